Background: an optimization exercise with open tools, aiming at small area, a short achievable clock period and few clock cycles per item. Do not read the settings as production practice.
Only simulation tests tie the RTL to the original design; equivalence was not proved.
The runs stand in the order in which they began. Some may have run side by side, so a run need not build on the results above it, and the first need not be the original design.
Some runs may be left out. An edit can pass the tests and still lose a function that they never use.
Power is estimated from default activity; no workload was simulated.

==> flow/design.v <==
module qe_imu (
    input  wire        clk,
    input  wire        rst,
    input  wire        in_valid,
    output wire        in_ready,
    input  wire [5:0]  in_fn,
    input  wire [31:0] in_a,
    input  wire [31:0] in_b,
    output reg         out_valid,
    output reg  [31:0] out_res,
    output reg         out_pred,
    output reg         out_illegal
);
    localparam [5:0] F_ADD   = 6'h00, F_SUB   = 6'h01, F_AND  = 6'h02,
                     F_OR    = 6'h03, F_XOR   = 6'h04, F_SHL  = 6'h05,
                     F_SHR   = 6'h06, F_SRA   = 6'h07, F_MUL  = 6'h08,
                     F_MULH  = 6'h09, F_MULHU = 6'h0A, F_DIV  = 6'h0B,
                     F_DIVU  = 6'h0C, F_REM   = 6'h0D, F_REMU = 6'h0E,
                     F_MIN   = 6'h0F, F_MAX   = 6'h10, F_MINU = 6'h11,
                     F_MAXU  = 6'h12, F_EQ    = 6'h18, F_NE   = 6'h19,
                     F_LT    = 6'h1A, F_GE    = 6'h1B, F_LTU  = 6'h1C,
                     F_GEU   = 6'h1D;
    wire signed [31:0] sa = in_a;
    wire signed [31:0] sb = in_b;
    wire        lts = sa < sb;
    wire        ltu = in_a < in_b;
    wire        msgn = (in_fn == F_MULH);
    wire signed [32:0] ma = {msgn & in_a[31], in_a};
    wire signed [32:0] mb = {msgn & in_b[31], in_b};
    wire signed [65:0] prod = ma * mb;
    wire is_div = (in_fn == F_DIV) || (in_fn == F_DIVU) ||
                  (in_fn == F_REM) || (in_fn == F_REMU);
    reg [31:0] res;
    reg        pred;
    reg        bad;
    always @(*) begin
        res  = 32'd0;
        pred = 1'b0;
        bad  = 1'b0;
        case (in_fn)
            F_ADD:   res = in_a + in_b;
            F_SUB:   res = in_a - in_b;
            F_AND:   res = in_a & in_b;
            F_OR:    res = in_a | in_b;
            F_XOR:   res = in_a ^ in_b;
            F_SHL:   res = in_a << in_b[4:0];
            F_SHR:   res = in_a >> in_b[4:0];
            F_SRA:   res = sa >>> in_b[4:0];
            F_MUL:   res = prod[31:0];
            F_MULH:  res = prod[63:32];
            F_MULHU: res = prod[63:32];
            F_MIN:   res = lts ? in_a : in_b;
            F_MAX:   res = lts ? in_b : in_a;
            F_MINU:  res = ltu ? in_a : in_b;
            F_MAXU:  res = ltu ? in_b : in_a;
            F_EQ:    pred = (in_a == in_b);
            F_NE:    pred = (in_a != in_b);
            F_LT:    pred = lts;
            F_GE:    pred = !lts;
            F_LTU:   pred = ltu;
            F_GEU:   pred = !ltu;
            F_DIV, F_DIVU, F_REM, F_REMU: ;
            default: bad = 1'b1;
        endcase
    end
    reg        busy;
    reg        fixup;
    reg [5:0]  count;
    reg [31:0] quo;
    reg [31:0] rem;
    reg [31:0] dvs;
    reg [31:0] dvd_orig;
    reg        want_rem;
    reg        neg_q;
    reg        neg_r;
    reg        by_zero;
    assign in_ready = !busy;
    wire        dsgn = (in_fn == F_DIV) || (in_fn == F_REM);
    wire        a_neg = dsgn & in_a[31];
    wire        b_neg = dsgn & in_b[31];
    wire [31:0] a_mag = a_neg ? -in_a : in_a;
    wire [31:0] b_mag = b_neg ? -in_b : in_b;
    wire [32:0] rem_sh = {rem, quo[31]};
    wire [32:0] trial  = rem_sh - {1'b0, dvs};
    wire        take   = !trial[32];
    wire [31:0] q_fin = neg_q ? -quo : quo;
    wire [31:0] r_fin = neg_r ? -rem : rem;
    always @(posedge clk) begin
        if (rst) begin
            busy      <= 1'b0;
            fixup     <= 1'b0;
            out_valid <= 1'b0;
        end else begin
            out_valid <= 1'b0;
            if (busy) begin
                if (!fixup) begin
                    rem   <= take ? trial[31:0] : rem_sh[31:0];
                    quo   <= {quo[30:0], take};
                    count <= count - 6'd1;
                    if (count == 6'd1)
                        fixup <= 1'b1;
                end else begin
                    busy        <= 1'b0;
                    fixup       <= 1'b0;
                    out_valid   <= 1'b1;
                    out_pred    <= 1'b0;
                    out_illegal <= 1'b0;
                    if (by_zero)
                        out_res <= want_rem ? dvd_orig : 32'hFFFF_FFFF;
                    else
                        out_res <= want_rem ? r_fin : q_fin;
                end
            end else if (in_valid) begin
                if (is_div) begin
                    busy     <= 1'b1;
                    count    <= 6'd32;
                    quo      <= a_mag;
                    rem      <= 32'd0;
                    dvs      <= b_mag;
                    dvd_orig <= in_a;
                    want_rem <= (in_fn == F_REM) || (in_fn == F_REMU);
                    neg_q    <= a_neg ^ b_neg;
                    neg_r    <= a_neg;
                    by_zero  <= (in_b == 32'd0);
                end else begin
                    out_valid   <= 1'b1;
                    out_res     <= res;
                    out_pred    <= pred;
                    out_illegal <= bad;
                end
            end
        end
    end
endmodule
==> flow/run.sh <==
#!/bin/bash
# synth_recipe.tcl (not shown) runs the flow's synth.tcl, then flattens the netlist and writes it again
# the make line also repeats each setting of config.mk as NAME=value (left out here)
make -C /OpenROAD-flow-scripts/flow DESIGN_CONFIG=/design/flow/config.mk WORK_HOME=/design/flow/orfs CLKGATE_MAP_FILE= SYNTH_SCRIPT=/design/flow/synth_recipe.tcl finish
==> flow/config.mk <==
export PLATFORM = sky130hd
export DESIGN_NAME = qe_imu
export DESIGN_NICKNAME = qe_imu
export VERILOG_FILES = /design/flow/design.v
export SDC_FILE = /design/flow/constraint.sdc
export NUM_CORES = 4
export LEC_CHECK = 0
export CAP_MARGIN = 20
export CORE_MARGIN = 2
export CORE_UTILIZATION = 40
export SLEW_MARGIN = 20
==> flow/constraint.sdc <==
create_clock -name core_clock -period 13.0 [get_ports {clk}]
set_input_delay 2.6000 -clock core_clock [delete_from_list [all_inputs] [get_ports {clk}]]
set_output_delay 2.6000 -clock core_clock [all_outputs]
set_load 0.01 [all_outputs]
==> results of run 1 <==
==> cell type report <==
type | count | area share (%)
diodes | 7 | 0.0284
clock buffers | 17 | 0.690
clock inverters | 15 | 0.276
inverters | 1303 | 7.94
multi-input cells | 4805 | 74.6
flip-flops and latches | 175 | 8.49
well taps | 1903 | 3.86
repair buffers | 330 | 4.16
==> state kept, by name, summed over array words and instances (netlist names) <==
name / cells
fixup: 1
busy: 1
out_valid: 1
out_pred: 1
out_res: 32
quo: 32
rem: 32
out_illegal: 1
neg_r: 1
dvs: 32
by_zero: 1
want_rem: 1
neg_q: 1
dvd_orig: 32
count: 6
==> cell families after synthesis <==
group	count (synthesis)	synth area share [%]
AND/OR/NAND/NOR	1919	14.0
buffers and inverters	1730	11.3
adder cells (fa/ha/maj)	1475	46.7
AO/OA/AOI/OAI	1025	11.9
XOR/XNOR	233	3.54
flip-flops	175	9.07
multiplexers	153	3.45
==> worst max-delay path by stage <==
stage | from | end
after detailed placement | in_fn[4] | out_res[27]
after floorplan | in_fn[4] | out_res[28]
after global placement | in_fn[4] | out_res[27]
after CTS | in_fn[4] | out_res[27]
final | in_fn[4] | out_res[27]
after global routing | in_fn[4] | out_res[27]
==> repair_timing <==
| item | 4_1_cts | 5_1_grt |
|---|---|---|
| setup buffers | 0 | 0 |
| setup endpoints to repair | 0 | 1 |
| gates resized for setup | 0 | 1 |
==> through the flow <==
| stage | std cells | util, % | setup WS, ns |
|---|---|---|---|
| after floorplan | 6710 | - | 1.16 |
| after global placement | 8515 | 42.6 | -0.344 |
| after detailed placement | 8515 | 42.6 | -0.351 |
| after CTS | 8547 | 43.0 | 0.177 |
| after global routing | 8548 | 43.0 | 0.0693 |
| final | 8555 | 43.0 | 0.466 |
==> layer usage <==
| metal | global-route usage [%] | vias to the layer above | wire length [µm] |
|---|---|---|---|
| met5 | 0 | - | 37 |
| met2 | 52.1 | 2722 | 110000 |
| li1 | - | 21100 | - |
| met3 | 6.86 | 554 | 23600 |
| met4 | 19.4 | 6 | 17400 |
| met1 | 46.3 | 26000 | 102000 |
==> synthesized netlist by cell type (14+ instances only) <==
| library cell | count |
|---|---|
| sky130_fd_sc_hd__a211o_1 | 14 |
| sky130_fd_sc_hd__a211oi_1 | 33 |
| sky130_fd_sc_hd__a21o_1 | 59 |
| sky130_fd_sc_hd__a21oi_1 | 217 |
| sky130_fd_sc_hd__a221o_1 | 43 |
| sky130_fd_sc_hd__a221oi_1 | 68 |
| sky130_fd_sc_hd__a22oi_1 | 20 |
| sky130_fd_sc_hd__a31oi_1 | 49 |
| sky130_fd_sc_hd__and3_1 | 27 |
| sky130_fd_sc_hd__buf_1 | 100 |
| sky130_fd_sc_hd__clkbuf_1 | 316 |
| sky130_fd_sc_hd__edfxtp_1 | 172 |
| sky130_fd_sc_hd__fa_1 | 1128 |
| sky130_fd_sc_hd__ha_1 | 347 |
| sky130_fd_sc_hd__inv_1 | 1282 |
| sky130_fd_sc_hd__mux2_2 | 15 |
| sky130_fd_sc_hd__mux2i_1 | 103 |
| sky130_fd_sc_hd__mux4_2 | 35 |
| sky130_fd_sc_hd__nand2_1 | 1015 |
| sky130_fd_sc_hd__nand2b_1 | 27 |
| sky130_fd_sc_hd__nand3_1 | 56 |
| sky130_fd_sc_hd__nand4_1 | 32 |
| sky130_fd_sc_hd__nor2_1 | 550 |
| sky130_fd_sc_hd__nor2b_1 | 28 |
| sky130_fd_sc_hd__nor3_1 | 48 |
| sky130_fd_sc_hd__nor4_1 | 39 |
| sky130_fd_sc_hd__o2111ai_1 | 15 |
| sky130_fd_sc_hd__o211ai_1 | 44 |
| sky130_fd_sc_hd__o21a_1 | 15 |
| sky130_fd_sc_hd__o21ai_0 | 248 |
| sky130_fd_sc_hd__o21bai_1 | 20 |
| sky130_fd_sc_hd__o221ai_1 | 16 |
| sky130_fd_sc_hd__o22ai_1 | 27 |
| sky130_fd_sc_hd__o31ai_1 | 46 |
| sky130_fd_sc_hd__o41ai_1 | 15 |
| sky130_fd_sc_hd__or2_2 | 17 |
| sky130_fd_sc_hd__or3_1 | 27 |
| sky130_fd_sc_hd__xnor2_1 | 172 |
| sky130_fd_sc_hd__xor2_1 | 61 |
==> worst max-delay path, delay by kind of cell <==
kind	cells	cell delay (ns)
AOI/OAI and AO/OA	8	2.17
adders and majority gates	9	4.67
buffers and inverters	8	1.88
and+or+nand+nor	6	1.43
==> results.txt, run 1 <==
run status=timing/DRC/antenna clean; sort of element at the start of the critical path=input port; type of the worst setup path=in -> reg; Synth async-reset ratio=0%; largest net degree at the start of global routing=71; register cell area after layout=0.00523 mm²; area of the multi-input gates=0.0459 mm²; Die Area=0.147 mm²; Least-Margin Pin Slew=1.30 ns; antenna violations before repair=15; Inserted Clock Buffers=17; highest clock rate=79.8 MHz; Post-Syn Nets=8258; Die Span X=384 µm; leading area contributor after synthesis=sky130_fd_sc_hd__fa_1; Row Count=139; number of input and output port buffers inserted=108; most prevalent standard cell on the critical path=sky130_fd_sc_hd__fa_1; worst hold margin=0.573 ns; DRC marker count from the first detailed-route iteration=5512; data required time of the critical path=13.26 ns; DRC viols=0; Hold Path End=quo[1]; startpoint of the most critical register-to-register path=quo[31]; number of enable flip-flop cells after synthesis=172; Hold-fix buffers, CTS=0; worst-path maximum fanout=12; share of layout cells above drive strength 1=6.28%; number of I/O pins=109; total core area=0.143 mm²; hold path cells=2; worst skew pair latency=0.51 ns; max-slew headroom at the worst pin=13.7%; total number of clock tree sinks=175; Final Slew Violations=0; Max-Cap Viols=0; Setup Viol. Count Final=0; number of global-route vias before repair=51300; global-route usage over all layers=34.5%; CTS clock-pin slew for the worst setup and hold paths=0.09 ns; Mapped Cells=6710; cell at the slowest stage of the critical path=sky130_fd_sc_hd__fa_1; worst reg2reg setup slack=8.09 ns; most common cell after layout, fill and taps aside=sky130_fd_sc_hd__inv_1; effective utilization at floorplan=40.2%; H-tree Lvls=4; number of endpoints with negative hold slack in the final report=0; crit-path max cell delay=0.83 ns; residual overflow from global routing=0; ratio of final minimum period to clock period=96.4%; clock tree from TritonCTS=built; Area after DPL=0.0610 mm²; number of optimization iterations in the first detailed-route pass=6; routed vias=50400; DP Wirelength=204 mm; Synth top area share=39.2%; WL/cell=29.6 µm; synth-to-layout area growth=6.94%; skew final=0.0245 ns; HP Class=reg -> reg; dominant cells by area after synthesis=sky130_fd_sc_hd__fa_1, sky130_fd_sc_hd__edfxtp_1, sky130_fd_sc_hd__inv_1; ratio of routed vias to standard cells=5.89; antenna viol nets, final=0; endpoint of the most critical register-to-register path=rem[31]; Die Ht=384 µm; data arrival time of the critical path=12.80 ns; critical hold path startpoint=quo[0]; summed instance area of the synthesized netlist=0.0576 mm²; Nets=8180; kind of end point of the critical path=flop; cells on worst reg2reg path=15; setup repair after global routing missed its margin=false; routability congestion estimate from global placement=1.06; Syn Area/Cell=8.59 µm²; synth unique cells=88; # fillers=14400; cell chosen for the clock root=sky130_fd_sc_hd__clkbuf_16; detailed-route wire length=253 mm; area of all placed cells without fillers=0.0616 mm²; most frequent cells in the layout=sky130_fd_sc_hd__inv_1, sky130_fd_sc_hd__fa_1, sky130_fd_sc_hd__nand2_1; number of synthesis warnings=1; final critical path time including I/O delays and setup=12.53 ns; global-route wire length before repair=366 mm; sequential area share after synthesis=9.07%; primary flip-flop cell chosen by synthesis mapping=sky130_fd_sc_hd__edfxtp_1; number of buffers between clock root and the deepest sink=2; post-synthesis register bit count=175; final-layout setup total negative slack=0 ns
Testbench counts, summed over its fixed seeds: cycles 36,096, items 12,000.
Power of run 1 is not shown: default switching activity piles up to over one toggle a cycle in this logic, so the estimate is an artifact.
==> inputs of run 2 (changes only) <==
==> flow/design.v (replaced) <==
module qe_imu (
    input  wire        clk,
    input  wire        rst,
    input  wire        in_valid,
    output wire        in_ready,
    input  wire [5:0]  in_fn,
    input  wire [31:0] in_a,
    input  wire [31:0] in_b,
    output reg         out_valid,
    output reg  [31:0] out_res,
    output reg         out_pred,
    output reg         out_illegal
);
    localparam [5:0] F_ADD   = 6'h00, F_SUB   = 6'h01, F_AND  = 6'h02,
                     F_OR    = 6'h03, F_XOR   = 6'h04, F_SHL  = 6'h05,
                     F_SHR   = 6'h06, F_SRA   = 6'h07, F_MUL  = 6'h08,
                     F_MULH  = 6'h09, F_MULHU = 6'h0A, F_DIV  = 6'h0B,
                     F_DIVU  = 6'h0C, F_REM   = 6'h0D, F_REMU = 6'h0E,
                     F_MIN   = 6'h0F, F_MAX   = 6'h10, F_MINU = 6'h11,
                     F_MAXU  = 6'h12, F_EQ    = 6'h18, F_NE   = 6'h19,
                     F_LT    = 6'h1A, F_GE    = 6'h1B, F_LTU  = 6'h1C,
                     F_GEU   = 6'h1D;
    reg        rdy;
    reg        v0;
    reg [5:0]  fn0;
    reg [31:0] a0, b0;
    assign in_ready = rdy;
    wire in_div = (in_fn == F_DIV) || (in_fn == F_DIVU) ||
                  (in_fn == F_REM) || (in_fn == F_REMU);
    always @(posedge clk) begin
        fn0 <= in_fn;
        a0  <= in_a;
        b0  <= in_b;
        if (rst) v0 <= 1'b0;
        else     v0 <= in_valid & rdy;
    end
    wire op_add  = (fn0 == F_ADD);
    wire [32:0] sum = {1'b0, a0} + {1'b0, b0 ^ {32{!op_add}}} + {32'd0, !op_add};
    wire ltu = !sum[32];
    wire lts = (a0[31] ^ b0[31]) ? a0[31] : sum[31];
    wire eq  = (a0 == b0);
    wire        op_shl = (fn0 == F_SHL);
    wire        fill   = (fn0 == F_SRA) & a0[31];
    wire [31:0] a_rev, sh_rev;
    genvar gi;
    generate for (gi = 0; gi < 32; gi = gi + 1) begin : g_rev
        assign a_rev[gi]  = a0[31 - gi];
        assign sh_rev[gi] = sh_out[31 - gi];
    end endgenerate
    wire [31:0] sh_in  = op_shl ? a_rev : a0;
    wire [63:0] sh_ext = {{32{fill}}, sh_in} >> b0[4:0];
    wire [31:0] sh_out = sh_ext[31:0];
    reg [31:0] res_a;
    reg        pred_a;
    reg        bad_a;
    reg        mul_a;      
    reg        mulhi_a;    
    always @(*) begin
        res_a   = 32'd0;
        pred_a  = 1'b0;
        bad_a   = 1'b0;
        mul_a   = 1'b0;
        mulhi_a = 1'b0;
        case (fn0)
            F_ADD, F_SUB: res_a = sum[31:0];
            F_AND:   res_a = a0 & b0;
            F_OR:    res_a = a0 | b0;
            F_XOR:   res_a = a0 ^ b0;
            F_SHL:   res_a = sh_rev;
            F_SHR, F_SRA: res_a = sh_out;
            F_MUL:   mul_a = 1'b1;
            F_MULH, F_MULHU: begin mul_a = 1'b1; mulhi_a = 1'b1; end
            F_MIN:   res_a = lts ? a0 : b0;
            F_MAX:   res_a = lts ? b0 : a0;
            F_MINU:  res_a = ltu ? a0 : b0;
            F_MAXU:  res_a = ltu ? b0 : a0;
            F_EQ:    pred_a = eq;
            F_NE:    pred_a = !eq;
            F_LT:    pred_a = lts;
            F_GE:    pred_a = !lts;
            F_LTU:   pred_a = ltu;
            F_GEU:   pred_a = !ltu;
            F_DIV, F_DIVU, F_REM, F_REMU: ;
            default: bad_a = 1'b1;
        endcase
    end
    wire div0 = (fn0 == F_DIV) || (fn0 == F_DIVU) ||
                (fn0 == F_REM) || (fn0 == F_REMU);
    wire        msgn = (fn0 == F_MULH);
    wire [34:0] ax = {msgn & a0[31], msgn & a0[31], a0, 1'b0};   
    wire [34:0] bx = {msgn & b0[31], msgn & b0[31], b0, 1'b0};   
    reg  [16:0] bneg, bone, btwo;
    reg  [33:0] pp [0:16];
    integer d, j;
    always @(*) begin
        for (d = 0; d < 17; d = d + 1) begin
            bneg[d] = bx[2*d+2];
            bone[d] = bx[2*d+1] ^ bx[2*d];
            btwo[d] = (bx[2*d+2] & ~bx[2*d+1] & ~bx[2*d]) |
                      (~bx[2*d+2] & bx[2*d+1] & bx[2*d]);
            for (j = 0; j < 34; j = j + 1)
                pp[d][j] = ((bone[d] & ax[j+1]) | (btwo[d] & ax[j])) ^ bneg[d];
        end
    end
    wire [33:0] pp0 = pp[0], pp1 = pp[1], pp2 = pp[2], pp3 = pp[3],
                pp4 = pp[4], pp5 = pp[5], pp6 = pp[6], pp7 = pp[7],
                pp8 = pp[8], pp9 = pp[9], pp10 = pp[10], pp11 = pp[11],
                pp12 = pp[12], pp13 = pp[13], pp14 = pp[14], pp15 = pp[15],
                pp16 = pp[16];
    wire [63:0] mx, my;
wire s1, c2;
wire s3, c4;
wire s5, c6;
wire s7, c8;
wire s9, c10;
wire s11, c12;
wire s13, c14;
wire s15, c16;
wire s17, c18;
wire s19, c20;
wire s21, c22;
wire s23, c24;
wire s25, c26;
wire s27, c28;
wire s29, c30;
wire s31, c32;
wire s33, c34;
wire s35, c36;
wire s37, c38;
wire s39, c40;
wire s41, c42;
wire s43, c44;
wire s45, c46;
wire s47, c48;
wire s49, c50;
wire s51, c52;
wire s53, c54;
wire s55, c56;
wire s57, c58;
wire s59, c60;
wire s61, c62;
wire s63, c64;
wire s65, c66;
wire s67, c68;
wire s69, c70;
wire s71, c72;
wire s73, c74;
wire s75, c76;
wire s77, c78;
wire s79, c80;
wire s81, c82;
wire s83, c84;
wire s85, c86;
wire s87, c88;
wire s89, c90;
wire s91, c92;
wire s93, c94;
wire s95, c96;
wire s97, c98;
wire s99, c100;
wire s101, c102;
wire s103, c104;
wire s105, c106;
wire s107, c108;
wire s109, c110;
wire s111, c112;
wire s113, c114;
wire s115, c116;
wire s117, c118;
wire s119, c120;
wire s121, c122;
wire s123, c124;
wire s125, c126;
wire s127, c128;
wire s129, c130;
wire s131, c132;
wire s133, c134;
wire s135, c136;
wire s137, c138;
wire s139, c140;
wire s141, c142;
wire s143, c144;
wire s145, c146;
wire s147, c148;
wire s149, c150;
wire s151, c152;
wire s153, c154;
wire s155, c156;
wire s157, c158;
wire s159, c160;
wire s161, c162;
wire s163, c164;
wire s165, c166;
wire s167, c168;
wire s169, c170;
wire s171, c172;
wire s173, c174;
wire s175, c176;
wire s177, c178;
wire s179, c180;
wire s181, c182;
wire s183, c184;
wire s185, c186;
wire s187, c188;
wire s189, c190;
wire s191, c192;
wire s193, c194;
wire s195, c196;
wire s197, c198;
wire s199, c200;
wire s201, c202;
wire s203, c204;
wire s205, c206;
wire s207, c208;
wire s209, c210;
wire s211, c212;
wire s213, c214;
wire s215, c216;
wire s217, c218;
wire s219, c220;
wire s221, c222;
wire s223, c224;
wire s225, c226;
wire s227, c228;
wire s229, c230;
wire s231, c232;
wire s233, c234;
wire s235, c236;
wire s237, c238;
wire s239, c240;
wire s241, c242;
wire s243, c244;
wire s245, c246;
wire s247, c248;
wire s249, c250;
wire s251, c252;
wire s253, c254;
wire s255, c256;
wire s257, c258;
wire s259, c260;
wire s261, c262;
wire s263, c264;
wire s265, c266;
wire s267, c268;
wire s269, c270;
wire s271, c272;
wire s273, c274;
wire s275, c276;
wire s277, c278;
wire s279, c280;
wire s281, c282;
wire s283, c284;
wire s285, c286;
wire s287, c288;
wire s289, c290;
wire s291, c292;
wire s293, c294;
wire s295, c296;
wire s297, c298;
wire s299, c300;
wire s301, c302;
wire s303, c304;
wire s305, c306;
wire s307, c308;
wire s309, c310;
wire s311, c312;
wire s313, c314;
wire s315, c316;
wire s317, c318;
wire s319, c320;
wire s321, c322;
wire s323, c324;
wire s325, c326;
wire s327, c328;
wire s329, c330;
wire s331, c332;
wire s333, c334;
wire s335, c336;
wire s337, c338;
wire s339, c340;
wire s341, c342;
wire s343, c344;
wire s345, c346;
wire s347, c348;
wire s349, c350;
wire s351, c352;
wire s353, c354;
wire s355, c356;
wire s357, c358;
wire s359, c360;
wire s361, c362;
wire s363, c364;
wire s365, c366;
wire s367, c368;
wire s369, c370;
wire s371, c372;
wire s373, c374;
wire s375, c376;
wire s377, c378;
wire s379, c380;
wire s381, c382;
wire s383, c384;
wire s385, c386;
wire s387, c388;
wire s389, c390;
wire s391, c392;
wire s393, c394;
wire s395, c396;
wire s397, c398;
wire s399, c400;
wire s401, c402;
wire s403, c404;
wire s405, c406;
wire s407, c408;
wire s409, c410;
wire s411, c412;
wire s413, c414;
wire s415, c416;
wire s417, c418;
wire s419, c420;
wire s421, c422;
wire s423, c424;
wire s425, c426;
wire s427, c428;
wire s429, c430;
wire s431, c432;
wire s433, c434;
wire s435, c436;
wire s437, c438;
wire s439, c440;
wire s441, c442;
wire s443, c444;
wire s445, c446;
wire s447, c448;
wire s449, c450;
wire s451, c452;
wire s453, c454;
wire s455, c456;
wire s457, c458;
wire s459, c460;
wire s461, c462;
wire s463, c464;
wire s465, c466;
wire s467, c468;
wire s469, c470;
wire s471, c472;
wire s473, c474;
wire s475, c476;
wire s477, c478;
wire s479, c480;
wire s481, c482;
wire s483, c484;
wire s485, c486;
wire s487, c488;
wire s489, c490;
wire s491, c492;
wire s493, c494;
wire s495, c496;
wire s497, c498;
wire s499, c500;
wire s501, c502;
wire s503, c504;
wire s505, c506;
wire s507, c508;
wire s509, c510;
wire s511, c512;
wire s513, c514;
wire s515, c516;
wire s517, c518;
wire s519, c520;
wire s521, c522;
wire s523, c524;
wire s525, c526;
wire s527, c528;
wire s529, c530;
wire s531, c532;
wire s533, c534;
wire s535, c536;
wire s537, c538;
wire s539, c540;
wire s541, c542;
wire s543, c544;
wire s545, c546;
wire s547, c548;
wire s549, c550;
wire s551, c552;
wire s553, c554;
wire s555, c556;
wire s557, c558;
wire s559, c560;
wire s561, c562;
wire s563, c564;
wire s565, c566;
wire s567, c568;
wire s569, c570;
wire s571, c572;
wire s573, c574;
wire s575, c576;
wire s577, c578;
wire s579, c580;
wire s581, c582;
wire s583, c584;
wire s585, c586;
wire s587, c588;
wire s589, c590;
wire s591, c592;
wire s593, c594;
wire s595, c596;
wire s597, c598;
wire s599, c600;
wire s601, c602;
wire s603, c604;
wire s605, c606;
wire s607, c608;
wire s609, c610;
wire s611, c612;
wire s613, c614;
wire s615, c616;
wire s617, c618;
wire s619, c620;
wire s621, c622;
wire s623, c624;
wire s625, c626;
wire s627, c628;
wire s629, c630;
wire s631, c632;
wire s633, c634;
wire s635, c636;
wire s637, c638;
wire s639, c640;
wire s641, c642;
wire s643, c644;
wire s645, c646;
wire s647, c648;
wire s649, c650;
wire s651, c652;
wire s653, c654;
wire s655, c656;
wire s657, c658;
wire s659, c660;
wire s661, c662;
wire s663, c664;
wire s665, c666;
wire s667, c668;
wire s669, c670;
wire s671, c672;
wire s673, c674;
wire s675, c676;
wire s677, c678;
wire s679, c680;
wire s681, c682;
wire s683, c684;
wire s685, c686;
wire s687, c688;
wire s689, c690;
wire s691, c692;
wire s693, c694;
wire s695, c696;
wire s697, c698;
wire s699, c700;
wire s701, c702;
wire s703, c704;
wire s705, c706;
wire s707, c708;
wire s709, c710;
wire s711, c712;
wire s713, c714;
wire s715, c716;
wire s717, c718;
wire s719, c720;
wire s721, c722;
wire s723, c724;
wire s725, c726;
wire s727, c728;
wire s729, c730;
wire s731, c732;
wire s733, c734;
wire s735, c736;
wire s737, c738;
wire s739, c740;
wire s741, c742;
wire s743, c744;
wire s745, c746;
wire s747, c748;
wire s749, c750;
wire s751, c752;
wire s753, c754;
wire s755, c756;
wire s757, c758;
wire s759, c760;
wire s761, c762;
wire s763, c764;
wire s765, c766;
wire s767, c768;
wire s769, c770;
wire s771, c772;
wire s773, c774;
wire s775, c776;
wire s777, c778;
wire s779, c780;
wire s781, c782;
wire s783, c784;
wire s785, c786;
wire s787, c788;
wire s789, c790;
wire s791, c792;
wire s793, c794;
wire s795, c796;
wire s797, c798;
wire s799, c800;
wire s801, c802;
wire s803, c804;
wire s805, c806;
wire s807, c808;
wire s809, c810;
wire s811, c812;
wire s813, c814;
wire s815, c816;
wire s817, c818;
wire s819, c820;
wire s821, c822;
wire s823, c824;
wire s825, c826;
wire s827, c828;
wire s829, c830;
wire s831, c832;
wire s833, c834;
wire s835, c836;
wire s837, c838;
wire s839, c840;
wire s841, c842;
wire s843, c844;
wire s845, c846;
wire s847, c848;
wire s849, c850;
wire s851, c852;
wire s853, c854;
wire s855, c856;
wire s857, c858;
wire s859, c860;
wire s861, c862;
wire s863, c864;
wire s865, c866;
wire s867, c868;
wire s869, c870;
wire s871, c872;
wire s873, c874;
wire s875, c876;
wire s877, c878;
wire s879, c880;
wire s881, c882;
wire s883, c884;
wire s885, c886;
wire s887, c888;
wire s889, c890;
wire s891, c892;
wire s893, c894;
wire s895, c896;
wire s897, c898;
wire s899, c900;
wire s901, c902;
wire s903, c904;
wire s905, c906;
wire s907, c908;
wire s909, c910;
wire s911, c912;
wire s913, c914;
wire s915, c916;
wire s917, c918;
wire s919, c920;
wire s921, c922;
wire s923, c924;
wire s925, c926;
wire s927, c928;
wire s929, c930;
reg [185:0] mr;
wire [185:0] mr_d;
wire s931, c932;
wire s933, c934;
wire s935, c936;
wire s937, c938;
wire s939, c940;
wire s941, c942;
wire s943, c944;
wire s945, c946;
wire s947, c948;
wire s949, c950;
wire s951, c952;
wire s953, c954;
wire s955, c956;
wire s957, c958;
wire s959, c960;
wire s961, c962;
wire s963, c964;
wire s965, c966;
wire s967, c968;
wire s969, c970;
wire s971, c972;
wire s973, c974;
wire s975, c976;
wire s977, c978;
wire s979, c980;
wire s981, c982;
wire s983, c984;
wire s985, c986;
wire s987, c988;
wire s989, c990;
wire s991, c992;
wire s993, c994;
wire s995, c996;
wire s997, c998;
wire s999, c1000;
wire s1001, c1002;
wire s1003, c1004;
wire s1005, c1006;
wire s1007, c1008;
wire s1009, c1010;
wire s1011, c1012;
wire s1013, c1014;
wire s1015, c1016;
wire s1017, c1018;
wire s1019, c1020;
wire s1021, c1022;
wire s1023, c1024;
wire s1025, c1026;
wire s1027, c1028;
wire s1029, c1030;
wire s1031, c1032;
wire s1033, c1034;
wire s1035, c1036;
wire s1037, c1038;
wire s1039, c1040;
wire s1041, c1042;
wire s1043, c1044;
wire s1045, c1046;
wire s1047, c1048;
wire s1049, c1050;
wire s1051, c1052;
wire s1053, c1054;
assign s1 = pp0[24] ^ pp1[22];
assign c2 = pp0[24] & pp1[22];
assign s3 = pp0[25] ^ pp1[23];
assign c4 = pp0[25] & pp1[23];
assign s5 = pp0[26] ^ pp1[24] ^ pp2[22];
assign c6 = (pp0[26] & pp1[24]) | (pp0[26] & pp2[22]) | (pp1[24] & pp2[22]);
assign s7 = pp3[20] ^ pp4[18];
assign c8 = pp3[20] & pp4[18];
assign s9 = pp0[27] ^ pp1[25] ^ pp2[23];
assign c10 = (pp0[27] & pp1[25]) | (pp0[27] & pp2[23]) | (pp1[25] & pp2[23]);
assign s11 = pp3[21] ^ pp4[19];
assign c12 = pp3[21] & pp4[19];
assign s13 = pp0[28] ^ pp1[26] ^ pp2[24];
assign c14 = (pp0[28] & pp1[26]) | (pp0[28] & pp2[24]) | (pp1[26] & pp2[24]);
assign s15 = pp3[22] ^ pp4[20] ^ pp5[18];
assign c16 = (pp3[22] & pp4[20]) | (pp3[22] & pp5[18]) | (pp4[20] & pp5[18]);
assign s17 = pp6[16] ^ pp7[14];
assign c18 = pp6[16] & pp7[14];
assign s19 = pp0[29] ^ pp1[27] ^ pp2[25];
assign c20 = (pp0[29] & pp1[27]) | (pp0[29] & pp2[25]) | (pp1[27] & pp2[25]);
assign s21 = pp3[23] ^ pp4[21] ^ pp5[19];
assign c22 = (pp3[23] & pp4[21]) | (pp3[23] & pp5[19]) | (pp4[21] & pp5[19]);
assign s23 = pp6[17] ^ pp7[15];
assign c24 = pp6[17] & pp7[15];
assign s25 = pp0[30] ^ pp1[28] ^ pp2[26];
assign c26 = (pp0[30] & pp1[28]) | (pp0[30] & pp2[26]) | (pp1[28] & pp2[26]);
assign s27 = pp3[24] ^ pp4[22] ^ pp5[20];
assign c28 = (pp3[24] & pp4[22]) | (pp3[24] & pp5[20]) | (pp4[22] & pp5[20]);
assign s29 = pp6[18] ^ pp7[16] ^ pp8[14];
assign c30 = (pp6[18] & pp7[16]) | (pp6[18] & pp8[14]) | (pp7[16] & pp8[14]);
assign s31 = pp9[12] ^ pp10[10];
assign c32 = pp9[12] & pp10[10];
assign s33 = pp0[31] ^ pp1[29] ^ pp2[27];
assign c34 = (pp0[31] & pp1[29]) | (pp0[31] & pp2[27]) | (pp1[29] & pp2[27]);
assign s35 = pp3[25] ^ pp4[23] ^ pp5[21];
assign c36 = (pp3[25] & pp4[23]) | (pp3[25] & pp5[21]) | (pp4[23] & pp5[21]);
assign s37 = pp6[19] ^ pp7[17] ^ pp8[15];
assign c38 = (pp6[19] & pp7[17]) | (pp6[19] & pp8[15]) | (pp7[17] & pp8[15]);
assign s39 = pp9[13] ^ pp10[11];
assign c40 = pp9[13] & pp10[11];
assign s41 = pp0[32] ^ pp1[30] ^ pp2[28];
assign c42 = (pp0[32] & pp1[30]) | (pp0[32] & pp2[28]) | (pp1[30] & pp2[28]);
assign s43 = pp3[26] ^ pp4[24] ^ pp5[22];
assign c44 = (pp3[26] & pp4[24]) | (pp3[26] & pp5[22]) | (pp4[24] & pp5[22]);
assign s45 = pp6[20] ^ pp7[18] ^ pp8[16];
assign c46 = (pp6[20] & pp7[18]) | (pp6[20] & pp8[16]) | (pp7[18] & pp8[16]);
assign s47 = pp9[14] ^ pp10[12] ^ pp11[10];
assign c48 = (pp9[14] & pp10[12]) | (pp9[14] & pp11[10]) | (pp10[12] & pp11[10]);
assign s49 = pp12[8] ^ pp13[6];
assign c50 = pp12[8] & pp13[6];
assign s51 = ~pp0[33] ^ pp1[31] ^ pp2[29];
assign c52 = (~pp0[33] & pp1[31]) | (~pp0[33] & pp2[29]) | (pp1[31] & pp2[29]);
assign s53 = pp3[27] ^ pp4[25] ^ pp5[23];
assign c54 = (pp3[27] & pp4[25]) | (pp3[27] & pp5[23]) | (pp4[25] & pp5[23]);
assign s55 = pp6[21] ^ pp7[19] ^ pp8[17];
assign c56 = (pp6[21] & pp7[19]) | (pp6[21] & pp8[17]) | (pp7[19] & pp8[17]);
assign s57 = pp9[15] ^ pp10[13] ^ pp11[11];
assign c58 = (pp9[15] & pp10[13]) | (pp9[15] & pp11[11]) | (pp10[13] & pp11[11]);
assign s59 = pp12[9] ^ pp13[7] ^ pp14[5];
assign c60 = (pp12[9] & pp13[7]) | (pp12[9] & pp14[5]) | (pp13[7] & pp14[5]);
assign s61 = pp1[32] ^ pp2[30] ^ pp3[28];
assign c62 = (pp1[32] & pp2[30]) | (pp1[32] & pp3[28]) | (pp2[30] & pp3[28]);
assign s63 = pp4[26] ^ pp5[24] ^ pp6[22];
assign c64 = (pp4[26] & pp5[24]) | (pp4[26] & pp6[22]) | (pp5[24] & pp6[22]);
assign s65 = pp7[20] ^ pp8[18] ^ pp9[16];
assign c66 = (pp7[20] & pp8[18]) | (pp7[20] & pp9[16]) | (pp8[18] & pp9[16]);
assign s67 = pp10[14] ^ pp11[12] ^ pp12[10];
assign c68 = (pp10[14] & pp11[12]) | (pp10[14] & pp12[10]) | (pp11[12] & pp12[10]);
assign s69 = pp13[8] ^ pp14[6];
assign c70 = pp13[8] & pp14[6];
assign s71 = ~pp1[33] ^ pp2[31] ^ pp3[29];
assign c72 = (~pp1[33] & pp2[31]) | (~pp1[33] & pp3[29]) | (pp2[31] & pp3[29]);
assign s73 = pp4[27] ^ pp5[25] ^ pp6[23];
assign c74 = (pp4[27] & pp5[25]) | (pp4[27] & pp6[23]) | (pp5[25] & pp6[23]);
assign s75 = pp7[21] ^ pp8[19] ^ pp9[17];
assign c76 = (pp7[21] & pp8[19]) | (pp7[21] & pp9[17]) | (pp8[19] & pp9[17]);
assign s77 = pp10[15] ^ pp11[13] ^ pp12[11];
assign c78 = (pp10[15] & pp11[13]) | (pp10[15] & pp12[11]) | (pp11[13] & pp12[11]);
assign s79 = pp2[32] ^ pp3[30] ^ pp4[28];
assign c80 = (pp2[32] & pp3[30]) | (pp2[32] & pp4[28]) | (pp3[30] & pp4[28]);
assign s81 = pp5[26] ^ pp6[24] ^ pp7[22];
assign c82 = (pp5[26] & pp6[24]) | (pp5[26] & pp7[22]) | (pp6[24] & pp7[22]);
assign s83 = pp8[20] ^ pp9[18] ^ pp10[16];
assign c84 = (pp8[20] & pp9[18]) | (pp8[20] & pp10[16]) | (pp9[18] & pp10[16]);
assign s85 = pp11[14] ^ pp12[12];
assign c86 = pp11[14] & pp12[12];
assign s87 = ~pp2[33] ^ pp3[31] ^ pp4[29];
assign c88 = (~pp2[33] & pp3[31]) | (~pp2[33] & pp4[29]) | (pp3[31] & pp4[29]);
assign s89 = pp5[27] ^ pp6[25] ^ pp7[23];
assign c90 = (pp5[27] & pp6[25]) | (pp5[27] & pp7[23]) | (pp6[25] & pp7[23]);
assign s91 = pp8[21] ^ pp9[19] ^ pp10[17];
assign c92 = (pp8[21] & pp9[19]) | (pp8[21] & pp10[17]) | (pp9[19] & pp10[17]);
assign s93 = pp3[32] ^ pp4[30] ^ pp5[28];
assign c94 = (pp3[32] & pp4[30]) | (pp3[32] & pp5[28]) | (pp4[30] & pp5[28]);
assign s95 = pp6[26] ^ pp7[24] ^ pp8[22];
assign c96 = (pp6[26] & pp7[24]) | (pp6[26] & pp8[22]) | (pp7[24] & pp8[22]);
assign s97 = pp9[20] ^ pp10[18];
assign c98 = pp9[20] & pp10[18];
assign s99 = ~pp3[33] ^ pp4[31] ^ pp5[29];
assign c100 = (~pp3[33] & pp4[31]) | (~pp3[33] & pp5[29]) | (pp4[31] & pp5[29]);
assign s101 = pp6[27] ^ pp7[25] ^ pp8[23];
assign c102 = (pp6[27] & pp7[25]) | (pp6[27] & pp8[23]) | (pp7[25] & pp8[23]);
assign s103 = pp4[32] ^ pp5[30] ^ pp6[28];
assign c104 = (pp4[32] & pp5[30]) | (pp4[32] & pp6[28]) | (pp5[30] & pp6[28]);
assign s105 = pp7[26] ^ pp8[24];
assign c106 = pp7[26] & pp8[24];
assign s107 = ~pp4[33] ^ pp5[31] ^ pp6[29];
assign c108 = (~pp4[33] & pp5[31]) | (~pp4[33] & pp6[29]) | (pp5[31] & pp6[29]);
assign s109 = pp5[32] ^ pp6[30];
assign c110 = pp5[32] & pp6[30];
assign s111 = pp0[16] ^ pp1[14];
assign c112 = pp0[16] & pp1[14];
assign s113 = pp0[17] ^ pp1[15];
assign c114 = pp0[17] & pp1[15];
assign s115 = pp0[18] ^ pp1[16] ^ pp2[14];
assign c116 = (pp0[18] & pp1[16]) | (pp0[18] & pp2[14]) | (pp1[16] & pp2[14]);
assign s117 = pp3[12] ^ pp4[10];
assign c118 = pp3[12] & pp4[10];
assign s119 = pp0[19] ^ pp1[17] ^ pp2[15];
assign c120 = (pp0[19] & pp1[17]) | (pp0[19] & pp2[15]) | (pp1[17] & pp2[15]);
assign s121 = pp3[13] ^ pp4[11];
assign c122 = pp3[13] & pp4[11];
assign s123 = pp0[20] ^ pp1[18] ^ pp2[16];
assign c124 = (pp0[20] & pp1[18]) | (pp0[20] & pp2[16]) | (pp1[18] & pp2[16]);
assign s125 = pp3[14] ^ pp4[12] ^ pp5[10];
assign c126 = (pp3[14] & pp4[12]) | (pp3[14] & pp5[10]) | (pp4[12] & pp5[10]);
assign s127 = pp6[8] ^ pp7[6];
assign c128 = pp6[8] & pp7[6];
assign s129 = pp0[21] ^ pp1[19] ^ pp2[17];
assign c130 = (pp0[21] & pp1[19]) | (pp0[21] & pp2[17]) | (pp1[19] & pp2[17]);
assign s131 = pp3[15] ^ pp4[13] ^ pp5[11];
assign c132 = (pp3[15] & pp4[13]) | (pp3[15] & pp5[11]) | (pp4[13] & pp5[11]);
assign s133 = pp6[9] ^ pp7[7];
assign c134 = pp6[9] & pp7[7];
assign s135 = pp0[22] ^ pp1[20] ^ pp2[18];
assign c136 = (pp0[22] & pp1[20]) | (pp0[22] & pp2[18]) | (pp1[20] & pp2[18]);
assign s137 = pp3[16] ^ pp4[14] ^ pp5[12];
assign c138 = (pp3[16] & pp4[14]) | (pp3[16] & pp5[12]) | (pp4[14] & pp5[12]);
assign s139 = pp6[10] ^ pp7[8] ^ pp8[6];
assign c140 = (pp6[10] & pp7[8]) | (pp6[10] & pp8[6]) | (pp7[8] & pp8[6]);
assign s141 = pp9[4] ^ pp10[2];
assign c142 = pp9[4] & pp10[2];
assign s143 = pp0[23] ^ pp1[21] ^ pp2[19];
assign c144 = (pp0[23] & pp1[21]) | (pp0[23] & pp2[19]) | (pp1[21] & pp2[19]);
assign s145 = pp3[17] ^ pp4[15] ^ pp5[13];
assign c146 = (pp3[17] & pp4[15]) | (pp3[17] & pp5[13]) | (pp4[15] & pp5[13]);
assign s147 = pp6[11] ^ pp7[9] ^ pp8[7];
assign c148 = (pp6[11] & pp7[9]) | (pp6[11] & pp8[7]) | (pp7[9] & pp8[7]);
assign s149 = pp9[5] ^ pp10[3];
assign c150 = pp9[5] & pp10[3];
assign s151 = s1 ^ pp2[20] ^ pp3[18];
assign c152 = (s1 & pp2[20]) | (s1 & pp3[18]) | (pp2[20] & pp3[18]);
assign s153 = pp4[16] ^ pp5[14] ^ pp6[12];
assign c154 = (pp4[16] & pp5[14]) | (pp4[16] & pp6[12]) | (pp5[14] & pp6[12]);
assign s155 = pp7[10] ^ pp8[8] ^ pp9[6];
assign c156 = (pp7[10] & pp8[8]) | (pp7[10] & pp9[6]) | (pp8[8] & pp9[6]);
assign s157 = pp10[4] ^ pp11[2] ^ pp12[0];
assign c158 = (pp10[4] & pp11[2]) | (pp10[4] & pp12[0]) | (pp11[2] & pp12[0]);
assign s159 = c2 ^ s3 ^ pp2[21];
assign c160 = (c2 & s3) | (c2 & pp2[21]) | (s3 & pp2[21]);
assign s161 = pp3[19] ^ pp4[17] ^ pp5[15];
assign c162 = (pp3[19] & pp4[17]) | (pp3[19] & pp5[15]) | (pp4[17] & pp5[15]);
assign s163 = pp6[13] ^ pp7[11] ^ pp8[9];
assign c164 = (pp6[13] & pp7[11]) | (pp6[13] & pp8[9]) | (pp7[11] & pp8[9]);
assign s165 = pp9[7] ^ pp10[5] ^ pp11[3];
assign c166 = (pp9[7] & pp10[5]) | (pp9[7] & pp11[3]) | (pp10[5] & pp11[3]);
assign s167 = c4 ^ s5 ^ s7;
assign c168 = (c4 & s5) | (c4 & s7) | (s5 & s7);
assign s169 = pp5[16] ^ pp6[14] ^ pp7[12];
assign c170 = (pp5[16] & pp6[14]) | (pp5[16] & pp7[12]) | (pp6[14] & pp7[12]);
assign s171 = pp8[10] ^ pp9[8] ^ pp10[6];
assign c172 = (pp8[10] & pp9[8]) | (pp8[10] & pp10[6]) | (pp9[8] & pp10[6]);
assign s173 = pp11[4] ^ pp12[2] ^ pp13[0];
assign c174 = (pp11[4] & pp12[2]) | (pp11[4] & pp13[0]) | (pp12[2] & pp13[0]);
assign s175 = c6 ^ c8 ^ s9;
assign c176 = (c6 & c8) | (c6 & s9) | (c8 & s9);
assign s177 = s11 ^ pp5[17] ^ pp6[15];
assign c178 = (s11 & pp5[17]) | (s11 & pp6[15]) | (pp5[17] & pp6[15]);
assign s179 = pp7[13] ^ pp8[11] ^ pp9[9];
assign c180 = (pp7[13] & pp8[11]) | (pp7[13] & pp9[9]) | (pp8[11] & pp9[9]);
assign s181 = pp10[7] ^ pp11[5] ^ pp12[3];
assign c182 = (pp10[7] & pp11[5]) | (pp10[7] & pp12[3]) | (pp11[5] & pp12[3]);
assign s183 = c10 ^ c12 ^ s13;
assign c184 = (c10 & c12) | (c10 & s13) | (c12 & s13);
assign s185 = s15 ^ s17 ^ pp8[12];
assign c186 = (s15 & s17) | (s15 & pp8[12]) | (s17 & pp8[12]);
assign s187 = pp9[10] ^ pp10[8] ^ pp11[6];
assign c188 = (pp9[10] & pp10[8]) | (pp9[10] & pp11[6]) | (pp10[8] & pp11[6]);
assign s189 = pp12[4] ^ pp13[2] ^ pp14[0];
assign c190 = (pp12[4] & pp13[2]) | (pp12[4] & pp14[0]) | (pp13[2] & pp14[0]);
assign s191 = c14 ^ c16 ^ c18;
assign c192 = (c14 & c16) | (c14 & c18) | (c16 & c18);
assign s193 = s19 ^ s21 ^ s23;
assign c194 = (s19 & s21) | (s19 & s23) | (s21 & s23);
assign s195 = pp8[13] ^ pp9[11] ^ pp10[9];
assign c196 = (pp8[13] & pp9[11]) | (pp8[13] & pp10[9]) | (pp9[11] & pp10[9]);
assign s197 = pp11[7] ^ pp12[5] ^ pp13[3];
assign c198 = (pp11[7] & pp12[5]) | (pp11[7] & pp13[3]) | (pp12[5] & pp13[3]);
assign s199 = c20 ^ c22 ^ c24;
assign c200 = (c20 & c22) | (c20 & c24) | (c22 & c24);
assign s201 = s25 ^ s27 ^ s29;
assign c202 = (s25 & s27) | (s25 & s29) | (s27 & s29);
assign s203 = s31 ^ pp11[8] ^ pp12[6];
assign c204 = (s31 & pp11[8]) | (s31 & pp12[6]) | (pp11[8] & pp12[6]);
assign s205 = pp13[4] ^ pp14[2] ^ pp15[0];
assign c206 = (pp13[4] & pp14[2]) | (pp13[4] & pp15[0]) | (pp14[2] & pp15[0]);
assign s207 = c26 ^ c28 ^ c30;
assign c208 = (c26 & c28) | (c26 & c30) | (c28 & c30);
assign s209 = c32 ^ s33 ^ s35;
assign c210 = (c32 & s33) | (c32 & s35) | (s33 & s35);
assign s211 = s37 ^ s39 ^ pp11[9];
assign c212 = (s37 & s39) | (s37 & pp11[9]) | (s39 & pp11[9]);
assign s213 = pp12[7] ^ pp13[5] ^ pp14[3];
assign c214 = (pp12[7] & pp13[5]) | (pp12[7] & pp14[3]) | (pp13[5] & pp14[3]);
assign s215 = c34 ^ c36 ^ c38;
assign c216 = (c34 & c36) | (c34 & c38) | (c36 & c38);
assign s217 = c40 ^ s41 ^ s43;
assign c218 = (c40 & s41) | (c40 & s43) | (s41 & s43);
assign s219 = s45 ^ s47 ^ s49;
assign c220 = (s45 & s47) | (s45 & s49) | (s47 & s49);
assign s221 = pp14[4] ^ pp15[2] ^ pp16[0];
assign c222 = (pp14[4] & pp15[2]) | (pp14[4] & pp16[0]) | (pp15[2] & pp16[0]);
assign s223 = c42 ^ c44 ^ c46;
assign c224 = (c42 & c44) | (c42 & c46) | (c44 & c46);
assign s225 = c48 ^ c50 ^ s51;
assign c226 = (c48 & c50) | (c48 & s51) | (c50 & s51);
assign s227 = s53 ^ s55 ^ s57;
assign c228 = (s53 & s55) | (s53 & s57) | (s55 & s57);
assign s229 = s59 ^ pp15[3] ^ pp16[1];
assign c230 = (s59 & pp15[3]) | (s59 & pp16[1]) | (pp15[3] & pp16[1]);
assign s231 = c52 ^ c54 ^ c56;
assign c232 = (c52 & c54) | (c52 & c56) | (c54 & c56);
assign s233 = c58 ^ c60 ^ s61;
assign c234 = (c58 & c60) | (c58 & s61) | (c60 & s61);
assign s235 = s63 ^ s65 ^ s67;
assign c236 = (s63 & s65) | (s63 & s67) | (s65 & s67);
assign s237 = s69 ^ pp15[4] ^ pp16[2];
assign c238 = (s69 & pp15[4]) | (s69 & pp16[2]) | (pp15[4] & pp16[2]);
assign s239 = c62 ^ c64 ^ c66;
assign c240 = (c62 & c64) | (c62 & c66) | (c64 & c66);
assign s241 = c68 ^ c70 ^ s71;
assign c242 = (c68 & c70) | (c68 & s71) | (c70 & s71);
assign s243 = s73 ^ s75 ^ s77;
assign c244 = (s73 & s75) | (s73 & s77) | (s75 & s77);
assign s245 = pp13[9] ^ pp14[7] ^ pp15[5];
assign c246 = (pp13[9] & pp14[7]) | (pp13[9] & pp15[5]) | (pp14[7] & pp15[5]);
assign s247 = c72 ^ c74 ^ c76;
assign c248 = (c72 & c74) | (c72 & c76) | (c74 & c76);
assign s249 = c78 ^ s79 ^ s81;
assign c250 = (c78 & s79) | (c78 & s81) | (s79 & s81);
assign s251 = s83 ^ s85 ^ pp13[10];
assign c252 = (s83 & s85) | (s83 & pp13[10]) | (s85 & pp13[10]);
assign s253 = pp14[8] ^ pp15[6] ^ pp16[4];
assign c254 = (pp14[8] & pp15[6]) | (pp14[8] & pp16[4]) | (pp15[6] & pp16[4]);
assign s255 = c80 ^ c82 ^ c84;
assign c256 = (c80 & c82) | (c80 & c84) | (c82 & c84);
assign s257 = c86 ^ s87 ^ s89;
assign c258 = (c86 & s87) | (c86 & s89) | (s87 & s89);
assign s259 = s91 ^ pp11[15] ^ pp12[13];
assign c260 = (s91 & pp11[15]) | (s91 & pp12[13]) | (pp11[15] & pp12[13]);
assign s261 = pp13[11] ^ pp14[9] ^ pp15[7];
assign c262 = (pp13[11] & pp14[9]) | (pp13[11] & pp15[7]) | (pp14[9] & pp15[7]);
assign s263 = c88 ^ c90 ^ c92;
assign c264 = (c88 & c90) | (c88 & c92) | (c90 & c92);
assign s265 = s93 ^ s95 ^ s97;
assign c266 = (s93 & s95) | (s93 & s97) | (s95 & s97);
assign s267 = pp11[16] ^ pp12[14] ^ pp13[12];
assign c268 = (pp11[16] & pp12[14]) | (pp11[16] & pp13[12]) | (pp12[14] & pp13[12]);
assign s269 = pp14[10] ^ pp15[8] ^ pp16[6];
assign c270 = (pp14[10] & pp15[8]) | (pp14[10] & pp16[6]) | (pp15[8] & pp16[6]);
assign s271 = c94 ^ c96 ^ c98;
assign c272 = (c94 & c96) | (c94 & c98) | (c96 & c98);
assign s273 = s99 ^ s101 ^ pp9[21];
assign c274 = (s99 & s101) | (s99 & pp9[21]) | (s101 & pp9[21]);
assign s275 = pp10[19] ^ pp11[17] ^ pp12[15];
assign c276 = (pp10[19] & pp11[17]) | (pp10[19] & pp12[15]) | (pp11[17] & pp12[15]);
assign s277 = pp13[13] ^ pp14[11] ^ pp15[9];
assign c278 = (pp13[13] & pp14[11]) | (pp13[13] & pp15[9]) | (pp14[11] & pp15[9]);
assign s279 = c100 ^ c102 ^ s103;
assign c280 = (c100 & c102) | (c100 & s103) | (c102 & s103);
assign s281 = s105 ^ pp9[22] ^ pp10[20];
assign c282 = (s105 & pp9[22]) | (s105 & pp10[20]) | (pp9[22] & pp10[20]);
assign s283 = pp11[18] ^ pp12[16] ^ pp13[14];
assign c284 = (pp11[18] & pp12[16]) | (pp11[18] & pp13[14]) | (pp12[16] & pp13[14]);
assign s285 = pp14[12] ^ pp15[10] ^ pp16[8];
assign c286 = (pp14[12] & pp15[10]) | (pp14[12] & pp16[8]) | (pp15[10] & pp16[8]);
assign s287 = c104 ^ c106 ^ s107;
assign c288 = (c104 & c106) | (c104 & s107) | (c106 & s107);
assign s289 = pp7[27] ^ pp8[25] ^ pp9[23];
assign c290 = (pp7[27] & pp8[25]) | (pp7[27] & pp9[23]) | (pp8[25] & pp9[23]);
assign s291 = pp10[21] ^ pp11[19] ^ pp12[17];
assign c292 = (pp10[21] & pp11[19]) | (pp10[21] & pp12[17]) | (pp11[19] & pp12[17]);
assign s293 = pp13[15] ^ pp14[13] ^ pp15[11];
assign c294 = (pp13[15] & pp14[13]) | (pp13[15] & pp15[11]) | (pp14[13] & pp15[11]);
assign s295 = c108 ^ s109 ^ pp7[28];
assign c296 = (c108 & s109) | (c108 & pp7[28]) | (s109 & pp7[28]);
assign s297 = pp8[26] ^ pp9[24] ^ pp10[22];
assign c298 = (pp8[26] & pp9[24]) | (pp8[26] & pp10[22]) | (pp9[24] & pp10[22]);
assign s299 = pp11[20] ^ pp12[18] ^ pp13[16];
assign c300 = (pp11[20] & pp12[18]) | (pp11[20] & pp13[16]) | (pp12[18] & pp13[16]);
assign s301 = pp14[14] ^ pp15[12] ^ pp16[10];
assign c302 = (pp14[14] & pp15[12]) | (pp14[14] & pp16[10]) | (pp15[12] & pp16[10]);
assign s303 = c110 ^ ~pp5[33] ^ pp6[31];
assign c304 = (c110 & ~pp5[33]) | (c110 & pp6[31]) | (~pp5[33] & pp6[31]);
assign s305 = pp7[29] ^ pp8[27] ^ pp9[25];
assign c306 = (pp7[29] & pp8[27]) | (pp7[29] & pp9[25]) | (pp8[27] & pp9[25]);
assign s307 = pp10[23] ^ pp11[21] ^ pp12[19];
assign c308 = (pp10[23] & pp11[21]) | (pp10[23] & pp12[19]) | (pp11[21] & pp12[19]);
assign s309 = pp13[17] ^ pp14[15] ^ pp15[13];
assign c310 = (pp13[17] & pp14[15]) | (pp13[17] & pp15[13]) | (pp14[15] & pp15[13]);
assign s311 = pp6[32] ^ pp7[30] ^ pp8[28];
assign c312 = (pp6[32] & pp7[30]) | (pp6[32] & pp8[28]) | (pp7[30] & pp8[28]);
assign s313 = pp9[26] ^ pp10[24] ^ pp11[22];
assign c314 = (pp9[26] & pp10[24]) | (pp9[26] & pp11[22]) | (pp10[24] & pp11[22]);
assign s315 = pp12[20] ^ pp13[18] ^ pp14[16];
assign c316 = (pp12[20] & pp13[18]) | (pp12[20] & pp14[16]) | (pp13[18] & pp14[16]);
assign s317 = pp15[14] ^ pp16[12];
assign c318 = pp15[14] & pp16[12];
assign s319 = ~pp6[33] ^ pp7[31] ^ pp8[29];
assign c320 = (~pp6[33] & pp7[31]) | (~pp6[33] & pp8[29]) | (pp7[31] & pp8[29]);
assign s321 = pp9[27] ^ pp10[25] ^ pp11[23];
assign c322 = (pp9[27] & pp10[25]) | (pp9[27] & pp11[23]) | (pp10[25] & pp11[23]);
assign s323 = pp12[21] ^ pp13[19] ^ pp14[17];
assign c324 = (pp12[21] & pp13[19]) | (pp12[21] & pp14[17]) | (pp13[19] & pp14[17]);
assign s325 = pp7[32] ^ pp8[30] ^ pp9[28];
assign c326 = (pp7[32] & pp8[30]) | (pp7[32] & pp9[28]) | (pp8[30] & pp9[28]);
assign s327 = pp10[26] ^ pp11[24] ^ pp12[22];
assign c328 = (pp10[26] & pp11[24]) | (pp10[26] & pp12[22]) | (pp11[24] & pp12[22]);
assign s329 = pp13[20] ^ pp14[18];
assign c330 = pp13[20] & pp14[18];
assign s331 = ~pp7[33] ^ pp8[31] ^ pp9[29];
assign c332 = (~pp7[33] & pp8[31]) | (~pp7[33] & pp9[29]) | (pp8[31] & pp9[29]);
assign s333 = pp10[27] ^ pp11[25] ^ pp12[23];
assign c334 = (pp10[27] & pp11[25]) | (pp10[27] & pp12[23]) | (pp11[25] & pp12[23]);
assign s335 = pp8[32] ^ pp9[30] ^ pp10[28];
assign c336 = (pp8[32] & pp9[30]) | (pp8[32] & pp10[28]) | (pp9[30] & pp10[28]);
assign s337 = pp11[26] ^ pp12[24];
assign c338 = pp11[26] & pp12[24];
assign s339 = ~pp8[33] ^ pp9[31] ^ pp10[29];
assign c340 = (~pp8[33] & pp9[31]) | (~pp8[33] & pp10[29]) | (pp9[31] & pp10[29]);
assign s341 = pp9[32] ^ pp10[30];
assign c342 = pp9[32] & pp10[30];
assign s343 = pp0[10] ^ pp1[8];
assign c344 = pp0[10] & pp1[8];
assign s345 = pp0[11] ^ pp1[9];
assign c346 = pp0[11] & pp1[9];
assign s347 = pp0[12] ^ pp1[10] ^ pp2[8];
assign c348 = (pp0[12] & pp1[10]) | (pp0[12] & pp2[8]) | (pp1[10] & pp2[8]);
assign s349 = pp3[6] ^ pp4[4];
assign c350 = pp3[6] & pp4[4];
assign s351 = pp0[13] ^ pp1[11] ^ pp2[9];
assign c352 = (pp0[13] & pp1[11]) | (pp0[13] & pp2[9]) | (pp1[11] & pp2[9]);
assign s353 = pp3[7] ^ pp4[5];
assign c354 = pp3[7] & pp4[5];
assign s355 = pp0[14] ^ pp1[12] ^ pp2[10];
assign c356 = (pp0[14] & pp1[12]) | (pp0[14] & pp2[10]) | (pp1[12] & pp2[10]);
assign s357 = pp3[8] ^ pp4[6] ^ pp5[4];
assign c358 = (pp3[8] & pp4[6]) | (pp3[8] & pp5[4]) | (pp4[6] & pp5[4]);
assign s359 = pp6[2] ^ pp7[0];
assign c360 = pp6[2] & pp7[0];
assign s361 = pp0[15] ^ pp1[13] ^ pp2[11];
assign c362 = (pp0[15] & pp1[13]) | (pp0[15] & pp2[11]) | (pp1[13] & pp2[11]);
assign s363 = pp3[9] ^ pp4[7] ^ pp5[5];
assign c364 = (pp3[9] & pp4[7]) | (pp3[9] & pp5[5]) | (pp4[7] & pp5[5]);
assign s365 = pp6[3] ^ pp7[1];
assign c366 = pp6[3] & pp7[1];
assign s367 = s111 ^ pp2[12] ^ pp3[10];
assign c368 = (s111 & pp2[12]) | (s111 & pp3[10]) | (pp2[12] & pp3[10]);
assign s369 = pp4[8] ^ pp5[6] ^ pp6[4];
assign c370 = (pp4[8] & pp5[6]) | (pp4[8] & pp6[4]) | (pp5[6] & pp6[4]);
assign s371 = pp7[2] ^ pp8[0] ^ bneg[8];
assign c372 = (pp7[2] & pp8[0]) | (pp7[2] & bneg[8]) | (pp8[0] & bneg[8]);
assign s373 = c112 ^ s113 ^ pp2[13];
assign c374 = (c112 & s113) | (c112 & pp2[13]) | (s113 & pp2[13]);
assign s375 = pp3[11] ^ pp4[9] ^ pp5[7];
assign c376 = (pp3[11] & pp4[9]) | (pp3[11] & pp5[7]) | (pp4[9] & pp5[7]);
assign s377 = pp6[5] ^ pp7[3] ^ pp8[1];
assign c378 = (pp6[5] & pp7[3]) | (pp6[5] & pp8[1]) | (pp7[3] & pp8[1]);
assign s379 = c114 ^ s115 ^ s117;
assign c380 = (c114 & s115) | (c114 & s117) | (s115 & s117);
assign s381 = pp5[8] ^ pp6[6] ^ pp7[4];
assign c382 = (pp5[8] & pp6[6]) | (pp5[8] & pp7[4]) | (pp6[6] & pp7[4]);
assign s383 = pp8[2] ^ pp9[0] ^ bneg[9];
assign c384 = (pp8[2] & pp9[0]) | (pp8[2] & bneg[9]) | (pp9[0] & bneg[9]);
assign s385 = c116 ^ c118 ^ s119;
assign c386 = (c116 & c118) | (c116 & s119) | (c118 & s119);
assign s387 = s121 ^ pp5[9] ^ pp6[7];
assign c388 = (s121 & pp5[9]) | (s121 & pp6[7]) | (pp5[9] & pp6[7]);
assign s389 = pp7[5] ^ pp8[3] ^ pp9[1];
assign c390 = (pp7[5] & pp8[3]) | (pp7[5] & pp9[1]) | (pp8[3] & pp9[1]);
assign s391 = c120 ^ c122 ^ s123;
assign c392 = (c120 & c122) | (c120 & s123) | (c122 & s123);
assign s393 = s125 ^ s127 ^ pp8[4];
assign c394 = (s125 & s127) | (s125 & pp8[4]) | (s127 & pp8[4]);
assign s395 = pp9[2] ^ pp10[0] ^ bneg[10];
assign c396 = (pp9[2] & pp10[0]) | (pp9[2] & bneg[10]) | (pp10[0] & bneg[10]);
assign s397 = c124 ^ c126 ^ c128;
assign c398 = (c124 & c126) | (c124 & c128) | (c126 & c128);
assign s399 = s129 ^ s131 ^ s133;
assign c400 = (s129 & s131) | (s129 & s133) | (s131 & s133);
assign s401 = pp8[5] ^ pp9[3] ^ pp10[1];
assign c402 = (pp8[5] & pp9[3]) | (pp8[5] & pp10[1]) | (pp9[3] & pp10[1]);
assign s403 = c130 ^ c132 ^ c134;
assign c404 = (c130 & c132) | (c130 & c134) | (c132 & c134);
assign s405 = s135 ^ s137 ^ s139;
assign c406 = (s135 & s137) | (s135 & s139) | (s137 & s139);
assign s407 = s141 ^ pp11[0] ^ bneg[11];
assign c408 = (s141 & pp11[0]) | (s141 & bneg[11]) | (pp11[0] & bneg[11]);
assign s409 = c136 ^ c138 ^ c140;
assign c410 = (c136 & c138) | (c136 & c140) | (c138 & c140);
assign s411 = c142 ^ s143 ^ s145;
assign c412 = (c142 & s143) | (c142 & s145) | (s143 & s145);
assign s413 = s147 ^ s149 ^ pp11[1];
assign c414 = (s147 & s149) | (s147 & pp11[1]) | (s149 & pp11[1]);
assign s415 = c144 ^ c146 ^ c148;
assign c416 = (c144 & c146) | (c144 & c148) | (c146 & c148);
assign s417 = c150 ^ s151 ^ s153;
assign c418 = (c150 & s151) | (c150 & s153) | (s151 & s153);
assign s419 = s155 ^ s157 ^ bneg[12];
assign c420 = (s155 & s157) | (s155 & bneg[12]) | (s157 & bneg[12]);
assign s421 = c152 ^ c154 ^ c156;
assign c422 = (c152 & c154) | (c152 & c156) | (c154 & c156);
assign s423 = c158 ^ s159 ^ s161;
assign c424 = (c158 & s159) | (c158 & s161) | (s159 & s161);
assign s425 = s163 ^ s165 ^ pp12[1];
assign c426 = (s163 & s165) | (s163 & pp12[1]) | (s165 & pp12[1]);
assign s427 = c160 ^ c162 ^ c164;
assign c428 = (c160 & c162) | (c160 & c164) | (c162 & c164);
assign s429 = c166 ^ s167 ^ s169;
assign c430 = (c166 & s167) | (c166 & s169) | (s167 & s169);
assign s431 = s171 ^ s173 ^ bneg[13];
assign c432 = (s171 & s173) | (s171 & bneg[13]) | (s173 & bneg[13]);
assign s433 = c168 ^ c170 ^ c172;
assign c434 = (c168 & c170) | (c168 & c172) | (c170 & c172);
assign s435 = c174 ^ s175 ^ s177;
assign c436 = (c174 & s175) | (c174 & s177) | (s175 & s177);
assign s437 = s179 ^ s181 ^ pp13[1];
assign c438 = (s179 & s181) | (s179 & pp13[1]) | (s181 & pp13[1]);
assign s439 = c176 ^ c178 ^ c180;
assign c440 = (c176 & c178) | (c176 & c180) | (c178 & c180);
assign s441 = c182 ^ s183 ^ s185;
assign c442 = (c182 & s183) | (c182 & s185) | (s183 & s185);
assign s443 = s187 ^ s189 ^ bneg[14];
assign c444 = (s187 & s189) | (s187 & bneg[14]) | (s189 & bneg[14]);
assign s445 = c184 ^ c186 ^ c188;
assign c446 = (c184 & c186) | (c184 & c188) | (c186 & c188);
assign s447 = c190 ^ s191 ^ s193;
assign c448 = (c190 & s191) | (c190 & s193) | (s191 & s193);
assign s449 = s195 ^ s197 ^ pp14[1];
assign c450 = (s195 & s197) | (s195 & pp14[1]) | (s197 & pp14[1]);
assign s451 = c192 ^ c194 ^ c196;
assign c452 = (c192 & c194) | (c192 & c196) | (c194 & c196);
assign s453 = c198 ^ s199 ^ s201;
assign c454 = (c198 & s199) | (c198 & s201) | (s199 & s201);
assign s455 = s203 ^ s205 ^ bneg[15];
assign c456 = (s203 & s205) | (s203 & bneg[15]) | (s205 & bneg[15]);
assign s457 = c200 ^ c202 ^ c204;
assign c458 = (c200 & c202) | (c200 & c204) | (c202 & c204);
assign s459 = c206 ^ s207 ^ s209;
assign c460 = (c206 & s207) | (c206 & s209) | (s207 & s209);
assign s461 = s211 ^ s213 ^ pp15[1];
assign c462 = (s211 & s213) | (s211 & pp15[1]) | (s213 & pp15[1]);
assign s463 = c208 ^ c210 ^ c212;
assign c464 = (c208 & c210) | (c208 & c212) | (c210 & c212);
assign s465 = c214 ^ s215 ^ s217;
assign c466 = (c214 & s215) | (c214 & s217) | (s215 & s217);
assign s467 = s219 ^ s221 ^ bneg[16];
assign c468 = (s219 & s221) | (s219 & bneg[16]) | (s221 & bneg[16]);
assign s469 = c216 ^ c218 ^ c220;
assign c470 = (c216 & c218) | (c216 & c220) | (c218 & c220);
assign s471 = c222 ^ s223 ^ s225;
assign c472 = (c222 & s223) | (c222 & s225) | (s223 & s225);
assign s473 = s227 ^ s229 ^ 1'b1;
assign c474 = (s227 & s229) | (s227 & 1'b1) | (s229 & 1'b1);
assign s475 = c224 ^ c226 ^ c228;
assign c476 = (c224 & c226) | (c224 & c228) | (c226 & c228);
assign s477 = c230 ^ s231 ^ s233;
assign c478 = (c230 & s231) | (c230 & s233) | (s231 & s233);
assign s479 = s235 ^ s237 ^ 1'b1;
assign c480 = (s235 & s237) | (s235 & 1'b1) | (s237 & 1'b1);
assign s481 = c232 ^ c234 ^ c236;
assign c482 = (c232 & c234) | (c232 & c236) | (c234 & c236);
assign s483 = c238 ^ s239 ^ s241;
assign c484 = (c238 & s239) | (c238 & s241) | (s239 & s241);
assign s485 = s243 ^ s245 ^ pp16[3];
assign c486 = (s243 & s245) | (s243 & pp16[3]) | (s245 & pp16[3]);
assign s487 = c240 ^ c242 ^ c244;
assign c488 = (c240 & c242) | (c240 & c244) | (c242 & c244);
assign s489 = c246 ^ s247 ^ s249;
assign c490 = (c246 & s247) | (c246 & s249) | (s247 & s249);
assign s491 = s251 ^ s253 ^ 1'b1;
assign c492 = (s251 & s253) | (s251 & 1'b1) | (s253 & 1'b1);
assign s493 = c248 ^ c250 ^ c252;
assign c494 = (c248 & c250) | (c248 & c252) | (c250 & c252);
assign s495 = c254 ^ s255 ^ s257;
assign c496 = (c254 & s255) | (c254 & s257) | (s255 & s257);
assign s497 = s259 ^ s261 ^ pp16[5];
assign c498 = (s259 & s261) | (s259 & pp16[5]) | (s261 & pp16[5]);
assign s499 = c256 ^ c258 ^ c260;
assign c500 = (c256 & c258) | (c256 & c260) | (c258 & c260);
assign s501 = c262 ^ s263 ^ s265;
assign c502 = (c262 & s263) | (c262 & s265) | (s263 & s265);
assign s503 = s267 ^ s269 ^ 1'b1;
assign c504 = (s267 & s269) | (s267 & 1'b1) | (s269 & 1'b1);
assign s505 = c264 ^ c266 ^ c268;
assign c506 = (c264 & c266) | (c264 & c268) | (c266 & c268);
assign s507 = c270 ^ s271 ^ s273;
assign c508 = (c270 & s271) | (c270 & s273) | (s271 & s273);
assign s509 = s275 ^ s277 ^ pp16[7];
assign c510 = (s275 & s277) | (s275 & pp16[7]) | (s277 & pp16[7]);
assign s511 = c272 ^ c274 ^ c276;
assign c512 = (c272 & c274) | (c272 & c276) | (c274 & c276);
assign s513 = c278 ^ s279 ^ s281;
assign c514 = (c278 & s279) | (c278 & s281) | (s279 & s281);
assign s515 = s283 ^ s285 ^ 1'b1;
assign c516 = (s283 & s285) | (s283 & 1'b1) | (s285 & 1'b1);
assign s517 = c280 ^ c282 ^ c284;
assign c518 = (c280 & c282) | (c280 & c284) | (c282 & c284);
assign s519 = c286 ^ s287 ^ s289;
assign c520 = (c286 & s287) | (c286 & s289) | (s287 & s289);
assign s521 = s291 ^ s293 ^ pp16[9];
assign c522 = (s291 & s293) | (s291 & pp16[9]) | (s293 & pp16[9]);
assign s523 = c288 ^ c290 ^ c292;
assign c524 = (c288 & c290) | (c288 & c292) | (c290 & c292);
assign s525 = c294 ^ s295 ^ s297;
assign c526 = (c294 & s295) | (c294 & s297) | (s295 & s297);
assign s527 = s299 ^ s301 ^ 1'b1;
assign c528 = (s299 & s301) | (s299 & 1'b1) | (s301 & 1'b1);
assign s529 = c296 ^ c298 ^ c300;
assign c530 = (c296 & c298) | (c296 & c300) | (c298 & c300);
assign s531 = c302 ^ s303 ^ s305;
assign c532 = (c302 & s303) | (c302 & s305) | (s303 & s305);
assign s533 = s307 ^ s309 ^ pp16[11];
assign c534 = (s307 & s309) | (s307 & pp16[11]) | (s309 & pp16[11]);
assign s535 = c304 ^ c306 ^ c308;
assign c536 = (c304 & c306) | (c304 & c308) | (c306 & c308);
assign s537 = c310 ^ s311 ^ s313;
assign c538 = (c310 & s311) | (c310 & s313) | (s311 & s313);
assign s539 = s315 ^ s317 ^ 1'b1;
assign c540 = (s315 & s317) | (s315 & 1'b1) | (s317 & 1'b1);
assign s541 = c312 ^ c314 ^ c316;
assign c542 = (c312 & c314) | (c312 & c316) | (c314 & c316);
assign s543 = c318 ^ s319 ^ s321;
assign c544 = (c318 & s319) | (c318 & s321) | (s319 & s321);
assign s545 = s323 ^ pp15[15] ^ pp16[13];
assign c546 = (s323 & pp15[15]) | (s323 & pp16[13]) | (pp15[15] & pp16[13]);
assign s547 = c320 ^ c322 ^ c324;
assign c548 = (c320 & c322) | (c320 & c324) | (c322 & c324);
assign s549 = s325 ^ s327 ^ s329;
assign c550 = (s325 & s327) | (s325 & s329) | (s327 & s329);
assign s551 = pp15[16] ^ pp16[14] ^ 1'b1;
assign c552 = (pp15[16] & pp16[14]) | (pp15[16] & 1'b1) | (pp16[14] & 1'b1);
assign s553 = c326 ^ c328 ^ c330;
assign c554 = (c326 & c328) | (c326 & c330) | (c328 & c330);
assign s555 = s331 ^ s333 ^ pp13[21];
assign c556 = (s331 & s333) | (s331 & pp13[21]) | (s333 & pp13[21]);
assign s557 = pp14[19] ^ pp15[17] ^ pp16[15];
assign c558 = (pp14[19] & pp15[17]) | (pp14[19] & pp16[15]) | (pp15[17] & pp16[15]);
assign s559 = c332 ^ c334 ^ s335;
assign c560 = (c332 & c334) | (c332 & s335) | (c334 & s335);
assign s561 = s337 ^ pp13[22] ^ pp14[20];
assign c562 = (s337 & pp13[22]) | (s337 & pp14[20]) | (pp13[22] & pp14[20]);
assign s563 = pp15[18] ^ pp16[16] ^ 1'b1;
assign c564 = (pp15[18] & pp16[16]) | (pp15[18] & 1'b1) | (pp16[16] & 1'b1);
assign s565 = c336 ^ c338 ^ s339;
assign c566 = (c336 & c338) | (c336 & s339) | (c338 & s339);
assign s567 = pp11[27] ^ pp12[25] ^ pp13[23];
assign c568 = (pp11[27] & pp12[25]) | (pp11[27] & pp13[23]) | (pp12[25] & pp13[23]);
assign s569 = pp14[21] ^ pp15[19] ^ pp16[17];
assign c570 = (pp14[21] & pp15[19]) | (pp14[21] & pp16[17]) | (pp15[19] & pp16[17]);
assign s571 = c340 ^ s341 ^ pp11[28];
assign c572 = (c340 & s341) | (c340 & pp11[28]) | (s341 & pp11[28]);
assign s573 = pp12[26] ^ pp13[24] ^ pp14[22];
assign c574 = (pp12[26] & pp13[24]) | (pp12[26] & pp14[22]) | (pp13[24] & pp14[22]);
assign s575 = pp15[20] ^ pp16[18] ^ 1'b1;
assign c576 = (pp15[20] & pp16[18]) | (pp15[20] & 1'b1) | (pp16[18] & 1'b1);
assign s577 = c342 ^ ~pp9[33] ^ pp10[31];
assign c578 = (c342 & ~pp9[33]) | (c342 & pp10[31]) | (~pp9[33] & pp10[31]);
assign s579 = pp11[29] ^ pp12[27] ^ pp13[25];
assign c580 = (pp11[29] & pp12[27]) | (pp11[29] & pp13[25]) | (pp12[27] & pp13[25]);
assign s581 = pp14[23] ^ pp15[21] ^ pp16[19];
assign c582 = (pp14[23] & pp15[21]) | (pp14[23] & pp16[19]) | (pp15[21] & pp16[19]);
assign s583 = pp10[32] ^ pp11[30] ^ pp12[28];
assign c584 = (pp10[32] & pp11[30]) | (pp10[32] & pp12[28]) | (pp11[30] & pp12[28]);
assign s585 = pp13[26] ^ pp14[24] ^ pp15[22];
assign c586 = (pp13[26] & pp14[24]) | (pp13[26] & pp15[22]) | (pp14[24] & pp15[22]);
assign s587 = pp16[20] ^ 1'b1;
assign c588 = pp16[20] & 1'b1;
assign s589 = ~pp10[33] ^ pp11[31] ^ pp12[29];
assign c590 = (~pp10[33] & pp11[31]) | (~pp10[33] & pp12[29]) | (pp11[31] & pp12[29]);
assign s591 = pp13[27] ^ pp14[25] ^ pp15[23];
assign c592 = (pp13[27] & pp14[25]) | (pp13[27] & pp15[23]) | (pp14[25] & pp15[23]);
assign s593 = pp11[32] ^ pp12[30] ^ pp13[28];
assign c594 = (pp11[32] & pp12[30]) | (pp11[32] & pp13[28]) | (pp12[30] & pp13[28]);
assign s595 = pp14[26] ^ pp15[24];
assign c596 = pp14[26] & pp15[24];
assign s597 = ~pp11[33] ^ pp12[31] ^ pp13[29];
assign c598 = (~pp11[33] & pp12[31]) | (~pp11[33] & pp13[29]) | (pp12[31] & pp13[29]);
assign s599 = pp12[32] ^ pp13[30];
assign c600 = pp12[32] & pp13[30];
assign s601 = pp0[6] ^ pp1[4];
assign c602 = pp0[6] & pp1[4];
assign s603 = pp0[7] ^ pp1[5];
assign c604 = pp0[7] & pp1[5];
assign s605 = pp0[8] ^ pp1[6] ^ pp2[4];
assign c606 = (pp0[8] & pp1[6]) | (pp0[8] & pp2[4]) | (pp1[6] & pp2[4]);
assign s607 = pp3[2] ^ pp4[0];
assign c608 = pp3[2] & pp4[0];
assign s609 = pp0[9] ^ pp1[7] ^ pp2[5];
assign c610 = (pp0[9] & pp1[7]) | (pp0[9] & pp2[5]) | (pp1[7] & pp2[5]);
assign s611 = pp3[3] ^ pp4[1];
assign c612 = pp3[3] & pp4[1];
assign s613 = s343 ^ pp2[6] ^ pp3[4];
assign c614 = (s343 & pp2[6]) | (s343 & pp3[4]) | (pp2[6] & pp3[4]);
assign s615 = pp4[2] ^ pp5[0] ^ bneg[5];
assign c616 = (pp4[2] & pp5[0]) | (pp4[2] & bneg[5]) | (pp5[0] & bneg[5]);
assign s617 = c344 ^ s345 ^ pp2[7];
assign c618 = (c344 & s345) | (c344 & pp2[7]) | (s345 & pp2[7]);
assign s619 = pp3[5] ^ pp4[3] ^ pp5[1];
assign c620 = (pp3[5] & pp4[3]) | (pp3[5] & pp5[1]) | (pp4[3] & pp5[1]);
assign s621 = c346 ^ s347 ^ s349;
assign c622 = (c346 & s347) | (c346 & s349) | (s347 & s349);
assign s623 = pp5[2] ^ pp6[0] ^ bneg[6];
assign c624 = (pp5[2] & pp6[0]) | (pp5[2] & bneg[6]) | (pp6[0] & bneg[6]);
assign s625 = c348 ^ c350 ^ s351;
assign c626 = (c348 & c350) | (c348 & s351) | (c350 & s351);
assign s627 = s353 ^ pp5[3] ^ pp6[1];
assign c628 = (s353 & pp5[3]) | (s353 & pp6[1]) | (pp5[3] & pp6[1]);
assign s629 = c352 ^ c354 ^ s355;
assign c630 = (c352 & c354) | (c352 & s355) | (c354 & s355);
assign s631 = s357 ^ s359 ^ bneg[7];
assign c632 = (s357 & s359) | (s357 & bneg[7]) | (s359 & bneg[7]);
assign s633 = c356 ^ c358 ^ c360;
assign c634 = (c356 & c358) | (c356 & c360) | (c358 & c360);
assign s635 = s361 ^ s363 ^ s365;
assign c636 = (s361 & s363) | (s361 & s365) | (s363 & s365);
assign s637 = c362 ^ c364 ^ c366;
assign c638 = (c362 & c364) | (c362 & c366) | (c364 & c366);
assign s639 = s367 ^ s369 ^ s371;
assign c640 = (s367 & s369) | (s367 & s371) | (s369 & s371);
assign s641 = c368 ^ c370 ^ c372;
assign c642 = (c368 & c370) | (c368 & c372) | (c370 & c372);
assign s643 = s373 ^ s375 ^ s377;
assign c644 = (s373 & s375) | (s373 & s377) | (s375 & s377);
assign s645 = c374 ^ c376 ^ c378;
assign c646 = (c374 & c376) | (c374 & c378) | (c376 & c378);
assign s647 = s379 ^ s381 ^ s383;
assign c648 = (s379 & s381) | (s379 & s383) | (s381 & s383);
assign s649 = c380 ^ c382 ^ c384;
assign c650 = (c380 & c382) | (c380 & c384) | (c382 & c384);
assign s651 = s385 ^ s387 ^ s389;
assign c652 = (s385 & s387) | (s385 & s389) | (s387 & s389);
assign s653 = c386 ^ c388 ^ c390;
assign c654 = (c386 & c388) | (c386 & c390) | (c388 & c390);
assign s655 = s391 ^ s393 ^ s395;
assign c656 = (s391 & s393) | (s391 & s395) | (s393 & s395);
assign s657 = c392 ^ c394 ^ c396;
assign c658 = (c392 & c394) | (c392 & c396) | (c394 & c396);
assign s659 = s397 ^ s399 ^ s401;
assign c660 = (s397 & s399) | (s397 & s401) | (s399 & s401);
assign s661 = c398 ^ c400 ^ c402;
assign c662 = (c398 & c400) | (c398 & c402) | (c400 & c402);
assign s663 = s403 ^ s405 ^ s407;
assign c664 = (s403 & s405) | (s403 & s407) | (s405 & s407);
assign s665 = c404 ^ c406 ^ c408;
assign c666 = (c404 & c406) | (c404 & c408) | (c406 & c408);
assign s667 = s409 ^ s411 ^ s413;
assign c668 = (s409 & s411) | (s409 & s413) | (s411 & s413);
assign s669 = c410 ^ c412 ^ c414;
assign c670 = (c410 & c412) | (c410 & c414) | (c412 & c414);
assign s671 = s415 ^ s417 ^ s419;
assign c672 = (s415 & s417) | (s415 & s419) | (s417 & s419);
assign s673 = c416 ^ c418 ^ c420;
assign c674 = (c416 & c418) | (c416 & c420) | (c418 & c420);
assign s675 = s421 ^ s423 ^ s425;
assign c676 = (s421 & s423) | (s421 & s425) | (s423 & s425);
assign s677 = c422 ^ c424 ^ c426;
assign c678 = (c422 & c424) | (c422 & c426) | (c424 & c426);
assign s679 = s427 ^ s429 ^ s431;
assign c680 = (s427 & s429) | (s427 & s431) | (s429 & s431);
assign s681 = c428 ^ c430 ^ c432;
assign c682 = (c428 & c430) | (c428 & c432) | (c430 & c432);
assign s683 = s433 ^ s435 ^ s437;
assign c684 = (s433 & s435) | (s433 & s437) | (s435 & s437);
assign s685 = c434 ^ c436 ^ c438;
assign c686 = (c434 & c436) | (c434 & c438) | (c436 & c438);
assign s687 = s439 ^ s441 ^ s443;
assign c688 = (s439 & s441) | (s439 & s443) | (s441 & s443);
assign s689 = c440 ^ c442 ^ c444;
assign c690 = (c440 & c442) | (c440 & c444) | (c442 & c444);
assign s691 = s445 ^ s447 ^ s449;
assign c692 = (s445 & s447) | (s445 & s449) | (s447 & s449);
assign s693 = c446 ^ c448 ^ c450;
assign c694 = (c446 & c448) | (c446 & c450) | (c448 & c450);
assign s695 = s451 ^ s453 ^ s455;
assign c696 = (s451 & s453) | (s451 & s455) | (s453 & s455);
assign s697 = c452 ^ c454 ^ c456;
assign c698 = (c452 & c454) | (c452 & c456) | (c454 & c456);
assign s699 = s457 ^ s459 ^ s461;
assign c700 = (s457 & s459) | (s457 & s461) | (s459 & s461);
assign s701 = c458 ^ c460 ^ c462;
assign c702 = (c458 & c460) | (c458 & c462) | (c460 & c462);
assign s703 = s463 ^ s465 ^ s467;
assign c704 = (s463 & s465) | (s463 & s467) | (s465 & s467);
assign s705 = c464 ^ c466 ^ c468;
assign c706 = (c464 & c466) | (c464 & c468) | (c466 & c468);
assign s707 = s469 ^ s471 ^ s473;
assign c708 = (s469 & s471) | (s469 & s473) | (s471 & s473);
assign s709 = c470 ^ c472 ^ c474;
assign c710 = (c470 & c472) | (c470 & c474) | (c472 & c474);
assign s711 = s475 ^ s477 ^ s479;
assign c712 = (s475 & s477) | (s475 & s479) | (s477 & s479);
assign s713 = c476 ^ c478 ^ c480;
assign c714 = (c476 & c478) | (c476 & c480) | (c478 & c480);
assign s715 = s481 ^ s483 ^ s485;
assign c716 = (s481 & s483) | (s481 & s485) | (s483 & s485);
assign s717 = c482 ^ c484 ^ c486;
assign c718 = (c482 & c484) | (c482 & c486) | (c484 & c486);
assign s719 = s487 ^ s489 ^ s491;
assign c720 = (s487 & s489) | (s487 & s491) | (s489 & s491);
assign s721 = c488 ^ c490 ^ c492;
assign c722 = (c488 & c490) | (c488 & c492) | (c490 & c492);
assign s723 = s493 ^ s495 ^ s497;
assign c724 = (s493 & s495) | (s493 & s497) | (s495 & s497);
assign s725 = c494 ^ c496 ^ c498;
assign c726 = (c494 & c496) | (c494 & c498) | (c496 & c498);
assign s727 = s499 ^ s501 ^ s503;
assign c728 = (s499 & s501) | (s499 & s503) | (s501 & s503);
assign s729 = c500 ^ c502 ^ c504;
assign c730 = (c500 & c502) | (c500 & c504) | (c502 & c504);
assign s731 = s505 ^ s507 ^ s509;
assign c732 = (s505 & s507) | (s505 & s509) | (s507 & s509);
assign s733 = c506 ^ c508 ^ c510;
assign c734 = (c506 & c508) | (c506 & c510) | (c508 & c510);
assign s735 = s511 ^ s513 ^ s515;
assign c736 = (s511 & s513) | (s511 & s515) | (s513 & s515);
assign s737 = c512 ^ c514 ^ c516;
assign c738 = (c512 & c514) | (c512 & c516) | (c514 & c516);
assign s739 = s517 ^ s519 ^ s521;
assign c740 = (s517 & s519) | (s517 & s521) | (s519 & s521);
assign s741 = c518 ^ c520 ^ c522;
assign c742 = (c518 & c520) | (c518 & c522) | (c520 & c522);
assign s743 = s523 ^ s525 ^ s527;
assign c744 = (s523 & s525) | (s523 & s527) | (s525 & s527);
assign s745 = c524 ^ c526 ^ c528;
assign c746 = (c524 & c526) | (c524 & c528) | (c526 & c528);
assign s747 = s529 ^ s531 ^ s533;
assign c748 = (s529 & s531) | (s529 & s533) | (s531 & s533);
assign s749 = c530 ^ c532 ^ c534;
assign c750 = (c530 & c532) | (c530 & c534) | (c532 & c534);
assign s751 = s535 ^ s537 ^ s539;
assign c752 = (s535 & s537) | (s535 & s539) | (s537 & s539);
assign s753 = c536 ^ c538 ^ c540;
assign c754 = (c536 & c538) | (c536 & c540) | (c538 & c540);
assign s755 = s541 ^ s543 ^ s545;
assign c756 = (s541 & s543) | (s541 & s545) | (s543 & s545);
assign s757 = c542 ^ c544 ^ c546;
assign c758 = (c542 & c544) | (c542 & c546) | (c544 & c546);
assign s759 = s547 ^ s549 ^ s551;
assign c760 = (s547 & s549) | (s547 & s551) | (s549 & s551);
assign s761 = c548 ^ c550 ^ c552;
assign c762 = (c548 & c550) | (c548 & c552) | (c550 & c552);
assign s763 = s553 ^ s555 ^ s557;
assign c764 = (s553 & s555) | (s553 & s557) | (s555 & s557);
assign s765 = c554 ^ c556 ^ c558;
assign c766 = (c554 & c556) | (c554 & c558) | (c556 & c558);
assign s767 = s559 ^ s561 ^ s563;
assign c768 = (s559 & s561) | (s559 & s563) | (s561 & s563);
assign s769 = c560 ^ c562 ^ c564;
assign c770 = (c560 & c562) | (c560 & c564) | (c562 & c564);
assign s771 = s565 ^ s567 ^ s569;
assign c772 = (s565 & s567) | (s565 & s569) | (s567 & s569);
assign s773 = c566 ^ c568 ^ c570;
assign c774 = (c566 & c568) | (c566 & c570) | (c568 & c570);
assign s775 = s571 ^ s573 ^ s575;
assign c776 = (s571 & s573) | (s571 & s575) | (s573 & s575);
assign s777 = c572 ^ c574 ^ c576;
assign c778 = (c572 & c574) | (c572 & c576) | (c574 & c576);
assign s779 = s577 ^ s579 ^ s581;
assign c780 = (s577 & s579) | (s577 & s581) | (s579 & s581);
assign s781 = c578 ^ c580 ^ c582;
assign c782 = (c578 & c580) | (c578 & c582) | (c580 & c582);
assign s783 = s583 ^ s585 ^ s587;
assign c784 = (s583 & s585) | (s583 & s587) | (s585 & s587);
assign s785 = c584 ^ c586 ^ c588;
assign c786 = (c584 & c586) | (c584 & c588) | (c586 & c588);
assign s787 = s589 ^ s591 ^ pp16[21];
assign c788 = (s589 & s591) | (s589 & pp16[21]) | (s591 & pp16[21]);
assign s789 = c590 ^ c592 ^ s593;
assign c790 = (c590 & c592) | (c590 & s593) | (c592 & s593);
assign s791 = s595 ^ pp16[22] ^ 1'b1;
assign c792 = (s595 & pp16[22]) | (s595 & 1'b1) | (pp16[22] & 1'b1);
assign s793 = c594 ^ c596 ^ s597;
assign c794 = (c594 & c596) | (c594 & s597) | (c596 & s597);
assign s795 = pp14[27] ^ pp15[25] ^ pp16[23];
assign c796 = (pp14[27] & pp15[25]) | (pp14[27] & pp16[23]) | (pp15[25] & pp16[23]);
assign s797 = c598 ^ s599 ^ pp14[28];
assign c798 = (c598 & s599) | (c598 & pp14[28]) | (s599 & pp14[28]);
assign s799 = pp15[26] ^ pp16[24] ^ 1'b1;
assign c800 = (pp15[26] & pp16[24]) | (pp15[26] & 1'b1) | (pp16[24] & 1'b1);
assign s801 = c600 ^ ~pp12[33] ^ pp13[31];
assign c802 = (c600 & ~pp12[33]) | (c600 & pp13[31]) | (~pp12[33] & pp13[31]);
assign s803 = pp14[29] ^ pp15[27] ^ pp16[25];
assign c804 = (pp14[29] & pp15[27]) | (pp14[29] & pp16[25]) | (pp15[27] & pp16[25]);
assign s805 = pp13[32] ^ pp14[30] ^ pp15[28];
assign c806 = (pp13[32] & pp14[30]) | (pp13[32] & pp15[28]) | (pp14[30] & pp15[28]);
assign s807 = pp16[26] ^ 1'b1;
assign c808 = pp16[26] & 1'b1;
assign s809 = ~pp13[33] ^ pp14[31] ^ pp15[29];
assign c810 = (~pp13[33] & pp14[31]) | (~pp13[33] & pp15[29]) | (pp14[31] & pp15[29]);
assign s811 = pp14[32] ^ pp15[30];
assign c812 = pp14[32] & pp15[30];
assign s813 = pp0[4] ^ pp1[2];
assign c814 = pp0[4] & pp1[2];
assign s815 = pp0[5] ^ pp1[3];
assign c816 = pp0[5] & pp1[3];
assign s817 = s601 ^ pp2[2] ^ pp3[0];
assign c818 = (s601 & pp2[2]) | (s601 & pp3[0]) | (pp2[2] & pp3[0]);
assign s819 = c602 ^ s603 ^ pp2[3];
assign c820 = (c602 & s603) | (c602 & pp2[3]) | (s603 & pp2[3]);
assign s821 = c604 ^ s605 ^ s607;
assign c822 = (c604 & s605) | (c604 & s607) | (s605 & s607);
assign s823 = c606 ^ c608 ^ s609;
assign c824 = (c606 & c608) | (c606 & s609) | (c608 & s609);
assign s825 = c610 ^ c612 ^ s613;
assign c826 = (c610 & c612) | (c610 & s613) | (c612 & s613);
assign s827 = c614 ^ c616 ^ s617;
assign c828 = (c614 & c616) | (c614 & s617) | (c616 & s617);
assign s829 = c618 ^ c620 ^ s621;
assign c830 = (c618 & c620) | (c618 & s621) | (c620 & s621);
assign s831 = c622 ^ c624 ^ s625;
assign c832 = (c622 & c624) | (c622 & s625) | (c624 & s625);
assign s833 = c626 ^ c628 ^ s629;
assign c834 = (c626 & c628) | (c626 & s629) | (c628 & s629);
assign s835 = c630 ^ c632 ^ s633;
assign c836 = (c630 & c632) | (c630 & s633) | (c632 & s633);
assign s837 = c634 ^ c636 ^ s637;
assign c838 = (c634 & c636) | (c634 & s637) | (c636 & s637);
assign s839 = c638 ^ c640 ^ s641;
assign c840 = (c638 & c640) | (c638 & s641) | (c640 & s641);
assign s841 = c642 ^ c644 ^ s645;
assign c842 = (c642 & c644) | (c642 & s645) | (c644 & s645);
assign s843 = c646 ^ c648 ^ s649;
assign c844 = (c646 & c648) | (c646 & s649) | (c648 & s649);
assign s845 = c650 ^ c652 ^ s653;
assign c846 = (c650 & c652) | (c650 & s653) | (c652 & s653);
assign s847 = c654 ^ c656 ^ s657;
assign c848 = (c654 & c656) | (c654 & s657) | (c656 & s657);
assign s849 = c658 ^ c660 ^ s661;
assign c850 = (c658 & c660) | (c658 & s661) | (c660 & s661);
assign s851 = c662 ^ c664 ^ s665;
assign c852 = (c662 & c664) | (c662 & s665) | (c664 & s665);
assign s853 = c666 ^ c668 ^ s669;
assign c854 = (c666 & c668) | (c666 & s669) | (c668 & s669);
assign s855 = c670 ^ c672 ^ s673;
assign c856 = (c670 & c672) | (c670 & s673) | (c672 & s673);
assign s857 = c674 ^ c676 ^ s677;
assign c858 = (c674 & c676) | (c674 & s677) | (c676 & s677);
assign s859 = c678 ^ c680 ^ s681;
assign c860 = (c678 & c680) | (c678 & s681) | (c680 & s681);
assign s861 = c682 ^ c684 ^ s685;
assign c862 = (c682 & c684) | (c682 & s685) | (c684 & s685);
assign s863 = c686 ^ c688 ^ s689;
assign c864 = (c686 & c688) | (c686 & s689) | (c688 & s689);
assign s865 = c690 ^ c692 ^ s693;
assign c866 = (c690 & c692) | (c690 & s693) | (c692 & s693);
assign s867 = c694 ^ c696 ^ s697;
assign c868 = (c694 & c696) | (c694 & s697) | (c696 & s697);
assign s869 = c698 ^ c700 ^ s701;
assign c870 = (c698 & c700) | (c698 & s701) | (c700 & s701);
assign s871 = c702 ^ c704 ^ s705;
assign c872 = (c702 & c704) | (c702 & s705) | (c704 & s705);
assign s873 = c706 ^ c708 ^ s709;
assign c874 = (c706 & c708) | (c706 & s709) | (c708 & s709);
assign s875 = c710 ^ c712 ^ s713;
assign c876 = (c710 & c712) | (c710 & s713) | (c712 & s713);
assign s877 = c714 ^ c716 ^ s717;
assign c878 = (c714 & c716) | (c714 & s717) | (c716 & s717);
assign s879 = c718 ^ c720 ^ s721;
assign c880 = (c718 & c720) | (c718 & s721) | (c720 & s721);
assign s881 = c722 ^ c724 ^ s725;
assign c882 = (c722 & c724) | (c722 & s725) | (c724 & s725);
assign s883 = c726 ^ c728 ^ s729;
assign c884 = (c726 & c728) | (c726 & s729) | (c728 & s729);
assign s885 = c730 ^ c732 ^ s733;
assign c886 = (c730 & c732) | (c730 & s733) | (c732 & s733);
assign s887 = c734 ^ c736 ^ s737;
assign c888 = (c734 & c736) | (c734 & s737) | (c736 & s737);
assign s889 = c738 ^ c740 ^ s741;
assign c890 = (c738 & c740) | (c738 & s741) | (c740 & s741);
assign s891 = c742 ^ c744 ^ s745;
assign c892 = (c742 & c744) | (c742 & s745) | (c744 & s745);
assign s893 = c746 ^ c748 ^ s749;
assign c894 = (c746 & c748) | (c746 & s749) | (c748 & s749);
assign s895 = c750 ^ c752 ^ s753;
assign c896 = (c750 & c752) | (c750 & s753) | (c752 & s753);
assign s897 = c754 ^ c756 ^ s757;
assign c898 = (c754 & c756) | (c754 & s757) | (c756 & s757);
assign s899 = c758 ^ c760 ^ s761;
assign c900 = (c758 & c760) | (c758 & s761) | (c760 & s761);
assign s901 = c762 ^ c764 ^ s765;
assign c902 = (c762 & c764) | (c762 & s765) | (c764 & s765);
assign s903 = c766 ^ c768 ^ s769;
assign c904 = (c766 & c768) | (c766 & s769) | (c768 & s769);
assign s905 = c770 ^ c772 ^ s773;
assign c906 = (c770 & c772) | (c770 & s773) | (c772 & s773);
assign s907 = c774 ^ c776 ^ s777;
assign c908 = (c774 & c776) | (c774 & s777) | (c776 & s777);
assign s909 = c778 ^ c780 ^ s781;
assign c910 = (c778 & c780) | (c778 & s781) | (c780 & s781);
assign s911 = c782 ^ c784 ^ s785;
assign c912 = (c782 & c784) | (c782 & s785) | (c784 & s785);
assign s913 = c786 ^ c788 ^ s789;
assign c914 = (c786 & c788) | (c786 & s789) | (c788 & s789);
assign s915 = c790 ^ c792 ^ s793;
assign c916 = (c790 & c792) | (c790 & s793) | (c792 & s793);
assign s917 = c794 ^ c796 ^ s797;
assign c918 = (c794 & c796) | (c794 & s797) | (c796 & s797);
assign s919 = c798 ^ c800 ^ s801;
assign c920 = (c798 & c800) | (c798 & s801) | (c800 & s801);
assign s921 = c802 ^ c804 ^ s805;
assign c922 = (c802 & c804) | (c802 & s805) | (c804 & s805);
assign s923 = c806 ^ c808 ^ s809;
assign c924 = (c806 & c808) | (c806 & s809) | (c808 & s809);
assign s925 = c810 ^ s811 ^ pp16[28];
assign c926 = (c810 & s811) | (c810 & pp16[28]) | (s811 & pp16[28]);
assign s927 = c812 ^ ~pp14[33] ^ pp15[31];
assign c928 = (c812 & ~pp14[33]) | (c812 & pp15[31]) | (~pp14[33] & pp15[31]);
assign s929 = pp15[32] ^ pp16[30];
assign c930 = pp15[32] & pp16[30];
assign mr_d = {pp16[31], ~pp15[33], c930, s929, c928, pp16[29], s927, c926, s925, c924, pp16[27], s923, c922, s807, s921, c920, s803, s919, c918, s799, s917, c916, s795, s915, c914, s791, s913, c912, s787, s911, c910, s783, s909, c908, s779, s907, c906, s775, s905, c904, s771, s903, c902, s767, s901, c900, s763, s899, c898, s759, s897, c896, s755, s895, c894, s751, s893, c892, s747, s891, c890, s743, s889, c888, s739, s887, c886, s735, s885, c884, s731, s883, c882, s727, s881, c880, s723, s879, c878, s719, s877, c876, s715, s875, c874, s711, s873, c872, s707, s871, c870, s703, s869, c868, s699, s867, c866, s695, s865, c864, s691, s863, c862, s687, s861, c860, s683, s859, c858, s679, s857, c856, s675, s855, c854, s671, s853, c852, s667, s851, c850, s663, s849, c848, s659, s847, c846, s655, s845, c844, s651, s843, c842, s647, s841, c840, s643, s839, c838, s639, s837, c836, s635, s835, c834, s631, s833, c832, s627, s831, c830, s623, s829, c828, s619, s827, c826, s615, s825, c824, s611, s823, c822, bneg[4], s821, c820, pp3[1], s819, c818, bneg[3], s817, c816, pp2[1], s815, c814, bneg[2], pp2[0], s813, pp1[1], pp0[3], bneg[1], pp1[0], pp0[2], pp0[1], bneg[0], pp0[0]};
assign s931 = mr[3] ^ mr[4];
assign c932 = mr[3] & mr[4];
assign s933 = mr[6] ^ mr[7];
assign c934 = mr[6] & mr[7];
assign s935 = mr[8] ^ mr[9] ^ mr[10];
assign c936 = (mr[8] & mr[9]) | (mr[8] & mr[10]) | (mr[9] & mr[10]);
assign s937 = mr[11] ^ mr[12] ^ mr[13];
assign c938 = (mr[11] & mr[12]) | (mr[11] & mr[13]) | (mr[12] & mr[13]);
assign s939 = mr[14] ^ mr[15] ^ mr[16];
assign c940 = (mr[14] & mr[15]) | (mr[14] & mr[16]) | (mr[15] & mr[16]);
assign s941 = mr[17] ^ mr[18] ^ mr[19];
assign c942 = (mr[17] & mr[18]) | (mr[17] & mr[19]) | (mr[18] & mr[19]);
assign s943 = mr[20] ^ mr[21] ^ mr[22];
assign c944 = (mr[20] & mr[21]) | (mr[20] & mr[22]) | (mr[21] & mr[22]);
assign s945 = mr[23] ^ mr[24] ^ mr[25];
assign c946 = (mr[23] & mr[24]) | (mr[23] & mr[25]) | (mr[24] & mr[25]);
assign s947 = mr[26] ^ mr[27] ^ mr[28];
assign c948 = (mr[26] & mr[27]) | (mr[26] & mr[28]) | (mr[27] & mr[28]);
assign s949 = mr[29] ^ mr[30] ^ mr[31];
assign c950 = (mr[29] & mr[30]) | (mr[29] & mr[31]) | (mr[30] & mr[31]);
assign s951 = mr[32] ^ mr[33] ^ mr[34];
assign c952 = (mr[32] & mr[33]) | (mr[32] & mr[34]) | (mr[33] & mr[34]);
assign s953 = mr[35] ^ mr[36] ^ mr[37];
assign c954 = (mr[35] & mr[36]) | (mr[35] & mr[37]) | (mr[36] & mr[37]);
assign s955 = mr[38] ^ mr[39] ^ mr[40];
assign c956 = (mr[38] & mr[39]) | (mr[38] & mr[40]) | (mr[39] & mr[40]);
assign s957 = mr[41] ^ mr[42] ^ mr[43];
assign c958 = (mr[41] & mr[42]) | (mr[41] & mr[43]) | (mr[42] & mr[43]);
assign s959 = mr[44] ^ mr[45] ^ mr[46];
assign c960 = (mr[44] & mr[45]) | (mr[44] & mr[46]) | (mr[45] & mr[46]);
assign s961 = mr[47] ^ mr[48] ^ mr[49];
assign c962 = (mr[47] & mr[48]) | (mr[47] & mr[49]) | (mr[48] & mr[49]);
assign s963 = mr[50] ^ mr[51] ^ mr[52];
assign c964 = (mr[50] & mr[51]) | (mr[50] & mr[52]) | (mr[51] & mr[52]);
assign s965 = mr[53] ^ mr[54] ^ mr[55];
assign c966 = (mr[53] & mr[54]) | (mr[53] & mr[55]) | (mr[54] & mr[55]);
assign s967 = mr[56] ^ mr[57] ^ mr[58];
assign c968 = (mr[56] & mr[57]) | (mr[56] & mr[58]) | (mr[57] & mr[58]);
assign s969 = mr[59] ^ mr[60] ^ mr[61];
assign c970 = (mr[59] & mr[60]) | (mr[59] & mr[61]) | (mr[60] & mr[61]);
assign s971 = mr[62] ^ mr[63] ^ mr[64];
assign c972 = (mr[62] & mr[63]) | (mr[62] & mr[64]) | (mr[63] & mr[64]);
assign s973 = mr[65] ^ mr[66] ^ mr[67];
assign c974 = (mr[65] & mr[66]) | (mr[65] & mr[67]) | (mr[66] & mr[67]);
assign s975 = mr[68] ^ mr[69] ^ mr[70];
assign c976 = (mr[68] & mr[69]) | (mr[68] & mr[70]) | (mr[69] & mr[70]);
assign s977 = mr[71] ^ mr[72] ^ mr[73];
assign c978 = (mr[71] & mr[72]) | (mr[71] & mr[73]) | (mr[72] & mr[73]);
assign s979 = mr[74] ^ mr[75] ^ mr[76];
assign c980 = (mr[74] & mr[75]) | (mr[74] & mr[76]) | (mr[75] & mr[76]);
assign s981 = mr[77] ^ mr[78] ^ mr[79];
assign c982 = (mr[77] & mr[78]) | (mr[77] & mr[79]) | (mr[78] & mr[79]);
assign s983 = mr[80] ^ mr[81] ^ mr[82];
assign c984 = (mr[80] & mr[81]) | (mr[80] & mr[82]) | (mr[81] & mr[82]);
assign s985 = mr[83] ^ mr[84] ^ mr[85];
assign c986 = (mr[83] & mr[84]) | (mr[83] & mr[85]) | (mr[84] & mr[85]);
assign s987 = mr[86] ^ mr[87] ^ mr[88];
assign c988 = (mr[86] & mr[87]) | (mr[86] & mr[88]) | (mr[87] & mr[88]);
assign s989 = mr[89] ^ mr[90] ^ mr[91];
assign c990 = (mr[89] & mr[90]) | (mr[89] & mr[91]) | (mr[90] & mr[91]);
assign s991 = mr[92] ^ mr[93] ^ mr[94];
assign c992 = (mr[92] & mr[93]) | (mr[92] & mr[94]) | (mr[93] & mr[94]);
assign s993 = mr[95] ^ mr[96] ^ mr[97];
assign c994 = (mr[95] & mr[96]) | (mr[95] & mr[97]) | (mr[96] & mr[97]);
assign s995 = mr[98] ^ mr[99] ^ mr[100];
assign c996 = (mr[98] & mr[99]) | (mr[98] & mr[100]) | (mr[99] & mr[100]);
assign s997 = mr[101] ^ mr[102] ^ mr[103];
assign c998 = (mr[101] & mr[102]) | (mr[101] & mr[103]) | (mr[102] & mr[103]);
assign s999 = mr[104] ^ mr[105] ^ mr[106];
assign c1000 = (mr[104] & mr[105]) | (mr[104] & mr[106]) | (mr[105] & mr[106]);
assign s1001 = mr[107] ^ mr[108] ^ mr[109];
assign c1002 = (mr[107] & mr[108]) | (mr[107] & mr[109]) | (mr[108] & mr[109]);
assign s1003 = mr[110] ^ mr[111] ^ mr[112];
assign c1004 = (mr[110] & mr[111]) | (mr[110] & mr[112]) | (mr[111] & mr[112]);
assign s1005 = mr[113] ^ mr[114] ^ mr[115];
assign c1006 = (mr[113] & mr[114]) | (mr[113] & mr[115]) | (mr[114] & mr[115]);
assign s1007 = mr[116] ^ mr[117] ^ mr[118];
assign c1008 = (mr[116] & mr[117]) | (mr[116] & mr[118]) | (mr[117] & mr[118]);
assign s1009 = mr[119] ^ mr[120] ^ mr[121];
assign c1010 = (mr[119] & mr[120]) | (mr[119] & mr[121]) | (mr[120] & mr[121]);
assign s1011 = mr[122] ^ mr[123] ^ mr[124];
assign c1012 = (mr[122] & mr[123]) | (mr[122] & mr[124]) | (mr[123] & mr[124]);
assign s1013 = mr[125] ^ mr[126] ^ mr[127];
assign c1014 = (mr[125] & mr[126]) | (mr[125] & mr[127]) | (mr[126] & mr[127]);
assign s1015 = mr[128] ^ mr[129] ^ mr[130];
assign c1016 = (mr[128] & mr[129]) | (mr[128] & mr[130]) | (mr[129] & mr[130]);
assign s1017 = mr[131] ^ mr[132] ^ mr[133];
assign c1018 = (mr[131] & mr[132]) | (mr[131] & mr[133]) | (mr[132] & mr[133]);
assign s1019 = mr[134] ^ mr[135] ^ mr[136];
assign c1020 = (mr[134] & mr[135]) | (mr[134] & mr[136]) | (mr[135] & mr[136]);
assign s1021 = mr[137] ^ mr[138] ^ mr[139];
assign c1022 = (mr[137] & mr[138]) | (mr[137] & mr[139]) | (mr[138] & mr[139]);
assign s1023 = mr[140] ^ mr[141] ^ mr[142];
assign c1024 = (mr[140] & mr[141]) | (mr[140] & mr[142]) | (mr[141] & mr[142]);
assign s1025 = mr[143] ^ mr[144] ^ mr[145];
assign c1026 = (mr[143] & mr[144]) | (mr[143] & mr[145]) | (mr[144] & mr[145]);
assign s1027 = mr[146] ^ mr[147] ^ mr[148];
assign c1028 = (mr[146] & mr[147]) | (mr[146] & mr[148]) | (mr[147] & mr[148]);
assign s1029 = mr[149] ^ mr[150] ^ mr[151];
assign c1030 = (mr[149] & mr[150]) | (mr[149] & mr[151]) | (mr[150] & mr[151]);
assign s1031 = mr[152] ^ mr[153] ^ mr[154];
assign c1032 = (mr[152] & mr[153]) | (mr[152] & mr[154]) | (mr[153] & mr[154]);
assign s1033 = mr[155] ^ mr[156] ^ mr[157];
assign c1034 = (mr[155] & mr[156]) | (mr[155] & mr[157]) | (mr[156] & mr[157]);
assign s1035 = mr[158] ^ mr[159] ^ mr[160];
assign c1036 = (mr[158] & mr[159]) | (mr[158] & mr[160]) | (mr[159] & mr[160]);
assign s1037 = mr[161] ^ mr[162] ^ mr[163];
assign c1038 = (mr[161] & mr[162]) | (mr[161] & mr[163]) | (mr[162] & mr[163]);
assign s1039 = mr[164] ^ mr[165] ^ mr[166];
assign c1040 = (mr[164] & mr[165]) | (mr[164] & mr[166]) | (mr[165] & mr[166]);
assign s1041 = mr[167] ^ mr[168] ^ mr[169];
assign c1042 = (mr[167] & mr[168]) | (mr[167] & mr[169]) | (mr[168] & mr[169]);
assign s1043 = mr[170] ^ mr[171] ^ mr[172];
assign c1044 = (mr[170] & mr[171]) | (mr[170] & mr[172]) | (mr[171] & mr[172]);
assign s1045 = mr[173] ^ mr[174] ^ mr[175];
assign c1046 = (mr[173] & mr[174]) | (mr[173] & mr[175]) | (mr[174] & mr[175]);
assign s1047 = mr[176] ^ mr[177] ^ 1'b1;
assign c1048 = (mr[176] & mr[177]) | (mr[176] & 1'b1) | (mr[177] & 1'b1);
assign s1049 = mr[178] ^ mr[179] ^ mr[180];
assign c1050 = (mr[178] & mr[179]) | (mr[178] & mr[180]) | (mr[179] & mr[180]);
assign s1051 = mr[181] ^ mr[182] ^ 1'b1;
assign c1052 = (mr[181] & mr[182]) | (mr[181] & 1'b1) | (mr[182] & 1'b1);
assign s1053 = mr[183] ^ mr[184] ^ mr[185];
assign c1054 = (mr[183] & mr[184]) | (mr[183] & mr[185]) | (mr[184] & mr[185]);
assign mx = {c1052, c1050, c1048, c1046, c1044, c1042, c1040, c1038, c1036, c1034, c1032, c1030, c1028, c1026, c1024, c1022, c1020, c1018, c1016, c1014, c1012, c1010, c1008, c1006, c1004, c1002, c1000, c998, c996, c994, c992, c990, c988, c986, c984, c982, c980, c978, c976, c974, c972, c970, c968, c966, c964, c962, c960, c958, c956, c954, c952, c950, c948, c946, c944, c942, c940, c938, c936, c934, c932, s931, mr[2], mr[0]};
assign my = {s1053, s1051, s1049, s1047, s1045, s1043, s1041, s1039, s1037, s1035, s1033, s1031, s1029, s1027, s1025, s1023, s1021, s1019, s1017, s1015, s1013, s1011, s1009, s1007, s1005, s1003, s1001, s999, s997, s995, s993, s991, s989, s987, s985, s983, s981, s979, s977, s975, s973, s971, s969, s967, s965, s963, s961, s959, s957, s955, s953, s951, s949, s947, s945, s943, s941, s939, s937, s935, s933, mr[5], 1'b0, mr[1]};
    reg        v1;
    reg [31:0] res1;
    reg        pred1, bad1, mul1, mulhi1;
    always @(posedge clk) begin
        if (rst) v1 <= 1'b0;
        else     v1 <= v0 & !div0;
        mr     <= mr_d;
        res1   <= res_a;
        pred1  <= pred_a;
        bad1   <= bad_a;
        mul1   <= mul_a;
        mulhi1 <= mulhi_a;
    end
    wire [63:0] prod = mx + my;
    wire [31:0] res_b = mul1 ? (mulhi1 ? prod[63:32] : prod[31:0]) : res1;
    wire        dsgn  = (fn0 == F_DIV) || (fn0 == F_REM);
    wire        drem  = (fn0 == F_REM) || (fn0 == F_REMU);
    wire        a_neg = dsgn & a0[31];
    wire        b_neg = dsgn & b0[31];
    wire [31:0] a_mag = a_neg ? -a0 : a0;
    wire [31:0] b_mag = b_neg ? -b0 : b0;
    wire        bzero = (b0 == 32'd0);
    wire [31:0] a_x = a0 ^ {32{a_neg}};
    wire [31:0] b_x = b0 ^ {32{b_neg}};
    reg  [5:0]  lza, lzb;
    integer la, lb;
    always @(*) begin
        lza = 6'd32;
        for (la = 0; la < 32; la = la + 1) if (a_x[la]) lza = 6'd31 - la[5:0];
    end
    always @(*) begin
        lzb = 6'd32;
        for (lb = 0; lb < 32; lb = lb + 1) if (b_x[lb]) lzb = 6'd31 - lb[5:0];
    end
    wire [5:0]  lzb_c = (lzb == 6'd32) ? 6'd31 : lzb;
    wire [6:0]  sd    = {1'b0, lzb_c} + {6'd0, a_neg} - {1'b0, lza};
    wire        dnone = sd[6] | bzero;
    wire [4:0]  sodd  = sd[4:0] | 5'd1;            
    wire [4:0]  kst   = {1'b0, sd[4:1]} + 5'd1;    
    wire [33:0] d_al  = {2'b00, b_mag} << sodd;
    reg        dact;           
    reg [4:0]  dcnt;           
    reg [31:0] dr;             
    reg [33:0] dd;             
    reg [31:0] dq;             
    reg        dwrem, dneg;
    wire [34:0] t1 = {3'b000, dr} - {1'b0, dd};
    wire        q1 = !t1[34];
    wire [31:0] r1 = q1 ? t1[31:0] : dr;
    wire [34:0] t2 = {3'b000, r1} - {2'b00, dd[33:1]};
    wire        q2 = !t2[34];
    wire [31:0] r2 = q2 ? t2[31:0] : r1;
    wire [31:0] dsel = dwrem ? dr : dq;
    wire [31:0] dres = dneg ? -dsel : dsel;
    wire        dfin = dact & (dcnt == 5'd0);
    always @(posedge clk) begin
        if (v0 & div0) begin
            dr    <= a_mag;
            dd    <= d_al;
            dq    <= bzero ? 32'hFFFF_FFFF : 32'd0;
            dcnt  <= dnone ? 5'd0 : kst;
            dwrem <= drem;
            dneg  <= drem ? a_neg : (a_neg ^ b_neg) & !bzero;
        end else if (dact && dcnt != 5'd0) begin
            dr   <= r2;
            dd   <= {2'b00, dd[33:2]};
            dq   <= {dq[29:0], q1, q2};
            dcnt <= dcnt - 5'd1;
        end
        if (rst)
            dact <= 1'b0;
        else if (v0 & div0)
            dact <= 1'b1;
        else if (dfin)
            dact <= 1'b0;
    end
    always @(posedge clk) begin
        if (rst)
            rdy <= 1'b1;
        else if (in_valid & rdy & in_div)
            rdy <= 1'b0;
        else if (v0 & div0)
            rdy <= dnone | (kst == 5'd1);
        else if (dact && dcnt == 5'd2)
            rdy <= 1'b1;
    end
    always @(posedge clk) begin
        if (rst)
            out_valid <= 1'b0;
        else
            out_valid <= v1 | dfin;
        if (dfin) begin
            out_res     <= dres;
            out_pred    <= 1'b0;
            out_illegal <= 1'b0;
        end else begin
            out_res     <= res_b;
            out_pred    <= pred1;
            out_illegal <= bad1;
        end
    end
endmodule
==> run 2 against run 1 <==
- still clean
- clock-buffer cell count up 52
- largest cell class unchanged
- highest routed layer unchanged
- final cell count down 10%
- sequential cell count up 261
- wire length down 9.4%
- utilization up 0.75 points
- via count down 3.2%
==> results.txt, run 2 <==
Commonest cells post-synth=sky130_fd_sc_hd__xnor2_1, sky130_fd_sc_hd__a22oi_1, sky130_fd_sc_hd__inv_1; Die Area=0.135 mm² (-8.3%); data required time of the critical path=13.44 ns (+0.18 ns); number of I/O pins=109 (unchanged); most frequent cells in the layout=sky130_fd_sc_hd__xnor2_1, sky130_fd_sc_hd__a22oi_1, sky130_fd_sc_hd__inv_1; dominant cells by area after synthesis=sky130_fd_sc_hd__fa_1, sky130_fd_sc_hd__dfxtp_1, sky130_fd_sc_hd__xnor2_1; number of enable flip-flop cells after synthesis=105 (-39%); WL/cell=29.9 µm (+0.93%); Row Count=133 (-4.3%); ratio of final minimum period to clock period=70.4% (-26 points); number of input and output port buffers inserted=108 (unchanged); total number of clock tree sinks=436 (+150%); crit-path max cell delay=0.72 ns (-0.11 ns); share of layout cells above drive strength 1=6.72% (+0.45 points); skew final=0.0898 ns (+0.0653 ns); DRC marker count from the first detailed-route iteration=6594 (+20%); worst skew pair latency=0.73 ns (+0.22 ns); Cell Int Power=6.06 mW; Synth async-reset ratio=0% (unchanged); number of buffers between clock root and the deepest sink=3 (+1); DRC viols=0 (unchanged); post-CTS resize count=0 (unchanged); number of endpoints with negative hold slack in the final report=0 (unchanged); cell at the slowest stage of the critical path=sky130_fd_sc_hd__a2111oi_0; reported leakage power=23.1 nW; HP Class=reg -> reg; antenna viol nets, final=0 (unchanged); Least-Margin Pin Slew=1.12 ns (-0.172 ns); global-route usage over all layers=33.0% (-1.5 points); primary flip-flop cell chosen by synthesis mapping=sky130_fd_sc_hd__dfxtp_1; cell area power density=214 mW/mm²; largest net degree at the start of global routing=74 (+4.2%); type of the worst setup path=reg -> reg; count leader, synth=sky130_fd_sc_hd__xnor2_1; largest registers=mr: 186 flops, dd: 34 flops; Total Power Consumption=12.3 mW; number of synthesis warnings=2 (+1); number of setup buffers added after CTS=0 (unchanged); highest clock rate=109 MHz (+37%); data arrival time of the critical path=9.59 ns (-3.21 ns); Switch Pwr=6.23 mW; H-tree Lvls=2 (-2); number of optimization iterations in the first detailed-route pass=7 (+1); most common cell after layout, fill and taps aside=sky130_fd_sc_hd__xnor2_1; Comb power frac=70.3%; Inserted Clock Buffers=54 (+37); cell chosen for the clock root=sky130_fd_sc_hd__clkbuf_16; number of global-route vias before repair=47400 (-7.6%); Synth top area share=17.6% (-22 points); worst-path maximum fanout=41 (+29); worst ir drop on vdd=195 µV; clock tree from TritonCTS=built; flip-flop count of the largest register after layout=186; Hold-fix buffers, CTS=0 (unchanged); synth-to-layout area growth=8.81%; summed instance area of the synthesized netlist=0.0528 mm² (-8.4%); Mapped Cells=6075 (-9.5%); antenna violations before repair=14 (-1); ratio of routed vias to standard cells=6.35 (+7.8%); synth unique cells=85 (-3.4%); Switching Share=50.7%; clock network power share=13.5%; post-synthesis register bit count=436 (+150%); residual overflow from global routing=0 (unchanged); Max-Cap Viols=0 (unchanged); sort of element at the start of the critical path=flop; setup repair after global routing missed its margin=false; Final Slew Violations=0 (unchanged); routed vias=48800 (-3.2%); leading area contributor after synthesis=sky130_fd_sc_hd__fa_1; kind of end point of the critical path=flop; register ranked first by flip-flop count=mr; effective utilization at floorplan=40.2% (about the same); Die Span X=367 µm (-4.2%); detailed-route wire length=229 mm (-9.4%); Die Ht=367 µm (-4.2%); DP Wirelength=158 mm (-23%); Nets=6728 (-18%); CTS clock-pin slew for the worst setup and hold paths=0.07 ns (-0.02 ns); Syn Area/Cell=8.69 µm² (+1.2%); Post-Syn Nets=6927 (-16%); routability congestion estimate from global placement=1.04 (-2.0%); global-route wire length before repair=329 mm (-10%); total core area=0.131 mm² (-8.4%); final critical path time including I/O delays and setup=9.15 ns (-3.38 ns); sequential area share after synthesis=18.5% (+9.5 points); max-slew headroom at the worst pin=24.6% (+11 points); run status=timing/DRC/antenna clean; most prevalent standard cell on the critical path=sky130_fd_sc_hd__o21ai_0; final-layout setup total negative slack=0 ns (unchanged); part of the total power dissipated in sequential elements=16.3%; Setup Viol. Count Final=0 (unchanged)
-- run 2: changes by cell type in the layout (fill, tap and decap cells not counted), sizes merged, moves of 91 or more --
cell / delta
a21oi: +91
a22oi: +503
buf: -116
dfxtp: +328
fa: -664
inv: -784
nand2: -680
nor2: -231
xnor2: +568
-- run 2: routing by layer --
layer	GRT usage (%)	part of all wire [%]
met2	48.3	41
met4	16.6	6.0
met1	43.5	40
met5	0	0.035
met3	10.5	13
-- run 2: worst max-delay path, delay by kind of cell (launching register included) --
family                   cells  cell delay, ns
adder cells (fa/ha/maj)      3            0.94
AND/OR/NAND/NOR              4            1.00
buffers and inverters        3            0.80
flip-flops                   1            0.38
AO/OA/AOI/OAI               22            5.71
-- run 2: stage by stage --
stage          util, %  area (µm²)  worst slack, ns  hold WS (ns)  cells
2_1_floorplan        -       52800             6.01         0.353   6075
3_3_place_gp      42.3       55500             4.27         0.426   7575
6_report          43.7       57400             3.85         0.469   7679
4_1_cts           43.7       57400             4.03         0.473   7676
3_5_place_dp      42.3       55500             4.05         0.456   7575
5_1_grt           43.7       57400             3.33         0.522   7676
-- run 2: final timing paths --
kind / to / slack (ns) / start / cells past startpoint
setup / recovery: dr[15] / 3.85 / dr[0] / 32
hold / removal: out_valid / 0.47 / v1 / 2
setup reg to reg: dr[15] / 3.85 / dr[0] / 32
hold reg to reg: out_valid / 0.47 / v1 / 2
-- run 2: layout make-up --
| class | instances | area (µm²) |
|---|---|---|
| clock buffer | 69 | 1510 |
| tap | 1755 | 2200 |
| clock inverter | 32 | 407 |
| inverter | 518 | 1940 |
| timing repair buffer | 265 | 2260 |
| antenna | 3 | 7.51 |
| sequential | 436 | 9840 |
| fill | 12900 | 73900 |
| multi-input combinational | 4601 | 39300 |
-- run 2: cells by family (layout without fill, tap and decap cells) --
family | Yosys count | in the layout | share of synthesized area [%]
buffers and inverters | 1038 | 884 | 7.49
AO/OA/AOI/OAI | 1731 | 1731 | 22.3
AND/OR/NAND/NOR | 1086 | 1086 | 9.45
flip-flops | 436 | 436 | 18.5
other | 1 | 4 | 0.00710
adder cells (fa/ha/maj) | 779 | 779 | 25.1
multiplexers | 201 | 201 | 3.88
XOR/XNOR | 803 | 803 | 13.3
-- run 2: power groups by stage --
stage	clock [mW]	combinational, mW	sequential, mW
finish	1.65	8.64	2.00
global route	1.72	9.49	2.02
CTS	1.67	8.50	2.00
detailed placement	0	8.45	2.03
global placement	0	8.37	2.02
floorplan	0	5.67	1.97
Testbench counts for the RTL of run 2, summed over its fixed seeds: cycles 14,538, items 12,000.
==> inputs of run 3 (changes only) <==
--- a/flow/config.mk
+++ b/flow/config.mk
@@ -5,7 +5,8 @@
 export SDC_FILE = /design/flow/constraint.sdc
 export NUM_CORES = 4
 export LEC_CHECK = 0
+export ABC_CLOCK_PERIOD_IN_PS = 3500
 export CAP_MARGIN = 20
 export CORE_MARGIN = 2
-export CORE_UTILIZATION = 40
+export CORE_UTILIZATION = 55
 export SLEW_MARGIN = 20
==> run 3 against run 2 <==
- synthesized area unchanged
- sequential power about the same
- via count up 0.91%
- final cell count down 6.5%
- sequential cell count unchanged
- still clean on timing, DRC and antenna
- largest cell class unchanged
- largest power group unchanged
==> results.txt, run 3 <==
sort of element at the start of the critical path=flop; reported leakage power=23.0 nW (-0.47%); Least-Margin Pin Slew=1.07 ns (-0.0542 ns); crit-path max cell delay=0.71 ns (about the same); number of buffers between clock root and the deepest sink=3 (unchanged); routed vias=49200 (+0.91%); # fillers=8703 (-33%); Final Slew Violations=0 (unchanged); Hold-fix buffers, CTS=0 (unchanged); global-route wire length before repair=326 mm (-1.1%); Max-Cap Viols=0 (unchanged); share of layout cells above drive strength 1=6.64% (-0.083 points); worst-path maximum fanout=58 (+41%); sequential area share after synthesis=18.5% (unchanged); Die Ht=314 µm (-15%); met2 usage in global routing=62.1% (+14 points); number of input and output port buffers inserted=108 (unchanged); global routing usage on met3=19.4% (+8.9 points); number of global-route vias before repair=48000 (+1.3%); routability congestion estimate from global placement=1.02 (-1.4%); flip-flop count of the largest register after layout=186 (unchanged); area of all placed cells without fillers=0.0566 mm² (-1.4%); count leader, synth=sky130_fd_sc_hd__xnor2_1; synth unique cells=85 (unchanged); Synth top area share=17.6% (unchanged); effective utilization at floorplan=55.6% (+15 points); setup repair after global routing missed its margin=false; WL/cell=31.5 µm (+5.3%); type of the worst setup path=reg -> reg; cells on worst reg2reg path=32 (unchanged); antenna violations before repair=17 (+3); cell chosen for the clock root=sky130_fd_sc_hd__clkbuf_16; synth-to-layout area growth=7.29%; Synth async-reset ratio=0% (unchanged); area of the multi-input gates=0.0393 mm² (about the same); number of I/O pins=109 (unchanged); final critical path time including I/O delays and setup=8.36 ns (-0.791 ns); number of endpoints with negative hold slack in the final report=0 (unchanged); register cell area after layout=0.00983 mm² (about the same); share of the core filled with cells=59.6% (+16 points); most frequent cells in the layout=sky130_fd_sc_hd__xnor2_1, sky130_fd_sc_hd__a22oi_1, sky130_fd_sc_hd__inv_1; skew final=0.0185 ns (-0.0713 ns); number of setup buffers added after CTS=0 (unchanged); startpoint of the most critical register-to-register path=dr[0]; number of synthesis warnings=2 (unchanged); leading area contributor after synthesis=sky130_fd_sc_hd__fa_1; post-synthesis register bit count=436 (unchanged); hold path cells=1 (-1); number of enable flip-flop cells after synthesis=105 (unchanged); busiest metal layer after global routing=met2; DP Wirelength=151 mm (-4.5%); final-layout setup total negative slack=0 ns (unchanged); kind of end point of the critical path=flop; critical hold path startpoint=pred1; Die Area=0.0985 mm² (-27%); Die Span X=314 µm (-15%); worst ir drop on vdd=200 µV (+2.6%); Commonest cells post-synth=sky130_fd_sc_hd__xnor2_1, sky130_fd_sc_hd__a22oi_1, sky130_fd_sc_hd__inv_1; DRC marker count from the first detailed-route iteration=7283 (+10%); highest clock rate=120 MHz (+9.5%); global-route usage over all layers=45.0% (+12 points); HP Class=reg -> reg; cell at the slowest stage of the critical path=sky130_fd_sc_hd__a2111oi_0; summed instance area of the synthesized netlist=0.0528 mm² (unchanged); residual overflow from global routing=0 (unchanged); DRC viols=0 (unchanged); Syn Area/Cell=8.69 µm² (unchanged); worst setup slack before clock tree synthesis=4.75 ns (+0.696 ns); Post-Syn Nets=6927 (unchanged); CTS clock-pin slew for the worst setup and hold paths=0.06 ns (about the same); total number of clock tree sinks=436 (unchanged); max-slew headroom at the worst pin=28.3% (+3.6 points); post-CTS resize count=0 (unchanged); clock tree from TritonCTS=built; largest net degree at the start of global routing=73 (-1.4%); met1 Usage GRT=58.6% (+15 points); cell area power density=218 mW/mm² (+1.7%); largest registers=mr: 186 flops, dd: 34 flops; data required time of the critical path=13.40 ns (-0.04 ns); endpoint of the most critical register-to-register path=dr[15]; most prevalent standard cell on the critical path=sky130_fd_sc_hd__o21ai_0; worst skew pair latency=0.68 ns (-0.05 ns); worst setup margin=4.64 ns (+0.791 ns); Row Count=113 (-15%); worst hold margin=0.425 ns (-0.0448 ns); primary flip-flop cell chosen by synthesis mapping=sky130_fd_sc_hd__dfxtp_1; worst reg2reg setup slack=4.64 ns (+0.79 ns); Area after DPL=0.0548 mm² (-1.3%); H-tree Lvls=2 (unchanged); number of optimization iterations in the first detailed-route pass=6 (-1); antenna viol nets, final=0 (unchanged); data arrival time of the critical path=8.76 ns (-0.83 ns); register ranked first by flip-flop count=mr; ratio of routed vias to standard cells=6.86 (+8.0%); most common cell after layout, fill and taps aside=sky130_fd_sc_hd__xnor2_1; ratio of final minimum period to clock period=64.3% (-6.1 points); Mapped Cells=6075 (unchanged); Inserted Clock Buffers=52 (-3.7%); dominant cells by area after synthesis=sky130_fd_sc_hd__fa_1, sky130_fd_sc_hd__dfxtp_1, sky130_fd_sc_hd__xnor2_1; Setup Viol. Count Final=0 (unchanged); total core area=0.0950 mm² (-28%); run status=timing/DRC/antenna clean; Nets=6714 (-0.21%); Hold Path End=out_pred; detailed-route wire length=226 mm (-1.6%)
## run 3: cell counts after synthesis
Identical to the previous run, type by type.
## run 3: logic make-up after synthesis
| kind of cell | count (synthesis) | synth area share (%) |
|---|---|---|
| AO/OA/AOI/OAI | 1731 | 22.3 |
| flip-flops | 436 | 18.5 |
| other | 1 | 0.00710 |
| buffers and inverters | 1038 | 7.49 |
| multiplexers | 201 | 3.88 |
| adder cells (fa/ha/maj) | 779 | 25.1 |
| XOR/XNOR | 803 | 13.3 |
| AND/OR/NAND/NOR | 1086 | 9.45 |
## run 3: worst max-delay path: cells and delay by family (launching register included)
kind,cells,cell delay (ns)
DFF,1,0.38
adders and majority gates,3,0.95
buffers and inverters,3,0.66
and+or+nand+nor,4,0.94
AOI/OAI and AO/OA,22,5.12
## run 3: report_power, final
group | switching (mW) | internal [mW] | total (mW)
sequential | 0.191 | 1.79 | 1.99
clock | 0.661 | 0.886 | 1.55
combinational | 5.38 | 3.41 | 8.79
total | 6.24 | 6.09 | 12.3
## run 3: final cells by class
type                            count  area share, %
Inverter                          518           3.43
Sequential cell                   436           17.4
Tap cell                         1265           2.79
Clock inverter                     25          0.444
Antenna cell                        8         0.0353
Clock buffer                       72           2.76
Multi-Input combinational cell   4601           69.3
Timing Repair Buffer              253           3.83
## run 3: through the flow
step / instances / total power, mW
after detailed placement: 7073 / 10.6
final: 7178 / 12.3
after floorplan: 6075 / 7.64
after CTS: 7170 / 12.1
after global routing: 7170 / 13.2
after global placement: 7073 / 10.5
## run 3: worst max path at each step
stage,to,depth (start not counted),start
5_1_grt,dr[15],32,dr[0]
3_5_place_dp,dr[15],32,dr[0]
3_3_place_gp,dr[20],32,dr[0]
2_1_floorplan,dr[16],33,dr[0]
6_report,dr[15],32,dr[0]
4_1_cts,dr[15],32,dr[0]
## run 3: metal layers
layer,wire (µm),share of wire [%],vias to the layer above
li1,-,-,20800
met1,86400,38,23600
met2,88800,39,3832
met3,35200,16,988
met4,15400,6.8,16
met5,102,0.045,-
==> inputs of run 4 (changes only) <==
--- a/flow/design.v
+++ b/flow/design.v
@@ -22,82 +22,108 @@
                      F_GEU   = 6'h1D;
     reg        rdy;
     reg        v0;
-    reg [5:0]  fn0;
     reg [31:0] a0, b0;
+    reg        c_sub, c_shl, c_sra, c_msgn, c_dsgn, c_drem, c_div;
+    reg        s_add, s_and, s_or, s_xor, s_shl, s_shr, s_mm, c_mmu, c_mmx;
+    reg        p_eq, p_ne, p_lt, p_ge, p_ltu, p_geu;
+    reg        c_bad, c_mul, c_mulhi;
     assign in_ready = rdy;
     wire in_div = (in_fn == F_DIV) || (in_fn == F_DIVU) ||
                   (in_fn == F_REM) || (in_fn == F_REMU);
+    wire in_dsgn = (in_fn == F_DIV) || (in_fn == F_REM);
+    wire [5:0] in_za, in_oa, in_zb, in_ob;
+    qe_clz u_za (.x(in_a),  .n(in_za));
+    qe_clz u_oa (.x(~in_a), .n(in_oa));
+    qe_clz u_zb (.x(in_b),  .n(in_zb));
+    qe_clz u_ob (.x(~in_b), .n(in_ob));
+    wire [5:0] in_lza = !in_a[31] ? in_za : (in_dsgn ? in_oa : 6'd0);
+    wire [5:0] in_lzb0 = !in_b[31] ? in_zb : (in_dsgn ? in_ob : 6'd0);
+    wire [5:0] in_lzb = in_lzb0[5] ? 6'd31 : in_lzb0;
+    wire        in_msgn = (in_fn == F_MULH);
+    wire [34:0] in_bb = {in_msgn & in_b[31], in_msgn & in_b[31], in_b, 1'b0};
+    reg  [16:0] in_bneg, in_bone, in_btwo;
+    integer bd;
+    always @(*) begin
+        for (bd = 0; bd < 17; bd = bd + 1) begin
+            in_bneg[bd] = in_bb[2*bd+2];
+            in_bone[bd] = in_bb[2*bd+1] ^ in_bb[2*bd];
+            in_btwo[bd] = (in_bb[2*bd+2] & ~in_bb[2*bd+1] & ~in_bb[2*bd]) |
+                          (~in_bb[2*bd+2] & in_bb[2*bd+1] & in_bb[2*bd]);
+        end
+    end
+    reg [5:0]  lza, lzb;
+    reg        bzero;
+    reg [16:0] bneg, bone, btwo;
     always @(posedge clk) begin
-        fn0 <= in_fn;
-        a0  <= in_a;
-        b0  <= in_b;
+        a0      <= in_a;
+        b0      <= in_b;
+        lza     <= in_lza;
+        lzb     <= in_lzb;
+        bzero   <= (in_b == 32'd0);
+        bneg    <= in_bneg;
+        bone    <= in_bone;
+        btwo    <= in_btwo;
+        c_sub   <= (in_fn != F_ADD);
+        c_shl   <= (in_fn == F_SHL);
+        c_sra   <= (in_fn == F_SRA);
+        c_msgn  <= (in_fn == F_MULH);
+        c_dsgn  <= (in_fn == F_DIV) || (in_fn == F_REM);
+        c_drem  <= (in_fn == F_REM) || (in_fn == F_REMU);
+        c_div   <= in_div;
+        s_add   <= (in_fn == F_ADD) || (in_fn == F_SUB);
+        s_and   <= (in_fn == F_AND);
+        s_or    <= (in_fn == F_OR);
+        s_xor   <= (in_fn == F_XOR);
+        s_shl   <= (in_fn == F_SHL);
+        s_shr   <= (in_fn == F_SHR) || (in_fn == F_SRA);
+        s_mm    <= (in_fn == F_MIN) || (in_fn == F_MAX) ||
+                   (in_fn == F_MINU) || (in_fn == F_MAXU);
+        c_mmu   <= (in_fn == F_MINU) || (in_fn == F_MAXU);
+        c_mmx   <= (in_fn == F_MAX) || (in_fn == F_MAXU);
+        p_eq    <= (in_fn == F_EQ);
+        p_ne    <= (in_fn == F_NE);
+        p_lt    <= (in_fn == F_LT);
+        p_ge    <= (in_fn == F_GE);
+        p_ltu   <= (in_fn == F_LTU);
+        p_geu   <= (in_fn == F_GEU);
+        c_mul   <= (in_fn == F_MUL) || (in_fn == F_MULH) || (in_fn == F_MULHU);
+        c_mulhi <= (in_fn == F_MULH) || (in_fn == F_MULHU);
+        c_bad   <= !((in_fn <= F_MAXU) ||
+                     ((in_fn >= F_EQ) && (in_fn <= F_GEU)));
         if (rst) v0 <= 1'b0;
         else     v0 <= in_valid & rdy;
     end
-    wire op_add  = (fn0 == F_ADD);
-    wire [32:0] sum = {1'b0, a0} + {1'b0, b0 ^ {32{!op_add}}} + {32'd0, !op_add};
+    wire [32:0] sum = {1'b0, a0} + {1'b0, b0 ^ {32{c_sub}}} + {32'd0, c_sub};
     wire ltu = !sum[32];
     wire lts = (a0[31] ^ b0[31]) ? a0[31] : sum[31];
     wire eq  = (a0 == b0);
-    wire        op_shl = (fn0 == F_SHL);
-    wire        fill   = (fn0 == F_SRA) & a0[31];
-    wire [31:0] a_rev, sh_rev;
+    wire        fill = c_sra & a0[31];
+    wire [31:0] a_rev, sh_rev, sh_out;
     genvar gi;
     generate for (gi = 0; gi < 32; gi = gi + 1) begin : g_rev
         assign a_rev[gi]  = a0[31 - gi];
         assign sh_rev[gi] = sh_out[31 - gi];
     end endgenerate
-    wire [31:0] sh_in  = op_shl ? a_rev : a0;
+    wire [31:0] sh_in  = c_shl ? a_rev : a0;
     wire [63:0] sh_ext = {{32{fill}}, sh_in} >> b0[4:0];
-    wire [31:0] sh_out = sh_ext[31:0];
-    reg [31:0] res_a;
-    reg        pred_a;
-    reg        bad_a;
-    reg        mul_a;      
-    reg        mulhi_a;    
-    always @(*) begin
-        res_a   = 32'd0;
-        pred_a  = 1'b0;
-        bad_a   = 1'b0;
-        mul_a   = 1'b0;
-        mulhi_a = 1'b0;
-        case (fn0)
-            F_ADD, F_SUB: res_a = sum[31:0];
-            F_AND:   res_a = a0 & b0;
-            F_OR:    res_a = a0 | b0;
-            F_XOR:   res_a = a0 ^ b0;
-            F_SHL:   res_a = sh_rev;
-            F_SHR, F_SRA: res_a = sh_out;
-            F_MUL:   mul_a = 1'b1;
-            F_MULH, F_MULHU: begin mul_a = 1'b1; mulhi_a = 1'b1; end
-            F_MIN:   res_a = lts ? a0 : b0;
-            F_MAX:   res_a = lts ? b0 : a0;
-            F_MINU:  res_a = ltu ? a0 : b0;
-            F_MAXU:  res_a = ltu ? b0 : a0;
-            F_EQ:    pred_a = eq;
-            F_NE:    pred_a = !eq;
-            F_LT:    pred_a = lts;
-            F_GE:    pred_a = !lts;
-            F_LTU:   pred_a = ltu;
-            F_GEU:   pred_a = !ltu;
-            F_DIV, F_DIVU, F_REM, F_REMU: ;
-            default: bad_a = 1'b1;
-        endcase
-    end
-    wire div0 = (fn0 == F_DIV) || (fn0 == F_DIVU) ||
-                (fn0 == F_REM) || (fn0 == F_REMU);
-    wire        msgn = (fn0 == F_MULH);
+    assign      sh_out = sh_ext[31:0];
+    wire        mm_a = c_mmx ^ (c_mmu ? ltu : lts);    
+    wire [31:0] mm   = mm_a ? a0 : b0;
+    wire [31:0] res_a = ({32{s_add}} & sum[31:0]) |
+                        ({32{s_and}} & (a0 & b0)) |
+                        ({32{s_or}}  & (a0 | b0)) |
+                        ({32{s_xor}} & (a0 ^ b0)) |
+                        ({32{s_shl}} & sh_rev) |
+                        ({32{s_shr}} & sh_out) |
+                        ({32{s_mm}}  & mm);
+    wire pred_a = (p_eq & eq) | (p_ne & !eq) | (p_lt & lts) | (p_ge & !lts) |
+                  (p_ltu & ltu) | (p_geu & !ltu);
+    wire        msgn = c_msgn;
     wire [34:0] ax = {msgn & a0[31], msgn & a0[31], a0, 1'b0};   
-    wire [34:0] bx = {msgn & b0[31], msgn & b0[31], b0, 1'b0};   
-    reg  [16:0] bneg, bone, btwo;
     reg  [33:0] pp [0:16];
     integer d, j;
     always @(*) begin
         for (d = 0; d < 17; d = d + 1) begin
-            bneg[d] = bx[2*d+2];
-            bone[d] = bx[2*d+1] ^ bx[2*d];
-            btwo[d] = (bx[2*d+2] & ~bx[2*d+1] & ~bx[2*d]) |
-                      (~bx[2*d+2] & bx[2*d+1] & bx[2*d]);
             for (j = 0; j < 34; j = j + 1)
                 pp[d][j] = ((bone[d] & ax[j+1]) | (btwo[d] & ax[j])) ^ bneg[d];
         end
@@ -1699,37 +1725,21 @@
     reg        pred1, bad1, mul1, mulhi1;
     always @(posedge clk) begin
         if (rst) v1 <= 1'b0;
-        else     v1 <= v0 & !div0;
+        else     v1 <= v0 & !c_div;
         mr     <= mr_d;
         res1   <= res_a;
         pred1  <= pred_a;
-        bad1   <= bad_a;
-        mul1   <= mul_a;
-        mulhi1 <= mulhi_a;
+        bad1   <= c_bad;
+        mul1   <= c_mul;
+        mulhi1 <= c_mulhi;
     end
     wire [63:0] prod = mx + my;
     wire [31:0] res_b = mul1 ? (mulhi1 ? prod[63:32] : prod[31:0]) : res1;
-    wire        dsgn  = (fn0 == F_DIV) || (fn0 == F_REM);
-    wire        drem  = (fn0 == F_REM) || (fn0 == F_REMU);
-    wire        a_neg = dsgn & a0[31];
-    wire        b_neg = dsgn & b0[31];
+    wire        a_neg = c_dsgn & a0[31];
+    wire        b_neg = c_dsgn & b0[31];
     wire [31:0] a_mag = a_neg ? -a0 : a0;
     wire [31:0] b_mag = b_neg ? -b0 : b0;
-    wire        bzero = (b0 == 32'd0);
-    wire [31:0] a_x = a0 ^ {32{a_neg}};
-    wire [31:0] b_x = b0 ^ {32{b_neg}};
-    reg  [5:0]  lza, lzb;
-    integer la, lb;
-    always @(*) begin
-        lza = 6'd32;
-        for (la = 0; la < 32; la = la + 1) if (a_x[la]) lza = 6'd31 - la[5:0];
-    end
-    always @(*) begin
-        lzb = 6'd32;
-        for (lb = 0; lb < 32; lb = lb + 1) if (b_x[lb]) lzb = 6'd31 - lb[5:0];
-    end
-    wire [5:0]  lzb_c = (lzb == 6'd32) ? 6'd31 : lzb;
-    wire [6:0]  sd    = {1'b0, lzb_c} + {6'd0, a_neg} - {1'b0, lza};
+    wire [6:0]  sd    = {1'b0, lzb} + {6'd0, a_neg} - {1'b0, lza};
     wire        dnone = sd[6] | bzero;
     wire [4:0]  sodd  = sd[4:0] | 5'd1;            
     wire [4:0]  kst   = {1'b0, sd[4:1]} + 5'd1;    
@@ -1740,32 +1750,38 @@
     reg [33:0] dd;             
     reg [31:0] dq;             
     reg        dwrem, dneg;
-    wire [34:0] t1 = {3'b000, dr} - {1'b0, dd};
-    wire        q1 = !t1[34];
-    wire [31:0] r1 = q1 ? t1[31:0] : dr;
-    wire [34:0] t2 = {3'b000, r1} - {2'b00, dd[33:1]};
-    wire        q2 = !t2[34];
-    wire [31:0] r2 = q2 ? t2[31:0] : r1;
+    wire [35:0] t1 = {4'b0000, dr} - {3'b000, dd[33:1]};
+    wire [35:0] t2 = {4'b0000, dr} - {2'b00, dd};
+    wire [35:0] cx = {4'b0000, dr};
+    wire [35:0] cy = ~{2'b00, dd};
+    wire [35:0] cz = ~{3'b000, dd[33:1]};
+    wire [35:0] cs = cx ^ cy ^ cz;
+    wire [35:0] cc = (cx & cy) | (cx & cz) | (cy & cz);
+    wire [35:0] t3 = cs - ~{cc[34:0], 1'b1};       
+    wire        q1 = !t2[35];
+    wire        q2 = q1 ? !t3[35] : !t1[35];
+    wire [31:0] r2 = q1 ? (q2 ? t3[31:0] : t2[31:0])
+                        : (q2 ? t1[31:0] : dr);
     wire [31:0] dsel = dwrem ? dr : dq;
     wire [31:0] dres = dneg ? -dsel : dsel;
     wire        dfin = dact & (dcnt == 5'd0);
     always @(posedge clk) begin
-        if (v0 & div0) begin
+        if (v0 & c_div) begin
             dr    <= a_mag;
             dd    <= d_al;
             dq    <= bzero ? 32'hFFFF_FFFF : 32'd0;
             dcnt  <= dnone ? 5'd0 : kst;
-            dwrem <= drem;
-            dneg  <= drem ? a_neg : (a_neg ^ b_neg) & !bzero;
-        end else if (dact && dcnt != 5'd0) begin
+            dwrem <= c_drem;
+            dneg  <= c_drem ? a_neg : (a_neg ^ b_neg) & !bzero;
+        end else begin
             dr   <= r2;
             dd   <= {2'b00, dd[33:2]};
             dq   <= {dq[29:0], q1, q2};
-            dcnt <= dcnt - 5'd1;
+            dcnt <= dcnt - {4'd0, dcnt != 5'd0};
         end
         if (rst)
             dact <= 1'b0;
-        else if (v0 & div0)
+        else if (v0 & c_div)
             dact <= 1'b1;
         else if (dfin)
             dact <= 1'b0;
@@ -1775,7 +1791,7 @@
             rdy <= 1'b1;
         else if (in_valid & rdy & in_div)
             rdy <= 1'b0;
-        else if (v0 & div0)
+        else if (v0 & c_div)
             rdy <= dnone | (kst == 5'd1);
         else if (dact && dcnt == 5'd2)
             rdy <= 1'b1;
@@ -1796,3 +1812,32 @@
         end
     end
 endmodule
+module qe_clz (
+    input  wire [31:0] x,
+    output wire [5:0]  n
+);
+    wire [7:0] z4;
+    wire [15:0] c4;
+    genvar g;
+    generate for (g = 0; g < 8; g = g + 1) begin : g4
+        wire [3:0] v = x[4*g+3:4*g];
+        assign z4[g] = (v == 4'd0);
+        assign c4[2*g+1:2*g] = v[3] ? 2'd0 : v[2] ? 2'd1 : v[1] ? 2'd2 : 2'd3;
+    end endgenerate
+    wire [3:0] z8;
+    wire [11:0] c8;
+    generate for (g = 0; g < 4; g = g + 1) begin : g8
+        assign z8[g] = z4[2*g+1] & z4[2*g];
+        assign c8[3*g+2:3*g] = z4[2*g+1] ? {1'b1, c4[4*g+1:4*g]}
+                                         : {1'b0, c4[4*g+3:4*g+2]};
+    end endgenerate
+    wire [1:0] z16;
+    wire [7:0] c16;
+    generate for (g = 0; g < 2; g = g + 1) begin : g16
+        assign z16[g] = z8[2*g+1] & z8[2*g];
+        assign c16[4*g+3:4*g] = z8[2*g+1] ? {1'b1, c8[6*g+2:6*g]}
+                                          : {1'b0, c8[6*g+5:6*g+3]};
+    end endgenerate
+    assign n = (z16[1] & z16[0]) ? 6'd32 :
+               z16[1] ? {2'b01, c16[3:0]} : {2'b00, c16[7:4]};
+endmodule
==> flow/flow/run.sh (new file) <==
#!/bin/bash
set -euo pipefail
bash standard.sh finish SETUP_SLACK_MARGIN=9 > standard_flow.log 2>&1
==> flow/standard.sh (new file) <==
#!/bin/bash
# synth_recipe.tcl (not shown) runs the flow's synth.tcl, then flattens the netlist and writes it again
# the make line also repeats each setting of config.mk as NAME=value (left out here)
make -C /OpenROAD-flow-scripts/flow DESIGN_CONFIG=/design/flow/config.mk WORK_HOME=/design/flow/orfs CLKGATE_MAP_FILE= SYNTH_SCRIPT=/design/flow/synth_recipe.tcl "${@:-finish}"
==> flow/config.mk (replaced) <==
export PLATFORM = sky130hd
export DESIGN_NAME = qe_imu
export DESIGN_NICKNAME = qe_imu
export VERILOG_FILES = /design/flow/design.v
export SDC_FILE = /design/flow/constraint.sdc
export NUM_CORES = 4
export LEC_CHECK = 0
export CAP_MARGIN = 20
export CORE_MARGIN = 2
export CORE_UTILIZATION = 40
export SLEW_MARGIN = 20
removed: flow/run.sh
==> run 4 against run 3 <==
- first-iteration DRC count is 5.7% lower
- register-to-register slack gained 4.4 ns
- hold slack worse by 0.098 ns
- design area is 14% higher
- non-clock buffer count up 62
- critical endpoint is now mr[111]
- critical path type unchanged
- setup slack improved by 4.4 ns
- synthesized area is 8.5% higher
==> results.txt, run 4 <==
type of the worst setup path=reg -> reg; run status=timing/DRC/antenna clean; Nets=7435 (+11%); global-route usage over all layers=32.7% (-12 points); Least-Margin Pin Slew=1.16 ns (+0.0862 ns); synth-to-layout area growth=12.4%; cell area power density=275 mW/mm² (+27%); met2 usage in global routing=46.8% (-15 points); leading area contributor after synthesis=sky130_fd_sc_hd__fa_1; final critical path time including I/O delays and setup=3.99 ns (-4.37 ns); endpoint of the most critical register-to-register path=mr[111]; global-route wire length before repair=355 mm (+9.0%); # fillers=13700 (+57%); Total Power Consumption=17.7 mW (+44%); dominant cells by area after synthesis=sky130_fd_sc_hd__fa_1, sky130_fd_sc_hd__dfxtp_1, sky130_fd_sc_hd__xnor2_1; cell chosen for the clock root=sky130_fd_sc_hd__clkbuf_16; Die Ht=382 µm (+22%); number of I/O pins=109 (unchanged); sequential area share after synthesis=18.0% (-0.49 points); Mapped Cells=6663 (+9.7%); number of global-route vias before repair=52400 (+9.2%); Max-Cap Viols=0 (unchanged); detailed-route wire length=248 mm (+10%); global routing usage on met3=11.4% (-8.0 points); Setup Viol. Count Final=0 (unchanged); Buf/Inv on CP=3 (unchanged); largest net degree at the start of global routing=68 (-6.8%); Die Span X=382 µm (+22%); startpoint of the most critical register-to-register path=bneg[14]; Syn Area/Cell=8.59 µm² (-1.1%); cells on worst reg2reg path=8 (-75%); effective utilization at floorplan=40.4% (-15 points); register ranked first by flip-flop count=mr; most prevalent standard cell on the critical path=sky130_fd_sc_hd__fa_1; highest clock rate=250 MHz (+110%); post-synthesis register bit count=499 (+14%); kind of end point of the critical path=flop; worst hold margin=0.327 ns (-0.0981 ns); worst-path maximum fanout=26 (-55%); number of buffers between clock root and the deepest sink=3 (unchanged); residual overflow from global routing=0 (unchanged); final-layout setup total negative slack=0 ns (unchanged); DP Wirelength=165 mm (+9.2%); DRC marker count from the first detailed-route iteration=6867 (-5.7%); number of endpoints with negative hold slack in the final report=0 (unchanged); HP Class=reg -> reg; Final Slew Violations=0 (unchanged); number of enable flip-flop cells after synthesis=34 (-68%); worst ir drop on vdd=226 µV (+13%); number of optimization iterations in the first detailed-route pass=9 (+3); H-tree Lvls=2 (unchanged); antenna violations before repair=23 (+6); Post-Syn Nets=7588 (+9.5%); WL/cell=29.4 µm (-6.6%); origin of the worst setup path=bneg[14]; number of input and output port buffers inserted=108 (unchanged); flip-flop count of the largest register after layout=186 (unchanged); number of synthesis warnings=2 (unchanged); ratio of routed vias to standard cells=6.39 (-6.9%); post-route insts no fill=8454 (+18%); Hold-fix buffers, CTS=0 (unchanged); largest registers=mr: 186 flops, dd: 34 flops; summed instance area of the synthesized netlist=0.0573 mm² (+8.5%); crit-path max cell delay=0.60 ns (-0.11 ns); Synth top area share=17.4% (-0.22 points); cell at the slowest stage of the critical path=sky130_fd_sc_hd__inv_2; ratio of final minimum period to clock period=30.7% (-34 points); primary flip-flop cell chosen by synthesis mapping=sky130_fd_sc_hd__dfxtp_1; share of layout cells above drive strength 1=9.98% (+3.3 points); Hold Path End=bad1; clock tree from TritonCTS=built; reported leakage power=25.8 nW (+12%); routability congestion estimate from global placement=1.01 (-0.96%); met1 Usage GRT=43.5% (-15 points); Top delay family on crit path=adder cells; routed vias=54000 (+9.7%); synth unique cells=94 (+11%); data arrival time of the critical path=4.53 ns (-4.23 ns); CTS clock-pin slew for the worst setup and hold paths=0.06 ns (about the same); count leader, synth=sky130_fd_sc_hd__xnor2_1; worst setup margin=9.01 ns (+4.37 ns); Row Count=138 (+22%); skew final=0.0557 ns (+0.0373 ns); max-slew headroom at the worst pin=22.8% (-5.4 points); hold path cells=0 (-1); sort of element at the start of the critical path=flop; critical hold path startpoint=c_bad; Commonest cells post-synth=sky130_fd_sc_hd__xnor2_1, sky130_fd_sc_hd__inv_1, sky130_fd_sc_hd__a22oi_1; most common cell after layout, fill and taps aside=sky130_fd_sc_hd__xnor2_1; busiest metal layer after global routing=met2; DP Cell Count=8245 (+17%); worst reg2reg setup slack=9.01 ns (+4.37 ns); total number of clock tree sinks=499 (+14%); antenna viol nets, final=0 (unchanged); Inserted Clock Buffers=59 (+13%); worst setup slack before clock tree synthesis=7.60 ns (+2.85 ns); cell breakdown of the critical path=buf_4 -> inv_2 -> xnor2_1 -> fa_1 -> fa_1 -> inv_1 -> fa_1 -> fa_1; total core area=0.142 mm² (+49%); Die Area=0.146 mm² (+48%); worst skew pair latency=0.73 ns (+0.05 ns); data required time of the critical path=13.54 ns (+0.14 ns); most frequent cells in the layout=sky130_fd_sc_hd__xnor2_1, sky130_fd_sc_hd__inv_1, sky130_fd_sc_hd__a22oi_1; setup repair after global routing missed its margin=true; DRC viols=0 (unchanged); Synth async-reset ratio=0% (unchanged)
run 4: per-stage QoR:
step,instance area (µm²),util [%]
3_3_place_gp,59700,42.1
3_5_place_dp,59700,42.1
2_1_floorplan,57400,-
5_1_grt,64300,45.4
4_1_cts,63000,44.4
6_report,64300,45.4
run 4: worst max path at each step:
stage | end | cells after the start
finish | mr[111] | 8
global route | lza[0] | 8
CTS | out_res[23] | 11
detailed placement | dd[29] | 14
global placement | dd[29] | 14
floorplan | lzb[0] | 9
run 4: worst register-to-register path, delay by kind of cell (launching register included):
| family | cells | cell delay (ns) |
|---|---|---|
| adder cells (fa/ha/maj) | 4 | 1.92 |
| flip-flops | 1 | 0.31 |
| buffers and inverters | 3 | 1.14 |
| XOR/XNOR | 1 | 0.44 |
run 4: final cells by class:
class,count,area (µm²),area share (%)
multi-input cells,4999,43600,67.7
inverters,635,2470,3.84
flip-flops and latches,499,10500,16.3
well taps,1890,2360,3.68
clock buffers,73,1620,2.52
repair inverters,1,5.00,0.00778
diodes,3,7.51,0.0117
repair buffers,315,3360,5.22
clock inverters,39,494,0.768
run 4: what timing repair did:
action | in CTS | in global routing
gates cloned | 5 | 9
resized for setup | 249 | 231
setup buffers | 35 | 45
endpoints found under the setup margin | 268 | 175
pin swaps | 18 | 39
run 4: per-layer routing:
layer | vias to the layer above | wire [µm]
met5 | - | 260
met4 | 13 | 15100
met3 | 920 | 35600
met2 | 3966 | 100000
met1 | 26300 | 97100
li1 | 22800 | -
run 4: power by group:
part / total (mW) / internal, mW / switching, mW / leakage [nW]
Clock: 1.82 / 1.03 / 0.797 / 1.01
Sequential: 2.59 / 2.16 / 0.431 / 4.25
Combinational: 13.3 / 5.11 / 8.19 / 20.5
Total: 17.7 / 8.30 / 9.42 / 25.8
run 4: cells by family (layout without fill, tap and decap cells):
family | Yosys count | count (layout) | share of synthesized area (%)
DFF | 499 | 499 | 18.0
adders and majority gates | 852 | 852 | 25.1
buffers and inverters | 1168 | 1063 | 7.71
muxes | 175 | 175 | 3.67
other | 0 | 3 | 0
xor gates and xnor gates | 864 | 866 | 13.3
and+or+nand+nor | 1234 | 1235 | 10.1
AOI/OAI and AO/OA | 1871 | 1871 | 22.1
Testbench counts for the RTL of run 4, summed over its fixed seeds: cycles 14,538, items 12,000.
==> inputs of run 5 (changes only) <==
--- a/flow/config.mk
+++ b/flow/config.mk
@@ -7,5 +7,5 @@
 export LEC_CHECK = 0
 export CAP_MARGIN = 20
 export CORE_MARGIN = 2
-export CORE_UTILIZATION = 40
+export CORE_UTILIZATION = 60
 export SLEW_MARGIN = 20
==> run 5 against run 4 <==
- still clean on timing, DRC and antenna
- clock-buffer cell count is the same
- design area shrank 1.1%
- synthesized cell count is the same
- utilization grew 22 points
- non-clock buffer count grew 18
- synthesized area is the same
- setup slack lost 0.060 ns
- maximum frequency shrank 1.5%
- first-iteration DRC count grew 19%
- global-route usage grew 15 points
- largest cell class unchanged
- largest power group unchanged
==> results.txt, run 5 <==
total core area=0.0947 mm² (-33%); setup repair after global routing missed its margin=true; Mapped Cells=6663 (unchanged); ratio of routed vias to standard cells=7.01 (+9.8%); type of the worst setup path=reg -> reg; ratio of final minimum period to clock period=31.2% (+0.46 points); number of endpoints with negative hold slack in the final report=0 (unchanged); Final Slew Violations=0 (unchanged); WL/cell=30.9 µm (+5.1%); CP Capture Point=dr[15]; routability congestion estimate from global placement=1.08 (+7.0%); count leader, synth=sky130_fd_sc_hd__xnor2_1; CTS clock-pin slew for the worst setup and hold paths=0.07 ns (about the same); most frequent cells in the layout=sky130_fd_sc_hd__xnor2_1, sky130_fd_sc_hd__inv_1, sky130_fd_sc_hd__a22oi_1; register ranked first by flip-flop count=mr; Max-Cap Viols=0 (unchanged); number of input and output port buffers inserted=108 (unchanged); Die Area=0.0979 mm² (-33%); Die Span X=313 µm (-18%); Nets=7452 (+0.23%); share of the core filled with cells=67.2% (+22 points); Setup Viol. Count Final=0 (unchanged); antenna violations before repair=14 (-39%); skew final=0.0346 ns (-0.0211 ns); # fillers=7902 (-42%); worst setup margin=8.95 ns (-0.0601 ns); most common cell after layout, fill and taps aside=sky130_fd_sc_hd__xnor2_1; primary flip-flop cell chosen by synthesis mapping=sky130_fd_sc_hd__dfxtp_1; worst reg2reg setup slack=8.95 ns (-0.06 ns); synth-to-layout area growth=11.2%; cells on worst reg2reg path=17 (+9); H-tree Lvls=2 (unchanged); dominant cells by area after synthesis=sky130_fd_sc_hd__fa_1, sky130_fd_sc_hd__dfxtp_1, sky130_fd_sc_hd__xnor2_1; sequential area share after synthesis=18.0% (unchanged); synth unique cells=94 (unchanged); startpoint of the most critical register-to-register path=dr[0]; Die Ht=313 µm (-18%); Inserted Clock Buffers=58 (-1.7%); DRC marker count from the first detailed-route iteration=8170 (+19%); Commonest cells post-synth=sky130_fd_sc_hd__xnor2_1, sky130_fd_sc_hd__inv_1, sky130_fd_sc_hd__a22oi_1; Row Count=113 (-18%); simple-gate share of the synthesized area=10.1% (unchanged); HP Class=reg -> reg; adder-cell area share of the yosys netlist=25.1% (unchanged); worst-path maximum fanout=16 (-38%); final-layout setup total negative slack=0 ns (unchanged); worst skew pair latency=0.70 ns (-0.03 ns); DRC viols=0 (unchanged); register cell area after layout=0.0105 mm² (+0.32%); run status=timing/DRC/antenna clean; final critical path time including I/O delays and setup=4.05 ns (+0.0601 ns); global-route usage over all layers=47.2% (+15 points); synthesized-area fraction occupied by ao, oa, aoi and oai cells=22.1% (unchanged); kind of end point of the critical path=flop; worst ir drop on vdd=218 µV (-3.6%); sort of element at the start of the critical path=flop; DP Wirelength=161 mm (-2.0%); cell area power density=272 mW/mm² (-1.1%); number of global-route vias before repair=52300 (-0.28%); number of I/O pins=109 (unchanged); max-slew headroom at the worst pin=23.4% (+0.55 points); global-route wire length before repair=344 mm (-3.0%); main combinational cell family by area after synthesis=adder cells; detailed-route wire length=242 mm (-2.5%); share of layout cells above drive strength 1=10.3% (+0.28 points); Post-Syn Nets=7588 (unchanged); Synth top area share=17.4% (unchanged); Syn Area/Cell=8.59 µm² (unchanged); xor-xnor portion of the synthesized cell area=13.3% (unchanged); worst setup slack before clock tree synthesis=7.60 ns (+0.00355 ns); origin of the worst setup path=dr[0]; largest registers=mr: 186 flops, dd: 34 flops; data arrival time of the critical path=4.47 ns (-0.06 ns); number of enable flip-flop cells after synthesis=34 (unchanged); routed vias=55000 (+1.9%); Least-Margin Pin Slew=1.15 ns (-0.00819 ns); residual overflow from global routing=0 (unchanged); multiplexer area fraction after synthesis=3.67% (unchanged); highest clock rate=247 MHz (-1.5%); number of synthesis warnings=2 (unchanged); largest net degree at the start of global routing=87 (+28%); total number of clock tree sinks=499 (unchanged); Synth async-reset ratio=0% (unchanged); number of optimization iterations in the first detailed-route pass=8 (-1); post-synthesis register bit count=499 (unchanged); number of buffers between clock root and the deepest sink=3 (unchanged); effective utilization at floorplan=60.4% (+20 points); summed instance area of the synthesized netlist=0.0573 mm² (unchanged); antenna viol nets, final=0 (unchanged); clock tree from TritonCTS=built; area of the multi-input gates=0.0435 mm² (-0.24%); leading area contributor after synthesis=sky130_fd_sc_hd__fa_1; cell chosen for the clock root=sky130_fd_sc_hd__clkbuf_16; endpoint of the most critical register-to-register path=dr[15]; flip-flop count of the largest register after layout=186 (unchanged); reported leakage power=25.9 nW (+0.52%); data required time of the critical path=13.42 ns (-0.12 ns)
-- run 5: worst min-delay path by stage --
stage | cells past startpoint | startpoint | slack (ns) | end
after floorplan | 0 | c_bad | 0.31 | bad1
after global placement | 0 | c_mul | 0.31 | mul1
after detailed placement | 0 | c_bad | 0.33 | bad1
after CTS | 0 | c_mul | 0.34 | mul1
after global routing | 0 | c_mul | 0.35 | mul1
final | 0 | c_bad | 0.33 | bad1
-- run 5: stage by stage --
step                      instances  hold slack, ns  area, µm²  power (mW)
after floorplan                6663           0.310      57400        10.8
after global placement         7612           0.311      58900        14.2
after detailed placement       7613           0.326      58900        14.3
after CTS                      7761           0.343      62100        16.4
after global routing           7842           0.348      63600        18.5
final                          7846           0.334      63700        17.3
-- run 5: cell type report --
class / count / area share, %
clock inverter: 36 / 0.696
timing repair inverter: 1 / 0.00786
multi-input combinational: 4999 / 68.3
timing repair buffer: 333 / 5.63
antenna: 5 / 0.0197
clock buffer: 73 / 2.54
inverter: 635 / 3.86
tap: 1265 / 2.49
sequential: 499 / 16.5
-- run 5: report_power, final --
part	internal [mW]	switching (mW)
Clock	1.03	0.783
Combinational	5.05	7.83
Sequential	2.16	0.489
-- run 5: cell families (layout without fill, tap and decap cells) --
family	count (synthesis)	in the layout
fa+ha+maj	852	852
mux	175	175
other cells	0	5
flops	499	499
buf+inv	1168	1078
compound gates	1871	1871
xor+xnor	864	865
simple gates	1234	1236
-- run 5: worst max-delay path, cell delays in order, from the launching register on --
cell                       delay [ns]
sky130_fd_sc_hd__edfxtp_1        0.45
sky130_fd_sc_hd__buf_4           0.18
sky130_fd_sc_hd__inv_1           0.10
sky130_fd_sc_hd__ha_2            0.20
sky130_fd_sc_hd__inv_1           0.06
sky130_fd_sc_hd__fa_2            0.38
sky130_fd_sc_hd__a21oi_2         0.19
sky130_fd_sc_hd__nor2_2          0.07
sky130_fd_sc_hd__o211ai_1        0.28
sky130_fd_sc_hd__nand4_1         0.14
sky130_fd_sc_hd__buf_4           0.18
sky130_fd_sc_hd__a211oi_4        0.42
sky130_fd_sc_hd__o31ai_4         0.15
sky130_fd_sc_hd__and2_4          0.21
sky130_fd_sc_hd__buf_12          0.17
sky130_fd_sc_hd__nor2_4          0.26
sky130_fd_sc_hd__buf_4           0.20
sky130_fd_sc_hd__nand2_8         0.11
-- run 5: repair_timing --
action                                  in CTS  in global routing
endpoints found under the setup margin     283                196
hold buffers                                 0                  0
setup buffers                               33                 66
resized for setup                          247                219
gates cloned                                 6                 14
pin swaps                                   11                 47
-- run 5: metal layers --
layer | wire length, µm | global-route usage, % | vias up
met5 | 221 | 0.629 | -
met2 | 96300 | 66.0 | 4618
li1 | - | - | 22900
met3 | 39200 | 19.5 | 1139
met4 | 17600 | 26.3 | 26
met1 | 89100 | 61.6 | 26400
==> inputs of run 6 (changes only) <==
--- a/flow/design.v
+++ b/flow/design.v
@@ -1733,7 +1733,8 @@
         mul1   <= c_mul;
         mulhi1 <= c_mulhi;
     end
-    wire [63:0] prod = mx + my;
+    wire [63:0] prod;
+    qe_add #(64) u_prod (.a(mx), .b(my), .ci(1'b0), .s(prod));
     wire [31:0] res_b = mul1 ? (mulhi1 ? prod[63:32] : prod[31:0]) : res1;
     wire        a_neg = c_dsgn & a0[31];
     wire        b_neg = c_dsgn & b0[31];
@@ -1841,3 +1842,30 @@
     assign n = (z16[1] & z16[0]) ? 6'd32 :
                z16[1] ? {2'b01, c16[3:0]} : {2'b00, c16[7:4]};
 endmodule
+module qe_add #(parameter N = 32) (
+    input  wire [N-1:0] a,
+    input  wire [N-1:0] b,
+    input  wire         ci,
+    output wire [N-1:0] s
+);
+    localparam L = (N >= 64) ? 7 : (N >= 32) ? 6 : (N >= 16) ? 5 :
+                   (N >= 8) ? 4 : (N >= 4) ? 3 : (N >= 2) ? 2 : 1;
+    wire [N:0] g [0:L];
+    wire [N:0] p [0:L];
+    assign g[0] = {a & b, ci};
+    assign p[0] = {a ^ b, 1'b0};
+    genvar l, i;
+    generate for (l = 0; l < L; l = l + 1) begin : lv
+        for (i = 0; i <= N; i = i + 1) begin : bt
+            if (((i >> l) & 1) != 0) begin : m
+                localparam integer J = ((i >> l) << l) - 1;
+                assign g[l+1][i] = g[l][i] | (p[l][i] & g[l][J]);
+                assign p[l+1][i] = p[l][i] & p[l][J];
+            end else begin : k
+                assign g[l+1][i] = g[l][i];
+                assign p[l+1][i] = p[l][i];
+            end
+        end
+    end endgenerate
+    assign s = p[0][N:1] ^ g[L][N-1:0];
+endmodule
==> run 6 against run 5 <==
- synthesized area fell by 2.0%
- synthesized cell count fell by 2.0%
- maximum frequency fell by 5.0%
- utilization rose by 0.74 points
- largest cell class unchanged
- power fell by 0.23%
- register-to-register slack got worse by 0.21 ns
- hold slack improved by 0.0061 ns
- clock skew fell by 0.0052 ns
- via count fell by 3.1%
==> results.txt, run 6 <==
run status=timing/DRC/antenna clean; cells on worst reg2reg path=15 (-2); number of synthesis warnings=3 (+1); main combinational cell family by area after synthesis=adder cells; number of endpoints with negative hold slack in the final report=0 (unchanged); Syn Area/Cell=8.60 µm² (about the same); DP Wirelength=156 mm (-3.5%); # fillers=7703 (-2.5%); Inserted Clock Buffers=58 (unchanged); antenna viol nets, final=0 (unchanged); number of enable flip-flop cells after synthesis=34 (unchanged); detailed-route wire length=237 mm (-2.1%); worst-path maximum fanout=4 (-12); DRC viols=0 (unchanged); total number of clock tree sinks=499 (unchanged); xor-xnor portion of the synthesized cell area=13.4% (+0.16 points); area of the multi-input gates=0.0428 mm² (-1.5%); Cell Int Power=8.31 mW (+0.78%); effective utilization at floorplan=60.3% (-0.11 points); worst reg2reg setup slack=8.73 ns (-0.21 ns); highest clock rate=234 MHz (-5.0%); clock network power share=10.4% (about the same); flip-flop count of the largest register after layout=186 (unchanged); Switch Pwr=9.00 mW (-1.2%); Row Count=112 (-0.88%); data required time of the critical path=13.58 ns (+0.16 ns); sequential area share after synthesis=18.4% (+0.36 points); final-layout setup total negative slack=0 ns (unchanged); largest registers=mr: 186 flops, dd: 34 flops; number of input and output port buffers inserted=108 (unchanged); Final Slew Violations=0 (unchanged); Die Ht=310 µm (-0.97%); global-route wire length before repair=339 mm (-1.5%); worst ir drop on vdd=309 µV (+41%); data arrival time of the critical path=4.85 ns (+0.38 ns); Max-Cap Viols=0 (unchanged); routability congestion estimate from global placement=1.04 (-3.7%); WL/cell=30.7 µm (-0.57%); Synth top area share=17.9% (+0.49 points); Die Span X=310 µm (-0.97%); Setup Viol. Count Final=0 (unchanged); Mapped Cells=6530 (-2.0%); max-slew headroom at the worst pin=25.8% (+2.4 points); sort of element at the start of the critical path=flop; total core area=0.0930 mm² (-1.8%); Synth async-reset ratio=0% (unchanged); reported leakage power=26.3 nW (+1.4%); Die Area=0.0960 mm² (-1.9%); H-tree Lvls=2 (unchanged); origin of the worst setup path=mr[10]; final critical path time including I/O delays and setup=4.27 ns (+0.213 ns); most common cell after layout, fill and taps aside=sky130_fd_sc_hd__xnor2_1; synthesized-area fraction occupied by ao, oa, aoi and oai cells=20.5% (-1.6 points); endpoint of the most critical register-to-register path=out_res[13]; most frequent cells in the layout=sky130_fd_sc_hd__xnor2_1, sky130_fd_sc_hd__inv_1, sky130_fd_sc_hd__a22oi_1; setup repair after global routing missed its margin=true; part of the total power dissipated in sequential elements=14.5% (-0.8 points); cell area power density=274 mW/mm² (+0.47%); Switching Share=52.0% (-0.48 points); CP Capture Point=out_res[13]; dominant cells by area after synthesis=sky130_fd_sc_hd__fa_1, sky130_fd_sc_hd__dfxtp_1, sky130_fd_sc_hd__xnor2_1; number of optimization iterations in the first detailed-route pass=13 (+5); clock tree from TritonCTS=built; count leader, synth=sky130_fd_sc_hd__xnor2_1; kind of end point of the critical path=flop; routed vias=53300 (-3.1%); number of I/O pins=109 (unchanged); synth unique cells=89 (-5.3%); simple-gate share of the synthesized area=9.89% (-0.17 points); DRC marker count from the first detailed-route iteration=8257 (+1.1%); adder-cell area share of the yosys netlist=25.8% (+0.64 points); primary flip-flop cell chosen by synthesis mapping=sky130_fd_sc_hd__dfxtp_1; Comb power frac=75.1% (+0.8 points); Nets=7350 (-1.4%); startpoint of the most critical register-to-register path=mr[10]; ratio of final minimum period to clock period=32.8% (+1.6 points); cell chosen for the clock root=sky130_fd_sc_hd__clkbuf_16; type of the worst setup path=reg -> reg; HP Class=reg -> reg; residual overflow from global routing=0 (unchanged); global-route usage over all layers=48.2% (+0.98 points); leading area contributor after synthesis=sky130_fd_sc_hd__fa_1; ratio of routed vias to standard cells=6.90 (-1.7%); post-synthesis register bit count=499 (unchanged); share of layout cells above drive strength 1=11.6% (+1.3 points); Least-Margin Pin Slew=1.11 ns (-0.0340 ns); summed instance area of the synthesized netlist=0.0561 mm² (-2.0%); skew final=0.0294 ns (-0.00517 ns); worst skew pair latency=0.72 ns (+0.02 ns); multiplexer area fraction after synthesis=3.84% (+0.18 points); register ranked first by flip-flop count=mr; number of global-route vias before repair=50900 (-2.5%); number of buffers between clock root and the deepest sink=3 (unchanged); synth-to-layout area growth=12.6%; largest net degree at the start of global routing=68 (-22%); CTS clock-pin slew for the worst setup and hold paths=0.06 ns (about the same); register cell area after layout=0.0104 mm² (-0.60%); worst hold margin=0.340 ns (+0.00606 ns); Post-Syn Nets=7459 (-1.7%); Commonest cells post-synth=sky130_fd_sc_hd__xnor2_1, sky130_fd_sc_hd__inv_1, sky130_fd_sc_hd__a22oi_1; antenna violations before repair=15 (+1)
[run 6: changes by cell type in the layout (fill, tap and decap cells not counted), moves of 15 or more]
cell | previous run | this run
sky130_fd_sc_hd__nand4_1 | 60 | 44
sky130_fd_sc_hd__o21ai_0 | 283 | 249
sky130_fd_sc_hd__o21bai_1 | 42 | 26
sky130_fd_sc_hd__inv_1 | 598 | 652
sky130_fd_sc_hd__nand3_1 | 94 | 79
sky130_fd_sc_hd__dfxtp_4 | 32 | 13
sky130_fd_sc_hd__a21oi_2 | 7 | 25
sky130_fd_sc_hd__o21ai_2 | 4 | 19
sky130_fd_sc_hd__nor3_1 | 96 | 75
sky130_fd_sc_hd__nand2_1 | 399 | 434
sky130_fd_sc_hd__o221ai_1 | 31 | 16
sky130_fd_sc_hd__a21oi_1 | 360 | 305
[run 6: worst min path at each step]
stage / from / to / depth (start not counted)
after global placement: c_bad / bad1 / 0
after floorplan: c_bad / bad1 / 0
after detailed placement: c_mul / mul1 / 0
final: c_mulhi / mulhi1 / 0
after global routing: c_mulhi / mulhi1 / 0
after CTS: c_mulhi / mulhi1 / 0
[run 6: critical path: stages, from the launching register on]
cell                        delay, ns
sky130_fd_sc_hd__dfxtp_2         0.32
sky130_fd_sc_hd__fa_1            0.54
sky130_fd_sc_hd__ha_4            0.31
sky130_fd_sc_hd__o21ai_2         0.05
sky130_fd_sc_hd__a22oi_2         0.31
sky130_fd_sc_hd__nand2_2         0.16
sky130_fd_sc_hd__a2111oi_4       0.47
sky130_fd_sc_hd__nor4_2          0.07
sky130_fd_sc_hd__buf_4           0.18
sky130_fd_sc_hd__buf_6           0.13
sky130_fd_sc_hd__o41ai_4         0.40
sky130_fd_sc_hd__a21oi_2         0.14
sky130_fd_sc_hd__o21bai_2        0.20
sky130_fd_sc_hd__xor2_2          0.34
sky130_fd_sc_hd__a21oi_2         0.12
sky130_fd_sc_hd__a211oi_2        0.37
[run 6: cell families (layout without fill, tap and decap cells)]
| logic type | after synthesis | count (layout) |
|---|---|---|
| mux | 179 | 182 |
| flops | 499 | 499 |
| compound gates | 1718 | 1718 |
| xor+xnor | 861 | 861 |
| fa+ha+maj | 856 | 856 |
| buf+inv | 1212 | 1148 |
| simple gates | 1205 | 1205 |
| other cells | 0 | 6 |
[run 6: repair_timing]
item                       4_1_cts  5_1_grt
hold buffers                     0        0
gates cloned                     8        8
setup buffers                   44       55
setup endpoints to repair      269      176
pin swaps                       51       99
gates resized for setup        284      320
[run 6: area by class of cell]
cell class                 count  area share (%)
clock inverter                30           0.590
inverter                     692            4.20
clock buffer                  78            2.61
sequential                   499            16.5
timing repair inverter         1         0.00792
multi-input combinational   4822            67.7
timing repair buffer         347            5.85
antenna                        6          0.0238
tap                         1254            2.48
[run 6: per-stage QoR]
stage	power (mW)	std cells	setup slack [ns]	cell area, µm²	utilization [%]
3_5_place_dp	13.3	7500	7.62	57900	62.3
4_1_cts	15.8	7660	8.81	61400	66.0
5_1_grt	18.3	7724	8.71	63200	67.9
2_1_floorplan	9.59	6530	8.81	56300	-
3_3_place_gp	13.1	7500	7.73	57900	62.3
6_report	17.3	7729	8.73	63200	67.9
[run 6: power groups by stage]
stage | Clock (mW) | Sequential, mW | Combinational (mW)
6_report | 1.80 | 2.51 | 13.0
3_3_place_gp | 0 | 2.54 | 10.6
2_1_floorplan | 0 | 2.40 | 7.19
5_1_grt | 1.86 | 2.54 | 13.9
3_5_place_dp | 0 | 2.55 | 10.7
4_1_cts | 1.80 | 2.51 | 11.5
[run 6: per-layer routing]
metal | vias up | part of all wire (%) | global-route usage [%]
met4 | 24 | 8.0 | 29.2
met1 | 25400 | 37 | 62.2
li1 | 22200 | - | -
met5 | - | 0.20 | 2.02
met2 | 4479 | 39 | 66.8
met3 | 1195 | 16 | 19.9
Testbench counts for the RTL of run 6, summed over its fixed seeds: cycles 14,538, items 12,000.
==> inputs of run 7 (changes only) <==
--- a/flow/design.v
+++ b/flow/design.v
@@ -1733,8 +1733,7 @@
         mul1   <= c_mul;
         mulhi1 <= c_mulhi;
     end
-    wire [63:0] prod;
-    qe_add #(64) u_prod (.a(mx), .b(my), .ci(1'b0), .s(prod));
+    wire [63:0] prod = mx + my;
     wire [31:0] res_b = mul1 ? (mulhi1 ? prod[63:32] : prod[31:0]) : res1;
     wire        a_neg = c_dsgn & a0[31];
     wire        b_neg = c_dsgn & b0[31];
@@ -1842,30 +1841,3 @@
     assign n = (z16[1] & z16[0]) ? 6'd32 :
                z16[1] ? {2'b01, c16[3:0]} : {2'b00, c16[7:4]};
 endmodule
-module qe_add #(parameter N = 32) (
-    input  wire [N-1:0] a,
-    input  wire [N-1:0] b,
-    input  wire         ci,
-    output wire [N-1:0] s
-);
-    localparam L = (N >= 64) ? 7 : (N >= 32) ? 6 : (N >= 16) ? 5 :
-                   (N >= 8) ? 4 : (N >= 4) ? 3 : (N >= 2) ? 2 : 1;
-    wire [N:0] g [0:L];
-    wire [N:0] p [0:L];
-    assign g[0] = {a & b, ci};
-    assign p[0] = {a ^ b, 1'b0};
-    genvar l, i;
-    generate for (l = 0; l < L; l = l + 1) begin : lv
-        for (i = 0; i <= N; i = i + 1) begin : bt
-            if (((i >> l) & 1) != 0) begin : m
-                localparam integer J = ((i >> l) << l) - 1;
-                assign g[l+1][i] = g[l][i] | (p[l][i] & g[l][J]);
-                assign p[l+1][i] = p[l][i] & p[l][J];
-            end else begin : k
-                assign g[l+1][i] = g[l][i];
-                assign p[l+1][i] = p[l][i];
-            end
-        end
-    end endgenerate
-    assign s = p[0][N:1] ^ g[L][N-1:0];
-endmodule
==> flow/flow/run.sh (replaced) <==
#!/bin/bash
set -euo pipefail
bash standard.sh finish SETUP_SLACK_MARGIN=9.2 > standard_flow.log 2>&1
--- a/flow/config.mk
+++ b/flow/config.mk
@@ -7,5 +7,5 @@
 export LEC_CHECK = 0
 export CAP_MARGIN = 20
 export CORE_MARGIN = 2
-export CORE_UTILIZATION = 60
+export CORE_UTILIZATION = 40
 export SLEW_MARGIN = 20
==> run 7 against run 6 <==
- combinational power grew 8%
- maximum frequency is 11% higher
- clock-buffer cell count down 1
- wire length increased by 11%
- hold slack worse by 0.020 ns
- final cell count up 12%
- clock skew grew 0.015 ns
- utilization shrank 20 points
- synthesized area up 2.0%
- via count rose by 3.6%
- first-iteration DRC count is 13% lower
- global-route usage decreased by 15 points
- largest power group unchanged
==> results.txt, run 7 <==
antenna violations before repair=18 (+3); largest net degree at the start of global routing=71 (+4.4%); synth-to-layout area growth=18.8%; cell breakdown of the critical path=clkinvlp_4 -> fa_1 -> ha_4 -> buf_4 -> nand3_2 -> nor3_2 -> o211ai_1 -> buf_4 -> and4_4 -> o31ai_4 -> a31oi_2 -> o21ai_1 -> xor2_1 -> a2111oi_2 -> a221oi_1; most frequent cells in the layout=sky130_fd_sc_hd__xnor2_1, sky130_fd_sc_hd__inv_1, sky130_fd_sc_hd__a22oi_1; leading area contributor after synthesis=sky130_fd_sc_hd__fa_1; HP Class=reg -> reg; area of all placed cells without fillers=0.0680 mm² (+7.6%); total number of clock tree sinks=499 (unchanged); DP Wirelength=170 mm (+8.9%); data arrival time of the critical path=4.26 ns (-0.59 ns); Setup Viol. Count Final=0 (unchanged); ratio of routed vias to standard cells=6.39 (-7.4%); worst-path maximum fanout=4 (unchanged); ratio of final minimum period to clock period=29.7% (-3.2 points); global-route wire length before repair=364 mm (+7.2%); clock tree from TritonCTS=built; Commonest cells post-synth=sky130_fd_sc_hd__xnor2_1, sky130_fd_sc_hd__inv_1, sky130_fd_sc_hd__a22oi_1; data required time of the critical path=13.41 ns (-0.17 ns); post-route insts no fill=8640 (+12%); Hold Path End=mul1; post-synthesis register bit count=499 (unchanged); skew final=0.0447 ns (+0.0153 ns); routability congestion estimate from global placement=1.01 (-3.1%); Synth top area share=17.4% (-0.49 points); most common cell after layout, fill and taps aside=sky130_fd_sc_hd__xnor2_1; Total Power Consumption=18.7 mW (+8.1%); global-route usage over all layers=33.6% (-15 points); count leader, synth=sky130_fd_sc_hd__xnor2_1; Row Count=138 (+23%); worst hold margin=0.320 ns (-0.0198 ns); detailed-route wire length=264 mm (+11%); Nets=7621 (+3.7%); Mapped Cells=6663 (+2.0%); register ranked first by flip-flop count=mr; summed instance area of the synthesized netlist=0.0573 mm² (+2.0%); effective utilization at floorplan=40.4% (-20 points); endpoint of the most critical register-to-register path=dr[30]; DP Cell Count=8247 (+10%); startpoint of the most critical register-to-register path=dd[13]; DRC viols=0 (unchanged); number of optimization iterations in the first detailed-route pass=10 (-3); number of buffers between clock root and the deepest sink=3 (unchanged); number of input and output port buffers inserted=108 (unchanged); worst setup margin=9.14 ns (+0.410 ns); CTS clock-pin slew for the worst setup and hold paths=0.07 ns (about the same); share of layout cells above drive strength 1=15.9% (+4.4 points); final critical path time including I/O delays and setup=3.86 ns (-0.410 ns); Buf/Inv on CP=3 (+1); worst reg2reg setup slack=9.14 ns (+0.41 ns); final-layout setup total negative slack=0 ns (unchanged); number of I/O pins=109 (unchanged); synth unique cells=94 (+5.6%); routed vias=55200 (+3.6%); Area after DPL=0.0598 mm² (+3.2%); number of global-route vias before repair=52900 (+4.0%); share of the core filled with cells=48.0% (-20 points); residual overflow from global routing=0 (unchanged); Post-Syn Nets=7588 (+1.7%); sort of element at the start of the critical path=flop; worst setup slack before clock tree synthesis=7.20 ns (-0.425 ns); Syn Area/Cell=8.59 µm² (about the same); Die Ht=382 µm (+23%); Die Area=0.146 mm² (+52%); Least-Margin Pin Slew=1.01 ns (-0.103 ns); primary flip-flop cell chosen by synthesis mapping=sky130_fd_sc_hd__dfxtp_1; Synth async-reset ratio=0% (unchanged); Top delay family on crit path=compound AO/OA/AOI/OAI gates; number of synthesis warnings=2 (-1); total core area=0.142 mm² (+52%); kind of end point of the critical path=flop; cells on worst reg2reg path=15 (unchanged); hold path cells=0 (unchanged); Final Slew Violations=0 (unchanged); H-tree Lvls=3 (+1); critical hold path startpoint=c_mul; Max-Cap Viols=0 (unchanged); Hold-fix buffers, CTS=0 (unchanged); highest clock rate=259 MHz (+11%); flip-flop count of the largest register after layout=186 (unchanged); cell chosen for the clock root=sky130_fd_sc_hd__clkbuf_16; cell at the slowest stage of the critical path=sky130_fd_sc_hd__fa_1; antenna viol nets, final=0 (unchanged); setup repair after global routing missed its margin=true; reported leakage power=27.5 nW (+4.4%); max-slew headroom at the worst pin=32.0% (+6.2 points); crit-path max cell delay=0.59 ns (+0.05 ns); largest registers=mr: 186 flops, dd: 34 flops; dominant cells by area after synthesis=sky130_fd_sc_hd__fa_1, sky130_fd_sc_hd__dfxtp_1, sky130_fd_sc_hd__xnor2_1; number of enable flip-flop cells after synthesis=34 (unchanged); sequential area share after synthesis=18.0% (-0.36 points); worst ir drop on vdd=214 µV (-31%); number of endpoints with negative hold slack in the final report=0 (unchanged); DRC marker count from the first detailed-route iteration=7173 (-13%); most prevalent standard cell on the critical path=sky130_fd_sc_hd__buf_4; type of the worst setup path=reg -> reg; Inserted Clock Buffers=66 (+14%); run status=timing/DRC/antenna clean; worst skew pair latency=0.72 ns (about the same); WL/cell=30.6 µm (-0.53%); Die Span X=382 µm (+23%); cell area power density=275 mW/mm² (+0.44%)
[run 7: kinds of logic (layout without fill, tap and decap cells)]
logic type / count (synthesis) / count (layout) / synth area share (%)
buffers and inverters: 1168 / 1249 / 7.71
AOI/OAI and AO/OA: 1871 / 1871 / 22.1
xor gates and xnor gates: 864 / 865 / 13.3
and+or+nand+nor: 1234 / 1237 / 10.1
adders and majority gates: 852 / 852 / 25.1
other: 0 / 2 / 0
muxes: 175 / 175 / 3.67
DFF: 499 / 499 / 18.0
[run 7: cell type report]
type / count / area, µm²
timing repair inverter: 1 / 7.51
inverter: 635 / 2550
tap: 1890 / 2360
fill: 13400 / 73700
sequential: 499 / 10500
multi-input combinational: 5000 / 44600
clock buffer: 77 / 1820
timing repair buffer: 493 / 5690
clock inverter: 43 / 503
antenna: 2 / 5.00
[run 7: layer usage]
metal	vias to the layer above	global-route usage, %	routed length, µm
met5	-	0	205
met4	22	18.4	20500
met3	1051	11.4	36400
met2	3973	48.1	106000
met1	26900	44.1	101000
li1	23300	-	-
[run 7: worst max-delay path by stage]
stage / from / end / slack [ns] / depth (start not counted)
3_5_place_dp: a0[31] / dd[29] / 7.20 / 14
4_1_cts: mr[20] / out_res[30] / 9.15 / 12
2_1_floorplan: in_b[25] / lzb[0] / 8.87 / 9
6_report: dd[13] / dr[30] / 9.14 / 15
5_1_grt: dd[13] / dr[30] / 9.05 / 15
3_3_place_gp: a0[31] / dd[29] / 7.27 / 14
[run 7: timing repair]
action | 4_1_cts | 5_1_grt
pin swaps | 62 | 105
gates cloned | 16 | 27
resized for setup | 594 | 422
endpoints found under the setup margin | 312 | 189
setup buffers | 104 | 124
[run 7: power by group]
part / total, mW / switching (mW) / leakage [nW] / internal (mW)
sequential: 2.59 / 0.430 / 4.26 / 2.16
combinational: 14.1 / 8.47 / 22.1 / 5.65
clock: 1.99 / 0.861 / 1.11 / 1.13
total: 18.7 / 9.77 / 27.5 / 8.94
Testbench counts for the RTL of run 7, summed over its fixed seeds: cycles 14,538, items 12,000.
==> inputs of run 8 (changes only) <==
==> flow/flow/run.sh (replaced) <==
#!/bin/bash
set -euo pipefail
bash standard.sh finish SETUP_SLACK_MARGIN=9.1 > standard_flow.log 2>&1
==> run 8 against run 7 <==
- largest cell class unchanged
- first-iteration DRC count shrank 1.1%
- wire length decreased by 4.4%
- sequential power is essentially flat
- combinational power is essentially flat
- via count down 1.9%
- register-to-register slack worse by 0.13 ns
- clock skew rose by 0.0060 ns
- sequential cell count did not move
- critical path depth grew 3
- non-clock buffer count fell by 92
- setup slack lost 0.13 ns
==> results.txt, run 8 <==
most common cell after layout, fill and taps aside=sky130_fd_sc_hd__xnor2_1; reported leakage power=26.8 nW (-2.5%); Die Ht=382 µm (unchanged); part of the total power dissipated in sequential elements=14.2% (+0.3 points); synth unique cells=94 (unchanged); DP Cell Count=8242 (-0.061%); skew final=0.0507 ns (+0.00599 ns); DP Wirelength=169 mm (-0.16%); CTS clock-pin slew for the worst setup and hold paths=0.06 ns (about the same); leading area contributor after synthesis=sky130_fd_sc_hd__fa_1; setup repair after global routing missed its margin=true; Final Slew Violations=0 (unchanged); summed instance area of the synthesized netlist=0.0573 mm² (unchanged); largest registers=mr: 186 flops, dd: 34 flops; worst reg2reg setup slack=9.02 ns (-0.13 ns); CP Capture Point=dr[11]; cell area power density=277 mW/mm² (+0.63%); routability congestion estimate from global placement=1.00 (-0.70%); DRC marker count from the first detailed-route iteration=7091 (-1.1%); number of global-route vias before repair=53000 (+0.068%); Syn Area/Cell=8.59 µm² (unchanged); worst skew pair latency=0.70 ns (-0.02 ns); dominant cells by area after synthesis=sky130_fd_sc_hd__fa_1, sky130_fd_sc_hd__dfxtp_1, sky130_fd_sc_hd__xnor2_1; Post-Syn Nets=7588 (unchanged); Comb power frac=75.2% (-0.3 points); routed vias=54200 (-1.9%); number of input and output port buffers inserted=108 (unchanged); Cell Int Power=8.84 mW (-1.1%); origin of the worst setup path=dr[0]; Max-Cap Viols=0 (unchanged); Hold-fix buffers, CTS=0 (unchanged); Switching Share=52.0% (-0.21 points); Row Count=138 (unchanged); residual overflow from global routing=0 (unchanged); count leader, synth=sky130_fd_sc_hd__xnor2_1; global-route wire length before repair=360 mm (-0.90%); endpoint of the most critical register-to-register path=dr[11]; number of buffers between clock root and the deepest sink=3 (unchanged); worst ir drop on vdd=206 µV (-3.7%); total core area=0.142 mm² (unchanged); clock tree from TritonCTS=built; WL/cell=29.5 µm (-3.4%); data required time of the critical path=13.38 ns (-0.03 ns); Die Area=0.146 mm² (unchanged); final-layout setup total negative slack=0 ns (unchanged); number of enable flip-flop cells after synthesis=34 (unchanged); HP Class=reg -> reg; Die Span X=382 µm (unchanged); sequential area share after synthesis=18.0% (unchanged); run status=timing/DRC/antenna clean; Switch Pwr=9.58 mW (-1.9%); number of synthesis warnings=2 (unchanged); synth-to-layout area growth=16.3%; largest net degree at the start of global routing=87 (+23%); kind of end point of the critical path=flop; final critical path time including I/O delays and setup=3.98 ns (+0.128 ns); Commonest cells post-synth=sky130_fd_sc_hd__xnor2_1, sky130_fd_sc_hd__inv_1, sky130_fd_sc_hd__a22oi_1; Nets=7529 (-1.2%); H-tree Lvls=3 (unchanged); Inserted Clock Buffers=66 (unchanged); Synth async-reset ratio=0% (unchanged); antenna viol nets, final=0 (unchanged); most frequent cells in the layout=sky130_fd_sc_hd__xnor2_1, sky130_fd_sc_hd__inv_1, sky130_fd_sc_hd__a22oi_1; Least-Margin Pin Slew=1.04 ns (+0.0325 ns); flip-flop count of the largest register after layout=186 (unchanged); antenna violations before repair=19 (+1); register ranked first by flip-flop count=mr; DRC viols=0 (unchanged); cells on worst reg2reg path=18 (+3); number of optimization iterations in the first detailed-route pass=9 (-1); crit-path max cell delay=0.46 ns (-0.13 ns); global-route usage over all layers=33.1% (-0.50 points); post-route insts no fill=8550 (-1.0%); most prevalent standard cell on the critical path=sky130_fd_sc_hd__o21ai_4; Mapped Cells=6663 (unchanged); ratio of final minimum period to clock period=30.6% (+0.99 points); detailed-route wire length=252 mm (-4.4%); worst-path maximum fanout=6 (+2); number of I/O pins=109 (unchanged); type of the worst setup path=reg -> reg; data arrival time of the critical path=4.36 ns (+0.10 ns); share of layout cells above drive strength 1=13.1% (-2.9 points); primary flip-flop cell chosen by synthesis mapping=sky130_fd_sc_hd__dfxtp_1; max-slew headroom at the worst pin=30.5% (-1.5 points); startpoint of the most critical register-to-register path=dr[0]; highest clock rate=251 MHz (-3.2%); Setup Viol. Count Final=0 (unchanged); clock network power share=10.7% (about the same); number of endpoints with negative hold slack in the final report=0 (unchanged); Synth top area share=17.4% (unchanged); cell breakdown of the critical path=buf_6 -> fa_2 -> inv_2 -> ha_4 -> inv_2 -> fa_2 -> a21oi_4 -> o21ai_4 -> nand4_1 -> a21boi_4 -> o21a_1 -> o21ai_4 -> o21ai_4 -> buf_6 -> buf_8 -> buf_16 -> o211ai_1 -> a31oi_1; ratio of routed vias to standard cells=6.34 (-0.84%); sort of element at the start of the critical path=flop; effective utilization at floorplan=40.4% (unchanged); post-synthesis register bit count=499 (unchanged); cell chosen for the clock root=sky130_fd_sc_hd__clkbuf_16; cell at the slowest stage of the critical path=sky130_fd_sc_hd__edfxtp_1; total number of clock tree sinks=499 (unchanged)
## run 8: cell count changes in the layout (fill, tap and decap cells not counted), moves of 14 or more
cell,before,now
sky130_fd_sc_hd__buf_4,233,163
sky130_fd_sc_hd__buf_2,42,1
sky130_fd_sc_hd__buf_12,64,48
sky130_fd_sc_hd__clkbuf_16,93,77
sky130_fd_sc_hd__ha_1,306,322
sky130_fd_sc_hd__buf_6,27,42
sky130_fd_sc_hd__dlygate4sd2_1,15,29
## run 8: power by group through the flow
| stage | logic (mW) | registers, mW | clock network [mW] |
|---|---|---|---|
| final | 13.8 | 2.61 | 1.97 |
| after global routing | 15.0 | 2.64 | 2.05 |
| after CTS | 12.8 | 2.61 | 1.99 |
| after detailed placement | 12.2 | 2.65 | 0 |
| after global placement | 12.1 | 2.64 | 0 |
| after floorplan | 8.31 | 2.44 | 0 |
## run 8: cell families after synthesis
logic type      after synthesis  synth area share, %
compound gates             1871                 22.1
simple gates               1234                 10.1
buf+inv                    1168                 7.71
xor+xnor                    864                 13.3
fa+ha+maj                   852                 25.1
flops                       499                 18.0
mux                         175                 3.67
## run 8: routing by layer
layer	global-route usage (%)	vias to the layer above	part of all wire [%]
li1	-	23100	-
met1	43.3	26500	39
met2	48.7	3712	42
met3	10.9	853	13
met4	16.0	18	5.9
met5	0	-	0.084
## run 8: worst min path at each step
stage | startpoint | to | cells past startpoint
after floorplan | c_bad | bad1 | 0
after detailed placement | c_mul | mul1 | 0
after global placement | c_bad | bad1 | 0
final | c_mul | mul1 | 0
after global routing | c_mul | mul1 | 0
after CTS | c_mul | mul1 | 0
## run 8: cell type report
type                    instances  area (µm²)
multi-input cells            5000       44300
repair inverters                1        7.51
clock inverters                36         432
clock buffers                  84        1860
inverters                     635        2490
fillers                     13500       75200
flip-flops and latches        499       10500
well taps                    1890        2360
repair buffers                401        4630
diodes                          4        10.0
## run 8: worst max-delay path, delay by kind of cell (launching register included)
kind | cells | cell delay [ns]
fa+ha+maj | 3 | 0.89
buf+inv | 6 | 0.69
simple gates | 1 | 0.20
flops | 1 | 0.46
compound gates | 8 | 1.44
## run 8: through the flow
stage                     power, mW  hold slack [ns]  utilization [%]  setup WS, ns  cell area, µm²
after floorplan                10.8            0.310                -          8.87           57400
after global placement         14.7            0.312             42.1          7.42           59700
after detailed placement       14.8            0.312             42.1          7.33           59700
after CTS                      17.4            0.325             45.3          8.95           64200
after global routing           19.7            0.348             47.0          8.91           66600
final                          18.4            0.325             47.0          9.02           66600
## run 8: what timing repair did
action | 4_1_cts | 5_1_grt
setup endpoints to repair | 291 | 194
setup buffers | 69 | 91
pin swaps | 51 | 101
cloned | 14 | 10
gates resized for setup | 378 | 376
==> inputs of run 9 (changes only) <==
==> flow/flow/run.sh (replaced) <==
#!/bin/bash
set -euo pipefail
bash standard.sh finish SETUP_SLACK_MARGIN=8.8 > standard_flow.log 2>&1
==> run 9 against run 8 <==
- design area shrank 4.9%
- hold slack improved by 0.00068 ns
- critical path depth decreased by 9
- clock skew rose by 0.0037 ns
- largest cell class unchanged
- via count is 1.2% lower
- power decreased by 5.1%
- non-clock buffer count down 112
==> results.txt, run 9 <==
worst skew pair latency=0.71 ns (about the same); effective utilization at floorplan=40.4% (unchanged); Inserted Clock Buffers=66 (unchanged); data arrival time of the critical path=4.73 ns (+0.37 ns); CTS clock-pin slew for the worst setup and hold paths=0.05 ns (about the same); cell breakdown of the critical path=buf_4 -> a22oi_1 -> xnor2_1 -> fa_1 -> fa_1 -> fa_1 -> inv_1 -> fa_1 -> fa_1; most prevalent standard cell on the critical path=sky130_fd_sc_hd__fa_1; H-tree Lvls=3 (unchanged); DRC marker count from the first detailed-route iteration=6828 (-3.7%); global-route usage over all layers=32.6% (-0.47 points); primary flip-flop cell chosen by synthesis mapping=sky130_fd_sc_hd__dfxtp_1; # fillers=13800 (+1.9%); antenna viol nets, final=0 (unchanged); cell at the slowest stage of the critical path=sky130_fd_sc_hd__buf_4; worst-path maximum fanout=42 (+36); worst setup margin=8.81 ns (-0.204 ns); Die Span X=382 µm (unchanged); max-slew headroom at the worst pin=20.2% (-10 points); type of the worst setup path=reg -> reg; most frequent cells in the layout=sky130_fd_sc_hd__xnor2_1, sky130_fd_sc_hd__inv_1, sky130_fd_sc_hd__a22oi_1; Synth async-reset ratio=0% (unchanged); most common cell after layout, fill and taps aside=sky130_fd_sc_hd__xnor2_1; routability congestion estimate from global placement=1.03 (+2.7%); number of buffers between clock root and the deepest sink=3 (unchanged); count leader, synth=sky130_fd_sc_hd__xnor2_1; Die Ht=382 µm (unchanged); number of synthesis warnings=2 (unchanged); summed instance area of the synthesized netlist=0.0573 mm² (unchanged); worst hold margin=0.326 ns (+0.000685 ns); Syn Area/Cell=8.59 µm² (unchanged); final-layout setup total negative slack=0 ns (unchanged); number of optimization iterations in the first detailed-route pass=9 (unchanged); worst ir drop on vdd=238 µV (+16%); register ranked first by flip-flop count=mr; Mapped Cells=6663 (unchanged); DRC viols=0 (unchanged); Top delay family on crit path=adder cells; post-route insts no fill=8441 (-1.3%); kind of end point of the critical path=flop; Post-Syn Nets=7588 (unchanged); data required time of the critical path=13.54 ns (+0.16 ns); total number of clock tree sinks=499 (unchanged); cell chosen for the clock root=sky130_fd_sc_hd__clkbuf_16; Least-Margin Pin Slew=1.20 ns (+0.154 ns); Hold-fix buffers, CTS=0 (unchanged); final critical path time including I/O delays and setup=4.19 ns (+0.204 ns); total core area=0.142 mm² (unchanged); flip-flop count of the largest register after layout=186 (unchanged); largest net degree at the start of global routing=81 (-6.9%); synth unique cells=94 (unchanged); ratio of routed vias to standard cells=6.34 (about the same); Nets=7414 (-1.5%); cell area power density=276 mW/mm² (-0.15%); dominant cells by area after synthesis=sky130_fd_sc_hd__fa_1, sky130_fd_sc_hd__dfxtp_1, sky130_fd_sc_hd__xnor2_1; detailed-route wire length=246 mm (-2.5%); number of global-route vias before repair=51600 (-2.5%); area of the multi-input gates=0.0430 mm² (-2.9%); Max-Cap Viols=0 (unchanged); WL/cell=29.2 µm (-1.2%); share of layout cells above drive strength 1=8.30% (-4.8 points); antenna violations before repair=19 (unchanged); Setup Viol. Count Final=0 (unchanged); DP Wirelength=171 mm (+1.1%); DP Cell Count=8252 (+0.12%); post-synthesis register bit count=499 (unchanged); clock tree from TritonCTS=built; global-route wire length before repair=354 mm (-1.9%); setup repair after global routing missed its margin=true; residual overflow from global routing=0 (unchanged); register cell area after layout=0.0105 mm² (-0.46%); routed vias=53500 (-1.2%); Buf/Inv on CP=2 (-4); sequential area share after synthesis=18.0% (unchanged); Die Area=0.146 mm² (unchanged); number of I/O pins=109 (unchanged); ratio of final minimum period to clock period=32.2% (+1.6 points); number of endpoints with negative hold slack in the final report=0 (unchanged); sort of element at the start of the critical path=flop; reported leakage power=25.5 nW (-4.9%); HP Class=reg -> reg; synth-to-layout area growth=10.6%; run status=timing/DRC/antenna clean; Final Slew Violations=0 (unchanged); worst setup slack before clock tree synthesis=7.50 ns (+0.167 ns); Synth top area share=17.4% (unchanged); largest registers=mr: 186 flops, dd: 34 flops; crit-path max cell delay=0.64 ns (+0.18 ns); Row Count=138 (unchanged); Commonest cells post-synth=sky130_fd_sc_hd__xnor2_1, sky130_fd_sc_hd__inv_1, sky130_fd_sc_hd__a22oi_1; number of enable flip-flop cells after synthesis=34 (unchanged); highest clock rate=239 MHz (-4.9%); number of input and output port buffers inserted=108 (unchanged); skew final=0.0544 ns (+0.00365 ns); leading area contributor after synthesis=sky130_fd_sc_hd__fa_1
run 9: per-stage QoR:
stage	total power [mW]	instance area, µm²	util (%)
2_1_floorplan	10.8	57300	-
3_3_place_gp	14.8	59800	42.2
3_5_place_dp	14.9	59800	42.2
4_1_cts	16.9	62400	44.0
5_1_grt	18.7	63300	44.6
6_report	17.5	63300	44.7
run 9: path summary, 6_finish.rpt:
| kind | from | to | slack (ns) | depth (start not counted) |
|---|---|---|---|---|
| worst max register to register | a0[15] | mr[105] | 8.81 | 9 |
| worst min-delay path | c_mul | mul1 | 0.33 | 0 |
| worst max-delay path | a0[15] | mr[105] | 8.81 | 9 |
| worst min register to register | c_mul | mul1 | 0.33 | 0 |
run 9: per-layer routing:
| layer | up-vias | routed length (µm) | global-route usage, % |
|---|---|---|---|
| met5 | - | 101 | 0 |
| met4 | 16 | 15200 | 16.6 |
| met3 | 846 | 31000 | 9.94 |
| met2 | 3772 | 102000 | 48.0 |
| met1 | 26000 | 97600 | 43.0 |
| li1 | 22800 | - | - |
run 9: area by class of cell:
class | instances | share of cell area [%]
antenna | 9 | 0.0356
clock buffer | 78 | 2.76
clock inverter | 43 | 0.850
inverter | 635 | 3.82
multi-input combinational | 4997 | 67.9
sequential | 499 | 16.5
tap | 1890 | 3.73
timing repair buffer | 289 | 4.38
timing repair inverter | 1 | 0.00790
run 9: report_power, final:
| part | internal, mW | switching, mW | leakage (nW) |
|---|---|---|---|
| sequential | 2.16 | 0.445 | 4.25 |
| combinational | 4.90 | 8.01 | 20.1 |
| clock | 1.13 | 0.849 | 1.11 |
| total | 8.19 | 9.30 | 25.5 |
run 9: repair_timing:
| item | CTS | global route |
|---|---|---|
| setup endpoints to repair | 212 | 182 |
| pin swaps | 4 | 21 |
| gates resized for setup | 94 | 121 |
| setup buffers | 9 | 43 |
| gates cloned | 1 | 6 |
run 9: cells by family after synthesis:
logic type	Yosys count	share of synthesized area, %
muxes	175	3.67
xor gates and xnor gates	864	13.3
buffers and inverters	1168	7.71
AOI/OAI and AO/OA	1871	22.1
DFF	499	18.0
adders and majority gates	852	25.1
and+or+nand+nor	1234	10.1
run 9: worst reg2reg max path: cells and delay by family, from the launching register on:
| kind | cells | cell delay, ns |
|---|---|---|
| xor+xnor | 1 | 0.21 |
| compound gates | 1 | 0.39 |
| fa+ha+maj | 5 | 2.44 |
| buf+inv | 2 | 0.69 |
| flops | 1 | 0.31 |

## afterwards: timing with drivers on the ports
How much do the figures lean on ideal ports? The routed layouts below were timed once more, with nothing changed but the port constraints.
Step 1: set_driving_cell puts a clkbuf_16 on clk and a buf_2 on each other input, an assumption about the parent block.
Step 2, shift: input delay + t, output delay - t, t = (earliest + latest rising clock arrival at the registers) / 2. This alone moves slack from input paths to output paths.
a / b / c = ideal ports / drivers / drivers and shift; a / b = the first two.
run | shift t [ns] | slack for setup (ns) | cell pins on the clock port's net
run 1 | 0.547 | 0.466 / 0.500 / -0.047 | 1
run 2 | 0.773 | 3.850 / 3.850 / 3.850 | 1
run 3 | 0.744 | 4.641 / 4.641 / 4.641 | 1
run 4 | 0.785 | 9.007 / 8.969 / 8.367 | 1
run 5 | 0.762 | 8.947 / 8.947 / 8.400 | 1
run 6 | 0.784 | 8.734 / 8.734 / 8.371 | 1
run 7 | 0.775 | 9.144 / 9.144 / 8.472 | 1
run 8 | 0.756 | 9.016 / 9.016 / 8.432 | 1
run 9 | 0.767 | 8.812 / 8.766 / 8.180 | 1
Met with ideal ports but missed after step 2: setup timing in run 1. For run 7, which loses most, drivers alone change the setup slack by 0.000 ns; drivers and shift together by -0.672 ns.
